From an optimization exercise on the open Yosys and OpenROAD flow, aimed at small area, a short achievable clock period and few clock cycles per item; shortcuts taken in it are not production practice.
Where RTL was checked, it was by simulation tests only, not by an equivalence proof against the original.
Order is by start time. A run may have started before the one above it ended, and the first run may already hold edits.
Not every run is shown, and edits may drop behaviour that the tests do not exercise.
Function not checked in runs 3, 6 to 8, 11, 13, 15 and 19: the RTL went through the layout flow alone.

[design.v]
module prs_decoder (
    input  wire        clk,
    input  wire        rst,           
    input  wire        in_valid,
    output wire        in_ready,
    input  wire [31:0] in_data,
    output wire        out_valid,
    input  wire        out_ready,
    output wire [14:0] out_sample,
    output wire        out_last
);
    localparam [2:0] S_CTRL  = 3'd0,
                     S_RAW   = 3'd1,
                     S_UNARY = 3'd2,
                     S_LOW   = 3'd3,
                     S_RECON = 3'd4,
                     S_OUT   = 3'd5;
    reg [2:0] state;
    reg  [3:0] K;
    reg  [2:0] e_code;
    reg        ped;
    reg        sgn;            
    wire [3:0] w_m1 = sgn ? 4'd14 : 4'd13;
    reg  [3:0] e_val;
    always @(*) begin
        case (e_code)
            3'd0:    e_val = 4'd0;
            3'd1:    e_val = 4'd1;
            3'd2:    e_val = 4'd2;
            3'd3:    e_val = 4'd4;
            default: e_val = 4'd8;
        endcase
    end
    wire [3:0]         e_eff = ped ? 4'd0 : e_val;
    wire signed [17:0] hi    = (e_eff == 4'd0) ? 18'sh3FFF : 18'sh3FFE;
    wire signed [17:0] lo    = sgn ? -hi : 18'sd0;
    wire [4:0]         step  = {e_eff, 1'b1};
    reg  [31:0] wreg;
    reg         have;          
    reg  [4:0]  bpos;          
    wire        cur_bit = wreg[{bpos[4:3], ~bpos[2:0]}];
    wire        reading = (state == S_RAW) || (state == S_UNARY) || (state == S_LOW);
    wire        bit_ok  = reading && have;
    assign in_ready = (state == S_CTRL) || (reading && !have);
    wire   in_fire  = in_valid && in_ready;
    reg  [5:0]  idx;           
    reg  [3:0]  bj;            
    reg  [15:0] val;           
    reg  [16:0] ones;          
    reg  signed [15:0] xr0, xr1;
    reg  [14:0] sample;
    wire [16:0]        u     = (ones << K) | {1'b0, val};
    wire [16:0]        qmag  = u[0] ? (u >> 1) + 17'd1 : (u >> 1);
    wire signed [17:0] q     = u[0] ? -$signed({1'b0, qmag}) : $signed({1'b0, qmag});
    wire signed [17:0] p_raw = 18'sd2 * xr1 - xr0;
    wire signed [17:0] p     = (p_raw < lo) ? lo : (p_raw > hi) ? hi : p_raw;
    wire signed [17:0] xr_raw = p + q * $signed({13'd0, step});
    wire signed [17:0] xr_n  = (xr_raw < lo) ? lo : (xr_raw > hi) ? hi : xr_raw;
    wire [15:0]        raw_v = {val[14:0], cur_bit};
    wire signed [15:0] raw_s = sgn ? {raw_v[14], raw_v[14:0]} : {2'b00, raw_v[13:0]};
    assign out_valid  = (state == S_OUT);
    assign out_sample = sample;
    assign out_last   = (idx == 6'd31);
    always @(posedge clk) begin
        if (rst) begin
            state <= S_CTRL;
            have  <= 1'b0;
            idx   <= 6'd0;
        end else begin
            if (in_fire && state != S_CTRL) begin
                wreg <= in_data;
                have <= 1'b1;
                bpos <= 5'd0;
            end
            if (bit_ok) begin
                bpos <= bpos + 5'd1;
                if (bpos == 5'd31)
                    have <= 1'b0;
            end
            case (state)
                S_CTRL: if (in_fire) begin
                    K      <= in_data[31:28];
                    e_code <= in_data[27:25];
                    ped    <= in_data[24];
                    sgn    <= (in_data[19:16] == 4'd14);
                    idx    <= 6'd0;
                    bj     <= (in_data[19:16] == 4'd14) ? 4'd14 : 4'd13;
                    val    <= 16'd0;
                    state  <= S_RAW;
                end
                S_RAW: if (bit_ok) begin
                    val <= raw_v;
                    if (bj == 4'd0) begin
                        sample <= raw_s[14:0];
                        xr0    <= xr1;
                        xr1    <= raw_s;
                        state  <= S_OUT;
                    end else begin
                        bj <= bj - 4'd1;
                    end
                end
                S_UNARY: if (bit_ok) begin
                    if (cur_bit) begin
                        ones <= ones + 17'd1;
                    end else if (K != 4'd0) begin
                        bj    <= K - 4'd1;
                        state <= S_LOW;
                    end else begin
                        state <= S_RECON;
                    end
                end
                S_LOW: if (bit_ok) begin
                    val <= {val[14:0], cur_bit};
                    if (bj == 4'd0)
                        state <= S_RECON;
                    else
                        bj <= bj - 4'd1;
                end
                S_RECON: begin
                    sample <= xr_n[14:0];
                    xr0    <= xr1;
                    xr1    <= xr_n[15:0];
                    state  <= S_OUT;
                end
                S_OUT: if (out_ready) begin
                    idx  <= idx + 6'd1;
                    val  <= 16'd0;
                    ones <= 17'd0;
                    bj   <= w_m1;
                    if (idx == 6'd31) begin
                        have  <= 1'b0;           
                        state <= S_CTRL;
                    end else if (K == 4'd15 || idx == 6'd0) begin
                        state <= S_RAW;
                    end else begin
                        state <= S_UNARY;
                    end
                end
                default: state <= S_CTRL;
            endcase
        end
    end
endmodule
[run.sh]
#!/bin/bash
# synth_recipe.tcl (not shown) runs the flow's synth.tcl, then flattens the netlist and writes it again
# the make line also repeats each setting of config.mk as NAME=value (left out here)
make -C /OpenROAD-flow-scripts/flow DESIGN_CONFIG=/design/flow/config.mk WORK_HOME=/design/flow/orfs CLKGATE_MAP_FILE= SYNTH_SCRIPT=/design/flow/synth_recipe.tcl finish
[constraint.sdc]
create_clock -name core_clock -period 20.0 [get_ports {clk}]
set_input_delay 4.0000 -clock core_clock [delete_from_list [all_inputs] [get_ports {clk}]]
set_output_delay 4.0000 -clock core_clock [all_outputs]
set_load 0.01 [all_outputs]
[config.mk]
export PLATFORM = sky130hd
export DESIGN_NAME = prs_decoder
export DESIGN_NICKNAME = prs_decoder
export VERILOG_FILES = /design/flow/design.v
export SDC_FILE = /design/flow/constraint.sdc
export NUM_CORES = 4
export LEC_CHECK = 0
export CAP_MARGIN = 20
export CORE_MARGIN = 2
export CORE_UTILIZATION = 40
export SLEW_MARGIN = 20
==> results of run 1 <==
==> worst min-delay path, cell delays in order (launching register included) <==
cell     delay (ns)
dfxtp_1        0.33
nand3_1        0.07
a21oi_1        0.06
==> sequential cells by signal (all words and copies together) (netlist names) <==
name,flops
wreg,32
e_code,3
xr0,16
bpos,5
have,1
state,3
sample,14
xr1,2
val,16
K,4
ones,17
idx,6
ped,1
sgn,1
bj,4
==> routing by layer <==
metal	global-route usage, %	vias up
met5	0	-
met4	7.38	0
met3	2.95	52
met2	31.9	204
met1	24.9	4295
li1	-	4212
==> through the flow <==
step	cells	worst slack, ns	cell area (um^2)	util, %
after floorplan	1170	10.20	11400	-
after global placement	1556	9.93	12200	43.8
after detailed placement	1556	9.69	12200	43.8
after CTS	1588	9.62	12800	45.9
after global routing	1588	8.41	12800	45.9
final	1588	9.53	12800	45.9
==> final timing paths <==
kind,from,cells past startpoint,end,slack [ns]
max reg2reg,sample[1],43,sample[4],9.53
min reg2reg,idx[1],2,idx[1],0.50
min,idx[1],2,idx[1],0.50
max,sample[1],43,sample[4],9.53
==> Yosys cell counts (all sizes together) (10+ instances only) <==
master	count	area, um^2
nand2	62	233
or2	10	62.6
mux4	25	563
a21o	12	90.1
fa	56	1120
and3	14	87.6
inv	125	469
ha	72	901
and2	30	188
xor2	30	263
edfxtp	115	3450
nand2b	16	100
buf	26	186
dfxtp	10	200
xnor2	45	402
a22o	13	114
o21a	18	135
nor3	19	95.1
nor2	140	526
o21ai	58	290
nand3	24	120
a21oi	45	225
o31a	11	96.3
nand4	15	93.8
nor2b	12	75.1
mux2i	14	140
clkbuf	29	109
==> logic make-up after synthesis <==
| logic type | synth area share [%] |
|---|---|
| xor gates and xnor gates | 6.22 |
| and+or+nand+nor | 16.3 |
| DFF | 31.9 |
| muxes | 6.84 |
| adders and majority gates | 17.8 |
| AOI/OAI and AO/OA | 14.2 |
| buffers and inverters | 6.75 |
==> final cells by class <==
cell class                      count  area [um^2]
Clock buffer                       17          425
Clock inverter                     15          148
Fill cell                        2685        15100
Inverter                          127          477
Multi-Input combinational cell    863         7050
Sequential cell                   125         3650
Tap cell                          378          473
Timing Repair Buffer               63          606
==> notes.md, run 1 <==
| Stage | Metric | This run |
|---|---|---|
| placed design | Final GP Congestion | 0.883 |
| setup path | Required time at the endpoint of the critical path | 20.17 ns |
| die | Core Region | 27,900 um^2 |
| logic synthesis | Cell area after synthesis | 11,400 um^2 |
| routing | Wire length reported by the detailed router | 27,800 um |
| cells and area | Most common library cell in the layout ignoring fill and taps | nor2_1 |
| logic synthesis | Number of distinct standard cells referenced by the synthesized netlist | 80 |
| global routing | Number of global-route vias before repair | 8,744 |
| setup path | Slowest cell delay on critical path | 0.46 ns |
| setup path | Cell repeated most along the worst path | ha_1 |
| global routing | First-pass GRT wire length | 45,900 um |
| die | Total die area | 30,000 um^2 |
| global routing | Total global routing track utilization | 19.1% |
| timing | Final hold viol count | 0 |
| cells and area | Final-stage net count | 1,361 |
| setup path | Type of element capturing the critical path | flop |
| clock tree | Number of clock sinks | 125 |
| cells and area | Commonest non-fill, non-tap cells in the layout | nor2_1 (140), inv_1 (125), edfxtp_1 (115), ha_1 (72), nand2_1 (62) |
| setup path | Startpoint Class | flop |
| routing | Antenna-violating nets left | 0 |
| timing | # setup viols final | 0 |
| routing | Total number of vias | 8,763 |
| routing | Final routed DRC violation total | 0 |
| logic synthesis | Proportion of register bits with asynchronous set or reset after synthesis | 0% |
| cells and area | Fraction of layout cells with a size suffix above 1 | 8.35% |
| timing | Part of the cycle the worst path needs | 52.4% |
| logic synthesis | Average instance area after synthesis | 9.78 um^2 |
| timing | RSZ-0062 raised after global routing | no |
| setup path | Worst setup path class | reg2reg |
| cells and area | Layout overhead on the synthesized area | 12.2% |
| routing | Routed via count divided by cell count | 5.52 |
| timing | Max-slew headroom at the worst pin | 37.2% |
| clock tree | Clock tree from TritonCTS | built |
| die | Die height | 173 um |
| setup path | Critical Path AT | 10.65 ns |
| clock tree | Max Buffers Root-to-Sink | 2 |
| logic synthesis | Number of enable-type register cells in the synthesized netlist | 115 |
| die | Floorplan row count | 61 |
| timing | Final hold slack | 0.501 ns |
| routing | Routed met3 length | 1070 um |
| timing | Worst clock skew on the final layout | 0.0151 ns |
| logic synthesis | Number of synthesized register bits | 125 |
| clock tree | Cts hold-fix bufs | 0 |
| global routing | Total grt overflow | 0 |
| placed design | Count of input and output buffers | 53 |
| logic synthesis | Number of nets produced by synthesis | 1,334 |
| clock tree | Number of buffers created by CTS | 17 |
| logic synthesis | Gate count after technology mapping | 1,170 |
| routing | Number of detailed-routing iterations run before antenna repair | 5 |
| logic synthesis | Total number of yosys warnings | 1 |
| die | Effective utilization at floorplan | 40.9% |
| placed design | HPWL after detailed placement | 21,700 um |
| clock tree | Post-CTS Resized | 0 |
| worst hold path | Worst min path class | reg2reg |
| status | Run status | no timing/DRC/antenna violations |
| routing | Uppermost metal layer occupied by signal nets | met4 |
| routing | Detailed-routing wirelength on met1 | 12,300 um |
| routing | Detailed router's first-iteration violation count | 550 |
| logic synthesis | Main flop type after synthesis | edfxtp_1 |
| cells and area | Number of diodes | 0 |
| logic synthesis | Sequential cell area fraction in the yosys report | 31.9% |
| job | # Max-Cap Violations | 0 |
| clock tree | Buffers inserted during post-CTS setup optimization | 0 |
| setup path | Max FO, Critical Path | 21 |
| clock tree | Clk Latency, worst-skew pair | 0.43 ns |
| setup path | Highest-delay cell along the critical path | o31a_1 |
| timing | Final count of pins violating max slew | 0 |
| die | IO Count | 54 |
| routing | Routed length on met2 | 13,500 um |
| timing | Setup tns final | 0 ns |
| clock tree | Number of levels in the clock H-tree | 4 |
| timing | Time the worst path needs with I/O delays and setup | 10.47 ns |
| setup path | Worst path bufs/invs | 2 |
| die | Floorplan die width | 173 um |
| timing | Achievable clock frequency | 0.0955 GHz |
| global routing | Antenna violations before repair | 0 |
| setup path | Cell family with the largest share of critical-path delay | compound AO/OA/AOI/OAI gates |
| timing | Measured slew at the worst slew-check pin | 0.939 ns |
| routing | WL per Instance | 17.5 um |
| clock tree | Root Buffer | clkbuf_16 |
| global routing | Largest net degree at the start of global routing | 34 |
| clock tree | Clock transition at path regs | 0.07 ns |
Testbench counts, summed over its fixed seeds: cycles 153,415, blocks 512.
Power of run 1 is not shown: the default activity estimate is doubtful for this run.
==> run 2: changes to the inputs <==
==> design.v (replaced) <==
module prs_decoder (
    input  wire        clk,
    input  wire        rst,           
    input  wire        in_valid,
    output wire        in_ready,
    input  wire [31:0] in_data,
    output wire        out_valid,
    input  wire        out_ready,
    output wire [14:0] out_sample,
    output wire        out_last
);
    reg  [3:0]  bw;             
    reg         nxt_v;
    reg  [3:0]  nK;
    reg  [2:0]  nes;            
    reg         nsgn;
    reg  [31:0] B0, B1;         
    reg         B0v, B1v;
    wire exp_ctrl = (bw == 4'd0);
    assign in_ready = exp_ctrl ? !nxt_v : !B1v;
    wire in_fire   = in_valid && in_ready;
    wire ctrl_fire = in_fire && exp_ctrl;
    wire body_fire = in_fire && !exp_ctrl;
    wire [31:0] in_s;
    genvar gi;
    generate
        for (gi = 0; gi < 32; gi = gi + 1) begin : g_ord
            assign in_s[gi] = in_data[8 * (gi / 8) + 7 - (gi % 8)];
        end
    endgenerate
    reg         cur_v;
    reg  [3:0]  K;
    reg  [2:0]  es;
    reg         sgn;
    reg  [4:0]  idx;            
    reg  [4:0]  ptr;            
    reg  [15:0] lacc;           
    wire        rawblk  = (K == 4'd15);
    wire        rawmode = rawblk || (idx[4:1] == 4'd0);
    wire        last    = (idx == 5'd31);
    wire [63:0] cbuf = {B1, B0};
    wire [21:0] w    = cbuf >> ptr;           
    reg  [21:0] wr;                            
    integer i;
    always @(*) for (i = 0; i < 22; i = i + 1) wr[i] = w[21 - i];
    wire        all8 = &w[7:0];
    reg  [2:0]  L;
    always @(*) begin
        casez (w[6:0])
            7'b??????0: L = 3'd0;
            7'b?????01: L = 3'd1;
            7'b????011: L = 3'd2;
            7'b???0111: L = 3'd3;
            7'b??01111: L = 3'd4;
            7'b?011111: L = 3'd5;
            7'b0111111: L = 3'd6;
            default:    L = 3'd7;
        endcase
    end
    wire        chunk = !rawmode && all8;
    wire [4:0]  sh    = 5'd21 - {1'b0, K} - {2'b00, L};
    reg  [13:0] maskK;
    always @(*) for (i = 0; i < 14; i = i + 1) maskK[i] = (i < K);
    wire [21:0] wsh   = wr >> sh;
    wire [13:0] low   = wsh[13:0] & maskK;
    wire [15:0] u     = lacc | ({13'd0, L} << K) | {2'b00, low};
    wire [14:0] rawval = sgn ? wr[21:7] : {1'b0, wr[21:8]};
    wire [4:0]  need = rawmode ? (sgn ? 5'd15 : 5'd14)
                     : chunk   ? 5'd8
                     : {2'b00, L} + {1'b0, K} + 5'd1;
    wire [5:0]  psum = {1'b0, ptr} + {1'b0, need};
    wire        fits = B1v || (psum <= 6'd32);
    reg         d_v, d_raw, d_last, d_sgn;
    reg  [2:0]  d_es;
    reg  [15:0] d_val;
    reg         o_v, o_last;
    reg  [14:0] xr1, xr0;
    wire r_adv  = !o_v || out_ready;
    wire d_free = !d_v || r_adv;
    wire go     = d_free && cur_v && B0v && fits;
    wire dec    = go && !chunk;
    wire bend   = dec && last;
    wire take   = nxt_v && (!cur_v || bend);
    wire drop1 = go && (psum[5] || bend);
    wire drop2 = bend && (psum > 6'd32);
    always @(posedge clk) begin
        if (rst) begin
            bw    <= 4'd0;
            nxt_v <= 1'b0;
            B0v   <= 1'b0;
            B1v   <= 1'b0;
            cur_v <= 1'b0;
            idx   <= 5'd0;
            ptr   <= 5'd0;
            lacc  <= 16'd0;
            d_v   <= 1'b0;
            o_v   <= 1'b0;
        end else begin
            if (ctrl_fire) begin
                bw   <= in_data[5:2] + {3'd0, |in_data[1:0]};
                nK   <= in_data[31:28];
                nes  <= in_data[24] ? 3'd0 : in_data[27:25];
                nsgn <= (in_data[19:16] == 4'd14);
            end else if (body_fire) begin
                bw <= bw - 4'd1;
            end
            if (ctrl_fire)
                nxt_v <= 1'b1;
            else if (take)
                nxt_v <= 1'b0;
            if (drop2) begin
                B1v <= 1'b0;
                B0v <= body_fire;
                B0  <= in_s;
            end else if (drop1) begin
                if (B1v) begin
                    B0  <= B1;
                    B0v <= 1'b1;
                    B1v <= body_fire;
                    B1  <= in_s;
                end else begin
                    B0v <= body_fire;
                    B0  <= in_s;
                end
            end else if (body_fire) begin
                if (B0v) begin
                    B1  <= in_s;
                    B1v <= 1'b1;
                end else begin
                    B0  <= in_s;
                    B0v <= 1'b1;
                end
            end
            if (take) begin
                K     <= nK;
                es    <= nes;
                sgn   <= nsgn;
                cur_v <= 1'b1;
            end else if (bend) begin
                cur_v <= 1'b0;
            end
            if (go) begin
                if (bend)
                    ptr <= 5'd0;
                else
                    ptr <= psum[4:0];
                if (chunk)
                    lacc <= lacc + (16'd8 << K);
                else
                    lacc <= 16'd0;
                if (dec)
                    idx <= idx + 5'd1;
            end
            if (dec) begin
                d_v    <= 1'b1;
                d_raw  <= rawmode;
                d_last <= last;
                d_sgn  <= sgn;
                d_es   <= es;
                d_val  <= rawmode ? {1'b0, rawval} : u;
            end else if (r_adv) begin
                d_v <= 1'b0;
            end
            if (r_adv && d_v) begin
                o_v    <= 1'b1;
                o_last <= d_last;
                xr1    <= xr_n;
                xr0    <= xr1;
            end else if (out_ready) begin
                o_v <= 1'b0;
            end
        end
    end
    wire        e0 = (d_es == 3'd0);
    wire signed [16:0] q  = {1'b0, d_val[15:1]} ^ {17{d_val[0]}};
    wire signed [16:0] qs = e0 ? q : q + (q <<< d_es);
    wire signed [16:0] pr = ({{2{xr1[14]}}, xr1} <<< 1) - {{2{xr0[14]}}, xr0};
    function automatic [14:0] clampv(input signed [16:0] v, input s, input e_0);
        reg hi_x, lo_x;
        begin
            hi_x = (v > 17'sd16383) || (!e_0 && v == 17'sd16383);
            if (s)
                lo_x = (v < -17'sd16383) || (!e_0 && v == -17'sd16383);
            else
                lo_x = v[16];
            if (hi_x)
                clampv = e_0 ? 15'h3FFF : 15'h3FFE;
            else if (lo_x)
                clampv = s ? (e_0 ? 15'h4001 : 15'h4002) : 15'h0000;
            else
                clampv = v[14:0];
        end
    endfunction
    wire [14:0]        p    = clampv(pr, d_sgn, e0);
    wire signed [16:0] xs   = {{2{p[14]}}, p} + qs;
    wire [14:0]        xr_n = d_raw ? d_val[14:0] : clampv(xs, d_sgn, e0);
    assign out_valid  = o_v;
    assign out_sample = xr1;
    assign out_last   = o_last;
endmodule
==> run 2 against run 1 <==
Against the previous run: clock-buffer cell count unchanged; design area grew 28%; register-to-register slack improved by 2.1 ns; critical path type unchanged; critical endpoint is now B1[21]; highest routed layer unchanged.
==> notes.md, run 2 <==
| Stage | Metric | This run |
|---|---|---|
| die | Core Region | 36,700 um^2 |
| clock tree | Max Buffers Root-to-Sink | 2 |
| global routing | Total global routing track utilization | 20.8% |
| placed design | Count of input and output buffers | 53 |
| die | IO Count | 54 |
| timing | Achievable clock frequency | 0.119 GHz |
| cells and area | Layout overhead on the synthesized area | 9.84% |
| routing | WL per Instance | 19.7 um |
| clock tree | Clock transition at path regs | 0.08 ns |
| timing | Final hold viol count | 0 |
| job | # Max-Cap Violations | 0 |
| die | Effective utilization at floorplan | 40.8% |
| clock tree | Number of clock sinks | 166 |
| timing | Part of the cycle the worst path needs | 41.9% |
| clock tree | Number of buffers created by CTS | 17 |
| clock tree | Clock tree from TritonCTS | built |
| clock tree | Number of levels in the clock H-tree | 4 |
| status | Run status | no timing/DRC/antenna violations |
| clock tree | Post-CTS Resized | 0 |
| routing | Detailed router's first-iteration violation count | 1,203 |
| setup path | Slowest cell delay on critical path | 0.66 ns |
| timing | Final count of pins violating max slew | 0 |
| global routing | Largest net degree at the start of global routing | 53 |
| global routing | Number of global-route vias before repair | 11.4k |
| global routing | Total grt overflow | 0 |
| timing | Worst clock skew on the final layout | 0.0174 ns |
| die | Total die area | 39,000 um^2 |
| logic synthesis | Cell types occupying the most area after synthesis | edfxtp_1 (27%), mux4_2 (12%), ha_1 (6.7%) |
| routing | Wire length reported by the detailed router | 40,000 um |
| die | Floorplan row count | 70 |
| setup path | Worst setup path class | reg2reg |
| timing | # setup viols final | 0 |
| logic synthesis | Proportion of register bits with asynchronous set or reset after synthesis | 0% |
| clock tree | Cts hold-fix bufs | 0 |
| cells and area | Number of diodes | 0 |
| setup path | Highest-delay cell along the critical path | mux4_2 |
| placed design | Final GP Congestion | 0.934 |
| clock tree | Root Buffer | clkbuf_16 |
| logic synthesis | Sequential cell area fraction in the yosys report | 31.1% |
| setup path | Critical Path AT | 8.49 ns |
| routing | Routed via count divided by cell count | 6.02 |
| setup path | Worst reg-to-reg setup slack | 11.61 ns |
| worst hold path | Worst min path class | reg2reg |
| setup path | Required time at the endpoint of the critical path | 20.10 ns |
| cells and area | Top Registers | B0: 32 flops, B1: 32 flops, d_val: 16 flops |
| setup path | Cell repeated most along the worst path | buf_4 |
| clock tree | Clk Latency, worst-skew pair | 0.46 ns |
| logic synthesis | Total number of yosys warnings | 1 |
| routing | Final routed DRC violation total | 0 |
| die | Die height | 197 um |
| die | Floorplan die width | 197 um |
| timing | Setup tns final | 0 ns |
| cells and area | Area occupied by registers | 4660 um^2 |
| placed design | HPWL after detailed placement | 30,900 um |
| cells and area | Number of inserted filler cells in the final layout | 3,395 |
| setup path | Worst-path cell chain | buf_4 -> mux4_2 -> mux4_2 -> mux2i_1 -> nand2b_1 -> a221oi_2 -> nor2_1 -> ha_1 -> inv_1 -> o31ai_1 -> ha_1 -> fa_1 -> xor2_1 -> or4_1 -> o21bai_1 -> o2111ai_2 -> buf_4 -> a21o_2 -> nor2_8 -> a21oi_2 -> a211oi_4 -> buf_4 |
| logic synthesis | Number of nets produced by synthesis | 1,663 |
| cells and area | Core utilization of the finished layout | 44.8% |
| cells and area | Most common library cell in the layout ignoring fill and taps | nand2_1 |
| cells and area | Area of the multi-input gates | 9650 um^2 |
| global routing | Antenna violations before repair | 0 |
| cells and area | Fraction of layout cells with a size suffix above 1 | 11.9% |
| setup path | Startpoint Class | flop |
| setup path | Type of element capturing the critical path | flop |
| logic synthesis | Synth area leader | edfxtp_1 |
| timing | Measured slew at the worst slew-check pin | 1.06 ns |
| setup path | Max FO, Critical Path | 52 |
| logic synthesis | Cell area after synthesis | 15,000 um^2 |
| logic synthesis | Number of synthesized register bits | 166 |
| cells and area | Final-stage net count | 1,668 |
| timing | Max-slew headroom at the worst pin | 29.1% |
| clock tree | Buffers inserted during post-CTS setup optimization | 0 |
| timing | Time the worst path needs with I/O delays and setup | 8.39 ns |
| logic synthesis | Top cell type's share of synthesized area | 26.7% |
| routing | Antenna-violating nets left | 0 |
| global routing | First-pass GRT wire length | 63,300 um |
| logic synthesis | Top post-synthesis cells by count | nand2_1 (153), nor2_1 (136), edfxtp_1 (133), a21oi_1 (125), o21ai_0 (83) |
| logic synthesis | Main flop type after synthesis | edfxtp_1 |
| logic synthesis | Number of enable-type register cells in the synthesized netlist | 133 |
| logic synthesis | Gate count after technology mapping | 1,539 |
| cells and area | Commonest non-fill, non-tap cells in the layout | nand2_1 (153), nor2_1 (136), edfxtp_1 (133), a21oi_1 (124), o21ai_0 (83) |
| routing | Total number of vias | 12.2k |
| routing | Number of detailed-routing iterations run before antenna repair | 8 |
| logic synthesis | Number of distinct standard cells referenced by the synthesized netlist | 87 |
| logic synthesis | Average instance area after synthesis | 9.72 um^2 |
| timing | RSZ-0062 raised after global routing | no |
| logic synthesis | Most instantiated library cell after synthesis | nand2_1 |
[run 2: routing by layer]
layer,track usage (%),vias up,wire length (um)
li1,-,5835,-
met1,27.5,5822,17400
met2,34.1,443,19100
met3,2.92,82,2030
met4,8.49,0,1410
met5,0,-,0
[run 2: layout make-up]
| class | count | area share, % |
|---|---|---|
| clock inverters | 15 | 1.07 |
| well taps | 468 | 3.56 |
| inverters | 76 | 1.74 |
| repair buffers | 69 | 3.96 |
| flip-flops and latches | 166 | 28.4 |
| clock buffers | 17 | 2.59 |
| multi-input cells | 1214 | 58.7 |
[run 2: critical path, delay by kind of cell, from the launching register on]
family                     cells  cell delay (ns)
adders and majority gates      3             1.12
DFF                            1             0.34
xor gates and xnor gates       1             0.17
muxes                          3             1.69
buffers and inverters          4             1.92
AOI/OAI and AO/OA              7             1.28
and+or+nand+nor                4             1.44
[run 2: worst paths after layout]
check | start | cells after the start | to
worst max-delay path | ptr[1] | 22 | B1[21]
worst min-delay path | nK[2] | 0 | K[2]
worst max register to register | ptr[1] | 22 | B1[21]
worst min register to register | nK[2] | 0 | K[2]
[run 2: logic make-up (layout without fill, tap and decap cells)]
| group | Yosys count | in the layout | share of synthesized area [%] |
|---|---|---|---|
| adder cells (fa/ha/maj) | 88 | 88 | 7.76 |
| AO/OA/AOI/OAI | 377 | 377 | 16.0 |
| buffers and inverters | 159 | 177 | 4.63 |
| flip-flops | 166 | 166 | 31.1 |
| AND/OR/NAND/NOR | 462 | 462 | 14.6 |
| XOR/XNOR | 76 | 76 | 4.54 |
| multiplexers | 211 | 211 | 21.4 |
[run 2: stage by stage]
step	cell area (um^2)	instances	setup WS, ns	hold slack [ns]
after detailed placement	15800	1993	11.58	0.405
final	16400	2025	11.61	0.421
after global routing	16400	2025	11.12	0.428
after CTS	16400	2025	11.55	0.428
after global placement	15800	1993	11.77	0.406
after floorplan	15000	1539	12.07	0.400
Testbench counts for the RTL of run 2, summed over its fixed seeds: cycles 17,256, blocks 512.
Power of run 2 is not shown: the default activity estimate is doubtful for this run.
==> run 3: changes to the inputs <==
==> design.v (replaced) <==
module prs_decoder (
    input  wire        clk,
    input  wire        rst,           
    input  wire        in_valid,
    output wire        in_ready,
    input  wire [31:0] in_data,
    output wire        out_valid,
    input  wire        out_ready,
    output wire [14:0] out_sample,
    output wire        out_last
);
    integer i;
    reg  [3:0]  bwl;            
    reg         bwx;            
    reg         nxt_v;
    reg  [3:0]  nK;
    reg  [2:0]  nes;            
    reg         nsgn;
    reg  [31:0] B0, B1;         
    reg         B0v, B1v;
    reg         in_rdy;
    wire exp_ctrl  = (bwl == 4'd0) && !bwx;
    assign in_ready = in_rdy;
    wire in_fire   = in_valid && in_rdy;
    wire ctrl_fire = in_fire && exp_ctrl;
    wire body_fire = in_fire && !exp_ctrl;
    wire [31:0] in_s;
    genvar gi;
    generate
        for (gi = 0; gi < 32; gi = gi + 1) begin : g_ord
            assign in_s[gi] = in_data[8 * (gi / 8) + 7 - (gi % 8)];
        end
    endgenerate
    reg         cur_v;
    reg  [3:0]  K;
    reg  [2:0]  es;
    reg         sgn;
    reg  [4:0]  idx;            
    reg  [4:0]  ptr;            
    reg  [15:0] lacc;           
    reg         lz;             
    reg         chk;            
    wire        rawblk  = (K == 4'd15);
    wire        rawmode = rawblk || (idx[4:1] == 4'd0);
    wire        last    = (idx == 5'd31);
    wire [63:0] cbuf = {B1, B0};
    wire [21:0] w    = cbuf >> ptr;           
    reg  [8:0]  th;
    always @(*) begin
        th[0] = 1'b1;
        for (i = 1; i < 9; i = i + 1) th[i] = th[i - 1] & w[i - 1];
    end
    wire        all8 = th[8];
    reg  [2:0]  L;
    always @(*) begin
        casez (w[6:0])
            7'b??????0: L = 3'd0;
            7'b?????01: L = 3'd1;
            7'b????011: L = 3'd2;
            7'b???0111: L = 3'd3;
            7'b??01111: L = 3'd4;
            7'b?011111: L = 3'd5;
            7'b0111111: L = 3'd6;
            default:    L = 3'd7;
        endcase
    end
    wire        chunk = !rawmode && all8;
    wire [20:0] w1 = w[21:1] >> L;
    wire [14:0] v  = rawmode ? w[14:0] : w1[14:0];
    wire [5:0]  ptrW  = {1'b0, ptr} + (sgn ? 6'd15 : 6'd14);
    wire [5:0]  ptr8  = {1'b0, ptr} + 6'd8;
    wire [5:0]  ptrK1 = {1'b0, ptr} + {2'b00, K} + 6'd1;
    wire [4:0]  ptrR  = ptrK1[4:0] + {2'b00, L};
    reg         rc_crs, rc_over;
    always @(*) begin
        rc_crs  = ptrK1[5];
        rc_over = ptrK1[5] && (ptrK1[4:0] != 5'd0 || th[1]);
        for (i = 1; i < 8; i = i + 1) begin
            if (ptrK1 == 6'd32 - i) rc_crs  = th[i];
            if (ptrK1 == 6'd33 - i) rc_over = th[i];
        end
    end
    wire        crs   = rawmode ? ptrW[5] : chunk ? ptr8[5] : rc_crs;
    wire        over  = rawmode ? (ptrW > 6'd32) : rc_over;
    wire [4:0]  pnext = rawmode ? ptrW[4:0] : chunk ? ptr8[4:0] : ptrR;
    wire        ffit  = rawmode ? (ptrW <= 6'd32) : ({1'b0, ptr} + {2'b00, K} <= 6'd24);
    wire        efit  = rawmode ? (ptrW <= 6'd32) : chunk ? (ptr8 <= 6'd32) : !rc_over;
    reg         d_v, d_raw, d_last, d_sgn, d_lz;
    reg  [2:0]  d_es, d_L;
    reg  [3:0]  d_ks;           
    reg  [14:0] d_v15;
    reg         u_v, u_raw, u_last, u_sgn;
    reg  [2:0]  u_es;
    reg  [15:0] u_val;
    reg         q_v, q_raw, q_last, q_sgn, q_e0;
    reg  [16:0] q_val;
    reg  [14:0] xr1, xr0;       
    reg         last1, last0;
    reg  [1:0]  npc;            
    reg         h_v, h_last;
    reg  [14:0] h;
    wire r_go   = q_v && !npc[1];
    wire q_free = !q_v || !npc[1];
    wire u_mov  = u_v && q_free;
    wire u_free = !u_v || q_free;
    wire d_mov  = d_v && u_free;
    wire d_free = !d_v || u_free;
    wire go     = d_free && cur_v && B0v && (B1v || ffit || chk);
    wire dec    = go && !chunk;
    wire bend   = dec && last;
    wire take   = nxt_v && (!cur_v || bend);
    wire drop1 = go && (crs || bend);
    wire drop2 = bend && over;
    wire       nxt_vn = ctrl_fire || (nxt_v && !take);
    wire       B0v_n  = drop2 ? body_fire
                      : drop1 ? (B1v || body_fire)
                      : (B0v || body_fire);
    wire       B1v_n  = drop2 ? 1'b0
                      : drop1 ? (B1v && body_fire)
                      : (B1v || (B0v && body_fire));
    wire       expc_n = ctrl_fire ? 1'b0
                      : body_fire ? (bwl == 4'd0 || (bwl == 4'd1 && !bwx)) : exp_ctrl;
    wire h_ld  = (!h_v || out_ready) && (npc != 2'd0);
    wire [1:0] npc_a = npc + {1'b0, r_go};
    wire [1:0] npc_r = (npc != 2'd0) ? npc_a - 2'd1 : npc_a;        
    wire [1:0] npc_n = (!h_v && npc != 2'd0) ? npc_a - 2'd1 : npc_a;  
    always @(posedge clk) begin
        if (rst) begin
            bwl    <= 4'd0;
            bwx    <= 1'b0;
            nxt_v  <= 1'b0;
            in_rdy <= 1'b0;
            B0v    <= 1'b0;
            B1v    <= 1'b0;
            cur_v  <= 1'b0;
            chk    <= 1'b0;
            d_v    <= 1'b0;
            u_v    <= 1'b0;
            q_v    <= 1'b0;
            npc    <= 2'd0;
            h_v    <= 1'b0;
        end else begin
            if (ctrl_fire) begin
                bwl <= in_data[5:2];
                bwx <= |in_data[1:0];
            end else if (body_fire) begin
                if (bwl != 4'd0)
                    bwl <= bwl - 4'd1;
                else
                    bwx <= 1'b0;
            end
            nxt_v  <= nxt_vn;
            B0v    <= B0v_n;
            B1v    <= B1v_n;
            in_rdy <= expc_n ? !nxt_vn : !B1v_n;
            chk    <= !go && cur_v && B0v && efit;
            if (take)
                cur_v <= 1'b1;
            else if (bend)
                cur_v <= 1'b0;
            if (!cur_v) begin
                ptr <= 5'd0;
                idx <= 5'd0;
                lz  <= 1'b1;
            end else if (go) begin
                if (bend)
                    ptr <= 5'd0;
                else
                    ptr <= pnext;
                lz <= !chunk;
                if (dec)
                    idx <= idx + 5'd1;
            end
            if (dec)
                d_v <= 1'b1;
            else if (d_mov)
                d_v <= 1'b0;
            if (d_mov)
                u_v <= 1'b1;
            else if (u_mov)
                u_v <= 1'b0;
            if (u_mov)
                q_v <= 1'b1;
            else if (r_go)
                q_v <= 1'b0;
            npc <= out_ready ? npc_r : npc_n;
            h_v <= out_ready ? (npc != 2'd0) : (h_v || npc != 2'd0);
        end
        if (!nxt_v) begin
            nK   <= in_data[31:28];
            nes  <= in_data[24] ? 3'd0 : in_data[27:25];
            nsgn <= (in_data[19:16] == 4'd14);
        end
        if (take) begin
            K   <= nK;
            es  <= nes;
            sgn <= nsgn;
        end
        if (drop2 || (drop1 && !B1v) || !B0v)
            B0 <= in_s;
        else if (drop1)
            B0 <= B1;
        if (drop1 || !B1v)
            B1 <= in_s;
        if (go && chunk)
            lacc <= lacc_inc;
        if (dec) begin
            d_raw  <= rawmode;
            d_last <= last;
            d_sgn  <= sgn;
            d_es   <= es;
            d_ks   <= 4'd14 - K;
            d_L    <= L;
            d_lz   <= lz;
            d_v15  <= v;
        end
        if (d_mov) begin
            u_raw  <= d_raw;
            u_last <= d_last;
            u_sgn  <= d_sgn;
            u_es   <= d_es;
            u_val  <= d_raw ? {1'b0, rawv} : u;
        end
        if (u_mov) begin
            q_raw  <= u_raw;
            q_last <= u_last;
            q_sgn  <= u_sgn;
            q_e0   <= (u_es == 3'd0);
            q_val  <= u_raw ? {2'b00, u_val[14:0]} : qs;
        end
        if (r_go) begin
            last1 <= q_last;
            last0 <= last1;
            xr1   <= xr_n;
            xr0   <= xr1;
        end
        if (h_ld) begin
            h      <= npc[1] ? xr0 : xr1;
            h_last <= npc[1] ? last0 : last1;
        end
    end
    reg  [15:0] lacc_inc;
    reg         cy;
    always @(*) begin
        cy = 1'b0;
        for (i = 0; i < 16; i = i + 1) begin
            lacc_inc[i] = (lacc[i] && !lz) ^ (cy || (i == K + 3));
            cy = (cy || (i == K + 3)) && lacc[i] && !lz;
        end
    end
    reg  [13:0] r14;
    always @(*) for (i = 0; i < 14; i = i + 1) r14[i] = d_v15[13 - i];
    wire [13:0] low  = r14 >> d_ks;
    wire [16:0] lsh  = {d_L, 14'd0} >> d_ks;
    wire [15:0] u    = (lacc & {16{!d_lz}}) | lsh[15:0] | {2'b00, low};
    reg  [14:0] rawv;
    always @(*) begin
        for (i = 0; i < 15; i = i + 1) rawv[i] = d_v15[14 - i];
        if (!d_sgn) rawv = {1'b0, rawv[14:1]};
    end
    wire [16:0] qd   = {1'b0, u_val[15:1]} ^ {17{u_val[0]}};
    wire [16:0] qs   = (u_es == 3'd0) ? qd : qd + (qd << u_es);
    wire [16:0] x1e  = {{2{xr1[14]}}, xr1};
    wire [16:0] x0e  = {{2{xr0[14]}}, xr0};
    wire [16:0] pr   = (x1e << 1) - x0e;
    wire [16:0] csa_s = (x1e << 1) ^ ~x0e ^ q_val;
    wire [16:0] csa_c = ((((x1e << 1) & ~x0e) | ((x1e << 1) & q_val) | (~x0e & q_val)) << 1) | 17'd1;
    wire [16:0] sA    = csa_s + csa_c;
    wire        ov_hi = !sA[16] && sA[15:14] != 2'b00;                  
    wire        eq_hi = (sA == 17'h03FFF);
    wire        un_lo = sA[16] && (sA[15:14] != 2'b11 || sA[13:0] == 14'd0);  
    wire        eq_lo = (sA == 17'h1C001);
    wire        a_hi  = ov_hi || (!q_e0 && eq_hi);
    wire        a_lo  = q_sgn ? (un_lo || (!q_e0 && eq_lo)) : sA[16];
    wire        pr_hi = (!pr[16] && pr[15:14] != 2'b00) || (!q_e0 && pr == 17'h03FFF);
    wire        pr_lo = q_sgn ? ((pr[16] && (pr[15:14] != 2'b11 || pr[13:0] == 14'd0)) || (!q_e0 && pr == 17'h1C001))
                              : pr[16];
    wire [14:0] HI = q_e0 ? 15'h3FFF : 15'h3FFE;
    wire [14:0] LO = q_sgn ? (q_e0 ? 15'h4001 : 15'h4002) : 15'h0000;
    wire [16:0] sH = q_val + {3'b000, HI[13:0]};
    wire        h_lo = q_sgn ? (sH[16] && (sH[15:14] != 2'b11 || sH[13:0] == 14'd0 || (!q_e0 && sH == 17'h1C001)))
                             : sH[16];
    wire [14:0] cH = !q_val[16] ? HI : h_lo ? LO : sH[14:0];
    wire [16:0] sL = q_sgn ? q_val + {2'b11, LO} : q_val;
    wire        l_hi = (!sL[16] && sL[15:14] != 2'b00) || (!q_e0 && sL == 17'h03FFF);
    wire [14:0] cL = (q_val[16] || q_val == 17'd0) ? LO : l_hi ? HI : sL[14:0];
    wire [14:0] xr_n = q_raw ? q_val[14:0]
                     : pr_hi ? cH
                     : pr_lo ? cL
                     : a_hi  ? HI
                     : a_lo  ? LO
                     : sA[14:0];
    assign out_valid  = h_v;
    assign out_sample = h;
    assign out_last   = h_last;
endmodule
==> run 3 against run 2 <==
Against the previous run: global-route usage grew 0.44 points; setup slack gained 2.3 ns; clock-buffer cell count grew 14; critical path depth shrank 1; hold slack lost 0.0082 ns; via count grew 45%; highest routed layer unchanged; cell count grew 43%.
==> notes.md, run 3 <==
| Stage | Metric | This run |
|---|---|---|
| setup path | Startpoint Class | flop |
| clock tree | Buffers inserted during post-CTS setup optimization | 0 |
| clock tree | Clock transition at path regs | 0.06 ns |
| logic synthesis | Top post-synthesis cells by count | edfxtp_1 (227), nand2_1 (171), a21oi_1 (167), nor2_1 (165), inv_1 (131) |
| clock tree | Number of clock sinks | 244 |
| logic synthesis | Proportion of register bits with asynchronous set or reset after synthesis | 0% |
| logic synthesis | Number of nets produced by synthesis | 2,361 |
| logic synthesis | Number of distinct standard cells referenced by the synthesized netlist | 101 |
| logic synthesis | Average instance area after synthesis | 9.64 um^2 |
| setup path | Cell family with the largest share of critical-path delay | compound AO/OA/AOI/OAI gates |
| logic synthesis | Adder and majority gate portion of the synthesized area | 6.84% |
| setup path | Highest-delay cell along the critical path | buf_4 |
| placed design | Final GP Congestion | 0.934 |
| clock tree | Number of buffers created by CTS | 30 |
| cells and area | Fraction of layout cells with a size suffix above 1 | 11.0% |
| cells and area | Number of diodes | 0 |
| logic synthesis | Post-synthesis simple-gate area fraction | 14.9% |
| logic synthesis | Total number of yosys warnings | 1 |
| cells and area | Commonest non-fill, non-tap cells in the layout | edfxtp_1 (227), nand2_1 (171), a21oi_1 (166), nor2_1 (165), inv_1 (130) |
| routing | Routed via count divided by cell count | 6.11 |
| logic synthesis | Share of the synthesized area in compound gates (AO/OA/AOI/OAI) | 18.6% |
| global routing | Number of global-route vias before repair | 17.1k |
| global routing | Antenna violations before repair | 0 |
| logic synthesis | Cell area after synthesis | 21,400 um^2 |
| placed design | HPWL after detailed placement | 44,900 um |
| die | Floorplan row count | 84 |
| timing | RSZ-0062 raised after global routing | no |
| clock tree | Post-CTS Resized | 0 |
| routing | Total number of vias | 17.7k |
| timing | Achievable clock frequency | 0.163 GHz |
| routing | Antenna-violating nets left | 0 |
| timing | Measured slew at the worst slew-check pin | 1.12 ns |
| timing | Final hold viol count | 0 |
| logic synthesis | Main combinational cell family by area after synthesis | compound AO/OA/AOI/OAI gates |
| logic synthesis | Cell types occupying the most area after synthesis | edfxtp_1 (32%), mux4_2 (6.4%), mux2i_1 (5.6%) |
| timing | Time the worst path needs with I/O delays and setup | 6.13 ns |
| clock tree | Number of levels in the clock H-tree | 1 |
| logic synthesis | Xor/xnor cell area share of the yosys netlist | 3.56% |
| setup path | Cell repeated most along the worst path | a21oi_1 |
| routing | Detailed router's first-iteration violation count | 1,569 |
| routing | Number of detailed-routing iterations run before antenna repair | 6 |
| global routing | Total grt overflow | 0 |
| status | Run status | no timing/DRC/antenna violations |
| setup path | Worst-path cell chain | buf_4 -> buf_4 -> mux4_1 -> mux2_2 -> a2111o_1 -> a21oi_1 -> o21ai_4 -> a21oi_1 -> ha_1 -> inv_1 -> fa_1 -> inv_1 -> a21o_1 -> nor2_1 -> a21oi_1 -> o21ai_0 -> nand2_1 -> o21ai_0 -> xor2_1 -> a211oi_1 -> a211oi_1 |
| die | Floorplan die width | 235 um |
| clock tree | Clk Latency, worst-skew pair | 0.60 ns |
| cells and area | Most common library cell in the layout ignoring fill and taps | edfxtp_1 |
| global routing | Total global routing track utilization | 21.2% |
| job | # Max-Cap Violations | 0 |
| routing | WL per Instance | 20.7 um |
| timing | Final count of pins violating max slew | 0 |
| die | Total die area | 55,400 um^2 |
| logic synthesis | Most instantiated library cell after synthesis | edfxtp_1 |
| global routing | First-pass GRT wire length | 95,600 um |
| logic synthesis | Sequential cell area fraction in the yosys report | 33.4% |
| logic synthesis | Number of enable-type register cells in the synthesized netlist | 227 |
| timing | Setup tns final | 0 ns |
| logic synthesis | Number of synthesized register bits | 244 |
| die | Core Region | 52,800 um^2 |
| logic synthesis | Share of cell area taken by muxes after synthesis | 16.9% |
| clock tree | Root Buffer | clkbuf_16 |
| setup path | Required time at the endpoint of the critical path | 20.33 ns |
| routing | Final routed DRC violation total | 0 |
| logic synthesis | Gate count after technology mapping | 2,220 |
| routing | Wire length reported by the detailed router | 59,800 um |
| global routing | Largest net degree at the start of global routing | 61 |
| timing | Max-slew headroom at the worst pin | 25.1% |
| logic synthesis | Synth area leader | edfxtp_1 |
| timing | # setup viols final | 0 |
| cells and area | Top Registers | B0: 32 flops, B1: 32 flops, q_val: 17 flops |
| worst hold path | Worst min path class | reg2reg |
| setup path | Type of element capturing the critical path | flop |
| die | Die height | 235 um |
| clock tree | Max Buffers Root-to-Sink | 3 |
| logic synthesis | Top cell type's share of synthesized area | 31.8% |
| timing | Part of the cycle the worst path needs | 30.7% |
| die | Effective utilization at floorplan | 40.6% |
| setup path | Critical Path AT | 6.46 ns |
| setup path | Worst setup path class | reg2reg |
| logic synthesis | Main flop type after synthesis | edfxtp_1 |
| setup path | Max FO, Critical Path | 54 |
| cells and area | Layout overhead on the synthesized area | 8.93% |
| cells and area | Final-stage net count | 2,324 |
| setup path | Slowest cell delay on critical path | 0.73 ns |
| setup path | Worst path bufs/invs | 4 |
| placed design | Count of input and output buffers | 53 |
| die | IO Count | 54 |
| clock tree | Clock tree from TritonCTS | built |
| clock tree | Cts hold-fix bufs | 0 |
| timing | Worst clock skew on the final layout | 0.0405 ns |
[run 3: cell count changes after synthesis, moves of 20 or more]
cell	previous run	this run
a211oi_1	16	40
a21oi_1	125	167
clkbuf_1	54	89
edfxtp_1	133	227
inv_1	70	131
mux2_1	29	1
mux2_4	0	31
mux2i_1	81	120
nand3_1	22	50
nor2_1	136	165
nor3_1	43	63
o21ai_0	83	117
[run 3: logic make-up (layout without fill, tap and decap cells)]
group / count (synthesis) / count (layout)
muxes: 255 / 255
buffers and inverters: 279 / 265
AOI/OAI and AO/OA: 600 / 600
xor gates and xnor gates: 87 / 87
and+or+nand+nor: 650 / 650
DFF: 244 / 244
adders and majority gates: 105 / 105
[run 3: worst paths after layout]
kind / cells past startpoint / slack, ns / to / start
setup / recovery: 21 / 13.87 / ptr[4] / ptr[1]
setup reg to reg: 21 / 13.87 / ptr[4] / ptr[1]
hold reg to reg: 0 / 0.41 / d_es[0] / es[0]
hold / removal: 0 / 0.41 / d_es[0] / es[0]
[run 3: per-stage QoR]
step / hold WS (ns) / util, % / std cells / worst slack (ns) / instance area [um^2]
2_1_floorplan: 0.400 / - / 2220 / 14.85 / 21400
3_3_place_gp: 0.404 / 42.2 / 2839 / 13.78 / 22300
4_1_cts: 0.415 / 44.2 / 2894 / 13.73 / 23300
5_1_grt: 0.423 / 44.2 / 2894 / 13.37 / 23300
6_report: 0.413 / 44.2 / 2894 / 13.87 / 23300
3_5_place_dp: 0.405 / 42.2 / 2839 / 13.79 / 22300
[run 3: routing by layer]
| layer | global-route usage [%] | routed length, um |
|---|---|---|
| met1 | 27.4 | 25300 |
| met2 | 37.0 | 29300 |
| met3 | 2.51 | 3270 |
| met4 | 6.74 | 1920 |
| met5 | 0 | 0 |
[run 3: area by class of cell]
class / instances / area (um^2)
fill: 5052 / 29400
inverter: 138 / 518
sequential: 244 / 7160
timing repair buffer: 72 / 673
tap: 688 / 861
clock buffer: 31 / 754
clock inverter: 24 / 273
multi-input combinational: 1697 / 13100
Power of run 3 is not shown: the default activity estimate is doubtful for this run.
==> run 4: changes to the inputs <==
==> design.v (replaced) <==
module prs_decoder (
    input  wire        clk,
    input  wire        rst,           
    input  wire        in_valid,
    output wire        in_ready,
    input  wire [31:0] in_data,
    output wire        out_valid,
    input  wire        out_ready,
    output wire [14:0] out_sample,
    output wire        out_last
);
    integer i;
    reg  [3:0]  bw;             
    reg         nxt_v;
    reg  [3:0]  nK;
    reg  [2:0]  nes;            
    reg         nsgn;
    reg  [31:0] B0, B1;         
    reg         B0v, B1v;
    reg         in_rdy;
    wire exp_ctrl  = (bw == 4'd0);
    assign in_ready = in_rdy;
    wire in_fire   = in_valid && in_rdy;
    wire ctrl_fire = in_fire && exp_ctrl;
    wire body_fire = in_fire && !exp_ctrl;
    wire [31:0] in_s;
    genvar gi;
    generate
        for (gi = 0; gi < 32; gi = gi + 1) begin : g_ord
            assign in_s[gi] = in_data[8 * (gi / 8) + 7 - (gi % 8)];
        end
    endgenerate
    reg         cur_v;
    reg  [3:0]  K;
    reg  [2:0]  es;
    reg         sgn;
    reg  [4:0]  idx;            
    reg  [4:0]  ptr;            
    reg  [15:0] lacc;           
    reg         chk;            
    wire        rawblk  = (K == 4'd15);
    wire        rawmode = rawblk || (idx[4:1] == 4'd0);
    wire        last    = (idx == 5'd31);
    wire [63:0] cbuf = {B1, B0};
    wire [21:0] w    = cbuf >> ptr;           
    reg  [21:0] wr;                            
    always @(*) for (i = 0; i < 22; i = i + 1) wr[i] = w[21 - i];
    reg  [8:0]  th;
    always @(*) begin
        th[0] = 1'b1;
        for (i = 1; i < 9; i = i + 1) th[i] = th[i - 1] & w[i - 1];
    end
    wire        all8 = th[8];
    reg  [2:0]  L;
    always @(*) begin
        casez (w[6:0])
            7'b??????0: L = 3'd0;
            7'b?????01: L = 3'd1;
            7'b????011: L = 3'd2;
            7'b???0111: L = 3'd3;
            7'b??01111: L = 3'd4;
            7'b?011111: L = 3'd5;
            7'b0111111: L = 3'd6;
            default:    L = 3'd7;
        endcase
    end
    wire        chunk = !rawmode && all8;
    wire [4:0]  sh    = 5'd21 - {1'b0, K} - {2'b00, L};
    reg  [13:0] maskK;
    always @(*) for (i = 0; i < 14; i = i + 1) maskK[i] = (i < K);
    wire [21:0] wsh   = wr >> sh;
    wire [13:0] low   = wsh[13:0] & maskK;
    wire [15:0] u     = lacc | ({13'd0, L} << K) | {2'b00, low};
    wire [14:0] rawval = sgn ? wr[21:7] : {1'b0, wr[21:8]};
    wire [5:0]  ptrW  = {1'b0, ptr} + (sgn ? 6'd15 : 6'd14);
    wire [5:0]  ptr8  = {1'b0, ptr} + 6'd8;
    wire [5:0]  ptrK1 = {1'b0, ptr} + {2'b00, K} + 6'd1;
    wire [4:0]  ptrR  = ptrK1[4:0] + {2'b00, L};
    reg         rc_cross, rc_over;
    always @(*) begin
        rc_cross = ptrK1[5];
        rc_over  = ptrK1[5] && (ptrK1[4:0] != 5'd0 || th[1]);
        for (i = 1; i < 8; i = i + 1) begin
            if (ptrK1 == 6'd32 - i) rc_cross = th[i];
            if (ptrK1 == 6'd33 - i) rc_over  = th[i];
        end
    end
    wire        crs = rawmode ? ptrW[5] : chunk ? ptr8[5] : rc_cross;
    wire        over  = rawmode ? (ptrW > 6'd32) : rc_over;
    wire [4:0]  pnext = rawmode ? ptrW[4:0] : chunk ? ptr8[4:0] : ptrR;
    wire        ffit  = rawmode ? !ptrW[5] || ptrW == 6'd32
                                : ({1'b0, ptr} + {2'b00, K} <= 6'd24);
    wire        efit  = rawmode ? (ptrW <= 6'd32) : chunk ? (ptr8 <= 6'd32) : !rc_over;
    reg         d_v, d_raw, d_last, d_sgn;
    reg  [2:0]  d_es;
    reg  [15:0] d_val;
    reg         q_v, q_raw, q_last, q_sgn, q_e0;
    reg  [16:0] q_val;
    reg  [1:0]  npend;
    reg         last1, last0;
    reg  [14:0] xr1, xr0;
    wire r_go   = q_v && !npend[1];
    wire q_free = !q_v || r_go;
    wire d_mov  = d_v && q_free;
    wire d_free = !d_v || q_free;
    wire xfer   = (npend != 2'd0) && out_ready;
    wire go     = d_free && cur_v && B0v && (B1v || ffit || chk);
    wire dec    = go && !chunk;
    wire bend   = dec && last;
    wire take   = nxt_v && (!cur_v || bend);
    wire drop1 = go && (crs || bend);
    wire drop2 = bend && over;
    wire [3:0] bw_n   = ctrl_fire ? (in_data[5:2] + {3'd0, |in_data[1:0]})
                      : body_fire ? bw - 4'd1 : bw;
    wire       nxt_vn = ctrl_fire || (nxt_v && !take);
    wire       B0v_n  = drop2 ? body_fire
                      : drop1 ? (B1v || body_fire)
                      : (B0v || body_fire);
    wire       B1v_n  = drop2 ? 1'b0
                      : drop1 ? (B1v && body_fire)
                      : (B1v || (B0v && body_fire));
    always @(posedge clk) begin
        if (rst) begin
            bw     <= 4'd0;
            nxt_v  <= 1'b0;
            in_rdy <= 1'b0;
            B0v    <= 1'b0;
            B1v    <= 1'b0;
            cur_v  <= 1'b0;
            idx    <= 5'd0;
            ptr    <= 5'd0;
            lacc   <= 16'd0;
            chk    <= 1'b0;
            d_v    <= 1'b0;
            q_v    <= 1'b0;
            npend  <= 2'd0;
        end else begin
            bw     <= bw_n;
            nxt_v  <= nxt_vn;
            B0v    <= B0v_n;
            B1v    <= B1v_n;
            in_rdy <= (ctrl_fire ? 1'b0 : body_fire ? (bw == 4'd1) : exp_ctrl) ? !nxt_vn : !B1v_n;
            chk    <= !go && cur_v && B0v && efit;
            if (take) begin
                cur_v <= 1'b1;
            end else if (bend) begin
                cur_v <= 1'b0;
            end
            if (go) begin
                if (bend)
                    ptr <= 5'd0;
                else
                    ptr <= pnext;
                if (chunk)
                    lacc <= lacc + (16'd8 << K);
                else
                    lacc <= 16'd0;
                if (dec)
                    idx <= idx + 5'd1;
            end
            if (dec)
                d_v <= 1'b1;
            else if (d_mov)
                d_v <= 1'b0;
            if (d_mov)
                q_v <= 1'b1;
            else if (r_go)
                q_v <= 1'b0;
            npend <= npend + {1'b0, r_go} - {1'b0, xfer};
        end
        if (!nxt_v) begin
            nK   <= in_data[31:28];
            nes  <= in_data[24] ? 3'd0 : in_data[27:25];
            nsgn <= (in_data[19:16] == 4'd14);
        end
        if (take) begin
            K   <= nK;
            es  <= nes;
            sgn <= nsgn;
        end
        if (drop2 || (drop1 && !B1v) || !B0v)
            B0 <= in_s;
        else if (drop1)
            B0 <= B1;
        if (drop1 || !B1v)
            B1 <= in_s;
        if (dec) begin
            d_raw  <= rawmode;
            d_last <= last;
            d_sgn  <= sgn;
            d_es   <= es;
            d_val  <= rawmode ? {1'b0, rawval} : u;
        end
        if (d_mov) begin
            q_raw  <= d_raw;
            q_last <= d_last;
            q_sgn  <= d_sgn;
            q_e0   <= (d_es == 3'd0);
            q_val  <= d_raw ? {2'b00, d_val[14:0]} : qs;
        end
        if (r_go) begin
            last1 <= q_last;
            last0 <= last1;
            xr1   <= xr_n;
            xr0   <= xr1;
        end
    end
    wire [16:0] qd = {1'b0, d_val[15:1]} ^ {17{d_val[0]}};
    wire [16:0] qs = (d_es == 3'd0) ? qd : qd + (qd << d_es);
    function automatic [14:0] clampv(input [16:0] v, input s, input e_0);
        reg hi_x, lo_x;
        begin
            hi_x = (!v[16] && v[15:14] != 2'b00) || (!e_0 && v == 17'h03FFF);
            if (s)
                lo_x = (v[16] && v[15:14] != 2'b11) || v == 17'h1C000 || (!e_0 && v == 17'h1C001);
            else
                lo_x = v[16];
            if (hi_x)
                clampv = e_0 ? 15'h3FFF : 15'h3FFE;
            else if (lo_x)
                clampv = s ? (e_0 ? 15'h4001 : 15'h4002) : 15'h0000;
            else
                clampv = v[14:0];
        end
    endfunction
    wire [16:0] x1e  = {{2{xr1[14]}}, xr1};
    wire [16:0] x0e  = {{2{xr0[14]}}, xr0};
    wire [16:0] pr   = (x1e << 1) - x0e;
    wire [16:0] csa_s = (x1e << 1) ^ ~x0e ^ q_val;
    wire [16:0] csa_c = ((((x1e << 1) & ~x0e) | ((x1e << 1) & q_val) | (~x0e & q_val)) << 1) | 17'd1;
    wire [16:0] sA   = csa_s + csa_c;
    wire [16:0] hiv  = q_e0 ? 17'h03FFF : 17'h03FFE;
    wire [16:0] lov  = q_sgn ? (q_e0 ? 17'h1C001 : 17'h1C002) : 17'h00000;
    wire [16:0] sH   = hiv + q_val;
    wire [16:0] sL   = lov + q_val;
    wire        pr_hi = (!pr[16] && pr[15:14] != 2'b00) || (!q_e0 && pr == 17'h03FFF);
    wire        pr_lo = q_sgn ? ((pr[16] && pr[15:14] != 2'b11) || pr == 17'h1C000 || (!q_e0 && pr == 17'h1C001))
                              : pr[16];
    wire [14:0] xr_n = q_raw ? q_val[14:0]
                     : pr_hi ? clampv(sH, q_sgn, q_e0)
                     : pr_lo ? clampv(sL, q_sgn, q_e0)
                     : clampv(sA, q_sgn, q_e0);
    assign out_valid  = (npend != 2'd0);
    assign out_sample = npend[1] ? xr0 : xr1;
    assign out_last   = npend[1] ? last0 : last1;
endmodule
==> run 4 against run 3 <==
Against the previous run: die area shrank 12%; critical path type unchanged; register-to-register slack worse by 0.19 ns; hold slack improved by 0.0092 ns; sequential cell count fell by 52; clock skew fell by 0.026 ns; setup slack lost 0.19 ns; global-route usage rose by 1.3 points; sequential share of layout area shrank 4.0 points; largest cell class unchanged; via count decreased by 9.5%; still clean on timing, DRC and antenna.
==> notes.md, run 4 <==
| Stage | Metric | This run |
|---|---|---|
| logic synthesis | Cell area after synthesis | 18,700 um^2 |
| logic synthesis | Average instance area after synthesis | 9.30 um^2 |
| cells and area | Most common library cell in the layout ignoring fill and taps | nor2_1 |
| global routing | First-pass GRT wire length | 85,200 um |
| cells and area | Commonest non-fill, non-tap cells in the layout | nor2_1 (182), edfxtp_1 (155), a21oi_1 (144), nand2_1 (141), inv_1 (137) |
| clock tree | Cts hold-fix bufs | 0 |
| clock tree | Number of clock sinks | 192 |
| timing | Final count of pins violating max slew | 0 |
| cells and area | Top Registers | B0: 32 flops, B1: 32 flops, q_val: 17 flops |
| timing | # setup viols final | 0 |
| logic synthesis | Top cell type's share of synthesized area | 24.9% |
| global routing | Total grt overflow | 0 |
| setup path | Type of element capturing the critical path | flop |
| cells and area | Number of inserted filler cells in the final layout | 4,444 |
| global routing | Antenna violations before repair | 0 |
| timing | Max-slew headroom at the worst pin | 24.4% |
| clock tree | Post-CTS Resized | 0 |
| routing | Antenna-violating nets left | 0 |
| setup path | Worst setup path class | reg2reg |
| timing | Final hold viol count | 0 |
| timing | Time the worst path needs with I/O delays and setup | 6.32 ns |
| setup path | Startpoint Class | flop |
| global routing | Total global routing track utilization | 22.5% |
| placed design | Cell Area, Placed | 19,600 um^2 |
| timing | Measured slew at the worst slew-check pin | 1.13 ns |
| logic synthesis | Main flop type after synthesis | edfxtp_1 |
| setup path | Max FO, Critical Path | 54 |
| die | Die height | 220 um |
| cells and area | Post-route standard cell area excluding fillers | 20,200 um^2 |
| die | Effective utilization at floorplan | 40.3% |
| setup path | Required time at the endpoint of the critical path | 20.19 ns |
| routing | Number of detailed-routing iterations run before antenna repair | 6 |
| routing | Routed via count divided by cell count | 6.14 |
| logic synthesis | Cell types occupying the most area after synthesis | edfxtp_1 (25%), ha_1 (6.8%), mux4_2 (6.7%) |
| clock tree | Number of levels in the clock H-tree | 4 |
| cells and area | Number of diodes | 0 |
| logic synthesis | Gate count after technology mapping | 2,010 |
| die | Floorplan row count | 79 |
| logic synthesis | Synth area leader | edfxtp_1 |
| logic synthesis | Number of nets produced by synthesis | 2,169 |
| logic synthesis | Number of synthesized register bits | 192 |
| worst hold path | Worst min path class | reg2reg |
| timing | Achievable clock frequency | 0.158 GHz |
| clock tree | Clock transition at path regs | 0.09 ns |
| cells and area | Final-stage net count | 2,145 |
| routing | Detailed router's first-iteration violation count | 1,539 |
| logic synthesis | Total number of yosys warnings | 1 |
| timing | RSZ-0062 raised after global routing | no |
| die | Total die area | 48,500 um^2 |
| routing | Wire length reported by the detailed router | 54,200 um |
| die | IO Count | 54 |
| clock tree | Number of buffers created by CTS | 17 |
| placed design | HPWL after detailed placement | 42,300 um |
| timing | Part of the cycle the worst path needs | 31.6% |
| timing | Final hold slack | 0.422 ns |
| clock tree | Root Buffer | clkbuf_16 |
| placed design | Count of input and output buffers | 53 |
| logic synthesis | Proportion of register bits with asynchronous set or reset after synthesis | 0% |
| clock tree | Clock tree from TritonCTS | built |
| clock tree | Max Buffers Root-to-Sink | 2 |
| clock tree | Clk Latency, worst-skew pair | 0.46 ns |
| clock tree | Buffers inserted during post-CTS setup optimization | 0 |
| timing | Worst clock skew on the final layout | 0.0143 ns |
| routing | WL per Instance | 20.8 um |
| status | Run status | no timing/DRC/antenna violations |
| timing | Setup tns final | 0 ns |
| cells and area | Layout overhead on the synthesized area | 8.18% |
| die | Core Region | 46,400 um^2 |
| routing | Total number of vias | 16.0k |
| logic synthesis | Sequential cell area fraction in the yosys report | 28.9% |
| logic synthesis | Number of enable-type register cells in the synthesized netlist | 155 |
| die | Floorplan die width | 220 um |
| job | # Max-Cap Violations | 0 |
| cells and area | Fraction of layout cells with a size suffix above 1 | 11.1% |
| setup path | Critical Path AT | 6.51 ns |
| logic synthesis | Top post-synthesis cells by count | nor2_1 (182), edfxtp_1 (155), a21oi_1 (144), nand2_1 (141), inv_1 (137) |
| placed design | Final GP Congestion | 0.919 |
| logic synthesis | Number of distinct standard cells referenced by the synthesized netlist | 92 |
| routing | Final routed DRC violation total | 0 |
| global routing | Number of global-route vias before repair | 14.7k |
| global routing | Largest net degree at the start of global routing | 57 |
| logic synthesis | Most instantiated library cell after synthesis | nor2_1 |
[run 4: metrics by stage]
step / instances / utilization [%] / setup WS (ns)
finish: 2606 / 43.6 / 13.68
global route: 2606 / 43.6 / 13.29
CTS: 2606 / 43.6 / 13.54
detailed placement: 2574 / 42.3 / 13.74
global placement: 2574 / 42.3 / 13.94
floorplan: 2010 / - / 14.83
[run 4: worst paths after layout]
path           from        to  slack [ns]  depth (start not counted)
max          ptr[0]  d_val[7]       13.68                         14
min           nK[3]      K[3]        0.42                          0
max reg2reg  ptr[0]  d_val[7]       13.68                         14
min reg2reg   nK[3]      K[3]        0.42                          0
[run 4: routing by layer]
metal / up-vias / global-route usage [%] / wire [um] / part of all wire, %
met3: 58 / 2.86 / 3560 / 6.6
li1: 7509 / - / - / -
met1: 7804 / 34.5 / 26500 / 49
met4: 0 / 4.68 / 700 / 1.3
met2: 634 / 33.7 / 23400 / 43
met5: - / 0 / 0 / 0
[run 4: cells by family (layout without fill, tap and decap cells)]
kind of cell,Yosys count,after routing,share of synthesized area (%)
AOI/OAI and AO/OA,523,523,18.6
xor gates and xnor gates,99,99,4.78
buffers and inverters,258,247,5.84
DFF,192,192,28.9
adders and majority gates,123,123,9.11
muxes,220,220,17.4
and+or+nand+nor,595,595,15.4
[run 4: area by class of cell]
class | count | area [um^2] | share of cell area [%]
clock buffers | 17 | 425 | 2.10
multi-input cells | 1560 | 12200 | 60.4
clock inverters | 15 | 209 | 1.03
well taps | 607 | 759 | 3.75
flip-flops and latches | 192 | 5400 | 26.7
repair buffers | 72 | 673 | 3.33
inverters | 143 | 542 | 2.68
[run 4: critical path, stage by stage (launching register included)]
cell and delay, ns:
dfxtp_4 0.93, mux4_1 0.74, a22oi_1 0.21, o21ai_0 0.21
or2_2 0.38, a31oi_1 0.56, ha_1 0.36, inv_1 0.06
ha_1 0.16, inv_1 0.06, fa_1 0.41, xnor2_1 0.89
mux4_2 0.62, a221oi_1 0.29, o21ai_0 0.13
Testbench counts for the RTL of run 4, summed over its fixed seeds: cycles 17,368, blocks 512.
Power of run 4 is not shown: the default activity estimate is doubtful for this run.
==> run 5: changes to the inputs <==
==> flow/run.sh (new file) <==
#!/bin/bash
# The standard layout, with repair_timing asked to leave 14 ns of setup slack
# at the design's clock, which shortens the critical path of the layout.
set -uo pipefail
bash standard.sh SETUP_SLACK_MARGIN=14 finish > make.log 2>&1
==> standard.sh (new file) <==
#!/bin/bash
# synth_recipe.tcl (not shown) runs the flow's synth.tcl, then flattens the netlist and writes it again
# the make line also repeats each setting of config.mk as NAME=value (left out here)
make -C /OpenROAD-flow-scripts/flow DESIGN_CONFIG=/design/flow/config.mk WORK_HOME=/design/flow/orfs CLKGATE_MAP_FILE= SYNTH_SCRIPT=/design/flow/synth_recipe.tcl "${@:-finish}"
removed: run.sh
==> run 5 against run 4 <==
Against the previous run: critical path type is now reg2out; first-iteration DRC count rose by 6.4%; setup slack improved by 0.42 ns; area after synthesis did not move; synthesized cell count did not move; utilization rose by 0.37 points; sequential cell count did not move; sequential share of layout area fell by 0.21 points; highest routed layer unchanged; cell count rose by 0.50%; via count rose by 0.70%; register-to-register slack improved by 0.65 ns; maximum frequency rose by 7.2%; critical endpoint is now out_sample[5]; critical path depth fell by 11.
==> notes.md, run 5 <==
| Stage | Metric | This run |
|---|---|---|
| cells and area | Final-stage net count | 2,158 |
| clock tree | Clock tree from TritonCTS | built |
| placed design | HPWL after detailed placement | 42,300 um |
| clock tree | Number of levels in the clock H-tree | 4 |
| cells and area | Core utilization of the finished layout | 44.0% |
| die | Floorplan die width | 220 um |
| setup path | Max FO, Critical Path | 3 |
| cells and area | Layout overhead on the synthesized area | 9.09% |
| timing | # setup viols final | 0 |
| clock tree | Clk Latency, worst-skew pair | 0.47 ns |
| logic synthesis | Proportion of register bits with asynchronous set or reset after synthesis | 0% |
| routing | WL per Instance | 21.0 um |
| timing | Final hold viol count | 0 |
| die | Effective utilization at floorplan | 40.3% |
| global routing | Number of global-route vias before repair | 14.7k |
| cells and area | Post-layout instance count excluding filler cells | 2,619 |
| routing | Total number of vias | 16.1k |
| setup path | Startpoint Class | flop |
| routing | Wire length reported by the detailed router | 54,900 um |
| timing | Worst clock skew on the final layout | 0.0152 ns |
| status | Run status | no timing/DRC/antenna violations |
| timing | Time the worst path needs with I/O delays and setup | 5.90 ns |
| cells and area | Most common library cell in the layout ignoring fill and taps | nor2_1 |
| die | IO Count | 54 |
| timing | Achievable clock frequency | 0.170 GHz |
| setup path | Worst-path cell chain | inv_1 -> o21ai_0 -> clkdlybuf4s50_1 |
| setup path | Critical Path AT | 1.90 ns |
| placed design | Count of input and output buffers | 53 |
| setup path | Worst setup path class | reg2out |
| timing | Final setup slack of the worst path | 14.10 ns |
| logic synthesis | Number of synthesized register bits | 192 |
| logic synthesis | Total number of yosys warnings | 1 |
| global routing | First-pass GRT wire length | 85,400 um |
| job | # Max-Cap Violations | 0 |
| setup path | Required time at the endpoint of the critical path | 16.00 ns |
| die | Die height | 220 um |
| cells and area | Top Registers | B0: 32 flops, B1: 32 flops, q_val: 17 flops |
| routing | Number of detailed-routing iterations run before antenna repair | 6 |
| routing | Antenna-violating nets left | 0 |
| logic synthesis | Cell types occupying the most area after synthesis | edfxtp_1 (25%), ha_1 (6.8%), mux4_2 (6.7%) |
| logic synthesis | Number of enable-type register cells in the synthesized netlist | 155 |
| cells and area | Number of diodes | 0 |
| die | Total die area | 48,500 um^2 |
| timing | Max-slew headroom at the worst pin | 31.8% |
| logic synthesis | Synth area leader | edfxtp_1 |
| placed design | Final GP Congestion | 0.919 |
| clock tree | Number of clock sinks | 192 |
| timing | Final count of pins violating max slew | 0 |
| setup path | Highest-delay cell along the critical path | clkdlybuf4s50_1 |
| timing | Part of the cycle the worst path needs | 29.5% |
| clock tree | Clock transition at path regs | 0.09 ns |
| logic synthesis | Main flop type after synthesis | edfxtp_1 |
| clock tree | Max Buffers Root-to-Sink | 2 |
| timing | RSZ-0062 raised after global routing | no |
| cells and area | Commonest non-fill, non-tap cells in the layout | nor2_1 (182), edfxtp_1 (155), a21oi_1 (144), nand2_1 (141), inv_1 (135) |
| logic synthesis | Top post-synthesis cells by count | nor2_1 (182), edfxtp_1 (155), a21oi_1 (144), nand2_1 (141), inv_1 (137) |
| timing | Measured slew at the worst slew-check pin | 1.02 ns |
| logic synthesis | Most instantiated library cell after synthesis | nor2_1 |
| global routing | Largest net degree at the start of global routing | 57 |
| logic synthesis | Gate count after technology mapping | 2,010 |
| die | Core Region | 46,400 um^2 |
| placed design | Number of placed instances, taps included | 2,574 |
| worst hold path | Worst min path class | reg2reg |
| logic synthesis | Number of nets produced by synthesis | 2,169 |
| clock tree | Number of buffers created by CTS | 17 |
| global routing | Antenna violations before repair | 0 |
| routing | Final routed DRC violation total | 0 |
| setup path | Slowest cell delay on critical path | 0.57 ns |
| logic synthesis | Number of distinct standard cells referenced by the synthesized netlist | 92 |
| cells and area | Area occupied by registers | 5410 um^2 |
| placed design | Post-placement setup slack | 13.74 ns |
| logic synthesis | Top cell type's share of synthesized area | 24.9% |
| setup path | Type of element capturing the critical path | output pin |
| timing | Setup tns final | 0 ns |
| routing | Detailed router's first-iteration violation count | 1,637 |
| global routing | Total global routing track utilization | 22.5% |
| logic synthesis | Sequential cell area fraction in the yosys report | 28.9% |
| cells and area | Fraction of layout cells with a size suffix above 1 | 12.1% |
| global routing | Total grt overflow | 0 |
| cells and area | Area of the multi-input gates | 12,300 um^2 |
| logic synthesis | Average instance area after synthesis | 9.30 um^2 |
| logic synthesis | Cell area after synthesis | 18,700 um^2 |
| clock tree | Root Buffer | clkbuf_16 |
| die | Floorplan row count | 79 |
| cells and area | Number of inserted filler cells in the final layout | 4,430 |
| routing | Routed via count divided by cell count | 6.15 |
## run 5: cell count changes in the layout (fill, tap and decap cells not counted), moves of 2 or more
cell        delta
buf_4          +9
clkinvlp_2     +2
inv_1          -2
clkinvlp_4     +2
ha_1           -2
ha_2           +2
## run 5: layout make-up
type                       count  area share (%)
timing repair inverter         2          0.0491
inverter                     143            2.69
timing repair buffer          83            3.86
clock buffer                  17            2.09
sequential                   192            26.5
tap                          607            3.72
clock inverter                15            1.02
multi-input combinational   1560            60.1
## run 5: timing repair
item	in CTS	in global routing
resized for setup	4	9
endpoints found under the setup margin	26	49
hold buffers	0	0
setup buffers	1	10
gates cloned	0	2
## run 5: metal layers
metal | vias up | wire [um] | track usage (%)
li1 | 7531 | - | -
met1 | 7913 | 26400 | 34.5
met2 | 620 | 23900 | 33.8
met3 | 53 | 3810 | 2.86
met4 | 0 | 693 | 4.72
met5 | - | 0 | 0
## run 5: worst max-delay path: cells and delay by family (launching register included)
kind            cells  cell delay (ns)
buf+inv             2             0.69
flops               1             0.52
compound gates      1             0.22
## run 5: path summary, 6_finish.rpt
path | cells after the start | slack (ns) | startpoint | to
setup / recovery | 3 | 14.10 | xr1[5] | out_sample[5]
hold / removal | 0 | 0.42 | nK[3] | K[3]
setup reg to reg | 15 | 14.33 | K[0] | B0[13]
hold reg to reg | 0 | 0.42 | nK[3] | K[3]
## run 5: kinds of logic after synthesis
group	Yosys count	share of synthesized area [%]
AO/OA/AOI/OAI	523	18.6
XOR/XNOR	99	4.78
adder cells (fa/ha/maj)	123	9.11
buffers and inverters	258	5.84
flip-flops	192	28.9
multiplexers	220	17.4
AND/OR/NAND/NOR	595	15.4
## run 5: stage by stage
step	area (um^2)	hold slack, ns
2_1_floorplan	18700	0.400
3_3_place_gp	19600	0.404
3_5_place_dp	19600	0.405
4_1_cts	20300	0.423
5_1_grt	20400	0.436
6_report	20400	0.422
Power of run 5 is not shown: the default activity estimate is doubtful for this run.
==> run 6: changes to the inputs <==
--- a/design.v
+++ b/design.v
@@ -12,3 +12,4 @@
     integer i;
-    reg  [3:0]  bw;             
+    reg  [3:0]  bwl;            
+    reg         bwx;            
     reg         nxt_v;
@@ -20,3 +21,3 @@
     reg         in_rdy;
-    wire exp_ctrl  = (bw == 4'd0);
+    wire exp_ctrl  = (bwl == 4'd0) && !bwx;
     assign in_ready = in_rdy;
@@ -39,2 +40,3 @@
     reg  [15:0] lacc;           
+    reg         lz;             
     reg         chk;            
@@ -72,3 +74,3 @@
     wire [13:0] low   = wsh[13:0] & maskK;
-    wire [15:0] u     = lacc | ({13'd0, L} << K) | {2'b00, low};
+    wire [15:0] u     = (lacc & {16{!lz}}) | ({13'd0, L} << K) | {2'b00, low};
     wire [14:0] rawval = sgn ? wr[21:7] : {1'b0, wr[21:8]};
@@ -78,8 +80,8 @@
     wire [4:0]  ptrR  = ptrK1[4:0] + {2'b00, L};
-    reg         rc_cross, rc_over;
-    always @(*) begin
-        rc_cross = ptrK1[5];
+    reg         rc_crs, rc_over;
+    always @(*) begin
+        rc_crs = ptrK1[5];
         rc_over  = ptrK1[5] && (ptrK1[4:0] != 5'd0 || th[1]);
         for (i = 1; i < 8; i = i + 1) begin
-            if (ptrK1 == 6'd32 - i) rc_cross = th[i];
+            if (ptrK1 == 6'd32 - i) rc_crs = th[i];
             if (ptrK1 == 6'd33 - i) rc_over  = th[i];
@@ -87,7 +89,6 @@
     end
-    wire        crs = rawmode ? ptrW[5] : chunk ? ptr8[5] : rc_cross;
+    wire        crs   = rawmode ? ptrW[5] : chunk ? ptr8[5] : rc_crs;
     wire        over  = rawmode ? (ptrW > 6'd32) : rc_over;
     wire [4:0]  pnext = rawmode ? ptrW[4:0] : chunk ? ptr8[4:0] : ptrR;
-    wire        ffit  = rawmode ? !ptrW[5] || ptrW == 6'd32
-                                : ({1'b0, ptr} + {2'b00, K} <= 6'd24);
+    wire        ffit  = rawmode ? (ptrW <= 6'd32) : ({1'b0, ptr} + {2'b00, K} <= 6'd24);
     wire        efit  = rawmode ? (ptrW <= 6'd32) : chunk ? (ptr8 <= 6'd32) : !rc_over;
@@ -98,10 +99,11 @@
     reg  [16:0] q_val;
-    reg  [1:0]  npend;
+    reg  [1:0]  npc;
     reg         last1, last0;
     reg  [14:0] xr1, xr0;
-    wire r_go   = q_v && !npend[1];
-    wire q_free = !q_v || r_go;
+    reg         h_v, h_last;
+    reg  [14:0] h;
+    wire r_go   = q_v && !npc[1];
+    wire q_free = !q_v || !npc[1];
     wire d_mov  = d_v && q_free;
     wire d_free = !d_v || q_free;
-    wire xfer   = (npend != 2'd0) && out_ready;
     wire go     = d_free && cur_v && B0v && (B1v || ffit || chk);
@@ -112,4 +114,2 @@
     wire drop2 = bend && over;
-    wire [3:0] bw_n   = ctrl_fire ? (in_data[5:2] + {3'd0, |in_data[1:0]})
-                      : body_fire ? bw - 4'd1 : bw;
     wire       nxt_vn = ctrl_fire || (nxt_v && !take);
@@ -121,5 +121,22 @@
                       : (B1v || (B0v && body_fire));
+    wire       expc_n = ctrl_fire ? 1'b0
+                      : body_fire ? (bwl == 4'd0 || (bwl == 4'd1 && !bwx)) : exp_ctrl;
+    wire       has   = (npc != 2'd0);
+    wire       h_ld  = (!h_v || out_ready) && has;
+    wire [1:0] np_a  = npc + {1'b0, r_go};
+    wire [1:0] np_r  = has ? np_a - 2'd1 : np_a;              
+    wire [1:0] np_n  = (!h_v && has) ? np_a - 2'd1 : np_a;    
+    reg  [15:0] lacc_inc;
+    reg         cy;
+    always @(*) begin
+        cy = 1'b0;
+        for (i = 0; i < 16; i = i + 1) begin
+            lacc_inc[i] = (lacc[i] && !lz) ^ (cy || (i == K + 3));
+            cy = (cy || (i == K + 3)) && lacc[i] && !lz;
+        end
+    end
     always @(posedge clk) begin
         if (rst) begin
-            bw     <= 4'd0;
+            bwl    <= 4'd0;
+            bwx    <= 1'b0;
             nxt_v  <= 1'b0;
@@ -129,5 +146,2 @@
             cur_v  <= 1'b0;
-            idx    <= 5'd0;
-            ptr    <= 5'd0;
-            lacc   <= 16'd0;
             chk    <= 1'b0;
@@ -135,5 +149,14 @@
             q_v    <= 1'b0;
-            npend  <= 2'd0;
+            npc    <= 2'd0;
+            h_v    <= 1'b0;
         end else begin
-            bw     <= bw_n;
+            if (ctrl_fire) begin
+                bwl <= in_data[5:2];
+                bwx <= |in_data[1:0];
+            end else if (body_fire) begin
+                if (bwl != 4'd0)
+                    bwl <= bwl - 4'd1;
+                else
+                    bwx <= 1'b0;
+            end
             nxt_v  <= nxt_vn;
@@ -141,21 +164,8 @@
             B1v    <= B1v_n;
-            in_rdy <= (ctrl_fire ? 1'b0 : body_fire ? (bw == 4'd1) : exp_ctrl) ? !nxt_vn : !B1v_n;
+            in_rdy <= expc_n ? !nxt_vn : !B1v_n;
             chk    <= !go && cur_v && B0v && efit;
-            if (take) begin
+            if (take)
                 cur_v <= 1'b1;
-            end else if (bend) begin
+            else if (bend)
                 cur_v <= 1'b0;
-            end
-            if (go) begin
-                if (bend)
-                    ptr <= 5'd0;
-                else
-                    ptr <= pnext;
-                if (chunk)
-                    lacc <= lacc + (16'd8 << K);
-                else
-                    lacc <= 16'd0;
-                if (dec)
-                    idx <= idx + 5'd1;
-            end
             if (dec)
@@ -168,4 +178,17 @@
                 q_v <= 1'b0;
-            npend <= npend + {1'b0, r_go} - {1'b0, xfer};
-        end
+            npc <= out_ready ? np_r : np_n;
+            h_v <= out_ready ? has : (h_v || has);
+        end
+        if (!cur_v) begin
+            ptr <= 5'd0;
+            idx <= 5'd0;
+            lz  <= 1'b1;
+        end else if (go) begin
+            ptr <= bend ? 5'd0 : pnext;
+            lz  <= !chunk;
+            if (dec)
+                idx <= idx + 5'd1;
+        end
+        if (go && chunk)
+            lacc <= lacc_inc;
         if (!nxt_v) begin
@@ -206,2 +229,6 @@
         end
+        if (h_ld) begin
+            h      <= npc[1] ? xr0 : xr1;
+            h_last <= npc[1] ? last0 : last1;
+        end
     end
@@ -209,18 +236,2 @@
     wire [16:0] qs = (d_es == 3'd0) ? qd : qd + (qd << d_es);
-    function automatic [14:0] clampv(input [16:0] v, input s, input e_0);
-        reg hi_x, lo_x;
-        begin
-            hi_x = (!v[16] && v[15:14] != 2'b00) || (!e_0 && v == 17'h03FFF);
-            if (s)
-                lo_x = (v[16] && v[15:14] != 2'b11) || v == 17'h1C000 || (!e_0 && v == 17'h1C001);
-            else
-                lo_x = v[16];
-            if (hi_x)
-                clampv = e_0 ? 15'h3FFF : 15'h3FFE;
-            else if (lo_x)
-                clampv = s ? (e_0 ? 15'h4001 : 15'h4002) : 15'h0000;
-            else
-                clampv = v[14:0];
-        end
-    endfunction
     wire [16:0] x1e  = {{2{xr1[14]}}, xr1};
@@ -230,17 +241,43 @@
     wire [16:0] csa_c = ((((x1e << 1) & ~x0e) | ((x1e << 1) & q_val) | (~x0e & q_val)) << 1) | 17'd1;
-    wire [16:0] sA   = csa_s + csa_c;
-    wire [16:0] hiv  = q_e0 ? 17'h03FFF : 17'h03FFE;
-    wire [16:0] lov  = q_sgn ? (q_e0 ? 17'h1C001 : 17'h1C002) : 17'h00000;
-    wire [16:0] sH   = hiv + q_val;
-    wire [16:0] sL   = lov + q_val;
+    wire [16:0] sA    = csa_s + csa_c;
+    wire        a_hi  = (!sA[16] && sA[15:14] != 2'b00) || (!q_e0 && sA == 17'h03FFF);
+    wire        a_lo  = q_sgn ? ((sA[16] && (sA[15:14] != 2'b11 || sA[13:0] == 14'd0)) || (!q_e0 && sA == 17'h1C001))
+                              : sA[16];
     wire        pr_hi = (!pr[16] && pr[15:14] != 2'b00) || (!q_e0 && pr == 17'h03FFF);
-    wire        pr_lo = q_sgn ? ((pr[16] && pr[15:14] != 2'b11) || pr == 17'h1C000 || (!q_e0 && pr == 17'h1C001))
+    wire        pr_lo = q_sgn ? ((pr[16] && (pr[15:14] != 2'b11 || pr[13:0] == 14'd0)) || (!q_e0 && pr == 17'h1C001))
                               : pr[16];
+    wire [14:0] HI = q_e0 ? 15'h3FFF : 15'h3FFE;
+    wire [14:0] LO = q_sgn ? (q_e0 ? 15'h4001 : 15'h4002) : 15'h0000;
+    reg  [16:0] tdn, tup;
+    reg  [16:0] nz, no;         
+    always @(*) begin
+        nz[0] = 1'b1; no[0] = 1'b1; nz[1] = 1'b1; no[1] = 1'b1;
+        for (i = 2; i < 17; i = i + 1) begin
+            nz[i] = ~|(q_val[15:1] & ((16'd1 << (i - 1)) - 16'd1));
+            no[i] = &(q_val[15:1] | ~((16'd1 << (i - 1)) - 16'd1));
+        end
+        tdn[0] = q_val[0] ^ q_e0;
+        tup[0] = q_val[0] ^ q_e0;
+        for (i = 1; i < 17; i = i + 1) begin
+            tdn[i] = q_val[i] ^ ((q_e0 ? !q_val[0] : 1'b1) && nz[i]);
+            tup[i] = q_val[i] ^ ((q_e0 ?  q_val[0] : 1'b1) && no[i]);
+        end
+    end
+    wire [16:0] sH = {tdn[16] ^ (tdn[15] & tdn[14]), tdn[15] ^ tdn[14], !tdn[14], tdn[13:0]};
+    wire        h_lo = q_sgn ? (sH[16] && (sH[15:14] != 2'b11 || sH[13:0] == 14'd0 || (!q_e0 && sH == 17'h1C001)))
+                             : sH[16];
+    wire [14:0] cH = !q_val[16] ? HI : h_lo ? LO : sH[14:0];
+    wire [16:0] sLs = {tup[16] ^ (!tup[15] & !tup[14]), tup[15] ^ !tup[14], !tup[14], tup[13:0]};
+    wire [16:0] sL  = q_sgn ? sLs : q_val;
+    wire        l_hi = (!sL[16] && sL[15:14] != 2'b00) || (!q_e0 && sL == 17'h03FFF);
+    wire [14:0] cL = (q_val[16] || q_val == 17'd0) ? LO : l_hi ? HI : sL[14:0];
     wire [14:0] xr_n = q_raw ? q_val[14:0]
-                     : pr_hi ? clampv(sH, q_sgn, q_e0)
-                     : pr_lo ? clampv(sL, q_sgn, q_e0)
-                     : clampv(sA, q_sgn, q_e0);
-    assign out_valid  = (npend != 2'd0);
-    assign out_sample = npend[1] ? xr0 : xr1;
-    assign out_last   = npend[1] ? last0 : last1;
+                     : pr_hi ? cH
+                     : pr_lo ? cL
+                     : a_hi  ? HI
+                     : a_lo  ? LO
+                     : sA[14:0];
+    assign out_valid  = h_v;
+    assign out_sample = h;
+    assign out_last   = h_last;
 endmodule
==> flow/run.sh (replaced) <==
#!/bin/bash
# The standard layout, with repair_timing asked to leave 14.5 ns of setup slack
# at the design's clock (and free to resize cells to other footprints), which
# shortens the critical path of the layout.
set -uo pipefail
bash standard.sh SETUP_SLACK_MARGIN=14.5 MATCH_CELL_FOOTPRINT=0 finish > make.log 2>&1
==> run 6 against run 5 <==
Against the previous run: first-iteration DRC count is 13% lower; die area increased by 0.50%; utilization is 1.6 points higher; routed wire length fell by 1.8%; area after synthesis increased by 0.52%; global-route usage fell by 0.74 points; largest cell class unchanged.
==> notes.md, run 6 <==
| Stage | Metric | This run |
|---|---|---|
| clock tree | Clock transition at path regs | 0.06 ns |
| die | Floorplan row count | 79 |
| logic synthesis | Adder and majority gate portion of the synthesized area | 7.90% |
| logic synthesis | Top post-synthesis cells by count | edfxtp_1 (187), nor2_1 (177), nand2_1 (173), a21oi_1 (148), inv_1 (123) |
| die | Total die area | 48,700 um^2 |
| logic synthesis | Synth area leader | edfxtp_1 |
| setup path | Worst reg-to-reg setup slack | 14.70 ns |
| logic synthesis | Number of synthesized register bits | 214 |
| clock tree | Number of clock sinks | 214 |
| placed design | Final GP Congestion | 0.994 |
| global routing | Largest net degree at the start of global routing | 61 |
| clock tree | Number of levels in the clock H-tree | 1 |
| die | Die height | 221 um |
| clock tree | Max Buffers Root-to-Sink | 3 |
| logic synthesis | Proportion of register bits with asynchronous set or reset after synthesis | 0% |
| routing | Number of detailed-routing iterations run before antenna repair | 5 |
| logic synthesis | Cell area after synthesis | 18,800 um^2 |
| logic synthesis | Xor/xnor cell area share of the yosys netlist | 4.61% |
| routing | Total number of vias | 15.7k |
| routing | WL per Instance | 20.5 um |
| cells and area | Most common library cell in the layout ignoring fill and taps | edfxtp_1 |
| setup path | Worst path bufs/invs | 1 |
| job | # Max-Cap Violations | 0 |
| clock tree | Clk Latency, worst-skew pair | 0.56 ns |
| timing | Achievable clock frequency | 0.184 GHz |
| logic synthesis | Share of the synthesized area in compound gates (AO/OA/AOI/OAI) | 17.2% |
| global routing | First-pass GRT wire length | 84,400 um |
| die | Effective utilization at floorplan | 40.5% |
| die | Floorplan die width | 221 um |
| cells and area | Fraction of layout cells with a size suffix above 1 | 14.2% |
| routing | Wire length reported by the detailed router | 53,900 um |
| timing | Setup tns final | 0 ns |
| cells and area | Commonest non-fill, non-tap cells in the layout | edfxtp_1 (187), nor2_1 (175), nand2_1 (172), a21oi_1 (146), inv_1 (120) |
| setup path | Type of element capturing the critical path | output pin |
| setup path | Slowest cell delay on critical path | 0.53 ns |
| global routing | Total global routing track utilization | 21.8% |
| cells and area | Layout overhead on the synthesized area | 12.6% |
| clock tree | Clock tree from TritonCTS | built |
| logic synthesis | Number of distinct standard cells referenced by the synthesized netlist | 101 |
| timing | Time the worst path needs with I/O delays and setup | 5.43 ns |
| routing | Final routed DRC violation total | 0 |
| setup path | Max FO, Critical Path | 1 |
| logic synthesis | Post-synthesis simple-gate area fraction | 15.5% |
| cells and area | Number of diodes | 0 |
| logic synthesis | Cell types occupying the most area after synthesis | edfxtp_1 (30%), mux4_2 (8.0%), ha_1 (5.7%) |
| timing | # setup viols final | 0 |
| routing | Routed via count divided by cell count | 5.97 |
| setup path | Cell family with the largest share of critical-path delay | buffers and inverters |
| logic synthesis | Sequential cell area fraction in the yosys report | 32.8% |
| cells and area | Final-stage net count | 2,148 |
| setup path | Worst-path cell chain | clkdlybuf4s50_1 |
| timing | Final count of pins violating max slew | 0 |
| timing | Final hold viol count | 0 |
| timing | Part of the cycle the worst path needs | 27.1% |
| cells and area | Top Registers | B0: 32 flops, B1: 32 flops, q_val: 17 flops |
| setup path | Critical Path AT | 1.43 ns |
| logic synthesis | Main flop type after synthesis | edfxtp_1 |
| global routing | Antenna violations before repair | 0 |
| logic synthesis | Average instance area after synthesis | 9.57 um^2 |
| timing | Worst clock skew on the final layout | 0.0143 ns |
| logic synthesis | Number of nets produced by synthesis | 2,104 |
| global routing | Number of global-route vias before repair | 14.9k |
| placed design | HPWL after detailed placement | 39,800 um |
| placed design | Count of input and output buffers | 53 |
| routing | Antenna-violating nets left | 0 |
| logic synthesis | Top cell type's share of synthesized area | 29.9% |
| clock tree | Root Buffer | clkbuf_16 |
| timing | RSZ-0062 raised after global routing | yes |
| logic synthesis | Total number of yosys warnings | 1 |
| status | Run status | no timing/DRC/antenna violations |
| worst hold path | Worst min path class | reg2reg |
| logic synthesis | Most instantiated library cell after synthesis | edfxtp_1 |
| logic synthesis | Gate count after technology mapping | 1,963 |
| clock tree | Number of buffers created by CTS | 26 |
| timing | Measured slew at the worst slew-check pin | 0.906 ns |
| setup path | Highest-delay cell along the critical path | clkdlybuf4s50_1 |
| setup path | Startpoint Class | flop |
| setup path | Required time at the endpoint of the critical path | 16.00 ns |
| routing | Detailed router's first-iteration violation count | 1,421 |
| logic synthesis | Main combinational cell family by area after synthesis | compound AO/OA/AOI/OAI gates |
| logic synthesis | Share of cell area taken by muxes after synthesis | 16.9% |
| setup path | Worst setup path class | reg2out |
| logic synthesis | Number of enable-type register cells in the synthesized netlist | 187 |
| die | Core Region | 46,500 um^2 |
| die | IO Count | 54 |
| global routing | Total grt overflow | 0 |
| timing | Max-slew headroom at the worst pin | 39.6% |
==> run 6: cell types whose count changed in the layout (fill, tap and decap cells not counted), moves of 11 or more <==
cell	previous run	this run
edfxtp_1	155	187
nand2_1	141	172
buf_4	28	52
ha_1	99	83
inv_1	135	120
clkbuf_16	17	28
mux4_2	56	67
==> run 6: cell type report <==
type	count	area (um^2)
fillers	4400	25300
multi-input cells	1519	11700
flip-flops and latches	214	6160
repair buffers	114	1090
well taps	607	759
clock buffers	32	694
inverters	131	510
clock inverters	15	206
repair inverters	1	5.00
==> run 6: cell families (layout without fill, tap and decap cells) <==
logic type	after synthesis	in the layout
AO/OA/AOI/OAI	492	492
multiplexers	216	216
XOR/XNOR	99	99
flip-flops	214	214
adder cells (fa/ha/maj)	107	107
buffers and inverters	230	293
AND/OR/NAND/NOR	605	605
==> run 6: final timing paths <==
path | end | start | depth (start not counted)
setup reg to reg | d_val[4] | ptr[1] | 19
hold reg to reg | q_last | d_last | 0
setup / recovery | out_sample[10] | h[10] | 1
hold / removal | q_last | d_last | 0
==> run 6: through the flow <==
step	cells	instance area (um^2)	worst slack (ns)	hold WS (ns)	utilization, %
floorplan	1963	18800	14.90	0.400	-
global placement	2547	19800	13.53	0.402	42.6
detailed placement	2547	19800	13.44	0.405	42.6
CTS	2609	20900	14.50	0.418	45.0
global route	2633	21200	14.43	0.425	45.6
finish	2633	21200	14.57	0.418	45.6
==> run 6: routing by layer <==
metal / vias up / global-route usage (%) / routed length (um)
li1: 7436 / - / -
met1: 7624 / 28.7 / 23100
met2: 554 / 37.0 / 26000
met3: 115 / 2.68 / 2850
met4: 0 / 7.56 / 1980
met5: - / 0 / 0
==> run 6: repair_timing <==
action                     in CTS  in global routing
hold buffers                    0                  0
pin swaps                       2                  2
setup buffers                  15                 21
resized for setup              13                 16
setup endpoints to repair      55                 56
gates cloned                    0                  2
Power of run 6 is not shown: the default activity estimate is doubtful for this run.
==> run 7: changes to the inputs <==
--- a/design.v
+++ b/design.v
@@ -99,9 +99,7 @@
     reg  [16:0] q_val;
-    reg  [1:0]  npc;
+    reg  [1:0]  npend;
     reg         last1, last0;
     reg  [14:0] xr1, xr0;
-    reg         h_v, h_last;
-    reg  [14:0] h;
-    wire r_go   = q_v && !npc[1];
-    wire q_free = !q_v || !npc[1];
+    wire r_go   = q_v && !npend[1];
+    wire q_free = !q_v || !npend[1];
     wire d_mov  = d_v && q_free;
@@ -111,6 +109,8 @@
     wire bend   = dec && last;
-    wire take   = nxt_v && (!cur_v || bend);
+    wire cfree  = !cur_v || bend;
+    wire take   = nxt_v && cfree;
+    wire direct = !nxt_v && cfree && ctrl_fire;    
     wire drop1 = go && (crs || bend);
     wire drop2 = bend && over;
-    wire       nxt_vn = ctrl_fire || (nxt_v && !take);
+    wire       nxt_vn = (ctrl_fire && !direct) || (nxt_v && !take);
     wire       B0v_n  = drop2 ? body_fire
@@ -123,7 +123,5 @@
                       : body_fire ? (bwl == 4'd0 || (bwl == 4'd1 && !bwx)) : exp_ctrl;
-    wire       has   = (npc != 2'd0);
-    wire       h_ld  = (!h_v || out_ready) && has;
-    wire [1:0] np_a  = npc + {1'b0, r_go};
-    wire [1:0] np_r  = has ? np_a - 2'd1 : np_a;              
-    wire [1:0] np_n  = (!h_v && has) ? np_a - 2'd1 : np_a;    
+    wire       has   = (npend != 2'd0);
+    wire [1:0] np_a  = npend + {1'b0, r_go};
+    wire [1:0] np_r  = has ? np_a - 2'd1 : np_a;
     reg  [15:0] lacc_inc;
@@ -142,3 +140,3 @@
             nxt_v  <= 1'b0;
-            in_rdy <= 1'b0;
+            in_rdy <= 1'b1;
             B0v    <= 1'b0;
@@ -149,4 +147,3 @@
             q_v    <= 1'b0;
-            npc    <= 2'd0;
-            h_v    <= 1'b0;
+            npend  <= 2'd0;
         end else begin
@@ -166,3 +163,3 @@
             chk    <= !go && cur_v && B0v && efit;
-            if (take)
+            if (take || direct)
                 cur_v <= 1'b1;
@@ -178,4 +175,3 @@
                 q_v <= 1'b0;
-            npc <= out_ready ? np_r : np_n;
-            h_v <= out_ready ? has : (h_v || has);
+            npend <= out_ready ? np_r : np_a;
         end
@@ -202,2 +198,6 @@
             sgn <= nsgn;
+        end else if (direct) begin
+            K   <= in_data[31:28];
+            es  <= in_data[24] ? 3'd0 : in_data[27:25];
+            sgn <= (in_data[19:16] == 4'd14);
         end
@@ -228,6 +228,2 @@
             xr0   <= xr1;
-        end
-        if (h_ld) begin
-            h      <= npc[1] ? xr0 : xr1;
-            h_last <= npc[1] ? last0 : last1;
         end
@@ -279,5 +275,5 @@
                      : sA[14:0];
-    assign out_valid  = h_v;
-    assign out_sample = h;
-    assign out_last   = h_last;
+    assign out_valid  = (npend != 2'd0);
+    assign out_sample = npend[1] ? xr0 : xr1;
+    assign out_last   = npend[1] ? last0 : last1;
 endmodule
==> flow/run.sh (replaced) <==
#!/bin/bash
# The standard layout, with repair_timing asked to leave 15 ns of setup slack
# at the design's clock (and free to resize cells to other footprints), which
# shortens the critical path of the layout.
set -uo pipefail
bash standard.sh SETUP_SLACK_MARGIN=15 MATCH_CELL_FOOTPRINT=0 finish > make.log 2>&1
==> run 7 against run 6 <==
Against the previous run: global-route usage rose by 1.9 points; synthesized cell count grew 2.1%; sequential cell count down 17; routed wire length rose by 10%; critical path depth increased by 3; clock skew increased by 0.00085 ns; register-to-register slack gained 0.39 ns; critical path type unchanged.
==> notes.md, run 7 <==
| Stage | Metric | This run |
|---|---|---|
| status | Run status | no timing/DRC/antenna violations |
| timing | Final hold viol count | 0 |
| global routing | Total global routing track utilization | 23.7% |
| routing | Detailed router's first-iteration violation count | 1,705 |
| setup path | Worst path bufs/invs | 3 |
| logic synthesis | Top cell type's share of synthesized area | 27.0% |
| logic synthesis | Main combinational cell family by area after synthesis | multiplexers |
| setup path | Type of element capturing the critical path | output pin |
| clock tree | Max Buffers Root-to-Sink | 2 |
| logic synthesis | Cell types occupying the most area after synthesis | edfxtp_1 (27%), mux4_2 (6.5%), ha_1 (5.6%) |
| timing | # setup viols final | 0 |
| die | IO Count | 54 |
| clock tree | Number of levels in the clock H-tree | 4 |
| routing | WL per Instance | 22.2 um |
| logic synthesis | Adder and majority gate portion of the synthesized area | 7.76% |
| die | Effective utilization at floorplan | 40.6% |
| setup path | Required time at the endpoint of the critical path | 16.00 ns |
| logic synthesis | Proportion of register bits with asynchronous set or reset after synthesis | 0% |
| cells and area | Commonest non-fill, non-tap cells in the layout | nand2_1 (176), nor2_1 (173), edfxtp_1 (171), a21oi_1 (137), inv_1 (126) |
| cells and area | Layout overhead on the synthesized area | 13.1% |
| setup path | Highest-delay cell along the critical path | dfxtp_4 |
| timing | Worst clock skew on the final layout | 0.0152 ns |
| timing | RSZ-0062 raised after global routing | yes |
| cells and area | Fraction of layout cells with a size suffix above 1 | 18.3% |
| setup path | Max FO, Critical Path | 7 |
| global routing | Antenna violations before repair | 0 |
| timing | Final count of pins violating max slew | 0 |
| clock tree | Clock transition at path regs | 0.08 ns |
| logic synthesis | Top post-synthesis cells by count | nand2_1 (182), nor2_1 (178), edfxtp_1 (171), a21oi_1 (140), inv_1 (130) |
| setup path | Worst setup path class | reg2out |
| logic synthesis | Number of nets produced by synthesis | 2,145 |
| routing | Wire length reported by the detailed router | 59,400 um |
| logic synthesis | Average instance area after synthesis | 9.48 um^2 |
| logic synthesis | Xor/xnor cell area share of the yosys netlist | 4.10% |
| logic synthesis | Number of enable-type register cells in the synthesized netlist | 171 |
| routing | Antenna-violating nets left | 0 |
| placed design | HPWL after detailed placement | 42,300 um |
| die | Floorplan row count | 79 |
| routing | Total number of vias | 16.4k |
| worst hold path | Worst min path class | reg2reg |
| job | # Max-Cap Violations | 0 |
| logic synthesis | Total number of yosys warnings | 1 |
| setup path | Slowest cell delay on critical path | 0.37 ns |
| setup path | Startpoint Class | flop |
| cells and area | Most common library cell in the layout ignoring fill and taps | nand2_1 |
| cells and area | Number of diodes | 0 |
| timing | Max-slew headroom at the worst pin | 31.4% |
| die | Core Region | 46,800 um^2 |
| timing | Setup tns final | 0 ns |
| timing | Achievable clock frequency | 0.183 GHz |
| clock tree | Number of clock sinks | 197 |
| routing | Number of detailed-routing iterations run before antenna repair | 6 |
| cells and area | Number of inserted filler cells in the final layout | 4,404 |
| placed design | Final GP Congestion | 0.945 |
| placed design | Post-placement setup slack | 13.49 ns |
| logic synthesis | Cell area after synthesis | 19,000 um^2 |
| placed design | Count of input and output buffers | 53 |
| logic synthesis | Sequential cell area fraction in the yosys report | 29.8% |
| clock tree | Number of buffers created by CTS | 17 |
| global routing | Largest net degree at the start of global routing | 44 |
| timing | Part of the cycle the worst path needs | 27.4% |
| logic synthesis | Gate count after technology mapping | 2,004 |
| logic synthesis | Share of cell area taken by muxes after synthesis | 18.6% |
| routing | Final routed DRC violation total | 0 |
| cells and area | Top Registers | B0: 32 flops, B1: 32 flops, q_val: 17 flops |
| setup path | Critical Path AT | 1.48 ns |
| cells and area | Final-stage net count | 2,200 |
| setup path | Worst-path cell chain | buf_12 -> buf_6 -> o21ai_2 -> buf_2 |
| logic synthesis | Synth area leader | edfxtp_1 |
| timing | Time the worst path needs with I/O delays and setup | 5.48 ns |
| logic synthesis | Main flop type after synthesis | edfxtp_1 |
| clock tree | Clock tree from TritonCTS | built |
| global routing | First-pass GRT wire length | 90,800 um |
| timing | Final setup slack of the worst path | 14.52 ns |
| logic synthesis | Number of distinct standard cells referenced by the synthesized netlist | 101 |
| global routing | Total grt overflow | 0 |
| die | Die height | 222 um |
| routing | Routed via count divided by cell count | 6.14 |
| die | Floorplan die width | 222 um |
| global routing | Number of global-route vias before repair | 15.4k |
| timing | Measured slew at the worst slew-check pin | 1.03 ns |
| logic synthesis | Most instantiated library cell after synthesis | nand2_1 |
| logic synthesis | Share of the synthesized area in compound gates (AO/OA/AOI/OAI) | 17.4% |
| clock tree | Clk Latency, worst-skew pair | 0.51 ns |
| logic synthesis | Post-synthesis simple-gate area fraction | 16.1% |
| clock tree | Root Buffer | clkbuf_16 |
| die | Total die area | 49,300 um^2 |
| setup path | Cell family with the largest share of critical-path delay | buffers and inverters |
| logic synthesis | Number of synthesized register bits | 197 |
[run 7: kinds of logic after synthesis]
family | count (synthesis)
AO/OA/AOI/OAI | 498
flip-flops | 197
adder cells (fa/ha/maj) | 106
AND/OR/NAND/NOR | 630
multiplexers | 237
XOR/XNOR | 89
buffers and inverters | 247
[run 7: area by class of cell]
cell class | instances | area (um^2) | area share, %
clock inverter | 14 | 154 | 0.716
timing repair buffer | 146 | 1470 | 6.82
clock buffer | 18 | 429 | 2.00
multi-input combinational | 1561 | 12500 | 58.1
sequential | 197 | 5670 | 26.4
timing repair inverter | 1 | 5.00 | 0.0233
inverter | 135 | 523 | 2.43
tap | 607 | 759 | 3.53
[run 7: repair_timing]
| action | in CTS | in global routing |
|---|---|---|
| pin swaps | 5 | 17 |
| gates resized for setup | 113 | 65 |
| cloned | 7 | 4 |
| hold buffers | 0 | 0 |
| setup endpoints to repair | 149 | 88 |
| setup buffers | 25 | 38 |
| endpoints found under the hold margin | 0 | 0 |
[run 7: worst paths after layout]
path | slack [ns] | from | end | cells after the start
worst max-delay path | 14.52 | npend[1] | out_sample[3] | 4
worst min-delay path | 0.43 | d_sgn | q_sgn | 0
worst max register to register | 15.09 | ptr[1] | d_val[11] | 19
worst min register to register | 0.43 | d_sgn | q_sgn | 0
[run 7: worst reg2reg max path, cell delays in order, from the launching register on]
cell      delay [ns]
dfxtp_4         0.43
buf_16          0.16
mux4_2          0.52
a222oi_1        0.46
o21ai_1         0.20
or3_4           0.45
a21boi_2        0.18
nor2_1          0.07
nor2_2          0.19
ha_2            0.19
inv_1           0.06
ha_4            0.16
inv_1           0.06
fa_2            0.51
buf_4           0.21
mux2i_1         0.16
a21oi_2         0.21
o31ai_1         0.09
a211oi_1        0.24
a21oi_1         0.08
[run 7: per-stage QoR]
step	hold slack, ns	instance area [um^2]	util (%)	cells
CTS	0.434	20900	44.6	2636
global route	0.439	21500	46.0	2679
detailed placement	0.417	19800	42.3	2572
global placement	0.402	19800	42.3	2572
finish	0.428	21500	46.0	2679
floorplan	0.400	19000	-	2004
[run 7: routing by layer]
layer  share of wire, %  vias up  global-route usage (%)
li1                   -     7621                       -
met1                 44     7954                    33.1
met2                 44      760                    35.8
met3                8.0      110                    5.35
met4                3.1        0                    8.76
met5                  0        -                       0
Power of run 7 is not shown: the default activity estimate is doubtful for this run.
==> run 8: changes to the inputs <==
==> flow/run.sh (replaced) <==
#!/bin/bash
# The standard layout, with repair_timing asked to leave 15.5 ns of setup slack
# at the design's clock (and free to resize cells to other footprints), which
# shortens the critical path of the layout.
set -uo pipefail
bash standard.sh SETUP_SLACK_MARGIN=15.5 MATCH_CELL_FOOTPRINT=0 finish > make.log 2>&1
==> run 8 against run 7 <==
Against the previous run: first-iteration DRC count rose by 13%; clock-buffer cell count rose by 2; global-route usage rose by 1.1 points; die area did not move; design area rose by 11%; hold slack got worse by 0.0030 ns; via count rose by 4.0%; non-clock buffer count rose by 108; highest routed layer unchanged.
==> notes.md, run 8 <==
| Stage | Metric | This run |
|---|---|---|
| logic synthesis | Main combinational cell family by area after synthesis | multiplexers |
| routing | Wire length reported by the detailed router | 63,900 um |
| logic synthesis | Total number of yosys warnings | 1 |
| die | Effective utilization at floorplan | 40.6% |
| logic synthesis | Cell types occupying the most area after synthesis | edfxtp_1 (27%), mux4_2 (6.5%), ha_1 (5.6%) |
| logic synthesis | Average instance area after synthesis | 9.48 um^2 |
| routing | WL per Instance | 22.9 um |
| logic synthesis | Cell area after synthesis | 19,000 um^2 |
| worst hold path | Hold Crit Start | d_sgn |
| logic synthesis | Number of synthesized register bits | 197 |
| logic synthesis | Top post-synthesis cells by count | nand2_1 (182), nor2_1 (178), edfxtp_1 (171), a21oi_1 (140), inv_1 (130) |
| timing | Time the worst path needs with I/O delays and setup | 5.63 ns |
| global routing | Number of global-route vias before repair | 15.9k |
| clock tree | Root Buffer | clkbuf_16 |
| cells and area | Most common library cell in the layout ignoring fill and taps | edfxtp_1 |
| placed design | Post-placement setup slack | 13.61 ns |
| routing | Detailed router's first-iteration violation count | 1,929 |
| timing | # setup viols final | 0 |
| setup path | Worst reg-to-reg setup slack | 15.27 ns |
| clock tree | Clk Latency, worst-skew pair | 0.51 ns |
| die | IO Count | 54 |
| setup path | Highest-delay cell along the critical path | dfxtp_4 |
| cells and area | Top Registers | B0: 32 flops, B1: 32 flops, q_val: 17 flops |
| worst hold path | Worst min path class | reg2reg |
| setup path | Critical Path AT | 1.63 ns |
| clock tree | Clock tree from TritonCTS | built |
| job | # Max-Cap Violations | 0 |
| setup path | Worst-path cell chain | buf_12 -> buf_8 -> buf_6 -> nand2_4 -> o21ai_4 -> buf_6 |
| cells and area | Core utilization of the finished layout | 51.0% |
| logic synthesis | Synth area leader | edfxtp_1 |
| global routing | Total grt overflow | 0 |
| routing | Final routed DRC violation total | 0 |
| setup path | Slowest cell delay on critical path | 0.49 ns |
| logic synthesis | Top cell type's share of synthesized area | 27.0% |
| cells and area | Post-route standard cell area excluding fillers | 23,800 um^2 |
| timing | RSZ-0062 raised after global routing | yes |
| routing | Number of detailed-routing iterations run before antenna repair | 6 |
| cells and area | Area occupied by registers | 5670 um^2 |
| setup path | Worst r2r path cells | 19 |
| cells and area | Final-stage net count | 2,307 |
| placed design | Count of input and output buffers | 53 |
| timing | Final hold viol count | 0 |
| worst hold path | Number of cells on the worst hold path | 0 |
| logic synthesis | Number of nets produced by synthesis | 2,145 |
| worst hold path | Hold path endpoint | q_sgn |
| logic synthesis | Most instantiated library cell after synthesis | nand2_1 |
| logic synthesis | Post-synthesis simple-gate area fraction | 16.1% |
| timing | Max-slew headroom at the worst pin | 33.4% |
| timing | Part of the cycle the worst path needs | 28.2% |
| clock tree | Clock transition at path regs | 0.08 ns |
| clock tree | Max Buffers Root-to-Sink | 2 |
| global routing | Total global routing track utilization | 24.8% |
| die | Floorplan die width | 222 um |
| routing | Total number of vias | 17.1k |
| setup path | Worst setup path class | reg2out |
| setup path | Worst flop-to-flop path startpoint | B0[24] |
| setup path | Cell repeated most along the worst path | buf_6 |
| setup path | Worst reg2reg path endpoint | d_val[11] |
| die | Total die area | 49,300 um^2 |
| logic synthesis | Main flop type after synthesis | edfxtp_1 |
| placed design | Cell Area, Placed | 20,100 um^2 |
| placed design | HPWL after detailed placement | 42,500 um |
| logic synthesis | Number of distinct standard cells referenced by the synthesized netlist | 101 |
| setup path | Type of element capturing the critical path | output pin |
| cells and area | Number of inserted filler cells in the final layout | 4,188 |
| logic synthesis | Proportion of register bits with asynchronous set or reset after synthesis | 0% |
| logic synthesis | Share of cell area taken by muxes after synthesis | 18.6% |
| timing | Final setup slack of the worst path | 14.37 ns |
| clock tree | Number of levels in the clock H-tree | 4 |
| routing | Routed via count divided by cell count | 6.14 |
| status | Run status | no timing/DRC/antenna violations |
| setup path | Max FO, Critical Path | 6 |
| timing | Achievable clock frequency | 0.178 GHz |
| die | Floorplan row count | 79 |
| setup path | Worst path bufs/invs | 4 |
| cells and area | Area of the multi-input gates | 13,600 um^2 |
| clock tree | Number of clock sinks | 197 |
| cells and area | Commonest non-fill, non-tap cells in the layout | edfxtp_1 (171), nor2_1 (163), nand2_1 (153), buf_4 (139), a21oi_1 (127) |
| timing | Setup tns final | 0 ns |
| setup path | Startpoint Class | flop |
| logic synthesis | Gate count after technology mapping | 2,004 |
| die | Die height | 222 um |
| timing | Worst clock skew on the final layout | 0.0157 ns |
| cells and area | Number of diodes | 0 |
| timing | Final count of pins violating max slew | 0 |
| setup path | Required time at the endpoint of the critical path | 16.00 ns |
| global routing | First-pass GRT wire length | 94,800 um |
| logic synthesis | Number of enable-type register cells in the synthesized netlist | 171 |
| placed design | Final GP Congestion | 0.956 |
| logic synthesis | Adder and majority gate portion of the synthesized area | 7.76% |
| die | Core Region | 46,800 um^2 |
| logic synthesis | Xor/xnor cell area share of the yosys netlist | 4.10% |
| routing | Antenna-violating nets left | 0 |
| setup path | Cell family with the largest share of critical-path delay | buffers and inverters |
| timing | Measured slew at the worst slew-check pin | 0.999 ns |
| cells and area | Layout overhead on the synthesized area | 25.4% |
| cells and area | Fraction of layout cells with a size suffix above 1 | 29.5% |
| clock tree | Number of buffers created by CTS | 17 |
| global routing | Largest net degree at the start of global routing | 37 |
| logic synthesis | Sequential cell area fraction in the yosys report | 29.8% |
| global routing | Antenna violations before repair | 0 |
| logic synthesis | Share of the synthesized area in compound gates (AO/OA/AOI/OAI) | 17.4% |
run 8: cell counts after synthesis:
Identical to the previous run, type by type.
run 8: kinds of logic after synthesis:
logic type               Yosys count
AND/OR/NAND/NOR                  630
buffers and inverters            247
adder cells (fa/ha/maj)          106
AO/OA/AOI/OAI                    498
XOR/XNOR                          89
multiplexers                     237
flip-flops                       197
run 8: worst max path at each step:
stage / start / end / slack, ns / cells after the start
2_1_floorplan: in_valid / K[0] / 15.05 / 4
3_3_place_gp: ptr[1] / d_val[9] / 13.76 / 20
3_5_place_dp: ptr[1] / d_val[9] / 13.61 / 20
4_1_cts: npend[1] / out_sample[13] / 14.33 / 6
5_1_grt: npend[1] / out_sample[13] / 14.30 / 6
6_report: npend[1] / out_sample[13] / 14.37 / 6
run 8: worst reg2reg max path: cells and delay by family (launching register included):
kind / cells / cell delay, ns
buf+inv: 4 / 0.39
fa+ha+maj: 3 / 0.89
mux: 2 / 0.73
flops: 1 / 0.55
simple gates: 3 / 0.60
compound gates: 7 / 1.31
run 8: area by class of cell:
type | instances | share of cell area [%]
multi-input cells | 1560 | 57.0
clock inverters | 12 | 0.572
repair buffers | 254 | 11.3
clock buffers | 20 | 1.93
inverters | 135 | 2.24
well taps | 607 | 3.19
flip-flops and latches | 197 | 23.8
repair inverters | 1 | 0.0210
run 8: through the flow:
stage,hold WS [ns],cells
6_report,0.425,2786
5_1_grt,0.430,2786
4_1_cts,0.426,2700
3_5_place_dp,0.407,2573
3_3_place_gp,0.401,2573
2_1_floorplan,0.400,2004
run 8: metal layers:
layer  vias to the layer above  share of wire [%]  GRT usage (%)
met2                       768                 45           38.3
met4                         0                3.4           9.31
met1                      8353                 43           33.7
met5                         -                  0              0
met3                       139                8.4           5.86
li1                       7842                  -              -
run 8: repair_timing:
item,4_1_cts,5_1_grt
hold buffers,0,0
resized for setup,230,189
setup endpoints to repair,182,162
gates cloned,9,7
pin swaps,55,73
setup buffers,86,79
Power of run 8 is not shown: the default activity estimate is doubtful for this run.
==> run 9: changes to the inputs <==
==> design.v: back to that of run 4 <==
==> flow/run.sh (replaced) <==
#!/bin/bash
# The standard layout, with repair_timing asked to leave 14.5 ns of setup slack
# at the design's clock (and free to resize cells to other footprints), which
# shortens the critical path of the layout.
set -uo pipefail
bash standard.sh SETUP_SLACK_MARGIN=14.5 MATCH_CELL_FOOTPRINT=0 finish > make.log 2>&1
==> run 9 against run 8 <==
Against the previous run: synthesized cell count up 0.30%; via count down 4.9%; global-route usage down 1.9 points; still clean on timing, DRC and antenna; sequential share of layout area up 2.2 points; largest cell class unchanged; critical endpoint is now out_valid; clock-buffer cell count down 3; maximum frequency up 3.3%; non-clock buffer count down 147; critical path type unchanged; register-to-register slack worse by 0.55 ns; highest routed layer is now met5; critical path depth down 3; sequential cell count down 5; utilization down 6.2 points; clock skew down 0.0012 ns.
==> notes.md, run 9 <==
| Stage | Metric | This run |
|---|---|---|
| status | Run status | no timing/DRC/antenna violations |
| die | Die height | 220 um |
| clock tree | Root Buffer | clkbuf_16 |
| timing | Setup tns final | 0 ns |
| cells and area | Final-stage net count | 2,182 |
| global routing | Number of global-route vias before repair | 14.9k |
| cells and area | Layout overhead on the synthesized area | 11.0% |
| logic synthesis | Top post-synthesis cells by count | nor2_1 (182), edfxtp_1 (155), a21oi_1 (144), nand2_1 (141), inv_1 (137) |
| logic synthesis | Synth area leader | edfxtp_1 |
| logic synthesis | Share of cell area taken by muxes after synthesis | 17.4% |
| timing | RSZ-0062 raised after global routing | yes |
| logic synthesis | Number of distinct standard cells referenced by the synthesized netlist | 92 |
| die | Core Region | 46,400 um^2 |
| setup path | Required time at the endpoint of the critical path | 16.00 ns |
| die | Effective utilization at floorplan | 40.3% |
| logic synthesis | Average instance area after synthesis | 9.30 um^2 |
| cells and area | Top Registers | B0: 32 flops, B1: 32 flops, q_val: 17 flops |
| timing | Time the worst path needs with I/O delays and setup | 5.46 ns |
| die | Floorplan row count | 79 |
| placed design | Cell Area, Placed | 19,600 um^2 |
| logic synthesis | Adder and majority gate portion of the synthesized area | 9.11% |
| global routing | Met3 usage in global routing | 3.19% |
| cells and area | Most common library cell in the layout ignoring fill and taps | nor2_1 |
| worst hold path | Number of cells on the worst hold path | 0 |
| cells and area | Post-route standard cell area excluding fillers | 20,800 um^2 |
| clock tree | Number of buffers created by CTS | 17 |
| setup path | Type of element capturing the critical path | output pin |
| timing | Part of the cycle the worst path needs | 27.3% |
| placed design | Final GP Congestion | 0.919 |
| clock tree | Clock tree from TritonCTS | built |
| die | Total die area | 48,500 um^2 |
| logic synthesis | Total number of yosys warnings | 1 |
| setup path | Startpoint Class | flop |
| setup path | Worst r2r path cells | 21 |
| routing | Total number of vias | 16.3k |
| timing | Worst clock skew on the final layout | 0.0145 ns |
| logic synthesis | Xor/xnor cell area share of the yosys netlist | 4.78% |
| timing | Final count of pins violating max slew | 0 |
| global routing | Total grt overflow | 0 |
| logic synthesis | Gate count after technology mapping | 2,010 |
| logic synthesis | Most instantiated library cell after synthesis | nor2_1 |
| setup path | Worst setup path class | reg2out |
| timing | Achievable clock frequency | 0.183 GHz |
| cells and area | Fraction of layout cells with a size suffix above 1 | 13.9% |
| logic synthesis | Post-synthesis simple-gate area fraction | 15.4% |
| setup path | Slowest cell delay on critical path | 0.36 ns |
| setup path | Critical Path AT | 1.46 ns |
| setup path | Max FO, Critical Path | 6 |
| cells and area | Number of inserted filler cells in the final layout | 4,405 |
| logic synthesis | Share of the synthesized area in compound gates (AO/OA/AOI/OAI) | 18.6% |
| clock tree | Number of levels in the clock H-tree | 4 |
| timing | Final hold slack | 0.422 ns |
| routing | Routed via count divided by cell count | 6.15 |
| global routing | Grt met1 use | 34.7% |
| routing | Final routed DRC violation total | 0 |
| routing | Number of detailed-routing iterations run before antenna repair | 6 |
| logic synthesis | Main combinational cell family by area after synthesis | compound AO/OA/AOI/OAI gates |
| setup path | Worst-path cell chain | buf_4 -> or2_2 -> clkbuf_2 |
| timing | Measured slew at the worst slew-check pin | 1.04 ns |
| cells and area | Commonest non-fill, non-tap cells in the layout | nor2_1 (182), edfxtp_1 (155), a21oi_1 (142), nand2_1 (141), inv_1 (134) |
| setup path | Highest-delay cell along the critical path | dfxtp_4 |
| global routing | Total global routing track utilization | 22.9% |
| clock tree | Number of clock sinks | 192 |
| cells and area | Core utilization of the finished layout | 44.8% |
| logic synthesis | Top cell type's share of synthesized area | 24.9% |
| logic synthesis | Main flop type after synthesis | edfxtp_1 |
| routing | Antenna-violating nets left | 0 |
| routing | Detailed router's first-iteration violation count | 1,673 |
| global routing | Antenna violations before repair | 2 |
| die | IO Count | 54 |
| global routing | Busiest grt layer | met1 |
| cells and area | Number of diodes | 0 |
| routing | WL per Instance | 21.2 um |
| die | Floorplan die width | 220 um |
| routing | Wire length reported by the detailed router | 56,100 um |
| global routing | Met2 track demand over resource in global routing | 34.3% |
| clock tree | Clock transition at path regs | 0.09 ns |
| clock tree | Clk Latency, worst-skew pair | 0.47 ns |
| logic synthesis | Cell area after synthesis | 18,700 um^2 |
| logic synthesis | Number of synthesized register bits | 192 |
| timing | Max-slew headroom at the worst pin | 30.8% |
| clock tree | Max Buffers Root-to-Sink | 2 |
| global routing | Largest net degree at the start of global routing | 57 |
| timing | # setup viols final | 0 |
| logic synthesis | Cell types occupying the most area after synthesis | edfxtp_1 (25%), ha_1 (6.8%), mux4_2 (6.7%) |
| timing | Final hold viol count | 0 |
| worst hold path | Worst min path class | reg2reg |
| logic synthesis | Proportion of register bits with asynchronous set or reset after synthesis | 0% |
| job | # Max-Cap Violations | 0 |
| global routing | First-pass GRT wire length | 86,600 um |
| clock tree | Cts hold-fix bufs | 0 |
| logic synthesis | Number of nets produced by synthesis | 2,169 |
| logic synthesis | Sequential cell area fraction in the yosys report | 28.9% |
| placed design | HPWL after detailed placement | 42,300 um |
| logic synthesis | Number of enable-type register cells in the synthesized netlist | 155 |
| placed design | Count of input and output buffers | 53 |
-- run 9: critical path, delay by kind of cell, from the launching register on --
| family | cells | cell delay [ns] |
|---|---|---|
| buf+inv | 2 | 0.32 |
| simple gates | 1 | 0.32 |
| flops | 1 | 0.36 |
-- run 9: final cells by class --
type / count / area [um^2] / share of cell area, %
Sequential cell: 192 / 5410 / 26.0
Clock inverter: 15 / 209 / 1.01
Multi-Input combinational cell: 1560 / 12400 / 59.6
Clock buffer: 17 / 425 / 2.05
Inverter: 143 / 553 / 2.66
Timing Repair inverter: 2 / 12.5 / 0.0603
Timing Repair Buffer: 107 / 1020 / 4.93
Tap cell: 607 / 759 / 3.66
-- run 9: worst paths after layout --
check | start | end | slack [ns]
min reg2reg | nK[3] | K[3] | 0.42
max reg2reg | ptr[2] | d_val[5] | 14.72
max | npend[1] | out_valid | 14.54
min | nK[3] | K[3] | 0.42
-- run 9: cell families after synthesis --
logic type      after synthesis
simple gates                595
compound gates              523
buf+inv                     258
mux                         220
flops                       192
fa+ha+maj                   123
xor+xnor                     99
-- run 9: metal layers --
layer  share of wire (%)  wire (um)
met1                  48      26900
met5               0.021         12
met4                 1.8        987
met2                  43      24200
met3                 7.2       4030
-- run 9: timing repair --
action                                 in CTS  in global routing
setup endpoints to repair                  73                 70
setup buffers                              19                 16
gates cloned                                2                  0
pin swaps                                   0                  2
gates resized for setup                    34                 24
endpoints found under the hold margin       0                  0
-- run 9: through the flow --
stage,cells,setup WS (ns)
2_1_floorplan,2010,14.83
3_3_place_gp,2574,13.94
3_5_place_dp,2574,13.74
4_1_cts,2627,14.22
5_1_grt,2643,14.45
6_report,2643,14.54
Testbench counts for the RTL of run 9, summed over its fixed seeds: cycles 17,368, blocks 512.
Power of run 9 is not shown: the default activity estimate is doubtful for this run.
==> run 10: changes to the inputs <==
--- a/config.mk
+++ b/config.mk
@@ -9,3 +9,3 @@
 export CORE_MARGIN = 2
-export CORE_UTILIZATION = 40
+export CORE_UTILIZATION = 60
 export SLEW_MARGIN = 20
==> run 10 against run 9 <==
Against the previous run: still clean on timing, DRC and antenna; routed wire length is 1.1% lower; setup slack worse by 0.13 ns; sequential share of layout area is 0.36 points higher; utilization is 22 points higher; first-iteration DRC count is 1.9% higher; clock-buffer cell count is 4 higher; area after synthesis stayed put; critical path depth is 2 higher; non-clock buffer count is 6 lower; clock skew is 0.0023 ns lower; design area is 1.4% lower.
==> notes.md, run 10 <==
| Stage | Metric | This run |
|---|---|---|
| status | Run status | no timing/DRC/antenna violations |
| cells and area | Area occupied by registers | 5400 um^2 |
| global routing | Total global routing track utilization | 33.9% |
| timing | Setup tns final | 0 ns |
| routing | Detailed router's first-iteration violation count | 1,704 |
| logic synthesis | Cell types occupying the most area after synthesis | edfxtp_1 (25%), ha_1 (6.8%), mux4_2 (6.7%) |
| timing | Max-slew headroom at the worst pin | 28.6% |
| clock tree | Cts hold-fix bufs | 0 |
| die | Die height | 181 um |
| placed design | Count of input and output buffers | 53 |
| timing | # setup viols final | 0 |
| logic synthesis | Number of distinct standard cells referenced by the synthesized netlist | 92 |
| timing | Measured slew at the worst slew-check pin | 1.07 ns |
| global routing | First-pass GRT wire length | 87,500 um |
| die | IO Count | 54 |
| cells and area | Number of diodes | 0 |
| routing | Routed via count divided by cell count | 6.72 |
| cells and area | Fraction of layout cells with a size suffix above 1 | 14.8% |
| cells and area | Area of the multi-input gates | 12,400 um^2 |
| timing | Final hold viol count | 0 |
| logic synthesis | Most instantiated library cell after synthesis | nor2_1 |
| setup path | Critical Path AT | 1.59 ns |
| global routing | Largest net degree at the start of global routing | 50 |
| setup path | Startpoint Class | flop |
| setup path | Type of element capturing the critical path | output pin |
| clock tree | Number of levels in the clock H-tree | 4 |
| clock tree | Clock transition at path regs | 0.09 ns |
| logic synthesis | Number of nets produced by synthesis | 2,169 |
| logic synthesis | Proportion of register bits with asynchronous set or reset after synthesis | 0% |
| routing | Number of detailed-routing iterations run before antenna repair | 7 |
| setup path | Required time at the endpoint of the critical path | 16.00 ns |
| routing | WL per Instance | 22.9 um |
| cells and area | Layout overhead on the synthesized area | 9.46% |
| die | Effective utilization at floorplan | 61.0% |
| clock tree | Max Buffers Root-to-Sink | 2 |
| cells and area | Number of inserted filler cells in the final layout | 2,474 |
| global routing | Total grt overflow | 0 |
| die | Total die area | 32,600 um^2 |
| routing | Wire length reported by the detailed router | 55,500 um |
| logic synthesis | Cell area after synthesis | 18,700 um^2 |
| clock tree | Clk Latency, worst-skew pair | 0.47 ns |
| cells and area | Final-stage net count | 2,176 |
| logic synthesis | Average instance area after synthesis | 9.30 um^2 |
| cells and area | Most common library cell in the layout ignoring fill and taps | nor2_1 |
| timing | Time the worst path needs with I/O delays and setup | 5.59 ns |
| clock tree | Number of buffers created by CTS | 17 |
| routing | Final routed DRC violation total | 0 |
| timing | Worst clock skew on the final layout | 0.0122 ns |
| logic synthesis | Synth area leader | edfxtp_1 |
| clock tree | Clock tree from TritonCTS | built |
| die | Core Region | 30,700 um^2 |
| logic synthesis | Number of synthesized register bits | 192 |
| clock tree | Root Buffer | clkbuf_16 |
| timing | Final count of pins violating max slew | 0 |
| routing | Antenna-violating nets left | 0 |
| timing | RSZ-0062 raised after global routing | yes |
| cells and area | Commonest non-fill, non-tap cells in the layout | nor2_1 (182), edfxtp_1 (155), a21oi_1 (143), nand2_1 (137), inv_1 (135) |
| clock tree | Number of clock sinks | 192 |
| logic synthesis | Main flop type after synthesis | edfxtp_1 |
| placed design | Number of placed instances, taps included | 2,366 |
| cells and area | Top Registers | B0: 32 flops, B1: 32 flops, q_val: 17 flops |
| setup path | Worst setup path class | reg2out |
| logic synthesis | Number of enable-type register cells in the synthesized netlist | 155 |
| job | # Max-Cap Violations | 0 |
| placed design | Final GP Congestion | 1.02 |
| die | Floorplan die width | 181 um |
| logic synthesis | Gate count after technology mapping | 2,010 |
| timing | Achievable clock frequency | 0.179 GHz |
| global routing | Antenna violations before repair | 0 |
| logic synthesis | Total number of yosys warnings | 1 |
| logic synthesis | Top post-synthesis cells by count | nor2_1 (182), edfxtp_1 (155), a21oi_1 (144), nand2_1 (141), inv_1 (137) |
| worst hold path | Worst min path class | reg2reg |
| placed design | HPWL after detailed placement | 41,400 um |
| cells and area | Post-layout instance count excluding filler cells | 2,426 |
| die | Floorplan row count | 64 |
| routing | Total number of vias | 16.3k |
| logic synthesis | Sequential cell area fraction in the yosys report | 28.9% |
| timing | Part of the cycle the worst path needs | 27.9% |
| logic synthesis | Top cell type's share of synthesized area | 24.9% |
| global routing | Number of global-route vias before repair | 15.9k |
| setup path | Max FO, Critical Path | 8 |
-- run 10: cell count changes in the layout (fill, tap and decap cells not counted), moves of 5 or more --
cell / previous run / this run
buf_6: 4 / 9
clkbuf_16: 17 / 22
o21ai_2: 1 / 7
dlymetal6s2s_1: 14 / 1
buf_4: 45 / 35
o21ai_0: 97 / 85
buf_2: 0 / 7
-- run 10: critical path, cell delays in order (launching register included) --
cell	delay, ns
dfxtp_4	0.36
buf_6	0.11
buf_8	0.12
clkbuf_16	0.16
or2_4	0.25
buf_6	0.12
-- run 10: cells by family (layout without fill, tap and decap cells) --
kind of cell / Yosys count / count (layout) / share of synthesized area [%]
flops: 192 / 192 / 28.9
xor+xnor: 99 / 99 / 4.78
mux: 220 / 220 / 17.4
compound gates: 523 / 523 / 18.6
fa+ha+maj: 123 / 123 / 9.11
simple gates: 595 / 595 / 15.4
buf+inv: 258 / 278 / 5.84
-- run 10: worst paths after layout --
path,startpoint,end,slack (ns),depth (start not counted)
worst max-delay path,npend[1],out_valid,14.41,5
worst min-delay path,nK[0],K[0],0.42,0
worst max register to register,ptr[4],d_val[4],14.69,17
worst min register to register,nK[0],K[0],0.42,0
-- run 10: final cells by class --
type                    count  area share, %
repair inverters            2         0.0611
clock buffers              21           2.51
repair buffers            101           4.74
inverters                 143           2.70
multi-input cells        1560           60.6
clock inverters            11          0.587
flip-flops and latches    192           26.4
well taps                 396           2.42
-- run 10: per-layer routing --
metal,up-vias,GRT usage (%),part of all wire (%)
met1,7851,40.3,39
met5,-,0,0
li1,7566,-,-
met2,711,59.4,50
met4,0,17.6,5.4
met3,183,5.25,6.0
-- run 10: timing repair --
item                       in CTS  in global routing
setup endpoints to repair      68                 80
cloned                          4                  1
pin swaps                       2                  4
gates resized for setup        38                 86
setup buffers                  12                 11
-- run 10: stage by stage --
step / utilization [%] / setup slack, ns / area, um^2 / hold slack [ns]
final: 66.7 / 14.41 / 20500 / 0.419
after global routing: 66.7 / 14.35 / 20500 / 0.431
after CTS: 66.0 / 14.20 / 20300 / 0.419
after detailed placement: 63.1 / 13.80 / 19300 / 0.405
after global placement: 63.1 / 13.94 / 19300 / 0.402
after floorplan: - / 14.83 / 18700 / 0.400
Power of run 10 is not shown: the default activity estimate is doubtful for this run.
==> run 11: changes to the inputs <==
==> design.v: back to that of run 7 <==
--- a/config.mk
+++ b/config.mk
@@ -9,3 +9,3 @@
 export CORE_MARGIN = 2
-export CORE_UTILIZATION = 60
+export CORE_UTILIZATION = 40
 export SLEW_MARGIN = 20
==> run 11 against run 10 <==
Against the previous run: synthesized cell count is 0.30% lower; maximum frequency rose by 0.72%; design area rose by 2.0%; area after synthesis increased by 1.6%; largest cell class unchanged; setup slack improved by 0.040 ns.
==> notes.md, run 11 <==
| Stage | Metric | This run |
|---|---|---|
| global routing | Busiest grt layer | met2 |
| cells and area | Fraction of layout cells with a size suffix above 1 | 14.8% |
| routing | WL per Instance | 22.4 um |
| global routing | Grt met1 use | 33.6% |
| die | Total die area | 49,300 um^2 |
| timing | Achievable clock frequency | 0.180 GHz |
| routing | Routed via count divided by cell count | 6.17 |
| clock tree | Clock tree from TritonCTS | built |
| clock tree | Number of levels in the clock H-tree | 4 |
| logic synthesis | Main flop type after synthesis | edfxtp_1 |
| cells and area | Most common library cell in the layout ignoring fill and taps | nor2_1 |
| logic synthesis | Number of distinct standard cells referenced by the synthesized netlist | 101 |
| global routing | Total global routing track utilization | 23.6% |
| logic synthesis | Synth area leader | edfxtp_1 |
| routing | Final routed DRC violation total | 0 |
| placed design | Final GP Congestion | 0.984 |
| logic synthesis | Top cell type's share of synthesized area | 27.0% |
| die | Floorplan row count | 79 |
| clock tree | Number of buffers created by CTS | 17 |
| die | Effective utilization at floorplan | 40.6% |
| logic synthesis | Most instantiated library cell after synthesis | nand2_1 |
| die | Floorplan die width | 222 um |
| cells and area | Final-stage net count | 2,146 |
| routing | Wire length reported by the detailed router | 58,700 um |
| cells and area | Post-layout instance count excluding filler cells | 2,625 |
| job | # Max-Cap Violations | 0 |
| timing | Time the worst path needs with I/O delays and setup | 5.55 ns |
| die | Die height | 222 um |
| setup path | Worst r2r path cells | 16 |
| logic synthesis | Sequential cell area fraction in the yosys report | 29.8% |
| global routing | First-pass GRT wire length | 90,300 um |
| worst hold path | Number of cells on the worst hold path | 0 |
| cells and area | Number of diodes | 0 |
| setup path | Cell repeated most along the worst path | buf_6 |
| cells and area | Top Registers | B0: 32 flops, B1: 32 flops, q_val: 17 flops |
| timing | Final count of pins violating max slew | 0 |
| logic synthesis | Number of enable-type register cells in the synthesized netlist | 171 |
| timing | RSZ-0062 raised after global routing | yes |
| setup path | Slowest cell delay on critical path | 0.36 ns |
| placed design | Count of input and output buffers | 53 |
| setup path | Max FO, Critical Path | 5 |
| die | Core Region | 46,800 um^2 |
| timing | Final hold viol count | 0 |
| setup path | Number of gates on the worst path with buffers counted | 4 |
| setup path | Startpoint Class | flop |
| routing | Total number of vias | 16.2k |
| die | IO Count | 54 |
| global routing | Largest net degree at the start of global routing | 60 |
| global routing | Total grt overflow | 0 |
| worst hold path | Worst min path class | reg2reg |
| placed design | Number of placed instances, taps included | 2,571 |
| routing | Antenna-violating nets left | 0 |
| clock tree | Max Buffers Root-to-Sink | 2 |
| cells and area | Core utilization of the finished layout | 44.6% |
| logic synthesis | Number of synthesized register bits | 197 |
| cells and area | Layout overhead on the synthesized area | 9.86% |
| timing | Part of the cycle the worst path needs | 27.7% |
| clock tree | Clock transition at path regs | 0.08 ns |
| timing | # setup viols final | 0 |
| logic synthesis | Number of nets produced by synthesis | 2,145 |
| clock tree | Root Buffer | clkbuf_16 |
| routing | Number of detailed-routing iterations run before antenna repair | 5 |
| routing | Detailed router's first-iteration violation count | 1,831 |
| logic synthesis | Total number of yosys warnings | 1 |
| setup path | Highest-delay cell along the critical path | dfxtp_4 |
| clock tree | Number of clock sinks | 197 |
| setup path | Required time at the endpoint of the critical path | 16.00 ns |
| timing | Setup tns final | 0 ns |
| cells and area | Number of inserted filler cells in the final layout | 4,469 |
| timing | Max-slew headroom at the worst pin | 27.9% |
| setup path | Worst path bufs/invs | 3 |
| placed design | HPWL after detailed placement | 42,700 um |
| cells and area | Area occupied by registers | 5670 um^2 |
| clock tree | Clk Latency, worst-skew pair | 0.51 ns |
| setup path | Worst-path cell chain | buf_6 -> buf_12 -> mux2_4 -> buf_6 |
| setup path | Critical Path AT | 1.55 ns |
| cells and area | Area of the multi-input gates | 12,400 um^2 |
| logic synthesis | Proportion of register bits with asynchronous set or reset after synthesis | 0% |
| global routing | Met3 usage in global routing | 4.15% |
| cells and area | Commonest non-fill, non-tap cells in the layout | nor2_1 (176), nand2_1 (174), edfxtp_1 (171), a21oi_1 (139), inv_1 (130) |
| setup path | Worst setup path class | reg2out |
| logic synthesis | Cell area after synthesis | 19,000 um^2 |
| logic synthesis | Cell types occupying the most area after synthesis | edfxtp_1 (27%), mux4_2 (6.5%), ha_1 (5.6%) |
| logic synthesis | Gate count after technology mapping | 2,004 |
| timing | Worst clock skew on the final layout | 0.0274 ns |
| status | Run status | no timing/DRC/antenna violations |
| setup path | Type of element capturing the critical path | output pin |
| global routing | Antenna violations before repair | 0 |
| global routing | Met2 track demand over resource in global routing | 36.6% |
| clock tree | Cts hold-fix bufs | 0 |
| global routing | Number of global-route vias before repair | 15.1k |
| logic synthesis | Top post-synthesis cells by count | nand2_1 (182), nor2_1 (178), edfxtp_1 (171), a21oi_1 (140), inv_1 (130) |
| timing | Measured slew at the worst slew-check pin | 1.08 ns |
| setup path | Cell family with the largest share of critical-path delay | buffers and inverters |
| logic synthesis | Average instance area after synthesis | 9.48 um^2 |
==> run 11: changes by cell type in the layout (fill, tap and decap cells not counted), moves of 11 or more <==
cell / before / now
mux2i_1: 75 / 90
a22o_1: 16 / 5
a21o_1: 31 / 15
edfxtp_1: 155 / 171
nor3_1: 59 / 35
nor2b_1: 21 / 32
buf_4: 35 / 23
dfxtp_1: 34 / 22
xnor2_1: 61 / 50
nand2_1: 137 / 174
ha_1: 99 / 83
nand3_1: 41 / 55
a22oi_1: 9 / 24
==> run 11: path summary, 6_finish.rpt <==
path	from	end	slack, ns
worst min-delay path	d_sgn	q_sgn	0.42
worst min register to register	d_sgn	q_sgn	0.42
worst max-delay path	npend[1]	out_last	14.45
worst max register to register	ptr[1]	d_val[2]	14.69
==> run 11: cell type report <==
| class | instances | area share (%) |
|---|---|---|
| multi-input cells | 1560 | 59.2 |
| well taps | 607 | 3.64 |
| repair buffers | 94 | 4.72 |
| inverters | 135 | 2.47 |
| flip-flops and latches | 197 | 27.2 |
| clock buffers | 18 | 2.06 |
| clock inverters | 14 | 0.737 |
==> run 11: per-layer routing <==
metal	routed length, um	share of wire, %
met1	26600	45
met2	26500	45
met3	4050	6.9
met4	1520	2.6
met5	0	0
==> run 11: cells by family after synthesis <==
| group | share of synthesized area [%] |
|---|---|
| AOI/OAI and AO/OA | 17.4 |
| xor gates and xnor gates | 4.10 |
| adders and majority gates | 7.76 |
| buffers and inverters | 6.33 |
| DFF | 29.8 |
| muxes | 18.6 |
| and+or+nand+nor | 16.1 |
==> run 11: what timing repair did <==
item,CTS,global route
pin swaps,1,5
resized for setup,98,34
cloned,5,1
setup endpoints to repair,31,70
setup buffers,6,7
==> run 11: worst register-to-register path: cells and delay by family (launching register included) <==
family                   cells  cell delay, ns
multiplexers                 1            0.68
buffers and inverters        3            0.43
flip-flops                   1            0.49
adder cells (fa/ha/maj)      2            0.64
AO/OA/AOI/OAI                6            1.89
AND/OR/NAND/NOR              3            0.65
XOR/XNOR                     1            0.25
==> run 11: metrics by stage <==
stage / worst slack (ns) / instance area (um^2) / hold slack, ns
6_report: 14.45 / 20900 / 0.423
5_1_grt: 14.41 / 20900 / 0.433
4_1_cts: 14.42 / 20600 / 0.425
3_5_place_dp: 13.60 / 19800 / 0.405
3_3_place_gp: 13.77 / 19800 / 0.405
2_1_floorplan: 14.75 / 19000 / 0.400
Power of run 11 is not shown: the default activity estimate is doubtful for this run.
==> run 12: changes to the inputs <==
==> design.v: back to that of run 4 <==
==> flow/run.sh (replaced) <==
#!/bin/bash
# The standard layout, with repair_timing asked to leave 14.2 ns of setup slack
# at the design's clock (and free to resize cells to other footprints), which
# shortens the critical path of the layout.
set -uo pipefail
bash standard.sh SETUP_SLACK_MARGIN=14.2 MATCH_CELL_FOOTPRINT=0 finish > make.log 2>&1
==> run 12 against run 11 <==
Against the previous run: still clean; design area decreased by 1.2%; first-iteration DRC count decreased by 8.3%; routed wire length down 5.5%; via count grew 0.24%; clock skew shrank 0.012 ns; sequential share of layout area fell by 0.93 points; area after synthesis decreased by 1.6%; critical path type unchanged; critical endpoint unchanged.
==> notes.md, run 12 <==
| Stage | Metric | This run |
|---|---|---|
| timing | Final setup slack of the worst path | 14.25 ns |
| logic synthesis | Post-synthesis simple-gate area fraction | 15.4% |
| global routing | Total grt overflow | 0 |
| worst hold path | Worst min path class | reg2reg |
| routing | Number of detailed-routing iterations run before antenna repair | 5 |
| placed design | Final GP Congestion | 0.919 |
| die | Die height | 220 um |
| worst hold path | Hold Crit Start | es[1] |
| setup path | Worst flop-to-flop path startpoint | ptr[0] |
| setup path | Cell family with the largest share of critical-path delay | buffers and inverters |
| setup path | Required time at the endpoint of the critical path | 16.00 ns |
| cells and area | Number of diodes | 0 |
| clock tree | Root Buffer | clkbuf_16 |
| timing | Final count of pins violating max slew | 0 |
| global routing | Total global routing track utilization | 22.7% |
| logic synthesis | Number of enable-type register cells in the synthesized netlist | 155 |
| clock tree | Number of clock sinks | 192 |
| cells and area | Most common library cell in the layout ignoring fill and taps | nor2_1 |
| logic synthesis | Gate count after technology mapping | 2,010 |
| timing | # setup viols final | 0 |
| timing | Setup tns final | 0 ns |
| logic synthesis | Cell area after synthesis | 18,700 um^2 |
| logic synthesis | Xor/xnor cell area share of the yosys netlist | 4.78% |
| routing | Antenna-violating nets left | 0 |
| cells and area | Layout overhead on the synthesized area | 10.3% |
| clock tree | Number of buffers created by CTS | 17 |
| die | Floorplan die width | 220 um |
| routing | WL per Instance | 21.0 um |
| clock tree | Max Buffers Root-to-Sink | 2 |
| setup path | Slowest cell delay on critical path | 0.48 ns |
| setup path | Critical Path AT | 1.75 ns |
| setup path | Type of element capturing the critical path | output pin |
| timing | Final hold viol count | 0 |
| global routing | First-pass GRT wire length | 86,000 um |
| routing | Wire length reported by the detailed router | 55,500 um |
| global routing | Largest net degree at the start of global routing | 57 |
| timing | Measured slew at the worst slew-check pin | 1.01 ns |
| setup path | Worst setup path class | reg2out |
| logic synthesis | Main combinational cell family by area after synthesis | compound AO/OA/AOI/OAI gates |
| clock tree | Number of levels in the clock H-tree | 4 |
| setup path | Max FO, Critical Path | 10 |
| setup path | Highest-delay cell along the critical path | clkdlybuf4s50_1 |
| logic synthesis | Number of synthesized register bits | 192 |
| timing | Part of the cycle the worst path needs | 28.8% |
| logic synthesis | Cell types occupying the most area after synthesis | edfxtp_1 (25%), ha_1 (6.8%), mux4_2 (6.7%) |
| cells and area | Number of inserted filler cells in the final layout | 4,407 |
| routing | Final routed DRC violation total | 0 |
| clock tree | Clock transition at path regs | 0.08 ns |
| setup path | Startpoint Class | flop |
| logic synthesis | Main flop type after synthesis | edfxtp_1 |
| setup path | Worst-path cell chain | mux2_2 -> clkdlybuf4s50_1 |
| cells and area | Final-stage net count | 2,175 |
| status | Run status | no timing/DRC/antenna violations |
| timing | Time the worst path needs with I/O delays and setup | 5.75 ns |
| cells and area | Fraction of layout cells with a size suffix above 1 | 13.1% |
| logic synthesis | Top post-synthesis cells by count | nor2_1 (182), edfxtp_1 (155), a21oi_1 (144), nand2_1 (141), inv_1 (137) |
| timing | Achievable clock frequency | 0.174 GHz |
| timing | Max-slew headroom at the worst pin | 32.4% |
| setup path | Worst r2r path cells | 18 |
| timing | Worst clock skew on the final layout | 0.0152 ns |
| die | IO Count | 54 |
| placed design | Count of input and output buffers | 53 |
| job | # Max-Cap Violations | 0 |
| logic synthesis | Synth area leader | edfxtp_1 |
| placed design | Post-placement setup slack | 13.74 ns |
| worst hold path | Number of cells on the worst hold path | 0 |
| cells and area | Commonest non-fill, non-tap cells in the layout | nor2_1 (182), edfxtp_1 (155), a21oi_1 (143), nand2_1 (141), inv_1 (135) |
| setup path | Worst reg-to-reg setup slack | 14.47 ns |
| logic synthesis | Share of cell area taken by muxes after synthesis | 17.4% |
| routing | Total number of vias | 16.2k |
| setup path | Worst reg2reg path endpoint | d_val[7] |
| global routing | Antenna violations before repair | 0 |
| logic synthesis | Number of nets produced by synthesis | 2,169 |
| logic synthesis | Sequential cell area fraction in the yosys report | 28.9% |
| worst hold path | Hold path endpoint | d_es[1] |
| setup path | Worst path bufs/invs | 1 |
| logic synthesis | Adder and majority gate portion of the synthesized area | 9.11% |
| cells and area | Top Registers | B0: 32 flops, B1: 32 flops, q_val: 17 flops |
| clock tree | Clock tree from TritonCTS | built |
| logic synthesis | Proportion of register bits with asynchronous set or reset after synthesis | 0% |
| routing | Detailed router's first-iteration violation count | 1,679 |
| die | Floorplan row count | 79 |
| timing | RSZ-0062 raised after global routing | yes |
| die | Core Region | 46,400 um^2 |
| die | Total die area | 48,500 um^2 |
| logic synthesis | Average instance area after synthesis | 9.30 um^2 |
| logic synthesis | Top cell type's share of synthesized area | 24.9% |
| clock tree | Clk Latency, worst-skew pair | 0.47 ns |
| logic synthesis | Total number of yosys warnings | 1 |
| placed design | HPWL after detailed placement | 42,300 um |
| logic synthesis | Number of distinct standard cells referenced by the synthesized netlist | 92 |
| die | Effective utilization at floorplan | 40.3% |
| logic synthesis | Share of the synthesized area in compound gates (AO/OA/AOI/OAI) | 18.6% |
| logic synthesis | Most instantiated library cell after synthesis | nor2_1 |
| routing | Routed via count divided by cell count | 6.16 |
| global routing | Number of global-route vias before repair | 14.8k |
-- run 12: cell types whose count changed after synthesis, sizes merged, moves of 14 or more --
cell    before  now
a22oi       25    9
mux2i       91   77
nor3        35   59
ha          85  101
a21o        15   31
nand2      184  142
edfxtp     171  155
clkbuf      64   78
nand3       58   41
-- run 12: worst max path at each step --
| stage | start | end | slack, ns | cells past startpoint |
|---|---|---|---|---|
| after CTS | npend[1] | out_sample[1] | 14.21 | 3 |
| final | npend[1] | out_last | 14.25 | 2 |
| after global routing | ptr[0] | d_val[0] | 14.13 | 18 |
| after global placement | ptr[0] | d_val[7] | 13.94 | 14 |
| after detailed placement | ptr[0] | d_val[7] | 13.74 | 14 |
| after floorplan | in_data[0] | bw[2] | 14.83 | 7 |
-- run 12: final cells by class --
type                    count  area [um^2]  area share (%)
repair buffers            100          980            4.75
multi-input cells        1560        12300            59.6
clock buffers              17          425            2.06
inverters                 143          549            2.66
flip-flops and latches    192         5410            26.2
repair inverters            2         10.0          0.0485
well taps                 607          759            3.68
clock inverters            15          209            1.01
-- run 12: through the flow --
stage	hold WS (ns)	cell area [um^2]	cells	util (%)
finish	0.423	20600	2636	44.5
CTS	0.423	20300	2612	43.9
global route	0.436	20600	2636	44.5
detailed placement	0.405	19600	2574	42.3
floorplan	0.400	18700	2010	-
global placement	0.404	19600	2574	42.3
-- run 12: metal layers --
metal	vias up	GRT usage, %	part of all wire, %
li1	7560	-	-
met1	8004	34.7	49
met2	621	34.1	44
met3	61	2.91	6.5
met4	0	4.74	1.5
met5	-	0	0
-- run 12: repair_timing --
action                                 4_1_cts  5_1_grt
endpoints found under the hold margin        0        0
resized for setup                           15       18
setup buffers                                5       23
pin swaps                                    0        1
gates cloned                                 1        1
setup endpoints to repair                   57       69
hold buffers                                 0        0
-- run 12: logic make-up after synthesis --
kind of cell	after synthesis
buffers and inverters	258
adder cells (fa/ha/maj)	123
AND/OR/NAND/NOR	595
flip-flops	192
AO/OA/AOI/OAI	523
XOR/XNOR	99
multiplexers	220
-- run 12: worst reg2reg max path: stages (launching register included) --
cell and delay, ns:
dfxtp_4 0.56, buf_16 0.21, mux4_2 0.57, mux4_2 0.51, mux2i_1 0.28, nand2_1 0.09, nand2_1 0.07, a21oi_1 0.08
o22ai_1 0.31, inv_1 0.14, ha_1 0.20, inv_1 0.05, ha_2 0.16, inv_1 0.06, fa_2 0.42, xnor2_2 0.53
mux4_2 0.60, a221oi_1 0.29, o21ai_0 0.13
Testbench counts for the RTL of run 12, summed over its fixed seeds: cycles 17,368, blocks 512.
Power of run 12 is not shown: the default activity estimate is doubtful for this run.
==> run 13: changes to the inputs <==
==> design.v (replaced) <==
module prs_decoder (
    input  wire        clk,
    input  wire        rst,           
    input  wire        in_valid,
    output wire        in_ready,
    input  wire [31:0] in_data,
    output wire        out_valid,
    input  wire        out_ready,
    output wire [14:0] out_sample,
    output wire        out_last
);
    integer i;
    reg  [3:0]  bwl;            
    reg         bwx;            
    reg         nxt_v;
    reg  [3:0]  nK;
    reg  [2:0]  nes;            
    reg         nsgn;
    reg  [31:0] B0, B1;         
    reg         B0v, B1v;
    reg         in_rdy;
    wire exp_ctrl  = (bwl == 4'd0) && !bwx;
    assign in_ready = in_rdy;
    wire in_fire   = in_valid && in_rdy;
    wire ctrl_fire = in_fire && exp_ctrl;
    wire body_fire = in_fire && !exp_ctrl;
    wire [31:0] in_s;
    genvar gi;
    generate
        for (gi = 0; gi < 32; gi = gi + 1) begin : g_ord
            assign in_s[gi] = in_data[8 * (gi / 8) + 7 - (gi % 8)];
        end
    endgenerate
    reg         cur_v;
    reg  [3:0]  K;
    reg  [2:0]  es;
    reg         sgn;
    reg  [4:0]  idx;            
    reg  [4:0]  ptr;            
    reg  [15:0] lacc;           
    reg         lz;             
    reg         chk;            
    wire        rawblk  = (K == 4'd15);
    wire        rawmode = rawblk || (idx[4:1] == 4'd0);
    wire        last    = (idx == 5'd31);
    wire [63:0] cbuf = {B1, B0};
    wire [21:0] w    = cbuf >> ptr;           
    reg  [21:0] wr;                            
    always @(*) for (i = 0; i < 22; i = i + 1) wr[i] = w[21 - i];
    reg  [8:0]  th;
    always @(*) begin
        th[0] = 1'b1;
        for (i = 1; i < 9; i = i + 1) th[i] = th[i - 1] & w[i - 1];
    end
    wire        all8 = th[8];
    reg  [2:0]  L;
    always @(*) begin
        casez (w[6:0])
            7'b??????0: L = 3'd0;
            7'b?????01: L = 3'd1;
            7'b????011: L = 3'd2;
            7'b???0111: L = 3'd3;
            7'b??01111: L = 3'd4;
            7'b?011111: L = 3'd5;
            7'b0111111: L = 3'd6;
            default:    L = 3'd7;
        endcase
    end
    wire        chunk = !rawmode && all8;
    wire [4:0]  sh    = 5'd21 - {1'b0, K} - {2'b00, L};
    reg  [13:0] maskK;
    always @(*) for (i = 0; i < 14; i = i + 1) maskK[i] = (i < K);
    wire [21:0] wsh   = wr >> sh;
    wire [13:0] low   = wsh[13:0] & maskK;
    wire [15:0] u     = (lacc & {16{!lz}}) | ({13'd0, L} << K) | {2'b00, low};
    wire [14:0] rawval = sgn ? wr[21:7] : {1'b0, wr[21:8]};
    wire [5:0]  ptrW  = {1'b0, ptr} + (sgn ? 6'd15 : 6'd14);
    wire [5:0]  ptr8  = {1'b0, ptr} + 6'd8;
    wire [5:0]  ptrK1 = {1'b0, ptr} + {2'b00, K} + 6'd1;
    wire [4:0]  ptrR  = ptrK1[4:0] + {2'b00, L};
    reg         rc_crs, rc_over;
    always @(*) begin
        rc_crs = ptrK1[5];
        rc_over  = ptrK1[5] && (ptrK1[4:0] != 5'd0 || th[1]);
        for (i = 1; i < 8; i = i + 1) begin
            if (ptrK1 == 6'd32 - i) rc_crs = th[i];
            if (ptrK1 == 6'd33 - i) rc_over  = th[i];
        end
    end
    wire        crs   = rawmode ? ptrW[5] : chunk ? ptr8[5] : rc_crs;
    wire        over  = rawmode ? (ptrW > 6'd32) : rc_over;
    wire [4:0]  pnext = rawmode ? ptrW[4:0] : chunk ? ptr8[4:0] : ptrR;
    wire        ffit  = rawmode ? (ptrW <= 6'd32) : ({1'b0, ptr} + {2'b00, K} <= 6'd24);
    wire        efit  = rawmode ? (ptrW <= 6'd32) : chunk ? (ptr8 <= 6'd32) : !rc_over;
    reg         d_v, d_raw, d_last, d_sgn;
    reg  [2:0]  d_es;
    reg  [15:0] d_val;
    reg  [1:0]  npend;
    reg         last1, last0;
    reg  [14:0] xr1, xr0;
    wire r_go   = d_v && !npend[1];
    wire d_free = !d_v || !npend[1];
    wire go     = d_free && cur_v && B0v && (B1v || ffit || chk);
    wire dec    = go && !chunk;
    wire bend   = dec && last;
    wire cfree  = !cur_v || bend;
    wire take   = nxt_v && cfree;
    wire direct = !nxt_v && cfree && ctrl_fire;    
    wire drop1 = go && (crs || bend);
    wire drop2 = bend && over;
    wire       nxt_vn = (ctrl_fire && !direct) || (nxt_v && !take);
    wire       B0v_n  = drop2 ? body_fire
                      : drop1 ? (B1v || body_fire)
                      : (B0v || body_fire);
    wire       B1v_n  = drop2 ? 1'b0
                      : drop1 ? (B1v && body_fire)
                      : (B1v || (B0v && body_fire));
    wire       expc_n = ctrl_fire ? 1'b0
                      : body_fire ? (bwl == 4'd0 || (bwl == 4'd1 && !bwx)) : exp_ctrl;
    wire       has   = (npend != 2'd0);
    wire [1:0] np_a  = npend + {1'b0, r_go};
    wire [1:0] np_r  = has ? np_a - 2'd1 : np_a;
    reg  [15:0] lacc_inc;
    reg         cy;
    always @(*) begin
        cy = 1'b0;
        for (i = 0; i < 16; i = i + 1) begin
            lacc_inc[i] = (lacc[i] && !lz) ^ (cy || (i == K + 3));
            cy = (cy || (i == K + 3)) && lacc[i] && !lz;
        end
    end
    always @(posedge clk) begin
        if (rst) begin
            bwl    <= 4'd0;
            bwx    <= 1'b0;
            nxt_v  <= 1'b0;
            in_rdy <= 1'b1;
            B0v    <= 1'b0;
            B1v    <= 1'b0;
            cur_v  <= 1'b0;
            chk    <= 1'b0;
            d_v    <= 1'b0;
            npend  <= 2'd0;
        end else begin
            if (ctrl_fire) begin
                bwl <= in_data[5:2];
                bwx <= |in_data[1:0];
            end else if (body_fire) begin
                if (bwl != 4'd0)
                    bwl <= bwl - 4'd1;
                else
                    bwx <= 1'b0;
            end
            nxt_v  <= nxt_vn;
            B0v    <= B0v_n;
            B1v    <= B1v_n;
            in_rdy <= expc_n ? !nxt_vn : !B1v_n;
            chk    <= !go && cur_v && B0v && efit;
            if (take || direct)
                cur_v <= 1'b1;
            else if (bend)
                cur_v <= 1'b0;
            if (dec)
                d_v <= 1'b1;
            else if (r_go)
                d_v <= 1'b0;
            npend <= out_ready ? np_r : np_a;
        end
        if (!cur_v) begin
            ptr <= 5'd0;
            idx <= 5'd0;
            lz  <= 1'b1;
        end else if (go) begin
            ptr <= bend ? 5'd0 : pnext;
            lz  <= !chunk;
            if (dec)
                idx <= idx + 5'd1;
        end
        if (go && chunk)
            lacc <= lacc_inc;
        if (!nxt_v) begin
            nK   <= in_data[31:28];
            nes  <= in_data[24] ? 3'd0 : in_data[27:25];
            nsgn <= (in_data[19:16] == 4'd14);
        end
        if (take) begin
            K   <= nK;
            es  <= nes;
            sgn <= nsgn;
        end else if (direct) begin
            K   <= in_data[31:28];
            es  <= in_data[24] ? 3'd0 : in_data[27:25];
            sgn <= (in_data[19:16] == 4'd14);
        end
        if (drop2 || (drop1 && !B1v) || !B0v)
            B0 <= in_s;
        else if (drop1)
            B0 <= B1;
        if (drop1 || !B1v)
            B1 <= in_s;
        if (dec) begin
            d_raw  <= rawmode;
            d_last <= last;
            d_sgn  <= sgn;
            d_es   <= es;
            d_val  <= rawmode ? {1'b0, rawval} : u;
        end
        if (r_go) begin
            last1 <= d_last;
            last0 <= last1;
            xr1   <= xr_n;
            xr0   <= xr1;
        end
    end
    wire        q_sgn = d_sgn;
    wire        q_e0  = (d_es == 3'd0);
    wire [16:0] q     = {1'b0, d_val[15:1]} ^ {17{d_val[0]}};
    wire [16:0] qe    = q_e0 ? 17'd0 : q << d_es;
    wire        qneg  = d_val[0];
    wire        qzero = (d_val == 16'd0);
    wire [16:0] x1e  = {{2{xr1[14]}}, xr1};
    wire [16:0] x0e  = {{2{xr0[14]}}, xr0};
    wire [16:0] pr   = (x1e << 1) - x0e;
    wire [16:0] a1 = x1e << 1, b1 = ~x0e;
    wire [16:0] s1 = a1 ^ b1 ^ q;
    wire [16:0] c1 = (((a1 & b1) | (a1 & q) | (b1 & q)) << 1) | 17'd1;
    wire [16:0] s2 = s1 ^ c1 ^ qe;
    wire [16:0] c2 = ((s1 & c1) | (s1 & qe) | (c1 & qe)) << 1;
    wire [16:0] sA = s2 + c2;
    wire        a_hi  = (!sA[16] && sA[15:14] != 2'b00) || (!q_e0 && sA == 17'h03FFF);
    wire        a_lo  = q_sgn ? ((sA[16] && (sA[15:14] != 2'b11 || sA[13:0] == 14'd0)) || (!q_e0 && sA == 17'h1C001))
                              : sA[16];
    wire        pr_hi = (!pr[16] && pr[15:14] != 2'b00) || (!q_e0 && pr == 17'h03FFF);
    wire        pr_lo = q_sgn ? ((pr[16] && (pr[15:14] != 2'b11 || pr[13:0] == 14'd0)) || (!q_e0 && pr == 17'h1C001))
                              : pr[16];
    wire [14:0] HI = q_e0 ? 15'h3FFF : 15'h3FFE;
    wire [14:0] LO = q_sgn ? (q_e0 ? 15'h4001 : 15'h4002) : 15'h0000;
    wire [16:0] cst = qneg ? {3'b000, HI[13:0]} : (q_sgn ? {2'b11, LO} : 17'd0);
    wire [16:0] s3 = q ^ qe ^ cst;
    wire [16:0] c3 = ((q & qe) | (q & cst) | (qe & cst)) << 1;
    wire [16:0] sT = s3 + c3;
    wire        t_lo = q_sgn ? (sT[16] && (sT[15:14] != 2'b11 || sT[13:0] == 14'd0 || (!q_e0 && sT == 17'h1C001)))
                             : sT[16];
    wire        t_hi = (!sT[16] && sT[15:14] != 2'b00) || (!q_e0 && sT == 17'h03FFF);
    wire [14:0] cH = !qneg ? HI : t_lo ? LO : sT[14:0];
    wire [14:0] cL = (qneg || qzero) ? LO : t_hi ? HI : sT[14:0];
    wire [14:0] xr_n = d_raw ? d_val[14:0]
                     : pr_hi ? cH
                     : pr_lo ? cL
                     : a_hi  ? HI
                     : a_lo  ? LO
                     : sA[14:0];
    assign out_valid  = (npend != 2'd0);
    assign out_sample = npend[1] ? xr0 : xr1;
    assign out_last   = npend[1] ? last0 : last1;
endmodule
==> flow/run.sh (replaced) <==
#!/bin/bash
# The standard layout, with repair_timing asked to leave 14.5 ns of setup slack
# at the design's clock (and free to resize cells to other footprints), which
# shortens the critical path of the layout.
set -uo pipefail
bash standard.sh SETUP_SLACK_MARGIN=14.5 MATCH_CELL_FOOTPRINT=0 finish > make.log 2>&1
==> run 13 against run 12 <==
Against the previous run: still clean on timing, DRC and antenna; clock-buffer cell count rose by 4; setup slack improved by 0.043 ns; synthesized cell count fell by 3.2%; die area fell by 2.0%; critical path depth rose by 22; clock skew rose by 0.022 ns; register-to-register slack got worse by 0.18 ns; utilization rose by 3.5 points; non-clock buffer count rose by 72; via count rose by 2.5%; critical endpoint is now xr1[6]; highest routed layer unchanged.
==> notes.md, run 13 <==
| Stage | Metric | This run |
|---|---|---|
| clock tree | Clock tree from TritonCTS | built |
| die | IO Count | 54 |
| clock tree | Number of clock sinks | 175 |
| worst hold path | Number of cells on the worst hold path | 0 |
| logic synthesis | Number of synthesized register bits | 175 |
| logic synthesis | Gate count after technology mapping | 1,945 |
| logic synthesis | Cell area after synthesis | 18,300 um^2 |
| logic synthesis | Cell types occupying the most area after synthesis | edfxtp_1 (25%), mux4_2 (8.0%), ha_1 (5.5%) |
| setup path | Worst reg2reg path endpoint | xr1[6] |
| setup path | Worst r2r path cells | 24 |
| logic synthesis | Total number of yosys warnings | 1 |
| timing | RSZ-0062 raised after global routing | yes |
| routing | Detailed router's first-iteration violation count | 2,034 |
| timing | Final count of pins violating max slew | 0 |
| logic synthesis | Synth area leader | edfxtp_1 |
| cells and area | Core utilization of the finished layout | 48.0% |
| timing | Time the worst path needs with I/O delays and setup | 5.71 ns |
| routing | Final routed DRC violation total | 0 |
| timing | Measured slew at the worst slew-check pin | 1.13 ns |
| timing | Max-slew headroom at the worst pin | 24.1% |
| routing | Routed via count divided by cell count | 6.30 |
| placed design | Number of placed instances, taps included | 2,516 |
| die | Die height | 218 um |
| logic synthesis | Proportion of register bits with asynchronous set or reset after synthesis | 0% |
| die | Effective utilization at floorplan | 40.5% |
| placed design | Final GP Congestion | 0.958 |
| logic synthesis | Number of distinct standard cells referenced by the synthesized netlist | 97 |
| status | Run status | no timing/DRC/antenna violations |
| placed design | Cell Area, Placed | 19,300 um^2 |
| routing | Wire length reported by the detailed router | 59,600 um |
| global routing | Largest net degree at the start of global routing | 61 |
| logic synthesis | Most instantiated library cell after synthesis | nand2_1 |
| setup path | Startpoint Class | flop |
| setup path | Required time at the endpoint of the critical path | 20.17 ns |
| timing | Worst clock skew on the final layout | 0.0373 ns |
| setup path | Max FO, Critical Path | 5 |
| clock tree | Max Buffers Root-to-Sink | 2 |
| clock tree | Clk Latency, worst-skew pair | 0.49 ns |
| setup path | Type of element capturing the critical path | flop |
| setup path | Worst reg-to-reg setup slack | 14.29 ns |
| die | Core Region | 45,300 um^2 |
| logic synthesis | Number of enable-type register cells in the synthesized netlist | 150 |
| cells and area | Most common library cell in the layout ignoring fill and taps | nand2_1 |
| timing | Setup tns final | 0 ns |
| cells and area | Final-stage net count | 2,184 |
| clock tree | Number of levels in the clock H-tree | 4 |
| timing | Part of the cycle the worst path needs | 28.5% |
| timing | # setup viols final | 0 |
| global routing | Antenna violations before repair | 0 |
| timing | Achievable clock frequency | 0.175 GHz |
| clock tree | Clock transition at path regs | 0.08 ns |
| die | Total die area | 47,500 um^2 |
| global routing | First-pass GRT wire length | 90,300 um |
| routing | WL per Instance | 22.6 um |
| cells and area | Post-layout instance count excluding filler cells | 2,643 |
| logic synthesis | Top cell type's share of synthesized area | 24.6% |
| logic synthesis | Top post-synthesis cells by count | nand2_1 (171), edfxtp_1 (150), nor2_1 (146), inv_1 (130), o21ai_0 (120) |
| worst hold path | Hold Crit Start | last1 |
| placed design | HPWL after detailed placement | 42,800 um |
| setup path | Critical Path AT | 5.87 ns |
| logic synthesis | Sequential cell area fraction in the yosys report | 27.3% |
| clock tree | Number of buffers created by CTS | 17 |
| placed design | Count of input and output buffers | 53 |
| worst hold path | Worst min path class | reg2reg |
| clock tree | Root Buffer | clkbuf_16 |
| job | # Max-Cap Violations | 0 |
| cells and area | Fraction of layout cells with a size suffix above 1 | 22.9% |
| logic synthesis | Main flop type after synthesis | edfxtp_1 |
| logic synthesis | Average instance area after synthesis | 9.42 um^2 |
| global routing | Number of global-route vias before repair | 15.3k |
| setup path | Worst flop-to-flop path startpoint | d_val[0] |
| routing | Antenna-violating nets left | 0 |
| die | Floorplan die width | 218 um |
| die | Floorplan row count | 78 |
| global routing | Total grt overflow | 0 |
| cells and area | Post-route standard cell area excluding fillers | 21,700 um^2 |
| cells and area | Commonest non-fill, non-tap cells in the layout | nand2_1 (168), edfxtp_1 (150), nor2_1 (143), inv_1 (121), a21oi_1 (103) |
| cells and area | Number of diodes | 0 |
| setup path | Worst setup path class | reg2reg |
| routing | Number of detailed-routing iterations run before antenna repair | 9 |
| clock tree | Cts hold-fix bufs | 0 |
| timing | Final hold viol count | 0 |
| logic synthesis | Number of nets produced by synthesis | 2,099 |
| global routing | Total global routing track utilization | 24.4% |
| routing | Total number of vias | 16.7k |
| cells and area | Top Registers | B0: 32 flops, B1: 32 flops |
| cells and area | Layout overhead on the synthesized area | 18.7% |
| worst hold path | Hold path endpoint | last0 |
run 13: cell count changes after synthesis, sizes merged, moves of 12 or more:
cell,delta
nand2b,+15
o21ai,+25
a222oi,+12
dfxtp,-12
a22oi,+13
mux2i,+19
and2,-13
ha,-21
nor2,-36
fa,+16
a21oi,-30
nand2,+30
run 13: kinds of logic (layout without fill, tap and decap cells):
group           after synthesis  in the layout  synth area share, %
simple gates                574            575                 15.4
compound gates              490            490                 17.7
mux                         253            253                 19.9
buf+inv                     244            341                 5.78
flops                       175            175                 27.3
fa+ha+maj                   118            118                 9.62
xor+xnor                     90             90                 4.30
other cells                   1              1               0.0205
run 13: how the worst max path moves through the flow:
stage,endpoint,cells past startpoint,slack (ns),start
global placement,d_val[0],18,13.05,ptr[1]
global route,xr1[8],19,14.20,d_val[0]
floorplan,xr1[4],24,14.52,d_val[0]
CTS,out_sample[14],2,14.19,xr1[14]
detailed placement,d_val[0],18,13.02,ptr[1]
finish,xr1[6],24,14.29,d_val[0]
run 13: layout make-up:
| class | count | area (um^2) |
|---|---|---|
| timing repair inverter | 1 | 7.51 |
| inverter | 136 | 528 |
| multi-input combinational | 1527 | 13200 |
| sequential | 175 | 5020 |
| fill | 4176 | 23500 |
| clock buffer | 21 | 472 |
| clock inverter | 11 | 96.3 |
| tap | 600 | 751 |
| timing repair buffer | 172 | 1650 |
run 13: routing by layer:
layer	up-vias	share of wire (%)	GRT usage, %	wire [um]
met2	903	44	36.8	26300
li1	7467	-	-	-
met4	0	2.7	6.94	1610
met3	120	9.0	3.95	5390
met1	8167	44	36.0	26300
met5	-	0	0	0
run 13: repair_timing:
item,CTS,global route
gates cloned,2,4
setup buffers,29,59
setup endpoints to repair,86,43
endpoints found under the hold margin,0,0
gates resized for setup,95,160
pin swaps,9,41
run 13: worst max-delay path, cell delays in order (launching register included):
cell,delay [ns]
edfxtp_1,0.50
clkbuf_16,0.22
buf_4,0.16
xnor2_4,0.16
mux2_4,0.31
mux2i_4,0.18
a22o_1,0.25
inv_1,0.08
fa_1,0.48
inv_1,0.06
ha_4,0.29
o21a_1,0.12
o31a_1,0.29
buf_4,0.19
o31ai_4,0.08
o21bai_1,0.23
a21oi_1,0.14
xor2_2,0.21
a31oi_4,0.31
buf_6,0.14
buf_6,0.09
nor2_4,0.05
o21ai_1,0.14
a22oi_1,0.08
a222oi_1,0.66
run 13: per-stage QoR:
step / hold slack, ns / setup WS [ns]
after detailed placement: 0.439 / 13.02
after global routing: 0.484 / 14.20
final: 0.458 / 14.29
after global placement: 0.439 / 13.05
after CTS: 0.454 / 14.19
after floorplan: 0.400 / 14.52
Power of run 13 is not shown: the default activity estimate is doubtful for this run.
==> run 14: changes to the inputs <==
==> design.v: back to that of run 4 <==
==> flow/run.sh (replaced) <==
#!/bin/bash
# The standard layout, with two changes to how it is made:
# - repair_timing is asked to leave 15 ns of setup slack at the design's
#   clock (and may resize cells to other footprints), which shortens the
#   layout's critical path;
# - every input and output port still gets a buffer, but a plain buf_2
#   instead of the slower delay buffer buffer_ports picks by default.
set -uo pipefail
bash standard.sh SETUP_SLACK_MARGIN=15 MATCH_CELL_FOOTPRINT=0 \
  "BUFFER_PORTS_ARGS=-buffer_cell sky130_fd_sc_hd__buf_2" finish > make.log 2>&1
==> run 14 against run 13 <==
Against the previous run: still clean; utilization fell by 1.9 points; area after synthesis up 2.1%; cell count increased by 1.8%; die area grew 2.0%; non-clock buffer count shrank 17; global-route usage fell by 0.62 points; largest cell class unchanged.
==> notes.md, run 14 <==
| Stage | Metric | This run |
|---|---|---|
| routing | Routed met3 length | 4280 um |
| routing | Wire length reported by the detailed router | 58,100 um |
| timing | RSZ-0062 raised after global routing | yes |
| logic synthesis | Number of distinct standard cells referenced by the synthesized netlist | 92 |
| timing | Time the worst path needs with I/O delays and setup | 5.52 ns |
| logic synthesis | Top cell type's share of synthesized area | 24.9% |
| timing | Setup tns final | 0 ns |
| logic synthesis | Main flop type after synthesis | edfxtp_1 |
| setup path | Startpoint Class | flop |
| routing | Detailed router's first-iteration violation count | 1,560 |
| status | Run status | no timing/DRC/antenna violations |
| routing | Routed via count divided by cell count | 6.11 |
| global routing | Total global routing track utilization | 23.8% |
| logic synthesis | Sequential cell area fraction in the yosys report | 28.9% |
| routing | Antenna-violating nets left | 0 |
| placed design | Count of input and output buffers | 53 |
| logic synthesis | Main combinational cell family by area after synthesis | compound AO/OA/AOI/OAI gates |
| global routing | Total grt overflow | 0 |
| die | Floorplan die width | 220 um |
| clock tree | Clock tree from TritonCTS | built |
| logic synthesis | Share of the synthesized area in compound gates (AO/OA/AOI/OAI) | 18.6% |
| placed design | Post-placement setup slack | 13.72 ns |
| timing | Achievable clock frequency | 0.181 GHz |
| worst hold path | Hold path endpoint | K[0] |
| setup path | Worst r2r path cells | 17 |
| routing | Routed length on met2 | 26,100 um |
| logic synthesis | Gate count after technology mapping | 2,010 |
| setup path | Critical Path AT | 1.52 ns |
| setup path | Required time at the endpoint of the critical path | 16.00 ns |
| timing | Measured slew at the worst slew-check pin | 1.01 ns |
| routing | Number of detailed-routing iterations run before antenna repair | 5 |
| routing | Uppermost metal layer occupied by signal nets | met4 |
| timing | Part of the cycle the worst path needs | 27.6% |
| logic synthesis | Number of synthesized register bits | 192 |
| placed design | Number of placed instances, taps included | 2,576 |
| logic synthesis | Share of cell area taken by muxes after synthesis | 17.4% |
| clock tree | Clock transition at path regs | 0.08 ns |
| setup path | Worst reg-to-reg setup slack | 15.12 ns |
| placed design | Final GP Congestion | 0.993 |
| timing | Final setup slack of the worst path | 14.48 ns |
| logic synthesis | Xor/xnor cell area share of the yosys netlist | 4.78% |
| cells and area | Fraction of layout cells with a size suffix above 1 | 21.7% |
| global routing | Antenna violations before repair | 0 |
| logic synthesis | Proportion of register bits with asynchronous set or reset after synthesis | 0% |
| die | Core Region | 46,400 um^2 |
| logic synthesis | Cell area after synthesis | 18,700 um^2 |
| clock tree | Root Buffer | clkbuf_16 |
| cells and area | Layout overhead on the synthesized area | 14.3% |
| setup path | Worst setup path class | reg2out |
| clock tree | Number of buffers created by CTS | 17 |
| logic synthesis | Adder and majority gate portion of the synthesized area | 9.11% |
| routing | Detailed-routing wirelength on met1 | 25,800 um |
| logic synthesis | Most instantiated library cell after synthesis | nor2_1 |
| cells and area | Most common library cell in the layout ignoring fill and taps | nor2_1 |
| die | Effective utilization at floorplan | 40.3% |
| clock tree | Max Buffers Root-to-Sink | 2 |
| cells and area | Commonest non-fill, non-tap cells in the layout | nor2_1 (181), edfxtp_1 (155), a21oi_1 (138), inv_1 (130), nand2_1 (128) |
| cells and area | Core utilization of the finished layout | 46.1% |
| timing | Worst clock skew on the final layout | 0.0131 ns |
| setup path | Worst flop-to-flop path startpoint | ptr[0] |
| clock tree | Number of levels in the clock H-tree | 4 |
| clock tree | Cts hold-fix bufs | 0 |
| worst hold path | Hold Crit Start | nK[0] |
| cells and area | Final-stage net count | 2,230 |
| worst hold path | Number of cells on the worst hold path | 0 |
| job | # Max-Cap Violations | 0 |
| routing | Total number of vias | 16.4k |
| worst hold path | Worst min path class | reg2reg |
| logic synthesis | Total number of yosys warnings | 1 |
| logic synthesis | Average instance area after synthesis | 9.30 um^2 |
| cells and area | Top Registers | B0: 32 flops, B1: 32 flops, q_val: 17 flops |
| global routing | First-pass GRT wire length | 88,500 um |
| cells and area | Post-layout instance count excluding filler cells | 2,691 |
| die | Die height | 220 um |
| setup path | Worst reg2reg path endpoint | B0[1] |
| logic synthesis | Synth area leader | edfxtp_1 |
| die | Total die area | 48,500 um^2 |
| setup path | Type of element capturing the critical path | output pin |
| timing | Max-slew headroom at the worst pin | 32.2% |
| logic synthesis | Top post-synthesis cells by count | nor2_1 (182), edfxtp_1 (155), a21oi_1 (144), nand2_1 (141), inv_1 (137) |
| clock tree | Clk Latency, worst-skew pair | 0.49 ns |
| logic synthesis | Post-synthesis simple-gate area fraction | 15.4% |
| clock tree | Number of clock sinks | 192 |
| timing | # setup viols final | 0 |
| logic synthesis | Number of enable-type register cells in the synthesized netlist | 155 |
| logic synthesis | Cell types occupying the most area after synthesis | edfxtp_1 (25%), ha_1 (6.8%), mux4_2 (6.7%) |
| timing | Final count of pins violating max slew | 0 |
| placed design | HPWL after detailed placement | 43,000 um |
| routing | Final routed DRC violation total | 0 |
| global routing | Largest net degree at the start of global routing | 57 |
| timing | Final hold viol count | 0 |
| global routing | Number of global-route vias before repair | 15.2k |
| routing | WL per Instance | 21.6 um |
| logic synthesis | Number of nets produced by synthesis | 2,169 |
| die | Floorplan row count | 79 |
| setup path | Max FO, Critical Path | 4 |
| cells and area | Number of diodes | 0 |
| die | IO Count | 54 |
[run 14: changes by cell type in the layout (fill, tap and decap cells not counted), moves of 15 or more]
cell | previous run | this run
a21oi_1 | 103 | 138
buf_2 | 1 | 46
buf_4 | 100 | 80
clkdlybuf4s50_1 | 36 | 0
fa_1 | 36 | 21
ha_1 | 70 | 93
mux2i_1 | 88 | 73
nand2_1 | 168 | 128
nand2b_1 | 29 | 13
nor2_1 | 143 | 181
nor3_1 | 39 | 56
[run 14: layout make-up]
| class | instances | area, um^2 |
|---|---|---|
| fill | 4349 | 25000 |
| multi-input combinational | 1560 | 12800 |
| timing repair inverter | 2 | 12.5 |
| sequential | 192 | 5410 |
| tap | 607 | 759 |
| timing repair buffer | 155 | 1270 |
| inverter | 143 | 568 |
| clock inverter | 14 | 154 |
| clock buffer | 18 | 429 |
[run 14: cell families (layout without fill, tap and decap cells)]
logic type | count (synthesis) | count (layout)
compound gates | 523 | 523
xor+xnor | 99 | 99
fa+ha+maj | 123 | 123
buf+inv | 258 | 332
flops | 192 | 192
mux | 220 | 220
simple gates | 595 | 595
[run 14: metrics by stage]
step / instance area [um^2] / hold slack [ns]
finish: 21400 / 0.421
detailed placement: 19400 / 0.405
CTS: 20700 / 0.422
global placement: 19400 / 0.403
floorplan: 18800 / 0.400
global route: 21400 / 0.428
[run 14: how the worst max path moves through the flow]
stage / start / depth (start not counted) / to / slack, ns
2_1_floorplan: in_data[0] / 7 / bw[2] / 14.97
3_3_place_gp: ptr[0] / 14 / d_val[7] / 13.84
3_5_place_dp: ptr[0] / 14 / d_val[7] / 13.72
4_1_cts: npend[1] / 4 / out_sample[2] / 14.44
5_1_grt: npend[1] / 4 / out_sample[2] / 14.44
6_report: npend[1] / 4 / out_sample[2] / 14.48
[run 14: worst max-delay path, stage by stage (launching register included)]
cell	delay (ns)
dfxtp_4	0.36
buf_6	0.12
buf_12	0.13
mux2_4	0.30
buf_6	0.12
[run 14: layer usage]
layer	up-vias	global-route usage (%)
met4	0	9.28
met5	-	0
met2	715	36.3
met3	112	3.99
met1	7945	33.6
li1	7666	-
[run 14: repair_timing]
item | 4_1_cts | 5_1_grt
endpoints found under the setup margin | 117 | 84
pin swaps | 4 | 19
resized for setup | 96 | 86
hold endpoints to repair | 0 | 0
cloned | 4 | 0
setup buffers | 35 | 44
Testbench counts for the RTL of run 14, summed over its fixed seeds: cycles 17,368, blocks 512.
Power of run 14 is not shown: the default activity estimate is doubtful for this run.
==> run 15: changes to the inputs <==
==> design.v: back to that of run 7 <==
==> run 15 against run 14 <==
Against the previous run: clock-buffer cell count down 1; hold slack better by 0.012 ns; register-to-register slack worse by 0.02 ns; non-clock buffer count down 8; setup slack worse by 0.038 ns; global-route usage down 0.20 points.
==> notes.md, run 15 <==
| Stage | Metric | This run |
|---|---|---|
| cells and area | Number of inserted filler cells in the final layout | 4,396 |
| timing | Final count of pins violating max slew | 0 |
| global routing | Total grt overflow | 0 |
| timing | Measured slew at the worst slew-check pin | 0.982 ns |
| global routing | Number of global-route vias before repair | 15.3k |
| status | Run status | no timing/DRC/antenna violations |
| placed design | Count of input and output buffers | 53 |
| placed design | Final GP Congestion | 0.952 |
| setup path | Worst setup path class | reg2out |
| die | Floorplan die width | 222 um |
| clock tree | Clock transition at path regs | 0.09 ns |
| logic synthesis | Most instantiated library cell after synthesis | nand2_1 |
| timing | Achievable clock frequency | 0.180 GHz |
| die | Core Region | 46,800 um^2 |
| global routing | Total global routing track utilization | 23.6% |
| logic synthesis | Sequential cell area fraction in the yosys report | 29.8% |
| setup path | Critical Path AT | 1.56 ns |
| clock tree | Number of levels in the clock H-tree | 4 |
| setup path | Required time at the endpoint of the critical path | 16.00 ns |
| die | Total die area | 49,300 um^2 |
| timing | Part of the cycle the worst path needs | 27.8% |
| clock tree | Number of clock sinks | 197 |
| timing | Setup tns final | 0 ns |
| worst hold path | Hold Crit Start | d_last |
| routing | Final routed DRC violation total | 0 |
| global routing | First-pass GRT wire length | 90,500 um |
| timing | Worst clock skew on the final layout | 0.0252 ns |
| clock tree | Number of buffers created by CTS | 17 |
| logic synthesis | Proportion of register bits with asynchronous set or reset after synthesis | 0% |
| timing | # setup viols final | 0 |
| die | Die height | 222 um |
| logic synthesis | Total number of yosys warnings | 1 |
| clock tree | Cts hold-fix bufs | 0 |
| setup path | Worst flop-to-flop path startpoint | K[0] |
| logic synthesis | Top post-synthesis cells by count | nand2_1 (182), nor2_1 (178), edfxtp_1 (171), a21oi_1 (140), inv_1 (130) |
| cells and area | Top Registers | B0: 32 flops, B1: 32 flops, q_val: 17 flops |
| routing | Detailed router's first-iteration violation count | 1,679 |
| die | IO Count | 54 |
| routing | Number of detailed-routing iterations run before antenna repair | 6 |
| clock tree | Clk Latency, worst-skew pair | 0.50 ns |
| logic synthesis | Number of nets produced by synthesis | 2,145 |
| timing | Max-slew headroom at the worst pin | 34.5% |
| clock tree | Max Buffers Root-to-Sink | 2 |
| logic synthesis | Main flop type after synthesis | edfxtp_1 |
| global routing | Largest net degree at the start of global routing | 60 |
| cells and area | Layout overhead on the synthesized area | 11.9% |
| global routing | Antenna violations before repair | 0 |
| logic synthesis | Number of enable-type register cells in the synthesized netlist | 171 |
| setup path | Startpoint Class | flop |
| die | Floorplan row count | 79 |
| logic synthesis | Cell types occupying the most area after synthesis | edfxtp_1 (27%), mux4_2 (6.5%), ha_1 (5.6%) |
| logic synthesis | Gate count after technology mapping | 2,004 |
| setup path | Worst setup path startpoint | npend[1] |
| timing | Time the worst path needs with I/O delays and setup | 5.56 ns |
| routing | WL per Instance | 21.9 um |
| worst hold path | Worst min path class | reg2reg |
| logic synthesis | Synth area leader | edfxtp_1 |
| timing | Final hold viol count | 0 |
| logic synthesis | Number of distinct standard cells referenced by the synthesized netlist | 101 |
| cells and area | Final-stage net count | 2,200 |
| job | # Max-Cap Violations | 0 |
| setup path | Type of element capturing the critical path | output pin |
| cells and area | Commonest non-fill, non-tap cells in the layout | nand2_1 (180), nor2_1 (172), edfxtp_1 (171), a21oi_1 (138), inv_1 (123) |
| logic synthesis | Top cell type's share of synthesized area | 27.0% |
| cells and area | Most common library cell in the layout ignoring fill and taps | nand2_1 |
| routing | Antenna-violating nets left | 0 |
| logic synthesis | Cell area after synthesis | 19,000 um^2 |
| setup path | Max FO, Critical Path | 7 |
| clock tree | Root Buffer | clkbuf_16 |
| cells and area | Number of diodes | 0 |
| clock tree | Clock tree from TritonCTS | built |
| logic synthesis | Average instance area after synthesis | 9.48 um^2 |
| routing | Total number of vias | 16.2k |
| logic synthesis | Number of synthesized register bits | 197 |
| placed design | HPWL after detailed placement | 42,300 um |
| routing | Wire length reported by the detailed router | 58,700 um |
| cells and area | Fraction of layout cells with a size suffix above 1 | 19.6% |
| timing | RSZ-0062 raised after global routing | yes |
| routing | Routed via count divided by cell count | 6.06 |
| die | Effective utilization at floorplan | 40.6% |
[run 15: cell types whose count changed after synthesis, sizes merged, moves of 14 or more]
cell / previous run / this run
a22oi: 9 / 25
mux2i: 77 / 91
clkbuf: 78 / 64
a21o: 31 / 15
nand3: 41 / 58
ha: 101 / 85
nor3: 59 / 35
edfxtp: 155 / 171
nand2: 142 / 184
[run 15: critical path, stage by stage, from the launching register on]
cell and delay (ns):
dfxtp_4 0.43, buf_12 0.16, mux2_2 0.34, buf_6 0.12
[run 15: cells by family after synthesis]
| logic type | synth area share, % |
|---|---|
| and+or+nand+nor | 16.1 |
| AOI/OAI and AO/OA | 17.4 |
| buffers and inverters | 6.33 |
| muxes | 18.6 |
| DFF | 29.8 |
| adders and majority gates | 7.76 |
| xor gates and xnor gates | 4.10 |
[run 15: worst paths after layout]
kind              end  slack [ns]  cells past startpoint
min reg2reg    q_last        0.43                      0
max reg2reg    B0[17]       15.10                     13
max          out_last       14.44                      3
min            q_last        0.43                      0
[run 15: metrics by stage]
step | area [um^2] | worst slack, ns | hold slack [ns] | instances | utilization [%]
after global placement | 19500 | 13.76 | 0.405 | 2573 | 41.8
final | 21300 | 14.44 | 0.433 | 2679 | 45.5
after detailed placement | 19500 | 13.58 | 0.411 | 2573 | 41.8
after floorplan | 19000 | 15.02 | 0.400 | 2004 | -
after CTS | 20700 | 14.41 | 0.436 | 2633 | 44.2
after global routing | 21300 | 14.39 | 0.444 | 2679 | 45.5
[run 15: cell type report]
class | instances | area [um^2] | share of cell area [%]
flip-flops and latches | 197 | 5670 | 26.7
repair inverters | 1 | 5.00 | 0.0235
inverters | 135 | 523 | 2.46
well taps | 607 | 759 | 3.57
multi-input cells | 1560 | 12400 | 58.5
repair buffers | 147 | 1240 | 5.83
clock inverters | 15 | 208 | 0.977
clock buffers | 17 | 425 | 2.00
[run 15: what timing repair did]
action	4_1_cts	5_1_grt
endpoints found under the setup margin	67	77
pin swaps	4	20
setup buffers	23	43
gates cloned	5	2
gates resized for setup	56	56
[run 15: metal layers]
metal  share of wire [%]  global-route usage, %
met4                 3.1                   7.93
met5                   0                      0
met2                  44                   36.4
met3                 7.5                   4.89
met1                  45                   33.0
Power of run 15 is not shown: the default activity estimate is doubtful for this run.
==> run 16: changes to the inputs <==
--- a/design.v
+++ b/design.v
@@ -99,7 +99,9 @@
     reg  [16:0] q_val;
-    reg  [1:0]  npend;
+    reg  [1:0]  npc;
     reg         last1, last0;
     reg  [14:0] xr1, xr0;
-    wire r_go   = q_v && !npend[1];
-    wire q_free = !q_v || !npend[1];
+    reg         h_v, h_last;
+    reg  [14:0] h;
+    wire r_go   = q_v && !npc[1];
+    wire q_free = !q_v || !npc[1];
     wire d_mov  = d_v && q_free;
@@ -123,5 +125,7 @@
                       : body_fire ? (bwl == 4'd0 || (bwl == 4'd1 && !bwx)) : exp_ctrl;
-    wire       has   = (npend != 2'd0);
-    wire [1:0] np_a  = npend + {1'b0, r_go};
-    wire [1:0] np_r  = has ? np_a - 2'd1 : np_a;
+    wire       has   = (npc != 2'd0);
+    wire       h_ld  = (!h_v || out_ready) && has;
+    wire [1:0] np_a  = npc + {1'b0, r_go};
+    wire [1:0] np_r  = has ? np_a - 2'd1 : np_a;              
+    wire [1:0] np_n  = (!h_v && has) ? np_a - 2'd1 : np_a;    
     reg  [15:0] lacc_inc;
@@ -147,3 +151,4 @@
             q_v    <= 1'b0;
-            npend  <= 2'd0;
+            npc    <= 2'd0;
+            h_v    <= 1'b0;
         end else begin
@@ -175,3 +180,4 @@
                 q_v <= 1'b0;
-            npend <= out_ready ? np_r : np_a;
+            npc <= out_ready ? np_r : np_n;
+            h_v <= out_ready ? has : (h_v || has);
         end
@@ -228,2 +234,6 @@
             xr0   <= xr1;
+        end
+        if (h_ld) begin
+            h      <= npc[1] ? xr0 : xr1;
+            h_last <= npc[1] ? last0 : last1;
         end
@@ -275,5 +285,5 @@
                      : sA[14:0];
-    assign out_valid  = (npend != 2'd0);
-    assign out_sample = npend[1] ? xr0 : xr1;
-    assign out_last   = npend[1] ? last0 : last1;
+    assign out_valid  = h_v;
+    assign out_sample = h;
+    assign out_last   = h_last;
 endmodule
==> flow/run.sh (replaced) <==
#!/bin/bash
# The standard layout, with two changes to how it is made:
# - repair_timing is asked to leave 14.7 ns of setup slack at the design's
#   clock (and may resize cells to other footprints), which shortens the
#   layout's critical path;
# - every input and output port still gets a buffer, but a plain buf_2
#   instead of the slower delay buffer buffer_ports picks by default.
set -uo pipefail
bash standard.sh SETUP_SLACK_MARGIN=14.7 MATCH_CELL_FOOTPRINT=0 \
  "BUFFER_PORTS_ARGS=-buffer_cell sky130_fd_sc_hd__buf_2" finish > make.log 2>&1
==> run 16 against run 15 <==
Against the previous run: sequential cell count is 17 higher; global-route usage shrank 1.9 points; critical path type unchanged; clock skew shrank 0.0079 ns; via count decreased by 0.60%; hold slack got worse by 0.0075 ns; highest routed layer unchanged; maximum frequency up 9.3%; cell count did not move; utilization fell by 1.1 points; area after synthesis up 1.4%; clock-buffer cell count rose by 14.
==> notes.md, run 16 <==
| Stage | Metric | This run |
|---|---|---|
| die | Effective utilization at floorplan | 40.5% |
| worst hold path | Worst min path class | reg2reg |
| clock tree | Clock tree from TritonCTS | built |
| timing | Final hold slack | 0.425 ns |
| global routing | First-pass GRT wire length | 87,300 um |
| worst hold path | Hold path endpoint | q_last |
| setup path | Max FO, Critical Path | 3 |
| placed design | Number of placed instances, taps included | 2,613 |
| cells and area | Most common library cell in the layout ignoring fill and taps | edfxtp_1 |
| setup path | Worst-path cell chain | buf_2 |
| logic synthesis | Cell area after synthesis | 19,300 um^2 |
| setup path | Worst reg-to-reg setup slack | 14.97 ns |
| routing | Final routed DRC violation total | 0 |
| logic synthesis | Average instance area after synthesis | 9.46 um^2 |
| routing | Detailed router's first-iteration violation count | 1,300 |
| global routing | Antenna violations before repair | 0 |
| setup path | Worst r2r path cells | 15 |
| setup path | Worst setup path class | reg2out |
| logic synthesis | Top post-synthesis cells by count | edfxtp_1 (187), nor2_1 (184), nand2_1 (174), inv_1 (129), a21oi_1 (128) |
| logic synthesis | Gate count after technology mapping | 2,038 |
| timing | # setup viols final | 0 |
| logic synthesis | Synth area leader | edfxtp_1 |
| worst hold path | Hold Crit Start | d_last |
| routing | Total number of vias | 16.2k |
| logic synthesis | Cell types occupying the most area after synthesis | edfxtp_1 (29%), mux4_2 (8.1%), ha_1 (5.5%) |
| routing | Antenna-violating nets left | 0 |
| clock tree | Number of clock sinks | 214 |
| job | # Max-Cap Violations | 0 |
| setup path | Required time at the endpoint of the critical path | 16.00 ns |
| cells and area | Final-stage net count | 2,187 |
| routing | WL per Instance | 20.4 um |
| logic synthesis | Number of synthesized register bits | 214 |
| global routing | Number of global-route vias before repair | 15.5k |
| die | Die height | 224 um |
| global routing | Total grt overflow | 0 |
| logic synthesis | Top cell type's share of synthesized area | 29.1% |
| clock tree | Number of buffers created by CTS | 27 |
| timing | Max-slew headroom at the worst pin | 25.9% |
| cells and area | Number of inserted filler cells in the final layout | 4,584 |
| logic synthesis | Most instantiated library cell after synthesis | edfxtp_1 |
| routing | Wire length reported by the detailed router | 54,600 um |
| routing | Number of detailed-routing iterations run before antenna repair | 6 |
| setup path | Worst reg2reg path endpoint | xr1[1] |
| timing | RSZ-0062 raised after global routing | no |
| clock tree | Clk Latency, worst-skew pair | 0.56 ns |
| clock tree | Cts hold-fix bufs | 0 |
| placed design | HPWL after detailed placement | 40,900 um |
| logic synthesis | Sequential cell area fraction in the yosys report | 31.9% |
| cells and area | Commonest non-fill, non-tap cells in the layout | edfxtp_1 (187), nor2_1 (182), nand2_1 (174), a21oi_1 (127), inv_1 (126) |
| status | Run status | no timing/DRC/antenna violations |
| die | IO Count | 54 |
| logic synthesis | Number of distinct standard cells referenced by the synthesized netlist | 93 |
| die | Total die area | 50,000 um^2 |
| setup path | Type of element capturing the critical path | output pin |
| setup path | Highest-delay cell along the critical path | dfxtp_1 |
| logic synthesis | Main flop type after synthesis | edfxtp_1 |
| timing | Part of the cycle the worst path needs | 25.4% |
| placed design | Final GP Congestion | 0.931 |
| timing | Measured slew at the worst slew-check pin | 1.10 ns |
| die | Core Region | 47,600 um^2 |
| logic synthesis | Total number of yosys warnings | 1 |
| setup path | Slowest cell delay on critical path | 0.37 ns |
| cells and area | Fraction of layout cells with a size suffix above 1 | 16.0% |
| setup path | Startpoint Class | flop |
| setup path | Worst path bufs/invs | 1 |
| timing | Setup tns final | 0 ns |
| timing | Final count of pins violating max slew | 0 |
| timing | Time the worst path needs with I/O delays and setup | 5.09 ns |
| clock tree | Root Buffer | clkbuf_16 |
| cells and area | Layout overhead on the synthesized area | 9.63% |
| die | Floorplan row count | 80 |
| setup path | Critical Path AT | 1.09 ns |
| global routing | Total global routing track utilization | 21.7% |
| worst hold path | Number of cells on the worst hold path | 0 |
| clock tree | Max Buffers Root-to-Sink | 3 |
| cells and area | Core utilization of the finished layout | 44.3% |
| cells and area | Post-layout instance count excluding filler cells | 2,679 |
| placed design | Count of input and output buffers | 53 |
| timing | Worst clock skew on the final layout | 0.0173 ns |
| cells and area | Top Registers | B0: 32 flops, B1: 32 flops, q_val: 17 flops |
| setup path | Worst flop-to-flop path startpoint | q_val[2] |
| timing | Final hold viol count | 0 |
| logic synthesis | Proportion of register bits with asynchronous set or reset after synthesis | 0% |
| setup path | Worst setup path startpoint | in_rdy |
| cells and area | Number of diodes | 0 |
| clock tree | Clock transition at path regs | 0.06 ns |
| timing | Achievable clock frequency | 0.197 GHz |
| global routing | Largest net degree at the start of global routing | 60 |
| setup path | Cell family with the largest share of critical-path delay | flip-flops |
| logic synthesis | Number of nets produced by synthesis | 2,179 |
| die | Floorplan die width | 224 um |
| logic synthesis | Number of enable-type register cells in the synthesized netlist | 187 |
| routing | Routed via count divided by cell count | 6.03 |
| clock tree | Number of levels in the clock H-tree | 1 |
==> run 16: cell types whose count changed after synthesis, sizes merged, moves of 15 or more <==
| cell | previous run | this run |
|---|---|---|
| a21o | 15 | 40 |
| nor3 | 35 | 56 |
| clkbuf | 64 | 83 |
| mux2i | 91 | 72 |
| edfxtp | 171 | 187 |
| buf | 48 | 33 |
| nand3 | 58 | 43 |
| o21ai | 100 | 115 |
==> run 16: area by class of cell <==
type | count | area, um^2 | share of cell area, %
clock buffers | 31 | 691 | 3.27
clock inverters | 16 | 145 | 0.687
inverters | 132 | 512 | 2.42
multi-input cells | 1576 | 12200 | 57.7
flip-flops and latches | 214 | 6160 | 29.2
well taps | 615 | 769 | 3.64
repair buffers | 94 | 646 | 3.06
repair inverters | 1 | 7.51 | 0.0355
==> run 16: worst max-delay path by stage <==
stage	end	cells after the start
after floorplan	K[0]	4
after global placement	d_val[0]	15
after detailed placement	d_val[0]	15
after CTS	d_val[1]	17
after global routing	xr1[1]	15
final	in_ready	1
==> run 16: repair_timing <==
action | CTS | global route
setup buffers | 6 | 12
resized for setup | 14 | 22
cloned | 1 | 0
endpoints found under the setup margin | 55 | 57
pin swaps | 0 | 2
==> run 16: layer usage <==
metal | GRT usage, % | vias to the layer above | part of all wire, %
met4 | 7.08 | 0 | 3.8
met1 | 28.4 | 7798 | 43
met5 | 0 | - | 0
met2 | 37.4 | 549 | 48
li1 | - | 7662 | -
met3 | 2.50 | 141 | 4.8
==> run 16: logic make-up (layout without fill, tap and decap cells) <==
kind of cell / Yosys count / after routing / synth area share, %
compound gates: 527 / 527 / 18.3
buf+inv: 248 / 274 / 5.34
xor+xnor: 90 / 90 / 4.09
simple gates: 637 / 637 / 16.0
mux: 216 / 216 / 16.7
fa+ha+maj: 106 / 106 / 7.65
flops: 214 / 214 / 31.9
==> run 16: worst reg2reg max path, stage by stage, from the launching register on <==
cell	delay [ns]
edfxtp_1	0.57
inv_1	0.19
fa_1	0.56
inv_1	0.05
ha_1	0.32
nor2b_1	0.16
o31a_1	0.30
or4_1	0.44
a221o_1	0.35
xor2_1	0.18
nor4_1	0.32
nand4_1	0.16
a41o_2	0.41
mux2i_1	0.14
or3_1	0.32
a221o_1	0.30
==> run 16: stage by stage <==
stage               setup slack, ns  cell area [um^2]
floorplan                     14.81             19300
global placement              13.91             20000
detailed placement            13.80             20000
CTS                           14.67             20900
global route                  14.73             21100
finish                        14.91             21100
Testbench counts for the RTL of run 16, summed over its fixed seeds: cycles 17,368, blocks 512.
Power of run 16 is not shown: the default activity estimate is doubtful for this run.
==> run 17: changes to the inputs <==
==> flow/run.sh (replaced) <==
#!/bin/bash
# The standard layout, with two changes to how it is made:
# - repair_timing is asked to leave 15 ns of setup slack at the design's
#   clock (and may resize cells to other footprints), which shortens the
#   layout's critical path;
# - every input and output port still gets a buffer, but a plain buf_2
#   instead of the slower delay buffer buffer_ports picks by default.
set -uo pipefail
bash standard.sh SETUP_SLACK_MARGIN=15 MATCH_CELL_FOOTPRINT=0 \
  "BUFFER_PORTS_ARGS=-buffer_cell sky130_fd_sc_hd__buf_2" finish > make.log 2>&1
==> run 17 against run 16 <==
Against the previous run: utilization increased by 0.75 points; routed wire length increased by 2.1%; area after synthesis unchanged; sequential cell count is the same; register-to-register slack improved by 0.22 ns; clock-buffer cell count decreased by 1; clock skew decreased by 0.0061 ns; maximum frequency is 0.51% higher; non-clock buffer count rose by 14.
==> notes.md, run 17 <==
| Stage | Metric | This run |
|---|---|---|
| timing | # setup viols final | 0 |
| timing | Final count of pins violating max slew | 0 |
| setup path | Cell family with the largest share of critical-path delay | flip-flops |
| global routing | Busiest grt layer | met2 |
| clock tree | Cts hold-fix bufs | 0 |
| setup path | Worst setup path class | reg2out |
| cells and area | Area occupied by registers | 6170 um^2 |
| logic synthesis | Average instance area after synthesis | 9.46 um^2 |
| timing | Part of the cycle the worst path needs | 25.3% |
| global routing | Largest net degree at the start of global routing | 60 |
| logic synthesis | Number of enable-type register cells in the synthesized netlist | 187 |
| job | # Max-Cap Violations | 0 |
| global routing | Total grt overflow | 0 |
| timing | Final hold viol count | 0 |
| logic synthesis | Top cell type's share of synthesized area | 29.1% |
| logic synthesis | Top post-synthesis cells by count | edfxtp_1 (187), nor2_1 (184), nand2_1 (174), inv_1 (129), a21oi_1 (128) |
| placed design | Count of input and output buffers | 53 |
| cells and area | Top Registers | B0: 32 flops, B1: 32 flops, q_val: 17 flops |
| routing | Detailed router's first-iteration violation count | 1,581 |
| setup path | Worst-path cell chain | buf_2 |
| status | Run status | no timing/DRC/antenna violations |
| global routing | Grt met1 use | 28.2% |
| clock tree | Number of levels in the clock H-tree | 1 |
| setup path | Type of element capturing the critical path | output pin |
| routing | Wire length reported by the detailed router | 55,700 um |
| die | Die height | 224 um |
| cells and area | Layout overhead on the synthesized area | 11.5% |
| logic synthesis | Total number of yosys warnings | 1 |
| cells and area | Commonest non-fill, non-tap cells in the layout | edfxtp_1 (187), nor2_1 (181), nand2_1 (174), inv_1 (126), a21oi_1 (126) |
| global routing | First-pass GRT wire length | 87,800 um |
| logic synthesis | Number of synthesized register bits | 214 |
| worst hold path | Worst min path class | reg2reg |
| logic synthesis | Proportion of register bits with asynchronous set or reset after synthesis | 0% |
| timing | Setup tns final | 0 ns |
| global routing | Total global routing track utilization | 21.8% |
| die | Floorplan row count | 80 |
| global routing | Met2 track demand over resource in global routing | 37.6% |
| clock tree | Number of clock sinks | 214 |
| routing | WL per Instance | 20.7 um |
| clock tree | Root Buffer | clkbuf_16 |
| cells and area | Fraction of layout cells with a size suffix above 1 | 17.8% |
| routing | Final routed DRC violation total | 0 |
| setup path | Critical Path AT | 1.06 ns |
| routing | Routed via count divided by cell count | 6.08 |
| timing | Measured slew at the worst slew-check pin | 1.03 ns |
| logic synthesis | Number of distinct standard cells referenced by the synthesized netlist | 93 |
| logic synthesis | Number of nets produced by synthesis | 2,179 |
| cells and area | Core utilization of the finished layout | 45.1% |
| logic synthesis | Sequential cell area fraction in the yosys report | 31.9% |
| logic synthesis | Most instantiated library cell after synthesis | edfxtp_1 |
| routing | Antenna-violating nets left | 0 |
| logic synthesis | Gate count after technology mapping | 2,038 |
| die | Floorplan die width | 224 um |
| cells and area | Area of the multi-input gates | 12,400 um^2 |
| setup path | Slowest cell delay on critical path | 0.36 ns |
| die | Effective utilization at floorplan | 40.5% |
| global routing | Number of global-route vias before repair | 15.7k |
| global routing | Antenna violations before repair | 0 |
| placed design | HPWL after detailed placement | 41,000 um |
| setup path | Max FO, Critical Path | 1 |
| placed design | Final GP Congestion | 0.940 |
| cells and area | Final-stage net count | 2,201 |
| timing | Achievable clock frequency | 0.198 GHz |
| cells and area | Number of inserted filler cells in the final layout | 4,540 |
| timing | Final hold slack | 0.418 ns |
| routing | Number of detailed-routing iterations run before antenna repair | 5 |
| setup path | Highest-delay cell along the critical path | edfxtp_1 |
| logic synthesis | Main flop type after synthesis | edfxtp_1 |
| cells and area | Number of diodes | 0 |
| setup path | Startpoint Class | flop |
| setup path | Required time at the endpoint of the critical path | 16.00 ns |
| timing | Max-slew headroom at the worst pin | 30.5% |
| global routing | Met3 usage in global routing | 2.52% |
| clock tree | Clock tree from TritonCTS | built |
| die | IO Count | 54 |
| setup path | Worst path bufs/invs | 1 |
| timing | Worst clock skew on the final layout | 0.0112 ns |
| cells and area | Most common library cell in the layout ignoring fill and taps | edfxtp_1 |
| logic synthesis | Synth area leader | edfxtp_1 |
| timing | Time the worst path needs with I/O delays and setup | 5.06 ns |
| clock tree | Max Buffers Root-to-Sink | 3 |
| clock tree | Clock transition at path regs | 0.06 ns |
| die | Core Region | 47,600 um^2 |
| timing | RSZ-0062 raised after global routing | yes |
| routing | Total number of vias | 16.4k |
| clock tree | Clk Latency, worst-skew pair | 0.57 ns |
| logic synthesis | Cell area after synthesis | 19,300 um^2 |
| clock tree | Number of buffers created by CTS | 27 |
| logic synthesis | Cell types occupying the most area after synthesis | edfxtp_1 (29%), mux4_2 (8.1%), ha_1 (5.5%) |
| die | Total die area | 50,000 um^2 |
-- run 17: cell types whose count changed in the layout (fill, tap and decap cells not counted), moves of 3 or more --
cell and delta:
clkinv_4 +3, xnor2_1 -3, a2111oi_2 +3, buf_4 +10
inv_6 -3
-- run 17: what timing repair did --
action	CTS	global route
cloned	1	2
pin swaps	2	5
hold endpoints to repair	0	0
setup buffers	18	14
endpoints found under the setup margin	84	82
gates resized for setup	38	38
-- run 17: area by class of cell --
| type | instances | share of cell area, % |
|---|---|---|
| Clock buffer | 30 | 3.20 |
| Clock inverter | 18 | 0.722 |
| Inverter | 132 | 2.41 |
| Multi-Input combinational cell | 1576 | 57.5 |
| Sequential cell | 214 | 28.7 |
| Tap cell | 615 | 3.58 |
| Timing Repair Buffer | 108 | 3.84 |
| Timing Repair inverter | 1 | 0.0233 |
-- run 17: kinds of logic (layout without fill, tap and decap cells) --
group,Yosys count,after routing,synth area share (%)
muxes,216,216,16.7
adders and majority gates,106,106,7.65
and+or+nand+nor,637,637,16.0
buffers and inverters,248,289,5.34
DFF,214,214,31.9
xor gates and xnor gates,90,90,4.09
AOI/OAI and AO/OA,527,527,18.3
-- run 17: final timing paths --
path	cells past startpoint	end	slack, ns	from
max	1	out_last	14.94	h_last
min reg2reg	0	q_last	0.42	d_last
min	0	q_last	0.42	d_last
max reg2reg	15	xr1[1]	15.19	q_val[3]
-- run 17: routing by layer --
| metal | vias up | wire length, um |
|---|---|---|
| met1 | 7939 | 23600 |
| li1 | 7691 | - |
| met2 | 614 | 27000 |
| met3 | 128 | 2910 |
| met4 | 0 | 2220 |
| met5 | - | 0 |
-- run 17: per-stage QoR --
stage	setup WS, ns	instance area [um^2]	instances
final	14.94	21500	2694
after global routing	14.90	21500	2694
after CTS	14.90	21100	2678
after detailed placement	13.62	20000	2611
after global placement	13.78	20000	2611
after floorplan	14.94	19300	2038
Power of run 17 is not shown: the default activity estimate is doubtful for this run.
==> run 18: changes to the inputs <==
==> flow/run.sh (replaced) <==
#!/bin/bash
# The standard layout, with two changes to how it is made:
# - repair_timing is asked to leave 15.2 ns of setup slack at the design's
#   clock (and may resize cells to other footprints), which shortens the
#   layout's critical path;
# - every input and output port still gets a buffer, but a plain buf_2
#   instead of the slower delay buffer buffer_ports picks by default.
set -uo pipefail
bash standard.sh SETUP_SLACK_MARGIN=15.2 MATCH_CELL_FOOTPRINT=0 \
  "BUFFER_PORTS_ARGS=-buffer_cell sky130_fd_sc_hd__buf_2" finish > make.log 2>&1
==> run 18 against run 17 <==
Against the previous run: sequential share of layout area shrank 0.95 points; sequential cell count unchanged; synthesized cell count unchanged; first-iteration DRC count increased by 7.3%; highest routed layer unchanged; routed wire length grew 3.3%; clock-buffer cell count increased by 1; still clean.
==> notes.md, run 18 <==
| Stage | Metric | This run |
|---|---|---|
| die | Floorplan row count | 80 |
| logic synthesis | Main combinational cell family by area after synthesis | compound AO/OA/AOI/OAI gates |
| logic synthesis | Average instance area after synthesis | 9.46 um^2 |
| routing | Detailed router's first-iteration violation count | 1,696 |
| logic synthesis | Number of distinct standard cells referenced by the synthesized netlist | 93 |
| clock tree | Number of buffers created by CTS | 26 |
| setup path | Worst reg-to-reg setup slack | 15.26 ns |
| logic synthesis | Main flop type after synthesis | edfxtp_1 |
| timing | Max-slew headroom at the worst pin | 31.3% |
| cells and area | Final-stage net count | 2,248 |
| logic synthesis | Top post-synthesis cells by count | edfxtp_1 (187), nor2_1 (184), nand2_1 (174), inv_1 (129), a21oi_1 (128) |
| logic synthesis | Synth area leader | edfxtp_1 |
| placed design | Final GP Congestion | 0.944 |
| die | IO Count | 54 |
| setup path | Worst flop-to-flop path startpoint | B0[30] |
| clock tree | Cts hold-fix bufs | 0 |
| cells and area | Post-layout instance count excluding filler cells | 2,742 |
| cells and area | Area occupied by registers | 6170 um^2 |
| global routing | Busiest grt layer | met2 |
| cells and area | Area of the multi-input gates | 12,600 um^2 |
| timing | Achievable clock frequency | 0.198 GHz |
| job | # Max-Cap Violations | 0 |
| setup path | Max FO, Critical Path | 1 |
| cells and area | Layout overhead on the synthesized area | 15.4% |
| cells and area | Post-route standard cell area excluding fillers | 22,200 um^2 |
| die | Effective utilization at floorplan | 40.5% |
| setup path | Critical Path AT | 1.05 ns |
| logic synthesis | Sequential cell area fraction in the yosys report | 31.9% |
| setup path | Required time at the endpoint of the critical path | 16.00 ns |
| timing | Final hold viol count | 0 |
| global routing | Total global routing track utilization | 22.4% |
| routing | Final routed DRC violation total | 0 |
| worst hold path | Hold path endpoint | q_sgn |
| cells and area | Number of inserted filler cells in the final layout | 4,464 |
| clock tree | Clock transition at path regs | 0.06 ns |
| global routing | Antenna violations before repair | 0 |
| clock tree | Clock tree from TritonCTS | built |
| routing | Wire length reported by the detailed router | 57,600 um |
| placed design | Count of input and output buffers | 53 |
| logic synthesis | Number of enable-type register cells in the synthesized netlist | 187 |
| setup path | Worst-path cell chain | buf_2 |
| global routing | Met2 track demand over resource in global routing | 38.7% |
| clock tree | Clk Latency, worst-skew pair | 0.58 ns |
| cells and area | Top Registers | B0: 32 flops, B1: 32 flops, q_val: 17 flops |
| cells and area | Commonest non-fill, non-tap cells in the layout | edfxtp_1 (187), nor2_1 (177), nand2_1 (171), a21oi_1 (126), inv_1 (124) |
| status | Run status | no timing/DRC/antenna violations |
| logic synthesis | Number of nets produced by synthesis | 2,179 |
| timing | # setup viols final | 0 |
| global routing | First-pass GRT wire length | 89,900 um |
| cells and area | Number of diodes | 0 |
| logic synthesis | Share of the synthesized area in compound gates (AO/OA/AOI/OAI) | 18.3% |
| placed design | Number of placed instances, taps included | 2,611 |
| die | Floorplan die width | 224 um |
| logic synthesis | Number of synthesized register bits | 214 |
| setup path | Cell family with the largest share of critical-path delay | flip-flops |
| routing | Number of detailed-routing iterations run before antenna repair | 6 |
| routing | WL per Instance | 21.0 um |
| global routing | Total grt overflow | 0 |
| setup path | Worst setup path startpoint | h[12] |
| setup path | Slowest cell delay on critical path | 0.36 ns |
| global routing | Met3 usage in global routing | 2.74% |
| setup path | Worst path bufs/invs | 1 |
| cells and area | Fraction of layout cells with a size suffix above 1 | 21.2% |
| timing | Time the worst path needs with I/O delays and setup | 5.05 ns |
| setup path | Type of element capturing the critical path | output pin |
| clock tree | Max Buffers Root-to-Sink | 3 |
| setup path | Worst setup path class | reg2out |
| timing | Worst clock skew on the final layout | 0.0294 ns |
| clock tree | Number of clock sinks | 214 |
| clock tree | Root Buffer | clkbuf_16 |
| placed design | Cell Area, Placed | 20,000 um^2 |
| routing | Routed via count divided by cell count | 6.07 |
| setup path | Highest-delay cell along the critical path | edfxtp_1 |
| timing | Part of the cycle the worst path needs | 25.3% |
| cells and area | Core utilization of the finished layout | 46.7% |
| logic synthesis | Proportion of register bits with asynchronous set or reset after synthesis | 0% |
| setup path | Worst reg2reg path endpoint | d_val[1] |
| die | Total die area | 50,000 um^2 |
| timing | Setup tns final | 0 ns |
| setup path | Worst r2r path cells | 17 |
| timing | RSZ-0062 raised after global routing | yes |
| worst hold path | Number of cells on the worst hold path | 0 |
| worst hold path | Worst min path class | reg2reg |
| worst hold path | Hold Crit Start | d_sgn |
| die | Die height | 224 um |
| placed design | HPWL after detailed placement | 41,000 um |
| global routing | Grt met1 use | 28.5% |
| global routing | Number of global-route vias before repair | 16.0k |
| logic synthesis | Total number of yosys warnings | 1 |
| logic synthesis | Gate count after technology mapping | 2,038 |
| logic synthesis | Share of cell area taken by muxes after synthesis | 16.7% |
| logic synthesis | Cell types occupying the most area after synthesis | edfxtp_1 (29%), mux4_2 (8.1%), ha_1 (5.5%) |
| logic synthesis | Adder and majority gate portion of the synthesized area | 7.65% |
| logic synthesis | Xor/xnor cell area share of the yosys netlist | 4.09% |
| clock tree | Number of levels in the clock H-tree | 1 |
| logic synthesis | Cell area after synthesis | 19,300 um^2 |
| global routing | Largest net degree at the start of global routing | 46 |
| cells and area | Most common library cell in the layout ignoring fill and taps | edfxtp_1 |
| timing | Measured slew at the worst slew-check pin | 1.03 ns |
| die | Core Region | 47,600 um^2 |
| timing | Final count of pins violating max slew | 0 |
| logic synthesis | Post-synthesis simple-gate area fraction | 16.0% |
| setup path | Startpoint Class | flop |
| logic synthesis | Most instantiated library cell after synthesis | edfxtp_1 |
| routing | Antenna-violating nets left | 0 |
| routing | Total number of vias | 16.7k |
| logic synthesis | Top cell type's share of synthesized area | 29.1% |
## run 18: worst register-to-register path: stages (launching register included)
cell,delay (ns)
edfxtp_1,0.53
mux2_1,0.36
mux4_2,0.50
a221o_1,0.38
o21a_4,0.26
a211oi_4,0.28
ha_1,0.29
inv_2,0.07
ha_4,0.12
inv_1,0.05
fa_2,0.46
buf_12,0.16
buf_6,0.14
nand2_4,0.06
o41ai_4,0.09
a2111oi_4,0.38
a2111oi_2,0.06
a211o_1,0.28
## run 18: area by class of cell
| cell class | instances | share of cell area, % |
|---|---|---|
| Clock buffer | 31 | 3.10 |
| Clock inverter | 17 | 0.793 |
| Inverter | 132 | 2.35 |
| Multi-Input combinational cell | 1578 | 56.8 |
| Sequential cell | 214 | 27.7 |
| Tap cell | 615 | 3.46 |
| Timing Repair Buffer | 154 | 5.68 |
| Timing Repair inverter | 1 | 0.0338 |
## run 18: kinds of logic (layout without fill, tap and decap cells)
| kind of cell | after synthesis | count (layout) |
|---|---|---|
| XOR/XNOR | 90 | 91 |
| buffers and inverters | 248 | 335 |
| adder cells (fa/ha/maj) | 106 | 106 |
| flip-flops | 214 | 214 |
| AO/OA/AOI/OAI | 527 | 528 |
| multiplexers | 216 | 216 |
| AND/OR/NAND/NOR | 637 | 637 |
## run 18: routing by layer
metal	vias to the layer above	wire (um)
met1	8029	23700
met2	675	28100
met3	157	3400
met4	0	2400
li1	7791	-
met5	-	0
## run 18: worst max-delay path by stage
stage               depth (start not counted)  slack (ns)        endpoint
floorplan                                   5       15.07          in_rdy
global placement                           17       13.95        d_val[1]
global route                                1       14.90   out_sample[1]
detailed placement                         15       13.83        d_val[0]
finish                                      1       14.95  out_sample[12]
CTS                                         1       14.92  out_sample[12]
## run 18: metrics by stage
| step | setup slack [ns] | hold WS (ns) |
|---|---|---|
| 3_5_place_dp | 13.83 | 0.406 |
| 4_1_cts | 14.92 | 0.415 |
| 3_3_place_gp | 13.95 | 0.402 |
| 2_1_floorplan | 15.07 | 0.400 |
| 6_report | 14.95 | 0.421 |
| 5_1_grt | 14.90 | 0.425 |
## run 18: repair_timing
| item | CTS | global route |
|---|---|---|
| endpoints found under the setup margin | 163 | 81 |
| gates resized for setup | 58 | 66 |
| cloned | 4 | 2 |
| setup buffers | 24 | 53 |
| pin swaps | 5 | 23 |
Power of run 18 is not shown: the default activity estimate is doubtful for this run.
==> run 19: changes to the inputs <==
--- a/design.v
+++ b/design.v
@@ -49,23 +49,20 @@
     always @(*) for (i = 0; i < 22; i = i + 1) wr[i] = w[21 - i];
-    reg  [8:0]  th;
+    reg  [16:0] th;
+    reg  [3:0]  L;              
     always @(*) begin
         th[0] = 1'b1;
-        for (i = 1; i < 9; i = i + 1) th[i] = th[i - 1] & w[i - 1];
-    end
-    wire        all8 = th[8];
-    reg  [2:0]  L;
-    always @(*) begin
-        casez (w[6:0])
-            7'b??????0: L = 3'd0;
-            7'b?????01: L = 3'd1;
-            7'b????011: L = 3'd2;
-            7'b???0111: L = 3'd3;
-            7'b??01111: L = 3'd4;
-            7'b?011111: L = 3'd5;
-            7'b0111111: L = 3'd6;
-            default:    L = 3'd7;
-        endcase
-    end
-    wire        chunk = !rawmode && all8;
-    wire [4:0]  sh    = 5'd21 - {1'b0, K} - {2'b00, L};
+        for (i = 1; i < 17; i = i + 1) th[i] = th[i - 1] & w[i - 1];
+        L = 4'd15;
+        for (i = 14; i >= 0; i = i - 1)
+            if (th[i] && !w[i]) L = i;
+    end
+    reg         thk;
+    always @(*) begin
+        thk = th[16];
+        for (i = 6; i < 15; i = i + 1)
+            if (K == i) thk = th[22 - i];
+    end
+    wire        fitw  = B1v ? !thk : !th[8];
+    wire        chunk = !rawmode && !fitw;
+    wire [4:0]  sh    = 5'd21 - {1'b0, K} - {1'b0, L};
     reg  [13:0] maskK;
@@ -74,3 +71,3 @@
     wire [13:0] low   = wsh[13:0] & maskK;
-    wire [15:0] u     = (lacc & {16{!lz}}) | ({13'd0, L} << K) | {2'b00, low};
+    wire [15:0] u     = (L[3] ? lacc_inc : (lacc & {16{!lz}})) | ({13'd0, L[2:0]} << K) | {2'b00, low};
     wire [14:0] rawval = sgn ? wr[21:7] : {1'b0, wr[21:8]};
@@ -79,3 +76,3 @@
     wire [5:0]  ptrK1 = {1'b0, ptr} + {2'b00, K} + 6'd1;
-    wire [4:0]  ptrR  = ptrK1[4:0] + {2'b00, L};
+    wire [4:0]  ptrR  = ptrK1[4:0] + {1'b0, L};
     reg         rc_crs, rc_over;
@@ -84,3 +81,3 @@
         rc_over  = ptrK1[5] && (ptrK1[4:0] != 5'd0 || th[1]);
-        for (i = 1; i < 8; i = i + 1) begin
+        for (i = 1; i < 16; i = i + 1) begin
             if (ptrK1 == 6'd32 - i) rc_crs = th[i];
@@ -93,3 +90,3 @@
     wire        ffit  = rawmode ? (ptrW <= 6'd32) : ({1'b0, ptr} + {2'b00, K} <= 6'd24);
-    wire        efit  = rawmode ? (ptrW <= 6'd32) : chunk ? (ptr8 <= 6'd32) : !rc_over;
+    wire        efit  = rawmode ? (ptrW <= 6'd32) : th[8] ? (ptr8 <= 6'd32) : !rc_over;
     reg         d_v, d_raw, d_last, d_sgn;
==> flow/run.sh (replaced) <==
#!/bin/bash
# The standard layout, with two changes to how it is made:
# - repair_timing is asked to leave 15 ns of setup slack at the design's
#   clock (and may resize cells to other footprints), which shortens the
#   layout's critical path;
# - every input and output port still gets a buffer, but a plain buf_2
#   instead of the slower delay buffer buffer_ports picks by default.
set -uo pipefail
bash standard.sh SETUP_SLACK_MARGIN=15 MATCH_CELL_FOOTPRINT=0 \
  "BUFFER_PORTS_ARGS=-buffer_cell sky130_fd_sc_hd__buf_2" finish > make.log 2>&1
==> run 19 against run 18 <==
Against the previous run: first-iteration DRC count grew 14%; global-route usage grew 3.1 points; via count grew 12%; critical path type is now reg2reg.
==> notes.md, run 19 <==
| Stage | Metric | This run |
|---|---|---|
| status | Run status | no timing/DRC/antenna violations |
| logic synthesis | Number of enable-type register cells in the synthesized netlist | 187 |
| logic synthesis | Number of distinct standard cells referenced by the synthesized netlist | 97 |
| logic synthesis | Most instantiated library cell after synthesis | edfxtp_1 |
| cells and area | Final-stage net count | 2,458 |
| timing | Final hold viol count | 0 |
| setup path | Startpoint Class | flop |
| cells and area | Number of diodes | 0 |
| routing | Antenna-violating nets left | 0 |
| logic synthesis | Synth area leader | edfxtp_1 |
| worst hold path | Hold path endpoint | q_last |
| timing | Achievable clock frequency | 0.195 GHz |
| timing | Part of the cycle the worst path needs | 25.6% |
| clock tree | Cts hold-fix bufs | 0 |
| clock tree | Clock transition at path regs | 0.06 ns |
| clock tree | Clk Latency, worst-skew pair | 0.59 ns |
| placed design | HPWL after detailed placement | 48,400 um |
| setup path | Worst reg-to-reg setup slack | 14.88 ns |
| timing | Measured slew at the worst slew-check pin | 1.04 ns |
| logic synthesis | Number of synthesized register bits | 214 |
| logic synthesis | Cell area after synthesis | 20,500 um^2 |
| clock tree | Root Buffer | clkbuf_16 |
| setup path | Critical Path AT | 5.44 ns |
| worst hold path | Hold Crit Start | d_last |
| logic synthesis | Top cell type's share of synthesized area | 27.4% |
| logic synthesis | Main flop type after synthesis | edfxtp_1 |
| clock tree | Number of levels in the clock H-tree | 1 |
| die | Die height | 230 um |
| timing | Worst clock skew on the final layout | 0.0240 ns |
| job | # Max-Cap Violations | 0 |
| timing | Time the worst path needs with I/O delays and setup | 5.12 ns |
| logic synthesis | Top post-synthesis cells by count | edfxtp_1 (187), nand2_1 (186), nor2_1 (174), a21oi_1 (148), inv_1 (142) |
| setup path | Worst reg2reg path endpoint | d_val[7] |
| logic synthesis | Sequential cell area fraction in the yosys report | 30.0% |
| global routing | First-pass GRT wire length | 107,000 um |
| global routing | Total global routing track utilization | 25.5% |
| cells and area | Fraction of layout cells with a size suffix above 1 | 25.5% |
| setup path | Worst flop-to-flop path startpoint | ptr[0] |
| cells and area | Top Registers | B0: 32 flops, B1: 32 flops, q_val: 17 flops |
| worst hold path | Worst min path class | reg2reg |
| routing | Detailed router's first-iteration violation count | 1,934 |
| global routing | Antenna violations before repair | 1 |
| cells and area | Area occupied by registers | 6170 um^2 |
| global routing | Number of global-route vias before repair | 17.9k |
| die | Floorplan row count | 82 |
| routing | Number of detailed-routing iterations run before antenna repair | 6 |
| setup path | Required time at the endpoint of the critical path | 20.32 ns |
| setup path | Max FO, Critical Path | 7 |
| clock tree | Number of clock sinks | 214 |
| logic synthesis | Average instance area after synthesis | 9.33 um^2 |
| global routing | Total grt overflow | 0 |
| routing | Total number of vias | 18.7k |
| timing | Setup tns final | 0 ns |
| timing | # setup viols final | 0 |
| die | Core Region | 50,400 um^2 |
| clock tree | Number of buffers created by CTS | 27 |
| timing | RSZ-0062 raised after global routing | yes |
| routing | WL per Instance | 23.1 um |
| routing | Routed via count divided by cell count | 6.21 |
| routing | Wire length reported by the detailed router | 69,500 um |
| logic synthesis | Gate count after technology mapping | 2,198 |
| placed design | Count of input and output buffers | 53 |
| routing | Final routed DRC violation total | 0 |
| logic synthesis | Cell types occupying the most area after synthesis | edfxtp_1 (27%), mux4_2 (7.1%), ha_1 (5.3%) |
| setup path | Worst setup path class | reg2reg |
| global routing | Grt met1 use | 35.8% |
| timing | Final count of pins violating max slew | 0 |
| global routing | Busiest grt layer | met2 |
| placed design | Final GP Congestion | 0.959 |
| global routing | Met3 usage in global routing | 3.45% |
| die | Effective utilization at floorplan | 40.7% |
| global routing | Met2 track demand over resource in global routing | 39.9% |
| logic synthesis | Proportion of register bits with asynchronous set or reset after synthesis | 0% |
| global routing | Largest net degree at the start of global routing | 43 |
| logic synthesis | Number of nets produced by synthesis | 2,341 |
| cells and area | Number of inserted filler cells in the final layout | 4,667 |
| cells and area | Most common library cell in the layout ignoring fill and taps | edfxtp_1 |
| worst hold path | Number of cells on the worst hold path | 0 |
| die | IO Count | 54 |
| logic synthesis | Total number of yosys warnings | 1 |
| clock tree | Clock tree from TritonCTS | built |
| timing | Max-slew headroom at the worst pin | 29.9% |
| cells and area | Commonest non-fill, non-tap cells in the layout | edfxtp_1 (187), nand2_1 (179), nor2_1 (162), a21oi_1 (138), inv_1 (132) |
| setup path | Type of element capturing the critical path | flop |
| die | Total die area | 53,100 um^2 |
| clock tree | Max Buffers Root-to-Sink | 3 |
| die | Floorplan die width | 230 um |
| cells and area | Layout overhead on the synthesized area | 19.5% |
| setup path | Worst r2r path cells | 19 |
| cells and area | Area of the multi-input gates | 14,100 um^2 |
run 19: stage by stage:
step	worst slack, ns	hold WS [ns]	util [%]	instances	instance area, um^2
after floorplan	14.99	0.400	-	2198	20600
after global placement	13.01	0.405	42.2	2823	21300
after detailed placement	12.97	0.408	42.2	2823	21300
after CTS	14.85	0.414	47.3	2970	23900
after global routing	14.77	0.413	48.7	3008	24500
final	14.88	0.405	48.7	3008	24500
run 19: kinds of logic after synthesis:
group,after synthesis,share of synthesized area (%)
AND/OR/NAND/NOR,650,15.4
AO/OA/AOI/OAI,593,19.4
buffers and inverters,272,5.78
multiplexers,264,18.0
flip-flops,214,30.0
adder cells (fa/ha/maj),107,7.26
XOR/XNOR,98,4.18
run 19: how the worst max path moves through the flow:
stage                     startpoint        to  slack [ns]
after CTS                     h_last  out_last       14.85
after global placement        ptr[0]  d_val[3]       13.01
after detailed placement      ptr[0]  d_val[3]       12.97
after floorplan               ptr[0]  d_val[7]       14.99
final                         ptr[0]  d_val[7]       14.88
after global routing          ptr[0]  d_val[7]       14.77
run 19: cell type report:
cell class,count,share of cell area (%)
clock buffer,32,2.83
clock inverter,18,0.960
inverter,145,2.33
multi-input combinational,1713,57.6
sequential,214,25.2
tap,672,3.43
timing repair buffer,213,7.67
timing repair inverter,1,0.0306
run 19: critical path: stages (launching register included):
cell	delay, ns
dfxtp_4	0.44
buf_12	0.14
buf_16	0.14
mux4_2	0.57
mux2_4	0.34
mux2i_4	0.22
o211a_4	0.23
nor4_4	0.06
o211a_1	0.14
nor3_2	0.15
o21bai_1	0.09
a21oi_2	0.19
ha_2	0.20
inv_2	0.04
ha_4	0.15
fa_2	0.64
buf_6	0.16
mux4_2	0.56
a221oi_2	0.25
a31oi_1	0.13
run 19: routing by layer:
metal	wire [um]	share of wire, %	vias to the layer above
met4	2960	4.3	0
li1	-	-	8535
met3	5000	7.2	185
met1	31100	45	9074
met2	30500	44	882
met5	0	0	-
run 19: what timing repair did:
item	in CTS	in global routing
cloned	10	4
hold endpoints to repair	0	0
resized for setup	164	75
setup endpoints to repair	206	132
pin swaps	35	33
setup buffers	87	34
Power of run 19 is not shown: the default activity estimate is doubtful for this run.
==> run 20: changes to the inputs <==
--- a/design.v
+++ b/design.v
@@ -49,20 +49,23 @@
     always @(*) for (i = 0; i < 22; i = i + 1) wr[i] = w[21 - i];
-    reg  [16:0] th;
-    reg  [3:0]  L;              
+    reg  [8:0]  th;
     always @(*) begin
         th[0] = 1'b1;
-        for (i = 1; i < 17; i = i + 1) th[i] = th[i - 1] & w[i - 1];
-        L = 4'd15;
-        for (i = 14; i >= 0; i = i - 1)
-            if (th[i] && !w[i]) L = i;
-    end
-    reg         thk;
-    always @(*) begin
-        thk = th[16];
-        for (i = 6; i < 15; i = i + 1)
-            if (K == i) thk = th[22 - i];
-    end
-    wire        fitw  = B1v ? !thk : !th[8];
-    wire        chunk = !rawmode && !fitw;
-    wire [4:0]  sh    = 5'd21 - {1'b0, K} - {1'b0, L};
+        for (i = 1; i < 9; i = i + 1) th[i] = th[i - 1] & w[i - 1];
+    end
+    wire        all8 = th[8];
+    reg  [2:0]  L;
+    always @(*) begin
+        casez (w[6:0])
+            7'b??????0: L = 3'd0;
+            7'b?????01: L = 3'd1;
+            7'b????011: L = 3'd2;
+            7'b???0111: L = 3'd3;
+            7'b??01111: L = 3'd4;
+            7'b?011111: L = 3'd5;
+            7'b0111111: L = 3'd6;
+            default:    L = 3'd7;
+        endcase
+    end
+    wire        chunk = !rawmode && all8;
+    wire [4:0]  sh    = 5'd21 - {1'b0, K} - {2'b00, L};
     reg  [13:0] maskK;
@@ -71,3 +74,3 @@
     wire [13:0] low   = wsh[13:0] & maskK;
-    wire [15:0] u     = (L[3] ? lacc_inc : (lacc & {16{!lz}})) | ({13'd0, L[2:0]} << K) | {2'b00, low};
+    wire [15:0] u     = (lacc & {16{!lz}}) | ({13'd0, L} << K) | {2'b00, low};
     wire [14:0] rawval = sgn ? wr[21:7] : {1'b0, wr[21:8]};
@@ -76,3 +79,3 @@
     wire [5:0]  ptrK1 = {1'b0, ptr} + {2'b00, K} + 6'd1;
-    wire [4:0]  ptrR  = ptrK1[4:0] + {1'b0, L};
+    wire [4:0]  ptrR  = ptrK1[4:0] + {2'b00, L};
     reg         rc_crs, rc_over;
@@ -81,3 +84,3 @@
         rc_over  = ptrK1[5] && (ptrK1[4:0] != 5'd0 || th[1]);
-        for (i = 1; i < 16; i = i + 1) begin
+        for (i = 1; i < 8; i = i + 1) begin
             if (ptrK1 == 6'd32 - i) rc_crs = th[i];
@@ -90,3 +93,3 @@
     wire        ffit  = rawmode ? (ptrW <= 6'd32) : ({1'b0, ptr} + {2'b00, K} <= 6'd24);
-    wire        efit  = rawmode ? (ptrW <= 6'd32) : th[8] ? (ptr8 <= 6'd32) : !rc_over;
+    wire        efit  = rawmode ? (ptrW <= 6'd32) : chunk ? (ptr8 <= 6'd32) : !rc_over;
     reg         d_v, d_raw, d_last, d_sgn;
--- a/config.mk
+++ b/config.mk
@@ -9,3 +9,3 @@
 export CORE_MARGIN = 2
-export CORE_UTILIZATION = 40
+export CORE_UTILIZATION = 50
 export SLEW_MARGIN = 20
==> run 20 against run 19 <==
Against the previous run: still clean on timing, DRC and antenna; highest routed layer is now met5; hold slack better by 0.021 ns; via count down 13%; critical path type is now reg2out; utilization is 7.6 points higher; critical endpoint is now out_sample[1]; sequential cell count stayed put; clock skew shrank 0.010 ns; largest cell class unchanged.
==> notes.md, run 20 <==
| Stage | Metric | This run |
|---|---|---|
| status | Run status | no timing/DRC/antenna violations |
| die | Die height | 200 um |
| logic synthesis | Top cell type's share of synthesized area | 29.1% |
| die | Floorplan die width | 200 um |
| logic synthesis | Main flop type after synthesis | edfxtp_1 |
| placed design | Final GP Congestion | 0.953 |
| placed design | Post-placement setup slack | 13.49 ns |
| worst hold path | Worst min path class | reg2reg |
| setup path | Worst-path cell chain | buf_2 |
| cells and area | Number of inserted filler cells in the final layout | 3,434 |
| timing | Setup tns final | 0 ns |
| timing | Final setup slack of the worst path | 14.89 ns |
| setup path | Critical Path AT | 1.11 ns |
| setup path | Slowest cell delay on critical path | 0.40 ns |
| logic synthesis | Proportion of register bits with asynchronous set or reset after synthesis | 0% |
| timing | Final hold viol count | 0 |
| global routing | Total grt overflow | 0 |
| global routing | First-pass GRT wire length | 88,400 um |
| timing | # setup viols final | 0 |
| cells and area | Final-stage net count | 2,205 |
| logic synthesis | Total number of yosys warnings | 1 |
| routing | Total number of vias | 16.3k |
| global routing | Number of global-route vias before repair | 15.4k |
| logic synthesis | Number of nets produced by synthesis | 2,179 |
| logic synthesis | Average instance area after synthesis | 9.46 um^2 |
| cells and area | Most common library cell in the layout ignoring fill and taps | edfxtp_1 |
| logic synthesis | Number of distinct standard cells referenced by the synthesized netlist | 93 |
| cells and area | Fraction of layout cells with a size suffix above 1 | 17.7% |
| setup path | Type of element capturing the critical path | output pin |
| global routing | Largest net degree at the start of global routing | 60 |
| clock tree | Max Buffers Root-to-Sink | 3 |
| clock tree | Clock tree from TritonCTS | built |
| cells and area | Core utilization of the finished layout | 56.3% |
| logic synthesis | Top post-synthesis cells by count | edfxtp_1 (187), nor2_1 (184), nand2_1 (174), inv_1 (129), a21oi_1 (128) |
| routing | WL per Instance | 21.9 um |
| routing | Wire length reported by the detailed router | 56,900 um |
| setup path | Max FO, Critical Path | 1 |
| routing | Routed via count divided by cell count | 6.29 |
| die | IO Count | 54 |
| die | Effective utilization at floorplan | 50.9% |
| logic synthesis | Sequential cell area fraction in the yosys report | 31.9% |
| cells and area | Area of the multi-input gates | 12,300 um^2 |
| logic synthesis | Gate count after technology mapping | 2,038 |
| cells and area | Commonest non-fill, non-tap cells in the layout | edfxtp_1 (187), nor2_1 (181), nand2_1 (174), a21oi_1 (126), inv_1 (125) |
| setup path | Startpoint Class | flop |
| routing | Detailed router's first-iteration violation count | 1,501 |
| logic synthesis | Synth area leader | edfxtp_1 |
| logic synthesis | Cell types occupying the most area after synthesis | edfxtp_1 (29%), mux4_2 (8.1%), ha_1 (5.5%) |
| cells and area | Top Registers | B0: 32 flops, B1: 32 flops, q_val: 17 flops |
| cells and area | Post-route standard cell area excluding fillers | 21,300 um^2 |
| setup path | Highest-delay cell along the critical path | edfxtp_1 |
| job | # Max-Cap Violations | 0 |
| setup path | Required time at the endpoint of the critical path | 16.00 ns |
| clock tree | Number of clock sinks | 214 |
| timing | Part of the cycle the worst path needs | 25.5% |
| logic synthesis | Most instantiated library cell after synthesis | edfxtp_1 |
| routing | Antenna-violating nets left | 0 |
| global routing | Antenna violations before repair | 3 |
| timing | RSZ-0062 raised after global routing | yes |
| die | Core Region | 37,800 um^2 |
| placed design | Count of input and output buffers | 53 |
| logic synthesis | Cell area after synthesis | 19,300 um^2 |
| setup path | Worst setup path class | reg2out |
| cells and area | Area occupied by registers | 6160 um^2 |
| placed design | HPWL after detailed placement | 42,400 um |
| placed design | Cell Area, Placed | 19,900 um^2 |
| timing | Achievable clock frequency | 0.196 GHz |
| timing | Measured slew at the worst slew-check pin | 1.00 ns |
| routing | Final routed DRC violation total | 0 |
| global routing | Total global routing track utilization | 27.6% |
| setup path | Worst path bufs/invs | 1 |
| timing | Final count of pins violating max slew | 0 |
| timing | Worst clock skew on the final layout | 0.0141 ns |
| die | Floorplan row count | 71 |
| die | Total die area | 40,100 um^2 |
| clock tree | Clock transition at path regs | 0.06 ns |
| routing | Number of detailed-routing iterations run before antenna repair | 6 |
| clock tree | Number of levels in the clock H-tree | 1 |
| logic synthesis | Number of enable-type register cells in the synthesized netlist | 187 |
| timing | Max-slew headroom at the worst pin | 33.2% |
| setup path | Cell family with the largest share of critical-path delay | flip-flops |
| timing | Time the worst path needs with I/O delays and setup | 5.11 ns |
| logic synthesis | Number of synthesized register bits | 214 |
| clock tree | Clk Latency, worst-skew pair | 0.56 ns |
| clock tree | Root Buffer | clkbuf_16 |
| cells and area | Layout overhead on the synthesized area | 10.5% |
| clock tree | Number of buffers created by CTS | 25 |
==> run 20: cell families after synthesis <==
logic type,after synthesis,synth area share (%)
and+or+nand+nor,637,16.0
xor gates and xnor gates,90,4.09
muxes,216,16.7
adders and majority gates,106,7.65
AOI/OAI and AO/OA,527,18.3
DFF,214,31.9
buffers and inverters,248,5.34
==> run 20: through the flow <==
stage / std cells / hold slack [ns]
after floorplan: 2038 / 0.400
after global placement: 2512 / 0.402
after detailed placement: 2512 / 0.406
after CTS: 2577 / 0.415
after global routing: 2594 / 0.423
final: 2596 / 0.427
==> run 20: worst paths after layout <==
| kind | startpoint | end | slack (ns) | depth (start not counted) |
|---|---|---|---|---|
| hold / removal | d_last | q_last | 0.43 | 0 |
| setup / recovery | h[1] | out_sample[1] | 14.89 | 1 |
| hold reg to reg | d_last | q_last | 0.43 | 0 |
| setup reg to reg | ptr[1] | d_val[1] | 15.04 | 17 |
==> run 20: routing by layer <==
| metal | vias to the layer above | share of wire [%] | GRT usage (%) |
|---|---|---|---|
| met5 | - | 0.030 | 0 |
| met4 | 2 | 3.3 | 9.81 |
| met3 | 113 | 6.6 | 4.95 |
| met2 | 649 | 45 | 43.3 |
| met1 | 7856 | 45 | 38.4 |
| li1 | 7714 | - | - |
==> run 20: layout make-up <==
class | instances | area share, %
antenna | 2 | 0.0235
clock buffer | 31 | 3.04
clock inverter | 15 | 0.670
inverter | 132 | 2.43
multi-input combinational | 1576 | 57.7
sequential | 214 | 28.9
tap | 511 | 3.00
timing repair buffer | 114 | 4.11
timing repair inverter | 1 | 0.0235
==> run 20: timing repair <==
action | CTS | global route
endpoints found under the setup margin | 90 | 78
setup buffers | 16 | 16
gates cloned | 3 | 1
endpoints found under the hold margin | 0 | 0
resized for setup | 40 | 28
pin swaps | 2 | 6
hold buffers | 0 | 0
Testbench counts for the RTL of run 20, summed over its fixed seeds: cycles 17,368, blocks 512.
Power of run 20 is not shown: the default activity estimate is doubtful for this run.
==> run 21: changes to the inputs <==
--- a/config.mk
+++ b/config.mk
@@ -9,3 +9,5 @@
 export CORE_MARGIN = 2
-export CORE_UTILIZATION = 50
+export CORE_UTILIZATION = 40
+export CTS_CLUSTER_DIAMETER = 80
+export CTS_CLUSTER_SIZE = 20
 export SLEW_MARGIN = 20
==> run 21 against run 20 <==
Against the previous run: largest cell class unchanged; critical endpoint is now out_last; still clean on timing, DRC and antenna; design area shrank 0.18%; clock skew rose by 0.013 ns; area after synthesis is the same; register-to-register slack better by 0.14 ns; hold slack got worse by 0.0034 ns; sequential share of layout area grew 0.063 points; via count shrank 0.13%; clock-buffer cell count down 9; synthesized cell count unchanged; routed wire length shrank 2.9%; global-route usage down 6.0 points.
==> notes.md, run 21 <==
| Stage | Metric | This run |
|---|---|---|
| status | Run status | no timing/DRC/antenna violations |
| routing | Routed via count divided by cell count | 6.09 |
| timing | RSZ-0062 raised after global routing | yes |
| logic synthesis | Cell types occupying the most area after synthesis | edfxtp_1 (29%), mux4_2 (8.1%), ha_1 (5.5%) |
| setup path | Type of element capturing the critical path | output pin |
| logic synthesis | Number of synthesized register bits | 214 |
| global routing | Antenna violations before repair | 0 |
| logic synthesis | Number of enable-type register cells in the synthesized netlist | 187 |
| timing | Max-slew headroom at the worst pin | 33.4% |
| setup path | Number of gates on the worst path with buffers counted | 1 |
| clock tree | Clock tree from TritonCTS | built |
| logic synthesis | Average instance area after synthesis | 9.46 um^2 |
| routing | Final routed DRC violation total | 0 |
| routing | Uppermost metal layer occupied by signal nets | met4 |
| die | Effective utilization at floorplan | 40.5% |
| die | IO Count | 54 |
| clock tree | Root Buffer | clkbuf_16 |
| timing | Part of the cycle the worst path needs | 25.2% |
| timing | Final hold viol count | 0 |
| global routing | Total grt overflow | 0 |
| clock tree | Number of clock sinks | 214 |
| logic synthesis | Number of distinct standard cells referenced by the synthesized netlist | 93 |
| logic synthesis | Synth area leader | edfxtp_1 |
| cells and area | Layout overhead on the synthesized area | 10.3% |
| routing | Number of detailed-routing iterations run before antenna repair | 6 |
| logic synthesis | Main flop type after synthesis | edfxtp_1 |
| logic synthesis | Total number of yosys warnings | 1 |
| setup path | Highest-delay cell along the critical path | edfxtp_1 |
| die | Total die area | 50,000 um^2 |
| setup path | Worst reg-to-reg setup slack | 15.18 ns |
| setup path | Worst reg2reg path endpoint | d_val[5] |
| job | # Max-Cap Violations | 0 |
| global routing | Total global routing track utilization | 21.6% |
| setup path | Slowest cell delay on critical path | 0.37 ns |
| logic synthesis | Cell area after synthesis | 19,300 um^2 |
| setup path | Worst setup path class | reg2out |
| die | Floorplan die width | 224 um |
| setup path | Startpoint Class | flop |
| cells and area | Number of inserted filler cells in the final layout | 4,556 |
| routing | Routed length on met2 | 26,600 um |
| worst hold path | Worst min path class | reg2reg |
| placed design | Count of input and output buffers | 53 |
| placed design | Final GP Congestion | 0.940 |
| routing | Antenna-violating nets left | 0 |
| routing | Wire length reported by the detailed router | 55,300 um |
| setup path | Worst r2r path cells | 17 |
| clock tree | Number of levels in the clock H-tree | 1 |
| clock tree | Clock transition at path regs | 0.08 ns |
| setup path | Max FO, Critical Path | 1 |
| timing | # setup viols final | 0 |
| logic synthesis | Gate count after technology mapping | 2,038 |
| routing | Routed met3 length | 2900 um |
| timing | Setup tns final | 0 ns |
| setup path | Worst-path cell chain | buf_2 |
| global routing | Number of global-route vias before repair | 15.5k |
| logic synthesis | Proportion of register bits with asynchronous set or reset after synthesis | 0% |
| logic synthesis | Sequential cell area fraction in the yosys report | 31.9% |
| clock tree | Max Buffers Root-to-Sink | 3 |
| cells and area | Top Registers | B0: 32 flops, B1: 32 flops, q_val: 17 flops |
| routing | Detailed router's first-iteration violation count | 1,547 |
| placed design | HPWL after detailed placement | 41,000 um |
| clock tree | Clk Latency, worst-skew pair | 0.54 ns |
| routing | WL per Instance | 20.6 um |
| timing | Worst clock skew on the final layout | 0.0273 ns |
| setup path | Required time at the endpoint of the critical path | 16.00 ns |
| logic synthesis | Number of nets produced by synthesis | 2,179 |
| cells and area | Fraction of layout cells with a size suffix above 1 | 17.4% |
| setup path | Critical path destination | out_last |
| die | Core Region | 47,600 um^2 |
| timing | Time the worst path needs with I/O delays and setup | 5.03 ns |
| cells and area | Most common library cell in the layout ignoring fill and taps | edfxtp_1 |
| cells and area | Final-stage net count | 2,196 |
| global routing | First-pass GRT wire length | 87,200 um |
| clock tree | Number of buffers created by CTS | 18 |
| timing | Measured slew at the worst slew-check pin | 0.997 ns |
| cells and area | Number of diodes | 0 |
| setup path | Worst setup path startpoint | h_last |
| die | Floorplan row count | 80 |
| timing | Final count of pins violating max slew | 0 |
| logic synthesis | Top post-synthesis cells by count | edfxtp_1 (187), nor2_1 (184), nand2_1 (174), inv_1 (129), a21oi_1 (128) |
| logic synthesis | Top cell type's share of synthesized area | 29.1% |
| routing | Total number of vias | 16.3k |
| setup path | Critical Path AT | 1.03 ns |
| setup path | Worst flop-to-flop path startpoint | ptr[1] |
| die | Die height | 224 um |
| setup path | Cell family with the largest share of critical-path delay | flip-flops |
| routing | Detailed-routing wirelength on met1 | 23,400 um |
| cells and area | Commonest non-fill, non-tap cells in the layout | edfxtp_1 (187), nor2_1 (181), nand2_1 (174), inv_1 (126), a21oi_1 (126) |
| global routing | Largest net degree at the start of global routing | 60 |
| setup path | Worst path bufs/invs | 1 |
| timing | Achievable clock frequency | 0.199 GHz |
| logic synthesis | Most instantiated library cell after synthesis | edfxtp_1 |
-- run 21: what timing repair did --
action,4_1_cts,5_1_grt
hold buffers,0,0
endpoints found under the hold margin,0,0
resized for setup,37,36
endpoints found under the setup margin,84,81
cloned,1,2
pin swaps,2,7
setup buffers,18,18
-- run 21: layer usage --
metal / global-route usage, % / vias up
met5: 0 / -
met1: 28.2 / 7888
met4: 7.78 / 0
met2: 37.1 / 618
met3: 2.33 / 129
li1: - / 7678
-- run 21: cells by family after synthesis --
family | count (synthesis) | share of synthesized area [%]
compound gates | 527 | 18.3
fa+ha+maj | 106 | 7.65
simple gates | 637 | 16.0
mux | 216 | 16.7
buf+inv | 248 | 5.34
flops | 214 | 31.9
xor+xnor | 90 | 4.09
-- run 21: layout make-up --
class / count / area (um^2) / area share, %
Multi-Input combinational cell: 1576 / 12300 / 58.0
Sequential cell: 214 / 6170 / 29.0
Timing Repair Buffer: 112 / 846 / 3.98
Tap cell: 615 / 769 / 3.62
Inverter: 132 / 518 / 2.44
Clock buffer: 22 / 497 / 2.34
Clock inverter: 8 / 121 / 0.571
Timing Repair inverter: 1 / 5.00 / 0.0235
-- run 21: stage by stage --
stage | std cells | utilization [%] | setup slack (ns) | hold slack (ns) | area, um^2
floorplan | 2038 | - | 14.94 | 0.400 | 19300
detailed placement | 2611 | 41.9 | 13.62 | 0.406 | 20000
finish | 2680 | 44.6 | 14.97 | 0.423 | 21300
global placement | 2611 | 41.9 | 13.78 | 0.404 | 20000
global route | 2680 | 44.6 | 14.93 | 0.435 | 21300
CTS | 2660 | 43.9 | 14.94 | 0.425 | 20900
-- run 21: worst min-delay path by stage --
| stage | startpoint | cells past startpoint | end |
|---|---|---|---|
| 4_1_cts | d_last | 0 | q_last |
| 3_5_place_dp | d_last | 0 | q_last |
| 6_report | d_last | 0 | q_last |
| 2_1_floorplan | es[0] | 0 | d_es[0] |
| 5_1_grt | d_sgn | 0 | q_sgn |
| 3_3_place_gp | d_sgn | 0 | q_sgn |
Power of run 21 is not shown: the default activity estimate is doubtful for this run.
==> run 22: changes to the inputs <==
==> flow/run.sh (replaced) <==
#!/bin/bash
# The standard layout, with two changes to how it is made:
# - repair_timing is asked to leave 14.95 ns of setup slack at the design's
#   clock (and may resize cells to other footprints), which shortens the
#   layout's critical path;
# - every input and output port still gets a buffer, but a plain buf_2
#   instead of the slower delay buffer buffer_ports picks by default.
set -uo pipefail
bash standard.sh SETUP_SLACK_MARGIN=14.95 MATCH_CELL_FOOTPRINT=0 \
  "BUFFER_PORTS_ARGS=-buffer_cell sky130_fd_sc_hd__buf_2" finish > make.log 2>&1
==> run 22 against run 21 <==
Against the previous run: still clean; utilization fell by 0.066 points; register-to-register slack lost 0.11 ns; first-iteration DRC count decreased by 7.4%.
==> notes.md, run 22 <==
| Stage | Metric | This run |
|---|---|---|
| timing | Final hold viol count | 0 |
| routing | Detailed router's first-iteration violation count | 1,433 |
| clock tree | Cts hold-fix bufs | 0 |
| logic synthesis | Sequential cell area fraction in the yosys report | 31.9% |
| clock tree | Root Buffer | clkbuf_16 |
| global routing | Antenna violations before repair | 0 |
| timing | RSZ-0062 raised after global routing | yes |
| logic synthesis | Number of distinct standard cells referenced by the synthesized netlist | 93 |
| timing | Setup tns final | 0 ns |
| logic synthesis | Proportion of register bits with asynchronous set or reset after synthesis | 0% |
| setup path | Worst reg-to-reg setup slack | 15.07 ns |
| cells and area | Fraction of layout cells with a size suffix above 1 | 17.2% |
| setup path | Slowest cell delay on critical path | 0.37 ns |
| routing | Uppermost metal layer occupied by signal nets | met4 |
| clock tree | Number of levels in the clock H-tree | 1 |
| logic synthesis | Top post-synthesis cells by count | edfxtp_1 (187), nor2_1 (184), nand2_1 (174), inv_1 (129), a21oi_1 (128) |
| timing | Achievable clock frequency | 0.198 GHz |
| global routing | Largest net degree at the start of global routing | 60 |
| timing | Worst clock skew on the final layout | 0.0200 ns |
| worst hold path | Worst min path class | reg2reg |
| setup path | Highest-delay cell along the critical path | edfxtp_1 |
| setup path | Max FO, Critical Path | 1 |
| setup path | Worst setup path class | reg2out |
| routing | WL per Instance | 20.4 um |
| placed design | Number of placed instances, taps included | 2,610 |
| logic synthesis | Total number of yosys warnings | 1 |
| routing | Final routed DRC violation total | 0 |
| logic synthesis | Cell area after synthesis | 19,300 um^2 |
| die | Total die area | 50,000 um^2 |
| clock tree | Max Buffers Root-to-Sink | 3 |
| routing | Wire length reported by the detailed router | 54,800 um |
| cells and area | Post-layout instance count excluding filler cells | 2,680 |
| cells and area | Number of diodes | 0 |
| cells and area | Final-stage net count | 2,192 |
| timing | # setup viols final | 0 |
| die | Core Region | 47,600 um^2 |
| die | Floorplan row count | 80 |
| setup path | Type of element capturing the critical path | output pin |
| global routing | First-pass GRT wire length | 86,300 um |
| global routing | Number of global-route vias before repair | 15.6k |
| setup path | Critical Path AT | 1.05 ns |
| cells and area | Top Registers | B0: 32 flops, B1: 32 flops, q_val: 17 flops |
| timing | Final count of pins violating max slew | 0 |
| die | Effective utilization at floorplan | 40.5% |
| clock tree | Number of buffers created by CTS | 20 |
| cells and area | Commonest non-fill, non-tap cells in the layout | edfxtp_1 (187), nor2_1 (181), nand2_1 (174), inv_1 (126), a21oi_1 (126) |
| clock tree | Clk Latency, worst-skew pair | 0.54 ns |
| timing | Measured slew at the worst slew-check pin | 1.01 ns |
| cells and area | Area of the multi-input gates | 12,300 um^2 |
| routing | Number of detailed-routing iterations run before antenna repair | 6 |
| cells and area | Number of inserted filler cells in the final layout | 4,519 |
| routing | Detailed-routing wirelength on met1 | 23,300 um |
| cells and area | Area occupied by registers | 6170 um^2 |
| timing | Part of the cycle the worst path needs | 25.2% |
| logic synthesis | Main flop type after synthesis | edfxtp_1 |
| setup path | Worst path bufs/invs | 1 |
| placed design | Count of input and output buffers | 53 |
| routing | Routed length on met2 | 26,400 um |
| routing | Antenna-violating nets left | 0 |
| placed design | Cell Area, Placed | 20,000 um^2 |
| routing | Routed met3 length | 2810 um |
| setup path | Cell family with the largest share of critical-path delay | flip-flops |
| clock tree | Number of clock sinks | 214 |
| job | # Max-Cap Violations | 0 |
| cells and area | Layout overhead on the synthesized area | 10.1% |
| routing | Routed via count divided by cell count | 6.05 |
| logic synthesis | Top cell type's share of synthesized area | 29.1% |
| placed design | Final GP Congestion | 0.930 |
| timing | Max-slew headroom at the worst pin | 32.5% |
| logic synthesis | Synth area leader | edfxtp_1 |
| clock tree | Clock tree from TritonCTS | built |
| logic synthesis | Average instance area after synthesis | 9.46 um^2 |
| cells and area | Most common library cell in the layout ignoring fill and taps | edfxtp_1 |
| die | Die height | 224 um |
| clock tree | Clock transition at path regs | 0.08 ns |
| logic synthesis | Number of enable-type register cells in the synthesized netlist | 187 |
| die | IO Count | 54 |
| setup path | Required time at the endpoint of the critical path | 16.00 ns |
| status | Run status | no timing/DRC/antenna violations |
| logic synthesis | Cell types occupying the most area after synthesis | edfxtp_1 (29%), mux4_2 (8.1%), ha_1 (5.5%) |
| die | Floorplan die width | 224 um |
| logic synthesis | Most instantiated library cell after synthesis | edfxtp_1 |
| placed design | HPWL after detailed placement | 40,900 um |
| cells and area | Post-route standard cell area excluding fillers | 21,200 um^2 |
| setup path | Worst-path cell chain | buf_2 |
| logic synthesis | Gate count after technology mapping | 2,038 |
| logic synthesis | Number of nets produced by synthesis | 2,179 |
| global routing | Total grt overflow | 0 |
| timing | Time the worst path needs with I/O delays and setup | 5.05 ns |
| global routing | Total global routing track utilization | 21.5% |
| logic synthesis | Number of synthesized register bits | 214 |
| setup path | Startpoint Class | flop |
| routing | Total number of vias | 16.2k |
## run 22: changes by cell type in the layout (fill, tap and decap cells not counted), sizes merged
cell | previous run | this run
buf | 109 | 104
bufinv | 1 | 0
inv | 132 | 133
clkinv | 3 | 7
clkbuf | 25 | 26
## run 22: area by class of cell
class                   count  area share, %
flip-flops and latches    214           29.0
repair buffers            106           3.73
clock buffers              24           2.53
well taps                 615           3.63
clock inverters            12          0.731
multi-input cells        1576           57.9
repair inverters            1         0.0236
inverters                 132           2.43
## run 22: kinds of logic after synthesis
family	share of synthesized area, %
and+or+nand+nor	16.0
AOI/OAI and AO/OA	18.3
buffers and inverters	5.34
muxes	16.7
DFF	31.9
adders and majority gates	7.65
xor gates and xnor gates	4.09
## run 22: timing repair
action / in CTS / in global routing
cloned: 1 / 2
pin swaps: 1 / 3
resized for setup: 35 / 25
setup endpoints to repair: 77 / 76
setup buffers: 17 / 14
## run 22: path summary, 6_finish.rpt
check | cells after the start | end | from
worst max-delay path | 1 | out_last | h_last
worst max register to register | 15 | d_val[0] | B0[28]
worst min-delay path | 0 | q_sgn | d_sgn
worst min register to register | 0 | q_sgn | d_sgn
## run 22: through the flow
step | utilization (%) | hold slack (ns) | worst slack [ns]
4_1_cts | 44.0 | 0.423 | 14.92
3_3_place_gp | 41.9 | 0.404 | 13.81
5_1_grt | 44.5 | 0.429 | 14.90
6_report | 44.5 | 0.426 | 14.95
3_5_place_dp | 41.9 | 0.405 | 13.60
2_1_floorplan | - | 0.400 | 14.94
## run 22: per-layer routing
metal  track usage [%]  vias up
met4              9.08        0
li1                  -     7676
met2              36.9      569
met5                 0        -
met1              27.4     7849
met3              2.63      127
Power of run 22 is not shown: the default activity estimate is doubtful for this run.

==> afterwards: timing with drivers on the ports <==
In the flow no input, the clock included, has a driving cell. The finished layouts below were timed again as built, in two steps. Step 1 sets driving cells, clkbuf_16 on the clock port and buf_2 on the other inputs (assumed; they add their load-dependent delay and slew). Step 2 times the ports against the registers' clock, not the clock port: input delays grow and output delays shrink by t, the midpoint of the rising clock arrivals with the driver on. Slacks: ideal ports / drivers / drivers and shift; pairs: ideal ports / drivers.
| run | t (ns) | setup slack, ns | worst setup path at the end | clock arrival spread, ns | slew at the worst register clock pin (ns) |
|---|---|---|---|---|---|
| run 1 | 0.470 | 9.528 / 9.528 / 9.528 | register to register | 0.015 / 0.015 | 0.07 / 0.07 |
| run 2 | 0.503 | 11.612 / 11.612 / 11.612 | register to register | 0.017 / 0.018 | 0.08 / 0.08 |
| run 3 | 0.640 | 13.868 / 13.868 / 13.868 | register to register | 0.040 / 0.040 | 0.07 / 0.07 |
| run 4 | 0.512 | 13.682 / 13.682 / 13.682 | register to register | 0.015 / 0.014 | 0.09 / 0.09 |
| run 5 | 0.514 | 14.105 / 14.050 / 13.985 | input to register | 0.016 / 0.015 | 0.09 / 0.09 |
| run 6 | 0.605 | 14.574 / 14.523 / 14.229 | input to register | 0.015 / 0.015 | 0.06 / 0.06 |
| run 7 | 0.554 | 14.524 / 14.468 / 14.604 | input to register | 0.016 / 0.016 | 0.08 / 0.08 |
| run 8 | 0.562 | 14.366 / 14.306 / 14.868 | register to output | 0.016 / 0.016 | 0.08 / 0.08 |
| run 9 | 0.515 | 14.544 / 14.490 / 14.198 | input to register | 0.015 / 0.014 | 0.09 / 0.09 |
| run 10 | 0.516 | 14.413 / 14.355 / 14.199 | input to register | 0.017 / 0.017 | 0.09 / 0.09 |
| run 11 | 0.553 | 14.453 / 14.395 / 14.196 | input to register | 0.027 / 0.027 | 0.09 / 0.09 |
| run 12 | 0.514 | 14.250 / 14.195 / 13.994 | input to register | 0.015 / 0.015 | 0.09 / 0.09 |
| run 13 | 0.522 | 14.293 / 14.293 / 14.147 | input to register | 0.038 / 0.037 | 0.09 / 0.09 |
| run 14 | 0.535 | 14.480 / 14.425 / 14.483 | input to register | 0.013 / 0.014 | 0.08 / 0.08 |
| run 15 | 0.546 | 14.442 / 14.385 / 14.726 | input to register | 0.025 / 0.025 | 0.09 / 0.09 |
| run 16 | 0.608 | 14.913 / 14.860 / 14.328 | input to register | 0.018 / 0.018 | 0.07 / 0.07 |
| run 17 | 0.617 | 14.938 / 14.882 / 14.597 | input to register | 0.012 / 0.013 | 0.07 / 0.07 |
| run 18 | 0.619 | 14.947 / 14.890 / 14.702 | input to register | 0.030 / 0.030 | 0.07 / 0.07 |
| run 19 | 0.637 | 14.884 / 14.830 / 14.513 | input to register | 0.024 / 0.024 | 0.07 / 0.07 |
| run 20 | 0.608 | 14.890 / 14.837 / 14.633 | input to register | 0.014 / 0.014 | 0.06 / 0.06 |
| run 21 | 0.583 | 14.966 / 14.912 / 14.610 | input to register | 0.027 / 0.027 | 0.08 / 0.08 |
| run 22 | 0.584 | 14.953 / 14.897 / 14.621 | input to register | 0.020 / 0.020 | 0.08 / 0.08 |
After both steps every run listed still meets setup and hold. For run 16, which loses most, drivers alone change the setup slack by -0.053 ns; drivers and shift together by -0.585 ns.
